Source: an optimization exercise on an open RTL-to-GDS flow (aim: small area and a short achievable clock period). Production flows keep margins and buffers that such runs may drop.
The RTL was checked by simulation tests, not by an equivalence proof against the original design.
Runs are listed by start time; runs that overlapped did not see each other's results, and the first one shown may already differ from the original design.
Some runs may be left out. An edit can pass the tests and still lose a function that they never use.

==> flow/design.v <==
module mxe_fp8_group (
    input  wire        clk,
    input  wire        rst,           
    input  wire        in_valid,
    input  wire [31:0] in_acc,        
    input  wire [15:0] in_a,          
    input  wire [15:0] in_b,          
    input  wire        in_fmt_a,      
    input  wire        in_fmt_b,
    input  wire [7:0]  in_scale_a,    
    input  wire [7:0]  in_scale_b,
    output reg         out_valid,
    output reg  [31:0] out_acc
);
    reg        v_r;
    reg [31:0] acc_r;
    reg [15:0] a_r, b_r;
    reg        fa_r, fb_r;
    reg [7:0]  sa_r, sb_r;
    always @(posedge clk) begin
        if (rst) v_r <= 1'b0;
        else     v_r <= in_valid;
        acc_r <= in_acc;
        a_r   <= in_a;
        b_r   <= in_b;
        fa_r  <= in_fmt_a;
        fb_r  <= in_fmt_b;
        sa_r  <= in_scale_a;
        sb_r  <= in_scale_b;
    end
    wire [3:0]        ea_sig0, ea_sig1, eb_sig0, eb_sig1;
    wire signed [6:0] ea_exp0, ea_exp1, eb_exp0, eb_exp1;
    wire              ea_nan0, ea_nan1, eb_nan0, eb_nan1;
    wire              ea_inf0, ea_inf1, eb_inf0, eb_inf1;
    fp8_decode dec_a0 (.x(a_r[7:0]),  .e5m2(fa_r), .sig(ea_sig0), .ex(ea_exp0), .nan(ea_nan0), .inf(ea_inf0));
    fp8_decode dec_a1 (.x(a_r[15:8]), .e5m2(fa_r), .sig(ea_sig1), .ex(ea_exp1), .nan(ea_nan1), .inf(ea_inf1));
    fp8_decode dec_b0 (.x(b_r[7:0]),  .e5m2(fb_r), .sig(eb_sig0), .ex(eb_exp0), .nan(eb_nan0), .inf(eb_inf0));
    fp8_decode dec_b1 (.x(b_r[15:8]), .e5m2(fb_r), .sig(eb_sig1), .ex(eb_exp1), .nan(eb_nan1), .inf(eb_inf1));
    wire scale_nan = (sa_r == 8'hFF) || (sb_r == 8'hFF);
    wire signed [10:0] scale_exp = $signed({3'b000, sa_r}) + $signed({3'b000, sb_r}) - 11'sd254;
    wire [7:0] p0_sig = ea_sig0 * eb_sig0;
    wire [7:0] p1_sig = ea_sig1 * eb_sig1;
    wire signed [10:0] p0_exp = ea_exp0 + eb_exp0 + scale_exp;
    wire signed [10:0] p1_exp = ea_exp1 + eb_exp1 + scale_exp;
    wire p0_neg = a_r[7] ^ b_r[7];
    wire p1_neg = a_r[15] ^ b_r[15];
    wire p0_zero = (p0_sig == 8'd0);
    wire p1_zero = (p1_sig == 8'd0);
    wire p0_nan = ea_nan0 | eb_nan0 | scale_nan |
                  (ea_inf0 & (eb_sig0 == 4'd0)) | (eb_inf0 & (ea_sig0 == 4'd0));
    wire p1_nan = ea_nan1 | eb_nan1 | scale_nan |
                  (ea_inf1 & (eb_sig1 == 4'd0)) | (eb_inf1 & (ea_sig1 == 4'd0));
    wire p0_inf = (ea_inf0 | eb_inf0) & ~p0_nan;
    wire p1_inf = (ea_inf1 | eb_inf1) & ~p1_nan;
    wire       c_neg = acc_r[31];
    wire [7:0] c_be  = acc_r[30:23];
    wire [22:0] c_fr = acc_r[22:0];
    wire       c_nan = (c_be == 8'hFF) && (c_fr != 23'd0);
    wire       c_inf = (c_be == 8'hFF) && (c_fr == 23'd0);
    wire [23:0] c_sig = {c_be != 8'd0, c_fr};
    wire signed [10:0] c_exp = $signed({3'b000, (c_be == 8'd0) ? 8'd1 : c_be}) - 11'sd150;
    wire       c_zero = (c_sig == 24'd0);
    wire [4:0] c_lz;
    wire [2:0] p0_lz, p1_lz;
    lzc24 lz_c (.x(c_sig), .n(c_lz));
    lzc8  lz_0 (.x(p0_sig), .n(p0_lz));
    lzc8  lz_1 (.x(p1_sig), .n(p1_lz));
    wire [47:0] c_y  = {c_sig << c_lz, 24'd0};
    wire [47:0] p0_y = {p0_sig << p0_lz, 40'd0};
    wire [47:0] p1_y = {p1_sig << p1_lz, 40'd0};
    wire signed [11:0] c_top  = c_exp + 12'sd23 - $signed({7'd0, c_lz});
    wire signed [11:0] p0_top = p0_exp + 12'sd7 - $signed({9'd0, p0_lz});
    wire signed [11:0] p1_top = p1_exp + 12'sd7 - $signed({9'd0, p1_lz});
    wire signed [11:0] big_c0 = (c_zero) ? p0_top :
                                (p0_zero || c_top >= p0_top) ? c_top : p0_top;
    wire               any_c0 = ~c_zero | ~p0_zero;
    wire signed [11:0] big_e  = (!any_c0) ? p1_top :
                                (p1_zero || big_c0 >= p1_top) ? big_c0 : p1_top;
    wire               any_nz = any_c0 | ~p1_zero;
    wire [47:0] c_w  = window(c_y,  c_zero,  big_e - c_top);
    wire [47:0] p0_w = window(p0_y, p0_zero, big_e - p0_top);
    wire [47:0] p1_w = window(p1_y, p1_zero, big_e - p1_top);
    function [47:0] window(input [47:0] y, input zero, input signed [11:0] r);
        begin
            if (zero || r >= 12'sd48)
                window = 48'd0;
            else
                window = y >> r[5:0];
        end
    endfunction
    wire signed [50:0] c_s  = c_neg  ? -$signed({3'b000, c_w})  : $signed({3'b000, c_w});
    wire signed [50:0] p0_s = p0_neg ? -$signed({3'b000, p0_w}) : $signed({3'b000, p0_w});
    wire signed [50:0] p1_s = p1_neg ? -$signed({3'b000, p1_w}) : $signed({3'b000, p1_w});
    wire signed [50:0] sum  = c_s + p0_s + p1_s;
    wire        s_neg = sum[50];
    wire [49:0] mag   = s_neg ? -sum[49:0] : sum[49:0];
    wire [5:0] m_lz;
    lzc50 lz_m (.x(mag), .n(m_lz));
    wire signed [11:0] msb_pos = 12'sd49 - $signed({6'd0, m_lz});
    wire signed [11:0] k_norm = msb_pos - 12'sd23;
    wire signed [11:0] k_sub  = -12'sd102 - big_e;
    wire signed [11:0] k      = (k_norm >= k_sub) ? k_norm : k_sub;
    wire signed [11:0] lsb_e  = big_e - 12'sd47 + k;
    reg [24:0] q;
    reg        guard, sticky;
    reg [49:0] dropped;
    always @(*) begin
        q = 25'd0;
        guard = 1'b0;
        sticky = 1'b0;
        dropped = 50'd0;
        if (k <= 12'sd0) begin
            q = {1'b0, mag[23:0] << (-k)};
        end else if (k > 12'sd50) begin
            sticky = (mag != 50'd0);
        end else begin
            q = mag >> k;
            guard = mag[k - 1];
            dropped = mag << (12'sd51 - k);
            sticky = (dropped != 50'd0);
        end
    end
    wire        rnd_up = guard & (sticky | q[0]);
    wire [24:0] qr     = q + {24'd0, rnd_up};
    wire        carry  = qr[24];
    wire [23:0] qn     = carry ? qr[24:1] : qr[23:0];
    wire signed [11:0] lsb_n = carry ? lsb_e + 12'sd1 : lsb_e;
    wire signed [11:0] bexp  = lsb_n + 12'sd150;
    wire        ovf    = qn[23] && (bexp >= 12'sd255);
    wire any_nan = c_nan | p0_nan | p1_nan;
    wire pinf = (c_inf & ~c_neg) | (p0_inf & ~p0_neg) | (p1_inf & ~p1_neg);
    wire ninf = (c_inf &  c_neg) | (p0_inf &  p0_neg) | (p1_inf &  p1_neg);
    wire all_neg_zero = c_neg & p0_neg & p1_neg;
    reg [31:0] result;
    always @(*) begin
        if (any_nan || (pinf && ninf))
            result = 32'h7FC0_0000;
        else if (pinf)
            result = 32'h7F80_0000;
        else if (ninf)
            result = 32'hFF80_0000;
        else if (!any_nz)
            result = {all_neg_zero, 31'd0};
        else if (mag == 50'd0)
            result = 32'h0000_0000;
        else if (ovf)
            result = {s_neg, 8'hFF, 23'd0};
        else
            result = {s_neg, qn[23] ? bexp[7:0] : 8'd0, qn[22:0]};
    end
    always @(posedge clk) begin
        if (rst) out_valid <= 1'b0;
        else     out_valid <= v_r;
        out_acc <= result;
    end
endmodule
module fp8_decode (
    input  wire [7:0]        x,
    input  wire              e5m2,
    output wire [3:0]        sig,
    output wire signed [6:0] ex,
    output wire              nan,
    output wire              inf
);
    wire [3:0] e4 = x[6:3];
    wire [4:0] e5 = x[6:2];
    wire [3:0] sig4 = {e4 != 4'd0, x[2:0]};
    wire [3:0] sig5 = {e5 != 5'd0, x[1:0], 1'b0};
    wire signed [6:0] exp4 = $signed({3'b000, (e4 == 4'd0) ? 4'd1 : e4}) - 7'sd10;
    wire signed [6:0] exp5 = $signed({2'b00,  (e5 == 5'd0) ? 5'd1 : e5}) - 7'sd18;
    assign sig = e5m2 ? sig5 : sig4;
    assign ex = e5m2 ? exp5 : exp4;
    assign nan = e5m2 ? (e5 == 5'h1F && x[1:0] != 2'd0) : (x[6:0] == 7'h7F);
    assign inf = e5m2 & (e5 == 5'h1F) & (x[1:0] == 2'd0);
endmodule
module lzc8 (input wire [7:0] x, output reg [2:0] n);
    integer i;
    always @(*) begin
        n = 3'd0;
        for (i = 0; i < 8; i = i + 1)
            if (x[i]) n = 3'd7 - i[2:0];
    end
endmodule
module lzc24 (input wire [23:0] x, output reg [4:0] n);
    integer i;
    always @(*) begin
        n = 5'd0;
        for (i = 0; i < 24; i = i + 1)
            if (x[i]) n = 5'd23 - i[4:0];
    end
endmodule
module lzc50 (input wire [49:0] x, output reg [5:0] n);
    integer i;
    always @(*) begin
        n = 6'd0;
        for (i = 0; i < 50; i = i + 1)
            if (x[i]) n = 6'd49 - i[5:0];
    end
endmodule
==> flow/run.sh <==
#!/bin/bash
# synth_recipe.tcl (not shown) runs the flow's synth.tcl, then flattens the netlist and writes it again
# the make line also repeats each setting of config.mk as NAME=value (left out here)
make -C /OpenROAD-flow-scripts/flow DESIGN_CONFIG=/design/flow/config.mk WORK_HOME=/design/flow/orfs CLKGATE_MAP_FILE= SYNTH_SCRIPT=/design/flow/synth_recipe.tcl finish
==> flow/config.mk <==
export PLATFORM = sky130hd
export DESIGN_NAME = mxe_fp8_group
export DESIGN_NICKNAME = mxe_fp8_group
export VERILOG_FILES = /design/flow/design.v
export SDC_FILE = /design/flow/constraint.sdc
export NUM_CORES = 4
export LEC_CHECK = 0
export CAP_MARGIN = 20
export CORE_MARGIN = 2
export CORE_UTILIZATION = 40
export SLEW_MARGIN = 20
==> flow/constraint.sdc <==
create_clock -name core_clock -period 28.0 [get_ports {clk}]
set_input_delay 5.6000 -clock core_clock [delete_from_list [all_inputs] [get_ports {clk}]]
set_output_delay 5.6000 -clock core_clock [all_outputs]
set_load 0.01 [all_outputs]
==> run summary, run 1 <==
- The flow ran to the end and the layout has no timing, DRC or antenna violations.
- The number of buffers inserted during clock tree synthesis is 17.
- The share of cells above drive strength 1 is 24.1%.
- The setup path with the least slack is of type flip-flop to flip-flop.
- Port buffering added 117 buffers.
- The post-detailed-placement half-perimeter wirelength is 161,000 µm.
- The final critical path takes up 96.6% of the cycle.
- Clock tree synthesis selected as its root buffer the cell sky130_fd_sc_hd__clkbuf_16.
- The worst setup path is captured at a flip-flop.
- The detailed route wirelength on metal2 is 84,800 µm.
- The family with the most delay on the worst path is compound AO/OA/AOI/OAI gates.
- The sum of routed wire length over all layers is 196,000 µm.
- Fill cells in the final layout number 10,200.
- TritonCTS built the clock tree.
- The later-pin clock latency in the skew report is around 0.45 ns.
- Counting flops with an async set or reset pin after synthesis yields a share of 0%.
- The via count of the first global-routing pass is between 40,000 and 50,000.
- The DRC violation count after routing is 0.
- Pin placement for this block handled 118 I/O pins.
- The number of antenna violations at the first check in global routing came to 1.
- The sequential cell area fraction in the yosys report is 5.65%.
- The final global-route overflow total is 0.
- From synthesis to final layout, the design area changed by 30.2%.
- The number of flip-flops and latches in the synthesized netlist is 116.
- Setup repair after global routing could not meet its margin everywhere.
- The combinational family with the most area after synthesis is compound AO/OA/AOI/OAI gates.
- The required time reported for the critical path endpoint is 28.34 ns.
- The worst setup path is launched from a flip-flop.
- In this run, distinct cell masters in the synthesized netlist total 138.
- The worst register-to-register path begins at b_r[6].
- The number of buffers and inverters on the critical path is 20.
- The clock tree skew after final layout is between 0.015 and 0.02 ns.
- In the final layout, the multi-input gates occupy 0.0385 mm².
- Across the run, the number of max-cap violations was 0.
- The mean routed wirelength per cell is about 24 µm.
- The number of cells on the worst reg-to-reg path is ~140.
- The number of warnings issued by yosys is 4.
- The starting utilization of the core area is 40.4%.
- Measured against the total synthesized area, the mux share comes to 5.04%.
- The minimum setup slack in the final design is about 0.96 ns.
- The sequential standard cell area is 0.00233 mm².
- The detailed router put a total of 85,600 µm of wire on met1.
- The slew of the pin with the lowest slew margin is roughly 1.3 ns.
- The die extent in y is around 320 µm.
- The overall die area is 0.105 mm².
- The number of antenna diodes in the final layout is 0.
- After clock tree synthesis, the clock-pin slew on the worst setup and hold paths is around 0.06 ns.
- The synthesized netlist devotes about a third of its cell area to compound gates.
- The most numerous cell type found on the critical path is sky130_fd_sc_hd__buf_4.
- The length of routed met3 wiring is approximately 19,000 µm.
- The net count of the mapped netlist is 6,493.
- In this run the worst hold path is classified as flip-flop to flip-flop.
- Counting instances, the worst hold path has a depth of 1.
- Entering global routing, the biggest net connects 52 pins.
- The deepest level of the CTS H-tree is 4.
- The final-report hold violation count is 0.
- The placement-stage worst setup slack is -0.582 ns.
- The number of nets with antenna violations after detailed routing is 0.
- The number of buffers added to fix hold violations after cts is 0.
- The area of the core is 0.102 mm².
- For the finished layout, the period the worst path requires is 27.04 ns.
- After Yosys synthesis, and, or, nand and nor cells account for 27.6% of the synthesized area.
- The cell count after synthesis came out at between 6,000 and 7,000.
- Measured against its own limit, the worst slew margin works out to 15.8%.
- The floorplan step set the die width to 324 µm.
- In the routed layout, each cell is associated on average with a via count of around 6.4.
- For this run, the slowest stage of the critical path takes around 0.55 ns.
- The number of nets at the end of the flow is 7,323.
- The deepest clock path buffer count is 2.
- The worst hold path terminates at out_valid.
- The highest metal layer carrying signal wires in the routed design is met4.
- The sink count of the clock tree is 116.
- Data on the critical path arrives at its endpoint at 27.38 ns.
- The post-synthesis instance area is approximately 0.041 mm².
- The startpoint identified for the worst hold timing path is v_r.
- The pre-antenna-repair detailed-routing pass consisted of 9 iterations.
- Averaged over all synthesized cells, the footprint is between 6 and 7 µm².
- The count of vias placed by the detailed router is 52,900.
- The first global-routing pass estimated 293,000 µm of wire.
- The xor/xnor cell area share of the yosys netlist is 7.53%.
- Along the worst path, the maximum fanout reaches 21.
- The total setup violations reported at the end of the flow is 0.
- The setup check on the worst reg-to-reg path leaves a slack of 0.96 ns.
- After the first detailed-routing iteration, the DRC count stood at 6,800.
- The floorplan has roughly 120 rows.
- For this run, the total global-route usage over all layers was measured as a little over a third.
- The synthesized-area fraction occupied by adder cells is ~13%.
- For this run, the leading register cell type out of synthesis is sky130_fd_sc_hd__dfxtp_1.
- The synthesized design contains 0 enable-type register cells.
- The routability congestion estimate from global placement is 1.03.
- The total count of max-transition violations in the final report is 0.
- The timing-limited maximum frequency is about 37 MHz.
- The worst-path cell with the longest stage delay is sky130_fd_sc_hd__or4_4.
- The endpoint identified for the worst register-to-register timing path is out_acc[27].
-- cell usage after synthesis (56+ instances only) --
cell type	n	share of area [%]
sky130_fd_sc_hd__nand2_1	657	6.0
sky130_fd_sc_hd__nor2_1	623	5.7
sky130_fd_sc_hd__a21oi_1	437	5.3
sky130_fd_sc_hd__o21ai_0	330	4.0
sky130_fd_sc_hd__inv_1	298	2.7
sky130_fd_sc_hd__ha_1	269	8.2
sky130_fd_sc_hd__nand3_1	221	2.7
sky130_fd_sc_hd__xnor2_1	215	4.6
sky130_fd_sc_hd__nor3_1	209	2.5
sky130_fd_sc_hd__clkbuf_1	195	1.8
sky130_fd_sc_hd__mux2i_1	129	3.1
sky130_fd_sc_hd__xor2_1	125	2.7
sky130_fd_sc_hd__o211ai_1	124	2.3
sky130_fd_sc_hd__dfxtp_1	116	5.7
sky130_fd_sc_hd__a31oi_1	105	1.6
sky130_fd_sc_hd__a211oi_1	95	1.7
sky130_fd_sc_hd__fa_1	92	4.5
sky130_fd_sc_hd__a21o_1	79	1.4
sky130_fd_sc_hd__and2_1	79	1.2
sky130_fd_sc_hd__buf_2	79	0.96
sky130_fd_sc_hd__nor4_1	77	1.2
sky130_fd_sc_hd__o21a_1	68	1.2
sky130_fd_sc_hd__nand4_1	65	0.99
sky130_fd_sc_hd__o31ai_1	62	1.1
sky130_fd_sc_hd__a22oi_1	60	1.1
sky130_fd_sc_hd__nand2b_1	58	0.88
sky130_fd_sc_hd__o22ai_1	57	0.87
sky130_fd_sc_hd__and3_1	56	0.85
sky130_fd_sc_hd__o21ai_1	56	0.68
-- logic make-up after synthesis --
group | Yosys count
AND/OR/NAND/NOR | 2345
adder cells (fa/ha/maj) | 361
buffers and inverters | 644
AO/OA/AOI/OAI | 2054
XOR/XNOR | 346
multiplexers | 181
flip-flops | 116
-- cell usage in the layout (no fill, tap or decap), types with 64 or more instances in the layout --
master | Yosys | final
sky130_fd_sc_hd__o21ai_0 | 330 | 276
sky130_fd_sc_hd__clkdlybuf4s50_1 | 0 | 117
sky130_fd_sc_hd__nor2_1 | 623 | 595
sky130_fd_sc_hd__nand4_1 | 65 | 65
sky130_fd_sc_hd__a211oi_1 | 95 | 80
sky130_fd_sc_hd__nor3_1 | 209 | 193
sky130_fd_sc_hd__inv_1 | 298 | 285
sky130_fd_sc_hd__a31oi_1 | 105 | 97
sky130_fd_sc_hd__o21a_1 | 68 | 64
sky130_fd_sc_hd__dfxtp_1 | 116 | 113
sky130_fd_sc_hd__buf_4 | 21 | 959
sky130_fd_sc_hd__mux2i_1 | 129 | 111
sky130_fd_sc_hd__xor2_1 | 125 | 111
sky130_fd_sc_hd__ha_1 | 269 | 242
sky130_fd_sc_hd__a21o_1 | 79 | 78
sky130_fd_sc_hd__nand3_1 | 221 | 210
sky130_fd_sc_hd__xnor2_1 | 215 | 192
sky130_fd_sc_hd__nor4_1 | 77 | 73
sky130_fd_sc_hd__o21ai_1 | 56 | 85
sky130_fd_sc_hd__and2_1 | 79 | 77
sky130_fd_sc_hd__o211ai_1 | 124 | 124
sky130_fd_sc_hd__a21oi_1 | 437 | 398
sky130_fd_sc_hd__fa_1 | 92 | 84
sky130_fd_sc_hd__nand2_1 | 657 | 638
-- stage by stage --
step | cells | TNS (ns) | util [%] | cell area [µm²] | hold WS [ns]
CTS | 8138 | 0 | 49.8 | 50700 | 0.452
floorplan | 6047 | 0 | - | 41700 | 0.414
global route | 8257 | -6.21 | 52.6 | 53500 | 0.458
global placement | 8102 | -3.63 | 49.1 | 49900 | 0.421
finish | 8257 | 0 | 52.6 | 53500 | 0.452
detailed placement | 8102 | -15.30 | 49.1 | 49900 | 0.441
-- what timing repair did --
item,CTS,global route
setup buffers,5,112
gates resized for setup,24,448
endpoints found under the setup margin,31,31
cloned,0,5
pin swaps,5,167
-- state kept, by name (all words and copies together) (netlist names) --
name,count
out_acc,32
acc_r,32
a_r,16
sb_r,8
out_valid,1
v_r,1
fb_r,1
b_r,16
sa_r,8
fa_r,1
-- worst reg2reg max path, delay by kind of cell, from the launching register on --
family | cells | cell delay, ns
adder cells (fa/ha/maj) | 17 | 5.90
AND/OR/NAND/NOR | 39 | 6.00
XOR/XNOR | 8 | 1.65
buffers and inverters | 20 | 2.85
AO/OA/AOI/OAI | 52 | 9.53
flip-flops | 1 | 0.32
multiplexers | 3 | 0.68
-- how the worst max path moves through the flow --
stage,startpoint,endpoint,slack (ns),cells past startpoint
CTS,b_r[3],out_acc[29],0.01,131
detailed placement,b_r[3],out_acc[23],-0.58,129
finish,b_r[6],out_acc[27],0.96,139
floorplan,b_r[3],out_acc[18],0.01,146
global placement,b_r[3],out_acc[26],-0.19,129
global route,b_r[6],out_acc[27],-0.27,144
-- routing by layer --
metal	vias to the layer above	global-route usage [%]
met5	-	0
met4	0	10.5
met3	414	5.24
met2	2833	54.2
met1	25300	49.1
li1	24400	-
-- final cells by class --
class / instances / area share (%)
flip-flops and latches: 116 / 4.35
clock buffers: 17 / 0.795
well taps: 1368 / 3.20
repair buffers: 1137 / 17.2
clock inverters: 14 / 0.262
multi-input cells: 5290 / 71.9
inverters: 315 / 2.23
Power of run 1 is not shown: default switching activity piles up to over one toggle a cycle in this logic, so the estimate is an artifact.
==> inputs of run 2 (changes only) <==
==> flow/design.v (replaced) <==
module mxe_fp8_group (
    input  wire        clk,
    input  wire        rst,           
    input  wire        in_valid,
    input  wire [31:0] in_acc,        
    input  wire [15:0] in_a,          
    input  wire [15:0] in_b,          
    input  wire        in_fmt_a,      
    input  wire        in_fmt_b,
    input  wire [7:0]  in_scale_a,    
    input  wire [7:0]  in_scale_b,
    output reg         out_valid,
    output reg  [31:0] out_acc
);
    reg        v0;
    reg [31:0] acc_r;
    reg [15:0] a_r, b_r;
    reg        fa_r, fb_r;
    reg [7:0]  sa_r, sb_r;
    always @(posedge clk) begin
        if (rst) v0 <= 1'b0;
        else     v0 <= in_valid;
        acc_r <= in_acc;
        a_r   <= in_a;
        b_r   <= in_b;
        fa_r  <= in_fmt_a;
        fb_r  <= in_fmt_b;
        sa_r  <= in_scale_a;
        sb_r  <= in_scale_b;
    end
    wire [3:0] sa0, sa1, sb0, sb1;
    wire [5:0] xa0, xa1, xb0, xb1;      
    wire       na0, na1, nb0, nb1, ia0, ia1, ib0, ib1;
    fp8_dec dec_a0 (.x(a_r[7:0]),  .e5m2(fa_r), .sig(sa0), .ex(xa0), .nan(na0), .inf(ia0));
    fp8_dec dec_a1 (.x(a_r[15:8]), .e5m2(fa_r), .sig(sa1), .ex(xa1), .nan(na1), .inf(ia1));
    fp8_dec dec_b0 (.x(b_r[7:0]),  .e5m2(fb_r), .sig(sb0), .ex(xb0), .nan(nb0), .inf(ib0));
    fp8_dec dec_b1 (.x(b_r[15:8]), .e5m2(fb_r), .sig(sb1), .ex(xb1), .nan(nb1), .inf(ib1));
    wire scale_nan = (&sa_r) | (&sb_r);
    wire [9:0] sbase = {2'b00, sa_r} + {2'b00, sb_r} + 10'd222;
    wire [7:0] p0 = sa0 * sb0;
    wire [7:0] p1 = sa1 * sb1;
    wire [9:0] l0 = {3'd0, {1'b0, xa0} + {1'b0, xb0}} + sbase;
    wire [9:0] l1 = {3'd0, {1'b0, xa1} + {1'b0, xb1}} + sbase;
    wire p0_neg = a_r[7] ^ b_r[7];
    wire p1_neg = a_r[15] ^ b_r[15];
    wire p0_z = (sa0 == 4'd0) | (sb0 == 4'd0);
    wire p1_z = (sa1 == 4'd0) | (sb1 == 4'd0);
    wire p0_nan = na0 | nb0 | scale_nan | (ia0 & (sb0 == 4'd0)) | (ib0 & (sa0 == 4'd0));
    wire p1_nan = na1 | nb1 | scale_nan | (ia1 & (sb1 == 4'd0)) | (ib1 & (sa1 == 4'd0));
    wire p0_inf = ia0 | ib0;
    wire p1_inf = ia1 | ib1;
    wire        c_neg = acc_r[31];
    wire [7:0]  c_be  = acc_r[30:23];
    wire        c_hid = (c_be != 8'd0);
    wire        c_fz  = (acc_r[22:0] == 23'd0);
    wire        c_all = (&c_be);
    wire        c_nan = c_all & ~c_fz;
    wire        c_inf = c_all & c_fz;
    wire        c_z   = ~c_hid & c_fz;
    wire [9:0]  lc = {2'd0, c_be[7:1], c_be[0] | ~c_hid} + 10'd362;
    wire [2:0] m0, m1;
    wire [4:0] mc;
    msb8  u_m0 (.x(p0), .n(m0));
    msb8  u_m1 (.x(p1), .n(m1));
    msb24 u_mc (.x(acc_r[22:0]), .n(mc));
    wire [9:0] t0 = p0_z ? 10'd0 : l0 + {7'd0, m0};
    wire [9:0] t1 = p1_z ? 10'd0 : l1 + {7'd0, m1};
    wire [9:0] tc = c_hid ? {2'd0, c_be} + 10'd385 :
                    c_fz  ? 10'd0 : 10'd363 + {5'd0, mc};
    wire g01 = (t0 >= t1);
    wire g0c = (t0 >= tc);
    wire g1c = (t1 >= tc);
    wire [9:0] e = (g01 & g0c) ? t0 : (~g01 & g1c) ? t1 : tc;    
    wire [9:0] r0 = e - l0;
    wire [9:0] r1 = e - l1;
    wire [9:0] rc = e - lc;
    wire pinf = (c_inf & ~c_neg) | (p0_inf & ~p0_neg) | (p1_inf & ~p1_neg);
    wire ninf = (c_inf &  c_neg) | (p0_inf &  p0_neg) | (p1_inf &  p1_neg);
    wire sp_nan  = c_nan | p0_nan | p1_nan | (pinf & ninf);
    wire sp_inf  = pinf | ninf;
    wire sp_zero = c_z & p0_z & p1_z;
    wire sp_sign = sp_inf ? ninf : (c_neg & p0_neg & p1_neg);
    reg        v1;
    reg [23:0] c_sig1;
    reg        c_neg1, d0_1, d1_1;
    reg [7:0]  p0_1, p1_1;
    reg [5:0]  r0_1, r1_1;
    reg [6:0]  rc_1;
    reg [9:0]  e_1;
    reg        sp_1, sp_nan1, sp_inf1, sp_sign1;
    always @(posedge clk) begin
        if (rst) v1 <= 1'b0;
        else     v1 <= v0;
        c_sig1  <= {c_hid, acc_r[22:0]};
        c_neg1  <= c_neg;
        d0_1    <= p0_neg ^ c_neg;
        d1_1    <= p1_neg ^ c_neg;
        p0_1    <= p0;
        p1_1    <= p1;
        r0_1    <= (r0[9:6] != 4'd0) ? 6'd63 : r0[5:0];
        r1_1    <= (r1[9:6] != 4'd0) ? 6'd63 : r1[5:0];
        rc_1    <= (rc[9:7] != 3'd0) ? 7'd127 : rc[6:0];
        e_1     <= e;
        sp_1    <= sp_nan | sp_inf | sp_zero;
        sp_nan1 <= sp_nan;
        sp_inf1 <= sp_inf;
        sp_sign1 <= sp_sign;
    end
    wire [47:0] w0 = ({p0_1, 47'd0}) >> r0_1;
    wire [47:0] w1 = ({p1_1, 47'd0}) >> r1_1;
    wire [47:0] wc = ({c_sig1, 47'd0}) >> rc_1;
    wire [50:0] x0 = {3'd0, w0} ^ {51{d0_1}};
    wire [50:0] x1 = {3'd0, w1} ^ {51{d1_1}};
    wire [50:0] xc = {3'd0, wc};
    wire [50:0] cs_s = x0 ^ x1 ^ xc;
    wire [50:0] cs_c = (x0 & x1) | (x0 & xc) | (x1 & xc);
    wire [50:0] sum;
    bkadd #(51) u_add (.a(cs_s), .b({cs_c[49:0], d0_1}), .ci(d1_1), .s(sum));
    reg        v2;
    reg [50:0] sum2;
    reg        c_neg2;
    reg [9:0]  e_2;
    reg        sp_2, sp_nan2, sp_inf2, sp_sign2;
    always @(posedge clk) begin
        if (rst) v2 <= 1'b0;
        else     v2 <= v1;
        sum2     <= sum;
        c_neg2   <= c_neg1;
        e_2      <= e_1;
        sp_2     <= sp_1;
        sp_nan2  <= sp_nan1;
        sp_inf2  <= sp_inf1;
        sp_sign2 <= sp_sign1;
    end
    wire        neg = sum2[50];
    wire [49:0] u   = sum2[49:0] ^ {50{neg}};
    wire [5:0]  lz, tz;
    lzc50 u_lz (.x(u), .n(lz));
    tzc50 u_tz (.x(sum2[49:0]), .n(tz));
    wire [9:0] a_cap = e_2 - 10'd359;                  
    wire [6:0] a_lz  = {1'b0, lz} + 7'd25;
    wire       capped = (e_2 < 10'd359) || ({3'd0, a_lz} > a_cap);
    wire [6:0] a = (e_2 < 10'd359) ? 7'd0 : capped ? a_cap[6:0] : a_lz;
    wire [98:0] vsh = {{24{neg}}, sum2, 24'd0} << a;
    wire [23:0] q   = vsh[98:75];
    wire        g   = vsh[74];
    wire        st  = ({1'b0, tz} + {1'b0, a}) < 8'd50;
    wire [23:0] qq    = q ^ {24{neg}};
    wire        gg    = neg ? (g ^ st) : g;
    wire        carry = neg & ~g & ~st;
    wire        inc   = carry | (gg & (st | qq[0]));
    wire [24:0] qr    = {1'b0, qq} + {24'd0, inc};
    wire [23:0] qn    = qr[24] ? qr[24:1] : qr[23:0];
    wire [10:0] bexp  = {1'b0, e_2} - 11'd358 - {4'd0, a} + {10'd0, qr[24]};
    wire        ovf   = ~bexp[10] & (bexp[9:0] >= 10'd255);
    wire        s_zero = ~neg & (sum2[49:0] == 50'd0);
    wire        sgn    = c_neg2 ^ neg;
    reg [31:0] result;
    always @(*) begin
        if (sp_nan2)
            result = 32'h7FC0_0000;
        else if (sp_2)
            result = {sp_sign2, sp_inf2 ? 8'hFF : 8'h00, 23'd0};
        else if (s_zero)
            result = 32'h0000_0000;
        else if (qn[23] & ovf)
            result = {sgn, 8'hFF, 23'd0};
        else
            result = {sgn, qn[23] ? bexp[7:0] : 8'd0, qn[22:0]};
    end
    always @(posedge clk) begin
        if (rst) out_valid <= 1'b0;
        else     out_valid <= v2;
        out_acc <= result;
    end
endmodule
module fp8_dec (
    input  wire [7:0] x,
    input  wire       e5m2,
    output wire [3:0] sig,
    output wire [5:0] ex,
    output wire       nan,
    output wire       inf
);
    wire [3:0] e4 = x[6:3];
    wire [4:0] e5 = x[6:2];
    wire       h4 = (e4 != 4'd0);
    wire       h5 = (e5 != 5'd0);
    assign sig = e5m2 ? {h5, x[1:0], 1'b0} : {h4, x[2:0]};
    assign ex  = e5m2 ? {1'b0, e5[4:1], e5[0] | ~h5}
                      : {2'b00, e4[3:1], e4[0] | ~h4} + 6'd8;
    assign nan = e5m2 ? ((&e5) & (x[1:0] != 2'd0)) : (&x[6:0]);
    assign inf = e5m2 & (&e5) & (x[1:0] == 2'd0);
endmodule
module msb8 (input wire [7:0] x, output reg [2:0] n);
    integer i;
    always @(*) begin
        n = 3'd0;
        for (i = 0; i < 8; i = i + 1)
            if (x[i]) n = i[2:0];
    end
endmodule
module msb24 (input wire [22:0] x, output reg [4:0] n);
    integer i;
    always @(*) begin
        n = 5'd0;
        for (i = 0; i < 23; i = i + 1)
            if (x[i]) n = i[4:0];
    end
endmodule
module lzc50 (input wire [49:0] x, output reg [5:0] n);
    integer i;
    always @(*) begin
        n = 6'd50;
        for (i = 0; i < 50; i = i + 1)
            if (x[i]) n = 6'd49 - i[5:0];
    end
endmodule
module tzc50 (input wire [49:0] x, output reg [5:0] n);
    integer i;
    always @(*) begin
        n = 6'd50;
        for (i = 49; i >= 0; i = i - 1)
            if (x[i]) n = i[5:0];
    end
endmodule
module bkadd #(parameter N = 51) (input [N-1:0] a, b, input ci, output [N-1:0] s);
    localparam L = (N > 32) ? 6 : (N > 16) ? 5 : (N > 8) ? 4 : 3;
    wire [N-1:0] p0 = a ^ b;
    wire [N-1:0] g0 = a & b;
    reg [N-1:0] G, P;
    reg [N:0] c;
    integer i, l;
    always @(*) begin
        G = g0; P = p0;
        G[0] = g0[0] | (p0[0] & ci);
        for (l = 0; l < L; l = l + 1) begin
            for (i = 0; i < N; i = i + 1)
                if (i % (2 << l) == (2 << l) - 1) begin
                    G[i] = G[i] | (P[i] & G[i - (1 << l)]);
                    P[i] = P[i] & P[i - (1 << l)];
                end
        end
        for (l = L - 2; l >= 0; l = l - 1) begin
            for (i = 0; i < N; i = i + 1)
                if (i >= (3 << l) - 1 && i % (2 << l) == (1 << l) - 1) begin
                    G[i] = G[i] | (P[i] & G[i - (1 << l)]);
                    P[i] = P[i] & P[i - (1 << l)];
                end
        end
        c[0] = ci;
        for (i = 0; i < N; i = i + 1) c[i+1] = G[i];
    end
    assign s = p0 ^ c[N-1:0];
endmodule
--- a/flow/config.mk
+++ b/flow/config.mk
@@ -7,2 +7,3 @@
 export LEC_CHECK = 0
+export ABC_AREA = 1
 export CAP_MARGIN = 20
==> run summary, run 2 <==
- For this run, asynchronously set or reset flops after synthesis account for 0%.
- Static timing analysis puts the maximum clock frequency at 74.2 MHz.
- The count of vias placed by the detailed router is 26,100.
- The startpoint identified for the worst hold timing path is e_1[2].
- The number of nets at the end of the flow is ~4,500.
- The largest area contributor in the netlist is sky130_fd_sc_hd__dfxtp_1.
- The number of buffers inserted during clock tree synthesis is 29.
- The share of cells above drive strength 1 is approximately 4%.
- The worst setup path is of the flip-flop to flip-flop kind.
- The number of max-cap violations is 0.
- The deepest clock path buffer count is 3.
- The most repeated cell in the gate-level netlist after synthesis is sky130_fd_sc_hd__nand2_1.
- The routed design could run at a clock period as short as 13.47 ns.
- The area fraction of the dominant cell type after synthesis is 19.3%.
- The post-detailed-placement half-perimeter wirelength is 67,200 µm.
- Clock tree synthesis found a total of 260 sinks.
- The sum of routed wire length over all layers is 82,500 µm.
- At the worst endpoint, the required time is 28.49 ns.
- The final instance area is 0.0297 mm².
- The mapped netlist covers 0.0270 mm².
- The mean area per synthesized cell is 6.54 µm².
- For hold timing, the worst endpoint is e_2[2].
- Once the floorplan was initialized, standard cells occupied 40.3% of the core.
- The sequential standard cell area is 0.00521 mm².
- The number of inserted filler cells in the final layout is a little over 7,000.
- Ranked by total cell area, the synthesized netlist is headed by sky130_fd_sc_hd__dfxtp_1, sky130_fd_sc_hd__nand2_1, sky130_fd_sc_hd__nand3_1, sky130_fd_sc_hd__ha_1, sky130_fd_sc_hd__fa_1.
- The number of cells produced by synthesis is 4,123.
- The type of destination of the critical path is a flip-flop.
- The flow ran to the end and the layout has no timing, DRC or antenna violations.
- The longest individual stage delay on the worst path is 0.57 ns.
- The synthesized design contains 0 enable-type register cells.
- The multi-input gate area in the final layout is between 0.015 and 0.02 mm².
- After detailed routing, the average wire length per cell comes to 16.4 µm.
- Among all stages on the critical path, the largest delay is contributed by sky130_fd_sc_hd__buf_4.
- The final-report hold violation count is 0.
- The largest registers in the layout are sum2: 51 flops, acc_r: 32 flops, out_acc: 32 flops.
- The first-pass GRT wire length is 132,000 µm.
- The internal reg-to-reg setup slack is 14.53 ns.
- The number of standard cells in the layout, taps in and fillers out is ~5,000.
- The commonest cells after synthesis are sky130_fd_sc_hd__nand2_1, sky130_fd_sc_hd__nand3_1, sky130_fd_sc_hd__inv_1, sky130_fd_sc_hd__nor2_1, sky130_fd_sc_hd__dfxtp_1.
- The deepest level of the CTS H-tree is 1.
- Synthesis inferred 260 register bits.
- The net count of the mapped netlist is roughly 4,500.
- The final global-route overflow total is 0.
- For this run, the leading register cell type out of synthesis is sky130_fd_sc_hd__dfxtp_1.
- In this run, post-CTS hold repair placed 0 buffers.
- The post-place instance area is 0.0287 mm².
- The total setup violations reported at the end of the flow is 0.
- The total of cells resized after clock tree synthesis is 0.
- The post-route clock period utilization is 48.1%.
- The post-CTS clock slew at the launch and capture registers of the worst setup and hold paths is 0.07 ns.
- Data on the critical path arrives at its endpoint at 13.96 ns.
- The most common library cell in the layout ignoring fill and taps is sky130_fd_sc_hd__nand2_1.
- For the worst flop-to-flop path, the logic depth is 94.
- The number of optimization iterations in the first detailed-route pass is 6.
- The detailed-routing wirelength on met1 is 36,200 µm.
- The number of setup buffers added after CTS is 0.
- In this run the core area contains 95 standard-cell rows.
- The area growth from synthesis to layout is 10.1%.
- The clock arrives with approximately 0.045 ns of skew.
- The flip-flop count of the largest register after layout is 51.
- Once detail routing completed, the nets flagged for antenna violations numbered 0.
- The number of cells after detailed placement is roughly 5,000.
- The type of the most critical hold path is flip-flop to flip-flop.
- The total count of max-transition violations in the final report was 0.
- In the detailed route, the total length drawn on met2 is 39,300 µm.
- The number of antenna violations at the first check in global routing is 0.
- The floorplan step defined a die boundary enclosing 0.0695 mm².
- The number of unique standard cell types used by synthesis is 59.
- The normalized max-slew margin is 25.1%.
- The via count of the first global-routing pass is 24,800.
- From left edge to right edge, the die measures 264 µm.
- The number of diodes is 0.
- STA classifies the critical path startpoint as a flip-flop.
- The maximum fanout along the worst path is 60.
- The floorplan step defined a core boundary enclosing 0.0669 mm².
- The root buffer cell chosen for the clock tree is sky130_fd_sc_hd__clkbuf_16.
- Signal routing reaches up to met4.
- TritonCTS built the clock tree.
- The length of routed met3 wiring is 3930 µm.
- The die extent in y is between 200 and 300 µm.
- The total I/O pin count is 118.
- The routability congestion estimate from global placement is 1.00.
- In this run, the number of DRC markers left after iteration 0 of detailed routing was 2,170.
- Port buffering added between 100 and 150 buffers.
- For this run, the total global-route usage over all layers was measured as a little under a quarter.
- In the layout the commonest cells are sky130_fd_sc_hd__nand2_1, sky130_fd_sc_hd__nand3_1, sky130_fd_sc_hd__inv_1.
- Setup repair after global routing left no endpoint under its margin.
- At the pin with the least slew margin, the transition time is around 1.1 ns.
- The register with the most flip-flops is sum2.
- By instance count, the cell type seen most on the critical path is sky130_fd_sc_hd__nand2_1.
- The aggregate negative setup slack is 0 ns.
- The later pin in the worst-skew pair is clocked with a latency of 0.60 ns.
- The worst hold path cell count is 0.
- In this run the critical register-to-register path is captured at out_acc[21].
- The share of the Yosys chip area taken by registers is 19.3%.
- The DRC violation count after routing is 0.
- Entering global routing, the biggest net connects 61 pins.
- During synthesis, Yosys emitted a total of 6 warnings.
- The mean number of vias per cell is 5.18.
- The startpoint identified for the worst register-to-register timing path is sum2[50].
-- run 2: changes by cell type in the layout (fill, tap and decap cells not counted), sizes merged, moves of 148 or more --
cell and delta:
buf -998, nand2 +394, nand3 +357, a21oi -301, nor2 -286, inv +227
nor3 -184, xnor2 -148
-- run 2: worst max path at each step --
stage | startpoint | cells past startpoint | slack, ns | to
6_report | sum2[50] | 94 | 14.53 | out_acc[21]
5_1_grt | sum2[50] | 94 | 12.81 | out_acc[0]
4_1_cts | sum2[50] | 94 | 14.51 | out_acc[21]
3_5_place_dp | sum2[50] | 94 | 14.55 | out_acc[21]
3_3_place_gp | sum2[50] | 94 | 14.72 | out_acc[0]
2_1_floorplan | sum2[50] | 106 | 17.64 | out_acc[20]
-- run 2: through the flow --
stage,setup slack [ns],hold slack [ns],util (%)
after floorplan,17.64,0.310,-
after global placement,14.72,0.311,42.8
after detailed placement,14.55,0.312,42.8
after CTS,14.51,0.326,44.4
after global routing,12.81,0.333,44.4
final,14.53,0.326,44.4
-- run 2: layout make-up --
type	instances	area share, %
Clock buffer	35	2.66
Clock inverter	18	0.784
Inverter	544	6.90
Multi-Input combinational cell	3172	64.0
Sequential cell	260	17.5
Tap cell	873	3.68
Timing Repair Buffer	136	4.43
-- run 2: cells by family (layout without fill, tap and decap cells) --
kind of cell	after synthesis	count (layout)	synth area share [%]
compound gates	514	514	10.7
xor+xnor	246	246	7.99
fa+ha+maj	309	309	17.2
buf+inv	691	733	10.4
flops	260	260	19.3
mux	18	18	0.668
simple gates	2085	2085	33.8
-- run 2: worst max-delay path, delay by kind of cell, from the launching register on --
family          cells  cell delay (ns)
simple gates       60             6.26
compound gates     14             1.80
flops               1             0.49
fa+ha+maj           8             2.22
buf+inv             8             1.89
xor+xnor            4             0.60
-- run 2: routing by layer --
layer / vias to the layer above / GRT usage (%)
met2: 736 / 40.9
met1: 11800 / 30.4
met5: - / 0
met3: 159 / 2.23
li1: 13400 / -
met4: 0 / 7.88
Power of run 2 is left out for the same reason.
==> inputs of run 3 (changes only) <==
--- a/flow/design.v
+++ b/flow/design.v
@@ -38,7 +38,12 @@
     wire scale_nan = (&sa_r) | (&sb_r);
-    wire [9:0] sbase = {2'b00, sa_r} + {2'b00, sb_r} + 10'd222;
+    wire [8:0] ssum = {1'b0, sa_r} + {1'b0, sb_r};
     wire [7:0] p0 = sa0 * sb0;
     wire [7:0] p1 = sa1 * sb1;
-    wire [9:0] l0 = {3'd0, {1'b0, xa0} + {1'b0, xb0}} + sbase;
-    wire [9:0] l1 = {3'd0, {1'b0, xa1} + {1'b0, xb1}} + sbase;
+    wire [6:0] lam0 = {1'b0, xa0} + {1'b0, xb0};
+    wire [6:0] lam1 = {1'b0, xa1} + {1'b0, xb1};
+    wire [2:0] m0, m1;
+    msb8 u_m0 (.x(p0), .n(m0));
+    msb8 u_m1 (.x(p1), .n(m1));
+    wire [6:0] tau0 = lam0 + {4'd0, m0};
+    wire [6:0] tau1 = lam1 + {4'd0, m1};
     wire p0_neg = a_r[7] ^ b_r[7];
@@ -59,19 +64,30 @@
     wire        c_z   = ~c_hid & c_fz;
-    wire [9:0]  lc = {2'd0, c_be[7:1], c_be[0] | ~c_hid} + 10'd362;
-    wire [2:0] m0, m1;
-    wire [4:0] mc;
-    msb8  u_m0 (.x(p0), .n(m0));
-    msb8  u_m1 (.x(p1), .n(m1));
+    wire [4:0]  mc;
     msb24 u_mc (.x(acc_r[22:0]), .n(mc));
-    wire [9:0] t0 = p0_z ? 10'd0 : l0 + {7'd0, m0};
-    wire [9:0] t1 = p1_z ? 10'd0 : l1 + {7'd0, m1};
-    wire [9:0] tc = c_hid ? {2'd0, c_be} + 10'd385 :
-                    c_fz  ? 10'd0 : 10'd363 + {5'd0, mc};
-    wire g01 = (t0 >= t1);
-    wire g0c = (t0 >= tc);
-    wire g1c = (t1 >= tc);
-    wire [9:0] e = (g01 & g0c) ? t0 : (~g01 & g1c) ? t1 : tc;    
-    wire [9:0] r0 = e - l0;
-    wire [9:0] r1 = e - l1;
-    wire [9:0] rc = e - lc;
+    wire [4:0]  tcl = c_hid ? 5'd23 : mc;                
+    wire [7:0]  c_e1 = {c_be[7:1], c_be[0] | ~c_hid};    
+    wire signed [10:0] k_c = $signed({3'd0, c_e1}) + 11'sd140 - $signed({2'd0, ssum});
+    wire signed [10:0] t_c = k_c + $signed({6'd0, tcl});
+    wire g01 = (tau0 >= tau1);
+    wire gc0 = (t_c >= $signed({4'd0, tau0}));
+    wire gc1 = (t_c >= $signed({4'd0, tau1}));
+    wire wc  = ~c_z & (gc0 | p0_z) & (gc1 | p1_z);
+    wire w0  = ~wc & ~p0_z & (g01 | p1_z);
+    wire signed [10:0] rc_0 = $signed({4'd0, tau0}) - k_c;
+    wire signed [10:0] rc_1 = $signed({4'd0, tau1}) - k_c;
+    wire signed [10:0] r0_c = t_c - $signed({4'd0, lam0});
+    wire signed [10:0] r1_c = t_c - $signed({4'd0, lam1});
+    wire [6:0]  r0_1 = tau1 - lam0;
+    wire [6:0]  r1_0 = tau0 - lam1;
+    wire [5:0] r0 = wc ? ((r0_c[10:6] != 5'd0) ? 6'd63 : r0_c[5:0]) :
+                    w0 ? {3'd0, m0} :
+                         (r0_1[6] ? 6'd63 : r0_1[5:0]);
+    wire [5:0] r1 = wc ? ((r1_c[10:6] != 5'd0) ? 6'd63 : r1_c[5:0]) :
+                    w0 ? (r1_0[6] ? 6'd63 : r1_0[5:0]) :
+                         {3'd0, m1};
+    wire [6:0] rc = wc ? {2'd0, tcl} :
+                    w0 ? ((rc_0[10:7] != 4'd0) ? 7'd127 : rc_0[6:0]) :
+                         ((rc_1[10:7] != 4'd0) ? 7'd127 : rc_1[6:0]);
+    wire [9:0] e_pre = wc ? {2'd0, c_e1} + 10'd362 : {1'b0, ssum} + 10'd222;
+    wire [6:0] e_add = wc ? {2'd0, tcl} : w0 ? tau0 : tau1;
     wire pinf = (c_inf & ~c_neg) | (p0_inf & ~p0_neg) | (p1_inf & ~p1_neg);
@@ -86,5 +102,6 @@
     reg [7:0]  p0_1, p1_1;
-    reg [5:0]  r0_1, r1_1;
-    reg [6:0]  rc_1;
-    reg [9:0]  e_1;
+    reg [5:0]  r0_1q, r1_1q;
+    reg [6:0]  rc_1q;
+    reg [9:0]  e_1q;
+    reg [6:0]  e_1a;
     reg        sp_1, sp_nan1, sp_inf1, sp_sign1;
@@ -93,23 +110,24 @@
         else     v1 <= v0;
-        c_sig1  <= {c_hid, acc_r[22:0]};
-        c_neg1  <= c_neg;
-        d0_1    <= p0_neg ^ c_neg;
-        d1_1    <= p1_neg ^ c_neg;
-        p0_1    <= p0;
-        p1_1    <= p1;
-        r0_1    <= (r0[9:6] != 4'd0) ? 6'd63 : r0[5:0];
-        r1_1    <= (r1[9:6] != 4'd0) ? 6'd63 : r1[5:0];
-        rc_1    <= (rc[9:7] != 3'd0) ? 7'd127 : rc[6:0];
-        e_1     <= e;
-        sp_1    <= sp_nan | sp_inf | sp_zero;
-        sp_nan1 <= sp_nan;
-        sp_inf1 <= sp_inf;
+        c_sig1   <= {c_hid, acc_r[22:0]};
+        c_neg1   <= c_neg;
+        d0_1     <= p0_neg ^ c_neg;
+        d1_1     <= p1_neg ^ c_neg;
+        p0_1     <= p0;
+        p1_1     <= p1;
+        r0_1q    <= r0;
+        r1_1q    <= r1;
+        rc_1q    <= rc;
+        e_1q     <= e_pre;
+        e_1a     <= e_add;
+        sp_1     <= sp_nan | sp_inf | sp_zero;
+        sp_nan1  <= sp_nan;
+        sp_inf1  <= sp_inf;
         sp_sign1 <= sp_sign;
     end
-    wire [47:0] w0 = ({p0_1, 47'd0}) >> r0_1;
-    wire [47:0] w1 = ({p1_1, 47'd0}) >> r1_1;
-    wire [47:0] wc = ({c_sig1, 47'd0}) >> rc_1;
-    wire [50:0] x0 = {3'd0, w0} ^ {51{d0_1}};
-    wire [50:0] x1 = {3'd0, w1} ^ {51{d1_1}};
-    wire [50:0] xc = {3'd0, wc};
+    wire [47:0] ww0 = ({p0_1, 47'd0}) >> r0_1q;
+    wire [47:0] ww1 = ({p1_1, 47'd0}) >> r1_1q;
+    wire [47:0] wwc = ({c_sig1, 47'd0}) >> rc_1q;
+    wire [50:0] x0 = {3'd0, ww0} ^ {51{d0_1}};
+    wire [50:0] x1 = {3'd0, ww1} ^ {51{d1_1}};
+    wire [50:0] xc = {3'd0, wwc};
     wire [50:0] cs_s = x0 ^ x1 ^ xc;
@@ -128,3 +146,3 @@
         c_neg2   <= c_neg1;
-        e_2      <= e_1;
+        e_2      <= e_1q + {3'd0, e_1a};
         sp_2     <= sp_1;
@@ -136,35 +154,59 @@
     wire [49:0] u   = sum2[49:0] ^ {50{neg}};
-    wire [5:0]  lz, tz;
-    lzc50 u_lz (.x(u), .n(lz));
-    tzc50 u_tz (.x(sum2[49:0]), .n(tz));
+    wire [49:0] sr;
+    genvar gi;
+    generate
+        for (gi = 0; gi < 50; gi = gi + 1) begin : rev
+            assign sr[gi] = sum2[49 - gi];
+        end
+    endgenerate
+    wire [6:0]  lz, tz;
+    lzc64 u_lz (.x({u, 1'b1, 13'd0}), .n(lz));
+    lzc64 u_tz (.x({sr, 1'b1, 13'd0}), .n(tz));
     wire [9:0] a_cap = e_2 - 10'd359;                  
-    wire [6:0] a_lz  = {1'b0, lz} + 7'd25;
-    wire       capped = (e_2 < 10'd359) || ({3'd0, a_lz} > a_cap);
-    wire [6:0] a = (e_2 < 10'd359) ? 7'd0 : capped ? a_cap[6:0] : a_lz;
-    wire [98:0] vsh = {{24{neg}}, sum2, 24'd0} << a;
+    wire [6:0] a_lz  = lz + 7'd25;
+    wire       tiny  = (e_2 < 10'd359);
+    wire       capped = ({3'd0, a_lz} > a_cap);
+    wire [6:0] a = tiny ? 7'd0 : capped ? a_cap[6:0] : a_lz;
+    wire       st = ({1'b0, tz} + {1'b0, a}) < 8'd50;
+    wire [10:0] bexp0 = {1'b0, e_2} - 11'd358 - {4'd0, a};
+    wire        s_zero = ~neg & (lz == 7'd50);
+    reg        v3;
+    reg [50:0] sum3;
+    reg [6:0]  a3;
+    reg        st3;
+    reg [10:0] bexp3;
+    reg        sgn3, spz3, sp_nan3, sp_inf3, sp_sign3;
+    always @(posedge clk) begin
+        if (rst) v3 <= 1'b0;
+        else     v3 <= v2;
+        sum3     <= sum2;
+        a3       <= a;
+        st3      <= st;
+        bexp3    <= bexp0;
+        sgn3     <= c_neg2 ^ neg;
+        spz3     <= sp_2 | s_zero;
+        sp_nan3  <= sp_nan2;
+        sp_inf3  <= sp_inf2;
+        sp_sign3 <= sp_2 & sp_sign2;
+    end
+    wire        neg3 = sum3[50];
+    wire [98:0] vsh = {{24{neg3}}, sum3, 24'd0} << a3;
     wire [23:0] q   = vsh[98:75];
     wire        g   = vsh[74];
-    wire        st  = ({1'b0, tz} + {1'b0, a}) < 8'd50;
-    wire [23:0] qq    = q ^ {24{neg}};
-    wire        gg    = neg ? (g ^ st) : g;
-    wire        carry = neg & ~g & ~st;
-    wire        inc   = carry | (gg & (st | qq[0]));
+    wire [23:0] qq    = q ^ {24{neg3}};
+    wire        inc   = neg3 ? (~g | (~st3 & qq[0])) : (g & (st3 | qq[0]));
     wire [24:0] qr    = {1'b0, qq} + {24'd0, inc};
     wire [23:0] qn    = qr[24] ? qr[24:1] : qr[23:0];
-    wire [10:0] bexp  = {1'b0, e_2} - 11'd358 - {4'd0, a} + {10'd0, qr[24]};
+    wire [10:0] bexp  = bexp3 + {10'd0, qr[24]};
     wire        ovf   = ~bexp[10] & (bexp[9:0] >= 10'd255);
-    wire        s_zero = ~neg & (sum2[49:0] == 50'd0);
-    wire        sgn    = c_neg2 ^ neg;
     reg [31:0] result;
     always @(*) begin
-        if (sp_nan2)
+        if (sp_nan3)
             result = 32'h7FC0_0000;
-        else if (sp_2)
-            result = {sp_sign2, sp_inf2 ? 8'hFF : 8'h00, 23'd0};
-        else if (s_zero)
-            result = 32'h0000_0000;
+        else if (spz3)
+            result = {sp_sign3, sp_inf3 ? 8'hFF : 8'h00, 23'd0};
         else if (qn[23] & ovf)
-            result = {sgn, 8'hFF, 23'd0};
+            result = {sgn3, 8'hFF, 23'd0};
         else
-            result = {sgn, qn[23] ? bexp[7:0] : 8'd0, qn[22:0]};
+            result = {sgn3, qn[23] ? bexp[7:0] : 8'd0, qn[22:0]};
     end
@@ -172,3 +214,3 @@
         if (rst) out_valid <= 1'b0;
-        else     out_valid <= v2;
+        else     out_valid <= v3;
         out_acc <= result;
@@ -210,17 +252,24 @@
 endmodule
-module lzc50 (input wire [49:0] x, output reg [5:0] n);
-    integer i;
-    always @(*) begin
-        n = 6'd50;
-        for (i = 0; i < 50; i = i + 1)
-            if (x[i]) n = 6'd49 - i[5:0];
-    end
-endmodule
-module tzc50 (input wire [49:0] x, output reg [5:0] n);
-    integer i;
-    always @(*) begin
-        n = 6'd50;
-        for (i = 49; i >= 0; i = i - 1)
-            if (x[i]) n = i[5:0];
-    end
+module lzc64 (input wire [63:0] x, output wire [6:0] n);
+    genvar l, g;
+    generate
+        for (l = 0; l < 6; l = l + 1) begin : lv
+            wire [(32 >> l) - 1:0]     v;      
+            wire [(32 >> l) * 7 - 1:0] c;      
+            for (g = 0; g < (32 >> l); g = g + 1) begin : gr
+                if (l == 0) begin : leaf
+                    assign v[g] = x[63 - 2*g] | x[62 - 2*g];
+                    assign c[g*7 +: 7] = {6'd0, ~x[63 - 2*g]};
+                end else begin : node
+                    wire       vh = lv[l-1].v[2*g];
+                    wire       vl = lv[l-1].v[2*g+1];
+                    wire [6:0] ch = lv[l-1].c[(2*g)*7 +: 7];
+                    wire [6:0] cl = lv[l-1].c[(2*g+1)*7 +: 7];
+                    assign v[g] = vh | vl;
+                    assign c[g*7 +: 7] = vh ? ch : (cl | (7'd1 << l));
+                end
+            end
+        end
+    endgenerate
+    assign n = lv[5].v[0] ? lv[5].c[6:0] : 7'd64;
 endmodule
==> run summary, run 3 <==
- The flow ran to the end and the layout has no timing, DRC or antenna violations.
- The count of vias placed by the detailed router is between 20,000 and 30,000.
- The total I/O pin count is 118.
- The first detailed-routing pass took 6 iterations.
- The total count of max-transition violations in the final report was 0.
- The number of flops mapped to enable cells by yosys is 0.
- The first-pass GRT wire length is 137,000 µm.
- The most used flip-flop cell after synthesis is sky130_fd_sc_hd__dfxtp_1.
- The fraction of registers with async set/reset is 0%.
- The cell repeated most along the worst path is sky130_fd_sc_hd__inv_1.
- Max-cap violations in this run came to 0.
- The detailed route wirelength on metal2 is 41,600 µm.
- The total setup violations reported at the end of the flow is 0.
- Ranked by total cell area, the synthesized netlist is headed by sky130_fd_sc_hd__dfxtp_1, sky130_fd_sc_hd__nand2_1, sky130_fd_sc_hd__ha_1, sky130_fd_sc_hd__nand3_1, sky130_fd_sc_hd__fa_1.
- The number of port buffers is 117.
- The final-report hold violation count is 0.
- Leaving out fill and tap cells, the most frequent cells in the layout are sky130_fd_sc_hd__nand2_1, sky130_fd_sc_hd__nand3_1, sky130_fd_sc_hd__inv_1.
- STA classifies the critical path startpoint as a flip-flop.
- The area fraction of the dominant cell type after synthesis is about a quarter.
- The number of antenna violations at the first check in global routing is 1.
- Buffers added to address setup during post-CTS repair amount to 0.
- On the critical path the largest part of the delay comes from simple AND/OR/NAND/NOR gates.
- The setup path with the least slack is of type flip-flop to flip-flop.
- The area growth from synthesis to layout is 10.7%.
- The synthesized design spends more area on one cell type than any other, namely sky130_fd_sc_hd__dfxtp_1.
- After detailed routing, the average wire length per cell comes to ~16 µm.
- The multi-input gate area in the final layout is 0.0195 mm².
- The library cell used most frequently in the layout, excluding fill and tap cells, is sky130_fd_sc_hd__nand2_1.
- In this run the worst path has a maximum fanout of 35.
- The total track usage is between 20% and 30%.
- The worst-path cell with the longest stage delay is sky130_fd_sc_hd__dfxtp_1.
- Wires add up to 86,200 µm.
- After synthesis, the most frequently instantiated cells are sky130_fd_sc_hd__nand2_1, sky130_fd_sc_hd__nand3_1, sky130_fd_sc_hd__inv_1, sky130_fd_sc_hd__nor2_1, sky130_fd_sc_hd__dfxtp_1.
- The deepest level of the CTS H-tree is 2.
- Cells with a size suffix above 1 make up between 4 and 5% of the layout.
- The required time reported for the critical path endpoint is 28.46 ns.
- Synthesis instantiated between 60 and 70 different standard cells from the library.
- Clock skew on the completed layout was measured at 0.0320 ns.
- The number of nets handed over by synthesis was 4,750.
- The floorplan step defined a die boundary enclosing between 0.07 and 0.08 mm².
- The critical path starts at fb_r.
- The length of routed met3 wiring is 3000 µm.
- The highest metal layer carrying signal wires in the routed design is met5.
- The number of nets at the end of the flow is 4,780.
- The number of inserted filler cells in the final layout is 7,587.
- The DRC violation count after routing is 0.
- Gates resized during post-CTS repair numbered 0.
- The most repeated cell in the gate-level netlist after synthesis is sky130_fd_sc_hd__nand2_1.
- The post-route clock period utilization is between 30% and 40%.
- The type of the most critical hold path is flip-flop to flip-flop.
- The slew of the pin with the lowest slew margin is 1.05 ns.
- The longest clock path from root to sink contains 3 buffers.
- The post-synthesis instance area is a little under 0.03 mm².
- Buffers inserted to repair hold after CTS numbered 0.
- Yosys printed 4 warnings.
- The number of flip-flops and latches in the synthesized netlist is 343.
- After synthesis, flip-flops and latches occupy roughly a quarter of the total area.
- Setup repair after global routing left no endpoint under its margin.
- Using the TritonRoute via totals, the vias-per-cell ratio works out to 5.09.
- The routability congestion estimate from global placement is 0.963.
- The sequential standard cell area is 0.00687 mm².
- The CTS tree is built.
- The detailed-routing wirelength on met1 is 37,800 µm.
- The largest registers in the layout are sum2: 51 flops, sum3: 51 flops.
- The sink count of the clock tree is approximately 340.
- The average instance in the mapped netlist occupies 6.73 µm².
- The critical path contains buffers and inverters numbering 7 combined.
- The number of nets with antenna violations after detailed routing is 0.
- The data arrival time at the worst-slack endpoint is 8.91 ns.
- The root buffer selected by CTS is sky130_fd_sc_hd__clkbuf_16.
- After clock tree synthesis, the clock-pin slew on the worst setup and hold paths is 0.06 ns.
- Entering global routing, the biggest net connects between 50 and 60 pins.
- The row count is 99.
- In this run the most critical hold path is launched from sp_nan2.
- Synthesis handed over a netlist of 4,343 instances.
- The final global-route overflow total is 0.
- The later-pin clock latency in the skew report is 0.58 ns.
- In this run, CTS created clock tree buffers numbering 40.
- The via count of the first global-routing pass came to between 20,000 and 30,000.
- The detailed router's first-iteration violation count is 1,960.
- Derived from the worst setup path, the maximum achievable clock frequency is 118 MHz.
- The starting utilization of the core area is 40.2%.
- The area of the core is 0.0727 mm².
- The startpoint identified for the worst register-to-register timing path is fb_r.
- In this run the tightest slew margin relative to its limit is approximately 30%.
- The clock period minus worst slack is 8.45 ns.
- Detailed placement ended at an HPWL of 71,100 µm.
- The die extent in y is 274 µm.
- The longest individual stage delay on the worst path is 0.80 ns.
- The type of destination of the critical path is a flip-flop.
- The number of antenna diodes in the final layout is 0.
- After routing, the total negative slack on setup checks comes to 0 ns.
- The die is 274 µm wide.
run 3: path summary, 6_finish.rpt:
kind,cells past startpoint,slack (ns),end
setup / recovery,35,19.55,rc_1q[6]
hold / removal,0,0.32,sp_nan3
setup reg to reg,35,19.55,rc_1q[6]
hold reg to reg,0,0.32,sp_nan3
run 3: routing by layer:
layer | global-route usage (%) | vias up
met5 | 0 | -
met4 | 9.45 | 2
met3 | 2.05 | 177
met2 | 40.2 | 620
met1 | 28.4 | 12400
li1 | - | 14100
run 3: cell type report:
| type | count | area share (%) |
|---|---|---|
| timing repair buffer | 136 | 4.06 |
| tap | 959 | 3.71 |
| clock inverter | 18 | 0.692 |
| clock buffer | 54 | 3.57 |
| multi-input combinational | 3306 | 60.4 |
| sequential | 343 | 21.2 |
| inverter | 546 | 6.36 |
run 3: cell families after synthesis:
group | share of synthesized area, %
AO/OA/AOI/OAI | 11.8
XOR/XNOR | 7.03
adder cells (fa/ha/maj) | 16.3
buffers and inverters | 9.72
flip-flops | 23.5
multiplexers | 0.411
AND/OR/NAND/NOR | 31.3
run 3: per-stage QoR:
step	setup slack [ns]	utilization, %	hold slack (ns)	instances	area, µm²
after global placement	19.84	42.6	0.311	5290	31000
final	19.55	44.5	0.322	5362	32400
after detailed placement	19.62	42.6	0.313	5290	31000
after global routing	18.85	44.5	0.326	5362	32400
after CTS	19.58	44.5	0.326	5362	32400
after floorplan	21.85	-	0.310	4343	29200
Power of run 3 is not shown: the default activity estimate is doubtful for this run.
==> inputs of run 4 (changes only) <==
--- a/flow/design.v
+++ b/flow/design.v
@@ -14,7 +14,16 @@
 );
+    wire [3:0] ia0_xn, ia1_xn, ib0_xn, ib1_xn;
+    wire [5:0] ia0_te, ia1_te, ib0_te, ib1_te;
+    wire       ia0_nan, ia1_nan, ib0_nan, ib1_nan, ia0_inf, ia1_inf, ib0_inf, ib1_inf;
+    fp8_norm n_a0 (.x(in_a[7:0]),  .e5m2(in_fmt_a), .xn(ia0_xn), .te(ia0_te), .nan(ia0_nan), .inf(ia0_inf));
+    fp8_norm n_a1 (.x(in_a[15:8]), .e5m2(in_fmt_a), .xn(ia1_xn), .te(ia1_te), .nan(ia1_nan), .inf(ia1_inf));
+    fp8_norm n_b0 (.x(in_b[7:0]),  .e5m2(in_fmt_b), .xn(ib0_xn), .te(ib0_te), .nan(ib0_nan), .inf(ib0_inf));
+    fp8_norm n_b1 (.x(in_b[15:8]), .e5m2(in_fmt_b), .xn(ib1_xn), .te(ib1_te), .nan(ib1_nan), .inf(ib1_inf));
     reg        v0;
     reg [31:0] acc_r;
-    reg [15:0] a_r, b_r;
-    reg        fa_r, fb_r;
-    reg [7:0]  sa_r, sb_r;
+    reg [3:0]  xa0, xa1, xb0, xb1;
+    reg [5:0]  ta0, ta1, tb0, tb1;
+    reg        q0_neg, q1_neg, q0_nan, q1_nan, q0_inf, q1_inf;
+    reg [8:0]  ssum;
+    reg        snan;
     always @(posedge clk) begin
@@ -22,36 +31,33 @@
         else     v0 <= in_valid;
-        acc_r <= in_acc;
-        a_r   <= in_a;
-        b_r   <= in_b;
-        fa_r  <= in_fmt_a;
-        fb_r  <= in_fmt_b;
-        sa_r  <= in_scale_a;
-        sb_r  <= in_scale_b;
-    end
-    wire [3:0] sa0, sa1, sb0, sb1;
-    wire [5:0] xa0, xa1, xb0, xb1;      
-    wire       na0, na1, nb0, nb1, ia0, ia1, ib0, ib1;
-    fp8_dec dec_a0 (.x(a_r[7:0]),  .e5m2(fa_r), .sig(sa0), .ex(xa0), .nan(na0), .inf(ia0));
-    fp8_dec dec_a1 (.x(a_r[15:8]), .e5m2(fa_r), .sig(sa1), .ex(xa1), .nan(na1), .inf(ia1));
-    fp8_dec dec_b0 (.x(b_r[7:0]),  .e5m2(fb_r), .sig(sb0), .ex(xb0), .nan(nb0), .inf(ib0));
-    fp8_dec dec_b1 (.x(b_r[15:8]), .e5m2(fb_r), .sig(sb1), .ex(xb1), .nan(nb1), .inf(ib1));
-    wire scale_nan = (&sa_r) | (&sb_r);
-    wire [8:0] ssum = {1'b0, sa_r} + {1'b0, sb_r};
-    wire [7:0] p0 = sa0 * sb0;
-    wire [7:0] p1 = sa1 * sb1;
-    wire [6:0] lam0 = {1'b0, xa0} + {1'b0, xb0};
-    wire [6:0] lam1 = {1'b0, xa1} + {1'b0, xb1};
-    wire [2:0] m0, m1;
-    msb8 u_m0 (.x(p0), .n(m0));
-    msb8 u_m1 (.x(p1), .n(m1));
-    wire [6:0] tau0 = lam0 + {4'd0, m0};
-    wire [6:0] tau1 = lam1 + {4'd0, m1};
-    wire p0_neg = a_r[7] ^ b_r[7];
-    wire p1_neg = a_r[15] ^ b_r[15];
-    wire p0_z = (sa0 == 4'd0) | (sb0 == 4'd0);
-    wire p1_z = (sa1 == 4'd0) | (sb1 == 4'd0);
-    wire p0_nan = na0 | nb0 | scale_nan | (ia0 & (sb0 == 4'd0)) | (ib0 & (sa0 == 4'd0));
-    wire p1_nan = na1 | nb1 | scale_nan | (ia1 & (sb1 == 4'd0)) | (ib1 & (sa1 == 4'd0));
-    wire p0_inf = ia0 | ib0;
-    wire p1_inf = ia1 | ib1;
+        acc_r  <= in_acc;
+        xa0    <= ia0_xn;
+        xa1    <= ia1_xn;
+        xb0    <= ib0_xn;
+        xb1    <= ib1_xn;
+        ta0    <= ia0_te;
+        ta1    <= ia1_te;
+        tb0    <= ib0_te;
+        tb1    <= ib1_te;
+        q0_neg <= in_a[7] ^ in_b[7];
+        q1_neg <= in_a[15] ^ in_b[15];
+        q0_nan <= ia0_nan | ib0_nan | (ia0_inf & ~ib0_xn[3]) | (ib0_inf & ~ia0_xn[3]);
+        q1_nan <= ia1_nan | ib1_nan | (ia1_inf & ~ib1_xn[3]) | (ib1_inf & ~ia1_xn[3]);
+        q0_inf <= ia0_inf | ib0_inf;
+        q1_inf <= ia1_inf | ib1_inf;
+        ssum   <= {1'b0, in_scale_a} + {1'b0, in_scale_b};
+        snan   <= (&in_scale_a) | (&in_scale_b);
+    end
+    wire [7:0] pn0 = xa0 * xb0;
+    wire [7:0] pn1 = xa1 * xb1;
+    wire       c0, c1;
+    pcarry u_c0 (.a(xa0[2:0]), .b(xb0[2:0]), .ovf(c0));
+    pcarry u_c1 (.a(xa1[2:0]), .b(xb1[2:0]), .ovf(c1));
+    wire [6:0] te0  = {1'b0, ta0} + {1'b0, tb0};
+    wire [6:0] te1  = {1'b0, ta1} + {1'b0, tb1};
+    wire [6:0] tau0 = te0 + {6'd0, c0};
+    wire [6:0] tau1 = te1 + {6'd0, c1};
+    wire p0_z = ~xa0[3] | ~xb0[3];
+    wire p1_z = ~xa1[3] | ~xb1[3];
+    wire p0_nan = q0_nan | snan;
+    wire p1_nan = q1_nan | snan;
     wire        c_neg = acc_r[31];
@@ -68,4 +74,5 @@
     wire [7:0]  c_e1 = {c_be[7:1], c_be[0] | ~c_hid};    
-    wire signed [10:0] k_c = $signed({3'd0, c_e1}) + 11'sd140 - $signed({2'd0, ssum});
-    wire signed [10:0] t_c = k_c + $signed({6'd0, tcl});
+    wire [8:0]  atc = c_hid ? {1'b0, c_be} + 9'd23 : {8'd0, 1'b1} + {4'd0, mc};
+    wire signed [10:0] k_c = $signed({3'd0, c_e1} + 11'd140) - $signed({2'd0, ssum});
+    wire signed [10:0] t_c = $signed({2'd0, atc} + 11'd140) - $signed({2'd0, ssum});
     wire g01 = (tau0 >= tau1);
@@ -75,21 +82,23 @@
     wire w0  = ~wc & ~p0_z & (g01 | p1_z);
-    wire signed [10:0] rc_0 = $signed({4'd0, tau0}) - k_c;
-    wire signed [10:0] rc_1 = $signed({4'd0, tau1}) - k_c;
-    wire signed [10:0] r0_c = t_c - $signed({4'd0, lam0});
-    wire signed [10:0] r1_c = t_c - $signed({4'd0, lam1});
-    wire [6:0]  r0_1 = tau1 - lam0;
-    wire [6:0]  r1_0 = tau0 - lam1;
-    wire [5:0] r0 = wc ? ((r0_c[10:6] != 5'd0) ? 6'd63 : r0_c[5:0]) :
-                    w0 ? {3'd0, m0} :
-                         (r0_1[6] ? 6'd63 : r0_1[5:0]);
-    wire [5:0] r1 = wc ? ((r1_c[10:6] != 5'd0) ? 6'd63 : r1_c[5:0]) :
-                    w0 ? (r1_0[6] ? 6'd63 : r1_0[5:0]) :
-                         {3'd0, m1};
-    wire [6:0] rc = wc ? {2'd0, tcl} :
-                    w0 ? ((rc_0[10:7] != 4'd0) ? 7'd127 : rc_0[6:0]) :
-                         ((rc_1[10:7] != 4'd0) ? 7'd127 : rc_1[6:0]);
-    wire [9:0] e_pre = wc ? {2'd0, c_e1} + 10'd362 : {1'b0, ssum} + 10'd222;
-    wire [6:0] e_add = wc ? {2'd0, tcl} : w0 ? tau0 : tau1;
-    wire pinf = (c_inf & ~c_neg) | (p0_inf & ~p0_neg) | (p1_inf & ~p1_neg);
-    wire ninf = (c_inf &  c_neg) | (p0_inf &  p0_neg) | (p1_inf &  p1_neg);
+    wire signed [10:0] te0m = $signed({4'd0, te0}) - 11'sd6;    
+    wire signed [10:0] te1m = $signed({4'd0, te1}) - 11'sd6;
+    wire signed [10:0] r0_c = t_c - te0m;
+    wire signed [10:0] r1_c = t_c - te1m;
+    wire signed [10:0] r0_b = $signed({4'd0, tau1}) - te0m;
+    wire signed [10:0] r1_a = $signed({4'd0, tau0}) - te1m;
+    wire signed [10:0] rc_a = $signed({4'd0, tau0}) - k_c;
+    wire signed [10:0] rc_b = $signed({4'd0, tau1}) - k_c;
+    wire [5:0] r0 = wc ? sat6(r0_c) : w0 ? {3'd0, 3'd6 + {2'd0, c0}} : sat6(r0_b);
+    wire [5:0] r1 = wc ? sat6(r1_c) : w0 ? sat6(r1_a) : {3'd0, 3'd6 + {2'd0, c1}};
+    wire [6:0] rc = wc ? {2'd0, tcl} : w0 ? sat7(rc_a) : sat7(rc_b);
+    function [5:0] sat6(input signed [10:0] v);
+        sat6 = (v[10:6] != 5'd0) ? 6'd63 : v[5:0];
+    endfunction
+    function [6:0] sat7(input signed [10:0] v);
+        sat7 = (v[10:7] != 4'd0) ? 7'd127 : v[6:0];
+    endfunction
+    wire [9:0] e_pre = wc ? {1'b0, atc} + 10'd362 : {1'b0, ssum} + 10'd222;
+    wire [6:0] e_add = wc ? 7'd0 : w0 ? tau0 : tau1;
+    wire pinf = (c_inf & ~c_neg) | (q0_inf & ~q0_neg) | (q1_inf & ~q1_neg);
+    wire ninf = (c_inf &  c_neg) | (q0_inf &  q0_neg) | (q1_inf &  q1_neg);
     wire sp_nan  = c_nan | p0_nan | p1_nan | (pinf & ninf);
@@ -97,3 +106,3 @@
     wire sp_zero = c_z & p0_z & p1_z;
-    wire sp_sign = sp_inf ? ninf : (c_neg & p0_neg & p1_neg);
+    wire sp_sign = sp_inf ? ninf : (c_neg & q0_neg & q1_neg);
     reg        v1;
@@ -102,4 +111,4 @@
     reg [7:0]  p0_1, p1_1;
-    reg [5:0]  r0_1q, r1_1q;
-    reg [6:0]  rc_1q;
+    reg [5:0]  r0_1q, r1_1q, r0_1n, r1_1n;
+    reg [6:0]  rc_1q, rc_1n;
     reg [9:0]  e_1q;
@@ -112,9 +121,12 @@
         c_neg1   <= c_neg;
-        d0_1     <= p0_neg ^ c_neg;
-        d1_1     <= p1_neg ^ c_neg;
-        p0_1     <= p0;
-        p1_1     <= p1;
+        d0_1     <= q0_neg ^ c_neg;
+        d1_1     <= q1_neg ^ c_neg;
+        p0_1     <= pn0;
+        p1_1     <= pn1;
         r0_1q    <= r0;
         r1_1q    <= r1;
+        r0_1n    <= ~r0;           
+        r1_1n    <= ~r1;
         rc_1q    <= rc;
+        rc_1n    <= ~rc;
         e_1q     <= e_pre;
@@ -126,5 +138,10 @@
     end
-    wire [47:0] ww0 = ({p0_1, 47'd0}) >> r0_1q;
-    wire [47:0] ww1 = ({p1_1, 47'd0}) >> r1_1q;
-    wire [47:0] wwc = ({c_sig1, 47'd0}) >> rc_1q;
+    wire [54:0] w0x, w1x;
+    rshift_dup #(.W(55), .S(6)) u_sh0 (.x({p0_1, 47'd0}), .s_lo(r0_1q), .s_hi(~r0_1n), .y(w0x));
+    rshift_dup #(.W(55), .S(6)) u_sh1 (.x({p1_1, 47'd0}), .s_lo(r1_1q), .s_hi(~r1_1n), .y(w1x));
+    wire [47:0] ww0 = w0x[47:0];
+    wire [47:0] ww1 = w1x[47:0];
+    wire [70:0] wcx;
+    rshift_dup #(.W(71), .S(7)) u_shc (.x({c_sig1, 47'd0}), .s_lo(rc_1q), .s_hi(~rc_1n), .y(wcx));
+    wire [47:0] wwc = wcx[47:0];
     wire [50:0] x0 = {3'd0, ww0} ^ {51{d0_1}};
@@ -169,10 +186,15 @@
     wire [6:0] a = tiny ? 7'd0 : capped ? a_cap[6:0] : a_lz;
-    wire       st = ({1'b0, tz} + {1'b0, a}) < 8'd50;
-    wire [10:0] bexp0 = {1'b0, e_2} - 11'd358 - {4'd0, a};
-    wire        s_zero = ~neg & (lz == 7'd50);
+    wire       s_zero = ~neg & (lz == 7'd50);
+    wire [7:0] tz_cap = {1'b0, tz} + {1'b0, a_cap[6:0]};
+    wire       st = tiny ? (tz != 7'd50) :
+                    capped ? (a_cap[9:7] == 3'd0) & (tz_cap < 8'd50) :
+                    ({1'b0, tz} + {1'b0, lz}) < 8'd25;
+    wire [10:0] e_lz  = {1'b0, e_2} - 11'd383 - {4'd0, lz};
+    wire [10:0] bexp0 = tiny ? {1'b0, e_2} - 11'd358 : capped ? 11'd1 : e_lz;
     reg        v3;
     reg [50:0] sum3;
-    reg [6:0]  a3;
+    reg [6:0]  a3, a3n;
     reg        st3;
-    reg [10:0] bexp3;
+    reg [10:0] eb3;
+    reg        ov03, ov13;
     reg        sgn3, spz3, sp_nan3, sp_inf3, sp_sign3;
@@ -183,4 +205,7 @@
         a3       <= a;
+        a3n      <= ~a;            
         st3      <= st;
-        bexp3    <= bexp0;
+        eb3      <= bexp0;
+        ov03     <= ~bexp0[10] & (bexp0[9:0] >= 10'd255);
+        ov13     <= ~bexp0[10] & (bexp0[9:0] >= 10'd254);
         sgn3     <= c_neg2 ^ neg;
@@ -192,11 +217,31 @@
     wire        neg3 = sum3[50];
-    wire [98:0] vsh = {{24{neg3}}, sum3, 24'd0} << a3;
-    wire [23:0] q   = vsh[98:75];
-    wire        g   = vsh[74];
+    wire [98:0] vin = {{24{neg3}}, sum3, 24'd0};
+    wire [98:0] vrev, vsr;
+    generate
+        for (gi = 0; gi < 99; gi = gi + 1) begin : rv
+            assign vrev[gi] = vin[98 - gi];
+        end
+    endgenerate
+    rshift_dup #(.W(99), .S(7)) u_shn (.x(vrev), .s_lo(a3), .s_hi(~a3n), .y(vsr));
+    wire [23:0] q;
+    generate
+        for (gi = 0; gi < 24; gi = gi + 1) begin : qb
+            assign q[gi] = vsr[23 - gi];
+        end
+    endgenerate
+    wire        g   = vsr[24];
     wire [23:0] qq    = q ^ {24{neg3}};
     wire        inc   = neg3 ? (~g | (~st3 & qq[0])) : (g & (st3 | qq[0]));
-    wire [24:0] qr    = {1'b0, qq} + {24'd0, inc};
-    wire [23:0] qn    = qr[24] ? qr[24:1] : qr[23:0];
-    wire [10:0] bexp  = bexp3 + {10'd0, qr[24]};
-    wire        ovf   = ~bexp[10] & (bexp[9:0] >= 10'd255);
+    reg  [24:0] ones;
+    integer k;
+    always @(*) begin
+        ones[0] = inc;
+        for (k = 1; k < 25; k = k + 1)
+            ones[k] = inc & (&(qq | ~((24'd1 << k) - 24'd1)));
+    end
+    wire        cy    = ones[24];
+    wire [23:0] qi    = qq ^ ones[23:0];
+    wire [23:0] qn    = cy ? 24'h800000 : qi;
+    wire [10:0] bexp  = eb3 + {10'd0, cy};
+    wire        ovf   = cy ? ov13 : ov03;
     reg [31:0] result;
@@ -218,7 +263,7 @@
 endmodule
-module fp8_dec (
+module fp8_norm (
     input  wire [7:0] x,
     input  wire       e5m2,
-    output wire [3:0] sig,
-    output wire [5:0] ex,
+    output reg  [3:0] xn,
+    output reg  [5:0] te,
     output wire       nan,
@@ -228,7 +273,30 @@
     wire [4:0] e5 = x[6:2];
-    wire       h4 = (e4 != 4'd0);
-    wire       h5 = (e5 != 5'd0);
-    assign sig = e5m2 ? {h5, x[1:0], 1'b0} : {h4, x[2:0]};
-    assign ex  = e5m2 ? {1'b0, e5[4:1], e5[0] | ~h5}
-                      : {2'b00, e4[3:1], e4[0] | ~h4} + 6'd8;
+    always @(*) begin
+        if (!e5m2) begin
+            if (e4 != 4'd0) begin
+                xn = {1'b1, x[2:0]};
+                te = {2'b00, e4} + 6'd11;
+            end else if (x[2]) begin
+                xn = {1'b1, x[1:0], 1'b0};
+                te = 6'd11;
+            end else if (x[1]) begin
+                xn = {1'b1, x[0], 2'b00};
+                te = 6'd10;
+            end else begin
+                xn = {x[0], 3'b000};
+                te = 6'd9;
+            end
+        end else begin
+            if (e5 != 5'd0) begin
+                xn = {1'b1, x[1:0], 1'b0};
+                te = {1'b0, e5} + 6'd3;
+            end else if (x[1]) begin
+                xn = {1'b1, x[0], 2'b00};
+                te = 6'd3;
+            end else begin
+                xn = {x[0], 3'b000};
+                te = 6'd2;
+            end
+        end
+    end
     assign nan = e5m2 ? ((&e5) & (x[1:0] != 2'd0)) : (&x[6:0]);
@@ -236,2 +304,36 @@
 endmodule
+module pcarry (input wire [2:0] a, input wire [2:0] b, output reg ovf);
+    always @(*) begin
+        case ({a, b})
+            6'o17, 6'o25, 6'o26, 6'o27, 6'o34, 6'o35, 6'o36, 6'o37,
+            6'o43, 6'o44, 6'o45, 6'o46, 6'o47, 6'o52, 6'o53, 6'o54,
+            6'o55, 6'o56, 6'o57, 6'o62, 6'o63, 6'o64, 6'o65, 6'o66,
+            6'o67, 6'o71, 6'o72, 6'o73, 6'o74, 6'o75, 6'o76, 6'o77: ovf = 1'b1;
+            default: ovf = 1'b0;
+        endcase
+    end
+endmodule
+module rshift_dup #(parameter W = 71, parameter S = 7) (
+    input  wire [W-1:0] x,
+    input  wire [S-1:0] s_lo,       
+    input  wire [S-1:0] s_hi,       
+    output wire [W-1:0] y
+);
+    genvar l, i;
+    generate
+        for (l = 0; l <= S; l = l + 1) begin : lv
+            wire [W-1:0] v;
+            if (l == 0) begin : first
+                assign v = x;
+            end else begin : level
+                for (i = 0; i < W; i = i + 1) begin : bit_
+                    wire sel = (i < W/2) ? s_lo[l-1] : s_hi[l-1];
+                    wire hi  = (i + (1 << (l-1)) < W) ? lv[l-1].v[(i + (1 << (l-1))) % W] : 1'b0;
+                    assign v[i] = sel ? hi : lv[l-1].v[i];
+                end
+            end
+        end
+    endgenerate
+    assign y = lv[S].v;
+endmodule
 module msb8 (input wire [7:0] x, output reg [2:0] n);
==> run summary, run 4 <==
- The number of diodes is 0.
- The startpoint of the worst register-to-register path is rc_1n[1].
- Hold repair after CTS inserted 0 buffers.
- Synthesis produced approximately 4,500 cells.
- Setup violations remaining at the end of the flow were counted as 0.
- sky130_fd_sc_hd__nand2_1 is the most common cell in the netlist.
- The number of flip-flops and latches in the synthesized netlist is 364.
- After detailed routing, the number of remaining DRC violations is 0.
- The sum of routed wire length over all layers is 87,600 µm.
- The number of antenna violations at the first check in global routing is 0.
- Across every metal layer, demand over resource in global routing totals a little over a fifth.
- The launching instance or port of the critical path is in_fmt_b.
- In the layout the commonest cells are sky130_fd_sc_hd__nand2_1, sky130_fd_sc_hd__inv_1, sky130_fd_sc_hd__nor2_1.
- The tree built by TritonCTS fans out to between 300 and 400 sinks.
- The min-delay analysis places its worst path in the category flip-flop to flip-flop.
- After clock tree synthesis, the clock-pin slew on the worst setup and hold paths is 0.06 ns.
- The floorplan step set the die height to 283 µm.
- Detailed placement finished with a half-perimeter wire length of 72,500 µm.
- The cell sitting at the root of the clock tree is a sky130_fd_sc_hd__clkbuf_16.
- STA classifies the critical path endpoint as a flip-flop.
- In the final layout, the multi-input gates occupy 0.0209 mm².
- Of all flip-flops after synthesis, the portion carrying an async set or reset was 0%.
- The timing-limited maximum frequency is 130 MHz.
- The net count of the finished layout is 5,028.
- The width of the chip is 283 µm.
- The synthesized netlist contains 71 unique library cells.
- The mean routed wirelength per cell is 15.5 µm.
- The count of buffers added on input and output ports is about 120.
- The internal reg-to-reg setup slack is ~21 ns.
- The net count of the mapped netlist is 4,990.
- The deepest level of the CTS H-tree is 2.
- The largest area contributor in the netlist is sky130_fd_sc_hd__dfxtp_1.
- After layout, the worst setup slack is 20.28 ns.
- The maximum fanout along the worst path is 20.
- In this run the remaining antenna-violating nets after routing total 0.
- In this run the post-CTS setup repair buffer count came out at 0.
- Yosys attributes the largest share of cell area to sky130_fd_sc_hd__dfxtp_1, sky130_fd_sc_hd__nand2_1, sky130_fd_sc_hd__ha_1, sky130_fd_sc_hd__inv_1, sky130_fd_sc_hd__fa_1.
- The number of standard cells in the layout, taps in and fillers out is ~5,600.
- The pin count of the biggest net entering global routing is 54.
- The final global-route overflow total is 0.
- The post-route netlist has between 3 and 4% of its cells at a drive strength greater than 1.
- The area of the core is 0.0772 mm².
- The post-route clock period utilization is 27.6%.
- The congestion estimate from routability-driven global placement came to 0.952.
- The placement-stage worst setup slack is 19.79 ns.
- The number of max-cap violations is 0.
- In the synthesized netlist the dominant register cell turns out to be sky130_fd_sc_hd__dfxtp_1.
- In this run the core area contains slightly above 100 standard-cell rows.
- The CTS tree is built.
- The starting utilization of the core area is 40.3%.
- The run finished with no timing, DRC or antenna violations.
- The number of flops mapped to enable cells by yosys is 0.
- Setup total negative slack on the finished layout was measured at 0 ns.
- Summing the sequential cell areas from Yosys gives around a quarter of the chip area.
- The startpoint identified for the worst hold timing path is c_neg1.
- The mean number of vias per cell is around 5.
- Setup repair after global routing left no endpoint under its margin.
- Including well taps, the total number of placed cells is roughly 5,600.
- Across the routed clock network, the largest skew measured is about 0.026 ns.
- Summed over its instances, the top area cell type makes up between 20% and 30% of the synthesized netlist area.
- The post-synthesis instance area is 0.0311 mm².
- The number of warnings issued by yosys is 5.
- In the synthesized netlist, the cells that appear most often are sky130_fd_sc_hd__nand2_1, sky130_fd_sc_hd__inv_1, sky130_fd_sc_hd__nor2_1, sky130_fd_sc_hd__dfxtp_1, sky130_fd_sc_hd__o21ai_0.
- Fill cells in the final layout number roughly 8,000.
- The element type at the critical path start is a primary input.
- For this run, the share of the core covered by cells in the final layout is ~45%.
- The detailed router placed between 20,000 and 30,000 vias in this run.
- After clock tree synthesis, the repair step resized 0 gates.
- The total I/O pin count is 118.
- The via count of the first global-routing pass is 27,100.
- For the finished layout, the period the worst path requires is 7.72 ns.
- No sink is reached through more buffers than the 3 on the longest clock path.
- The largest registers in the layout are sum2: 51 flops, sum3: 51 flops.
- The die covers ~0.08 mm².
- The area growth from synthesis to layout is 11.4%.
- Data arrives at the worst endpoint at 8.22 ns.
- The pre-antenna-repair detailed-routing pass consisted of 6 iterations.
- The library cell used most frequently in the layout, excluding fill and tap cells, is sky130_fd_sc_hd__nand2_1.
- At the pin with the least slew margin, the transition time is 1.09 ns.
- The final-report hold violation count is 0.
- Buffers inserted during clock tree synthesis total 44.
- The critical path in this run is classified as primary input to flip-flop.
- Headroom to the max-slew limit came out at 25.1%.
- For this block, the initial DRC count from the detailed router was 1,894.
- After synthesis, the mean cell area works out to 6.87 µm².
- The total count of max-transition violations in the final report is 0.
- Clock latency on the worst-skew pair, taken at its later pin, is roughly 0.60 ns.
- The required time reported for the critical path endpoint is 28.50 ns.
- The first global-routing pass estimated 141,000 µm of wire.
- The sequential standard cell area is 0.00729 mm².
-- run 4: worst paths after layout --
path,end,depth (start not counted)
min reg2reg,c_neg2,0
max reg2reg,sum2[47],35
max,c0,9
min,c_neg2,0
-- run 4: area by class of cell --
class                           count  area share [%]
Clock buffer                       56            3.48
Sequential cell                   364            21.0
Inverter                          587            6.39
Tap cell                         1040            3.76
Timing Repair Buffer              141            3.92
Multi-Input combinational cell   3427            60.4
Clock inverter                     24           0.968
-- run 4: routing by layer --
layer	part of all wire [%]	vias to the layer above	track usage, %	routed length, µm
met1	44	13000	27.0	38500
li1	-	14800	-	-
met5	0	-	0	0
met2	48	623	39.4	42500
met4	4.1	0	8.75	3610
met3	3.5	155	2.04	3090
-- run 4: cells by family (layout without fill, tap and decap cells) --
kind of cell / Yosys count / after routing / synth area share, %
AO/OA/AOI/OAI: 851 / 851 / 15.4
buffers and inverters: 736 / 808 / 9.27
multiplexers: 35 / 35 / 1.13
AND/OR/NAND/NOR: 1892 / 1892 / 25.5
flip-flops: 364 / 364 / 23.4
XOR/XNOR: 271 / 271 / 7.68
adder cells (fa/ha/maj): 378 / 378 / 17.6
-- run 4: worst max-delay path: stages --
cell and delay (ns):
sky130_fd_sc_hd__clkdlybuf4s50_1 0.95, sky130_fd_sc_hd__inv_1 0.38, sky130_fd_sc_hd__nor2_1 0.28, sky130_fd_sc_hd__inv_1 0.10, sky130_fd_sc_hd__o21ai_0 0.42, sky130_fd_sc_hd__o21ai_0 0.14, sky130_fd_sc_hd__nor2_1 0.12, sky130_fd_sc_hd__nor2_1 0.04
sky130_fd_sc_hd__a31oi_1 0.18
-- run 4: metrics by stage --
| step | cell area [µm²] | hold WS, ns |
|---|---|---|
| floorplan | 31100 | 0.310 |
| global placement | 33100 | 0.311 |
| detailed placement | 33100 | 0.312 |
| CTS | 34600 | 0.326 |
| global route | 34600 | 0.331 |
| finish | 34600 | 0.325 |
Power of run 4 is not shown: the default activity estimate is doubtful for this run.
==> inputs of run 5 (changes only) <==
--- a/flow/design.v
+++ b/flow/design.v
@@ -51,5 +51,4 @@
     wire [7:0] pn1 = xa1 * xb1;
-    wire       c0, c1;
-    pcarry u_c0 (.a(xa0[2:0]), .b(xb0[2:0]), .ovf(c0));
-    pcarry u_c1 (.a(xa1[2:0]), .b(xb1[2:0]), .ovf(c1));
+    wire       c0 = pn0[7];     
+    wire       c1 = pn1[7];
     wire [6:0] te0  = {1'b0, ta0} + {1'b0, tb0};
@@ -139,4 +138,4 @@
     wire [54:0] w0x, w1x;
-    rshift_dup #(.W(55), .S(6)) u_sh0 (.x({p0_1, 47'd0}), .s_lo(r0_1q), .s_hi(~r0_1n), .y(w0x));
-    rshift_dup #(.W(55), .S(6)) u_sh1 (.x({p1_1, 47'd0}), .s_lo(r1_1q), .s_hi(~r1_1n), .y(w1x));
+    rshift_dup #(.W(55), .S(6)) u_sh0 (.x({p0_1, 47'd0}), .s_lo(r0_1q), .s_hi_n(r0_1n), .y(w0x));
+    rshift_dup #(.W(55), .S(6)) u_sh1 (.x({p1_1, 47'd0}), .s_lo(r1_1q), .s_hi_n(r1_1n), .y(w1x));
     wire [47:0] ww0 = w0x[47:0];
@@ -144,3 +143,3 @@
     wire [70:0] wcx;
-    rshift_dup #(.W(71), .S(7)) u_shc (.x({c_sig1, 47'd0}), .s_lo(rc_1q), .s_hi(~rc_1n), .y(wcx));
+    rshift_dup #(.W(71), .S(7)) u_shc (.x({c_sig1, 47'd0}), .s_lo(rc_1q), .s_hi_n(rc_1n), .y(wcx));
     wire [47:0] wwc = wcx[47:0];
@@ -195,3 +194,3 @@
     reg [50:0] sum3;
-    reg [6:0]  a3, a3n;
+    reg [6:0]  a3;
     reg        st3;
@@ -205,3 +204,2 @@
         a3       <= a;
-        a3n      <= ~a;            
         st3      <= st;
@@ -224,3 +222,3 @@
     endgenerate
-    rshift_dup #(.W(99), .S(7)) u_shn (.x(vrev), .s_lo(a3), .s_hi(~a3n), .y(vsr));
+    rshift_dup #(.W(99), .S(7)) u_shn (.x(vrev), .s_lo(a3), .s_hi_n(~a3), .y(vsr));
     wire [23:0] q;
@@ -304,13 +302,2 @@
 endmodule
-module pcarry (input wire [2:0] a, input wire [2:0] b, output reg ovf);
-    always @(*) begin
-        case ({a, b})
-            6'o17, 6'o25, 6'o26, 6'o27, 6'o34, 6'o35, 6'o36, 6'o37,
-            6'o43, 6'o44, 6'o45, 6'o46, 6'o47, 6'o52, 6'o53, 6'o54,
-            6'o55, 6'o56, 6'o57, 6'o62, 6'o63, 6'o64, 6'o65, 6'o66,
-            6'o67, 6'o71, 6'o72, 6'o73, 6'o74, 6'o75, 6'o76, 6'o77: ovf = 1'b1;
-            default: ovf = 1'b0;
-        endcase
-    end
-endmodule
 module rshift_dup #(parameter W = 71, parameter S = 7) (
@@ -318,3 +305,3 @@
     input  wire [S-1:0] s_lo,       
-    input  wire [S-1:0] s_hi,       
+    input  wire [S-1:0] s_hi_n,     
     output wire [W-1:0] y
@@ -329,5 +316,8 @@
                 for (i = 0; i < W; i = i + 1) begin : bit_
-                    wire sel = (i < W/2) ? s_lo[l-1] : s_hi[l-1];
                     wire hi  = (i + (1 << (l-1)) < W) ? lv[l-1].v[(i + (1 << (l-1))) % W] : 1'b0;
-                    assign v[i] = sel ? hi : lv[l-1].v[i];
+                    if (i < W/2) begin : lo_half
+                        assign v[i] = s_lo[l-1] ? hi : lv[l-1].v[i];
+                    end else begin : hi_half
+                        assign v[i] = s_hi_n[l-1] ? lv[l-1].v[i] : hi;
+                    end
                 end
@@ -346,9 +336,24 @@
 endmodule
-module msb24 (input wire [22:0] x, output reg [4:0] n);
-    integer i;
-    always @(*) begin
-        n = 5'd0;
-        for (i = 0; i < 23; i = i + 1)
-            if (x[i]) n = i[4:0];
-    end
+module msb24 (input wire [22:0] x, output wire [4:0] n);
+    genvar l, g;
+    generate
+        for (l = 0; l < 5; l = l + 1) begin : lv
+            wire [(16 >> l) - 1:0]     v;      
+            wire [(16 >> l) * 5 - 1:0] c;      
+            for (g = 0; g < (16 >> l); g = g + 1) begin : gr
+                if (l == 0) begin : leaf
+                    wire xh = (2*g+1 < 23) ? x[(2*g+1) % 23] : 1'b0;
+                    assign v[g] = xh | x[2*g];
+                    assign c[g*5 +: 5] = {4'd0, xh};
+                end else begin : node
+                    wire       vh = lv[l-1].v[2*g+1];
+                    wire [4:0] ch = lv[l-1].c[(2*g+1)*5 +: 5];
+                    wire [4:0] cl = lv[l-1].c[(2*g)*5 +: 5];
+                    assign v[g] = vh | lv[l-1].v[2*g];
+                    assign c[g*5 +: 5] = vh ? (ch | (5'd1 << l)) : cl;
+                end
+            end
+        end
+    endgenerate
+    assign n = lv[4].c[4:0];
 endmodule
==> run summary, run 5 <==
- Based on the critical path, the design can be clocked at up to about 140 MHz.
- The post-synthesis instance area is ~0.031 mm².
- The deepest level of the CTS H-tree is 2.
- The final global-route overflow total is 0.
- The number of buffers inserted during clock tree synthesis is 41.
- The type of destination of the critical path is a flip-flop.
- Setup violations remaining at the end of the flow were counted as 0.
- The row count is 102.
- The sum of routed wire length over all layers is 91,400 µm.
- In the post-route analysis, the smallest setup slack over all paths is approximately 21 ns.
- After filler insertion, the fill cell instance count of the layout stands at 8,202.
- In this run, distinct cell masters in the synthesized netlist total 69.
- The post-CTS clock slew at the launch and capture registers of the worst setup and hold paths is 0.06 ns.
- TritonCTS built the clock tree.
- The clock period could shrink to 7.16 ns.
- The deepest clock path buffer count is 3.
- The number of antenna violations at the first check in global routing is 0.
- The maximum fanout along the worst path is 26.
- The number of cells after detailed placement is 5,677.
- The number of optimization iterations in the first detailed-route pass is 6.
- The starting utilization of the core area is between 40% and 50%.
- Summing over every cut layer, the via total after detailed routing is 29,600.
- The dominant synthesized flop cell is sky130_fd_sc_hd__dfxtp_1.
- In this run, post-CTS repair resized a total of 0 instances.
- Routability-driven placement finished with a final weighted congestion of ~0.96.
- The total count of max-transition violations in the final report is 0.
- The signal on the critical path passes through clkinv_1, nand3_1, nand2_1, o21ai_0, mux2i_1, o21ai_0, a22oi_1, fa_1, inv_1, fa_1, fa_1, a31o_2, a221oi_1, o21ai_0, nand3_1, o21ai_0, nand3_1, nand2_1, nand2_1, nand2_1, a21oi_1, o21ai_0, fa_1, xor2_1.
- Summing all flip-flop and latch instances after layout gives 0.00713 mm².
- The number of max-cap violations is 0.
- The later pin in the worst-skew pair is clocked with a latency of 0.57 ns.
- The via count of the first global-routing pass was 28,000.
- After detailed routing, the average wire length per cell comes to ~16 µm.
- After legalization and detailed placement, the total HPWL measured about 75,000 µm.
- The total track usage is 22.4%.
- The number of flip-flops and latches in the synthesized netlist is ~360.
- The number of cells produced by synthesis is 4,649.
- The clock tree skew after final layout is around 0.014 ns.
- Sequential cells were found to cover between 20 and 25% of the synthesized design area.
- The number of port buffers is 117.
- The data arrival time at the worst-slack endpoint is around 7.6 ns.
- During I/O placement, the number of pins put on the boundary was 118.
- The multi-input gate area in the final layout is ~0.021 mm².
- The die covers roughly 0.081 mm².
- The sink count of the clock tree is 356.
- The area of the core is slightly below 0.08 mm².
- The number of diodes is 0.
- The depth of the most critical reg-to-reg path is 24.
- The first global-routing pass estimated 147,000 µm of wire.
- The area growth from synthesis to layout is 10.6%.
- The mean area per synthesized cell is 6.74 µm².
- The number of warnings issued by yosys is 7.
- The detailed router's first-iteration violation count is 2,332.
- For this run, the slowest stage of the critical path takes 0.80 ns.
- STA puts the critical path data required time at 28.45 ns.
- The final-report hold violation count is 0.
- The library cells used most frequently in the layout, excluding fill and tap cells, are sky130_fd_sc_hd__nand2_1, sky130_fd_sc_hd__inv_1, sky130_fd_sc_hd__nand3_1.
- The worst-path cell with the longest stage delay is sky130_fd_sc_hd__dfxtp_1.
- The die is 284 µm wide.
- The placement-stage worst setup slack is 20.33 ns.
- The largest registers in the layout are sum2: 51 flops, sum3: 51 flops.
- Along the worst hold path, the cell count comes to 0.
- The normalized max-slew margin is 23.1%.
- The mean number of vias per cell is 5.16.
- The finished layout holds 5,749 standard cells, fillers aside.
- The category of the critical setup timing path is flip-flop to flip-flop.
- The share of cells above drive strength 1 is under 10%.
- Of the available clock period, the critical path in the final layout requires about a quarter.
- The type of the most critical hold path is flip-flop to flip-flop.
- The slew of the pin with the lowest slew margin is 1.13 ns.
- The cell repeated most along the worst path is sky130_fd_sc_hd__o21ai_0.
- Buffers inserted to repair hold after CTS numbered 0.
- Yosys mapped a number of flops with a built-in enable equal to 0.
- The area fraction of the dominant cell type after synthesis is 22.8%.
- Buffers added to address setup during post-CTS repair amount to 0.
- The element type at the critical path start is a flip-flop.
- The synthesized design spends more area on one cell type than any other, namely sky130_fd_sc_hd__dfxtp_1.
- Setup total negative slack on the finished layout was measured at 0 ns.
- The number of nets with antenna violations after detailed routing is 0.
- In the post-synthesis netlist, the cell with the most instances is sky130_fd_sc_hd__nand2_1.
- The fraction of registers with async set/reset is 0%.
- The pin count of the biggest net entering global routing is 59.
- The net count of the mapped netlist is just over 5,000.
- For this run, design rule violations remaining after detail routing come to 0.
- Measured along the y axis, the die boundary spans about 280 µm.
- Yosys attributes the largest share of cell area to sky130_fd_sc_hd__dfxtp_1, sky130_fd_sc_hd__nand2_1, sky130_fd_sc_hd__ha_1, sky130_fd_sc_hd__nand3_1, sky130_fd_sc_hd__inv_1.
- The root buffer selected by CTS is sky130_fd_sc_hd__clkbuf_16.
- Counting instances in the post-synthesis netlist gives the leading cell types as sky130_fd_sc_hd__nand2_1, sky130_fd_sc_hd__inv_1, sky130_fd_sc_hd__nand3_1, sky130_fd_sc_hd__dfxtp_1, sky130_fd_sc_hd__nor2_1.
- The flow ran to the end and the layout has no timing, DRC or antenna violations.
- The most common library cell in the layout ignoring fill and taps is sky130_fd_sc_hd__nand2_1.
- The number of nets at the end of the flow is 5,139.
- Setup repair after global routing left no endpoint under its margin.
==> run 5: path summary, 6_finish.rpt <==
path | start | endpoint | slack, ns
setup / recovery | rc_1n[1] | sum2[47] | 20.84
hold / removal | c_neg1 | c_neg2 | 0.32
setup reg to reg | rc_1n[1] | sum2[47] | 20.84
hold reg to reg | c_neg1 | c_neg2 | 0.32
==> run 5: metrics by stage <==
stage	hold WS (ns)	instance area [µm²]	util, %
final	0.319	34600	44.7
after global routing	0.327	34600	44.7
after CTS	0.314	34600	44.7
after detailed placement	0.312	33200	42.9
after global placement	0.311	33200	42.9
after floorplan	0.310	31300	-
==> run 5: kinds of logic (layout without fill, tap and decap cells) <==
group,count (synthesis),after routing,share of synthesized area [%]
adder cells (fa/ha/maj),374,374,17.3
AO/OA/AOI/OAI,670,670,12.2
flip-flops,356,356,22.8
buffers and inverters,772,832,9.84
XOR/XNOR,260,260,7.41
AND/OR/NAND/NOR,2204,2204,30.1
multiplexers,13,13,0.415
==> run 5: area by class of cell <==
cell class                      instances  area share, %
Clock buffer                           54           3.36
Inverter                              621           6.76
Timing Repair Buffer                  139           3.86
Clock inverter                         18          0.708
Multi-Input combinational cell       3521           61.0
Sequential cell                       356           20.6
Tap cell                             1040           3.76
==> run 5: critical path: cells and delay by family (launching register included) <==
| family | cells | cell delay [ns] |
|---|---|---|
| XOR/XNOR | 1 | 0.16 |
| buffers and inverters | 2 | 0.77 |
| multiplexers | 1 | 0.16 |
| flip-flops | 1 | 0.80 |
| AND/OR/NAND/NOR | 7 | 1.06 |
| AO/OA/AOI/OAI | 9 | 2.29 |
| adder cells (fa/ha/maj) | 4 | 1.78 |
==> run 5: per-layer routing <==
layer / up-vias / part of all wire (%) / global-route usage [%]
li1: 15200 / - / -
met1: 13500 / 43 / 27.8
met2: 765 / 48 / 39.4
met3: 193 / 4.8 / 2.47
met4: 0 / 4.1 / 8.53
met5: - / 0 / 0
Power of run 5 is not shown: the default activity estimate is doubtful for this run.
==> inputs of run 6 (changes only) <==
--- a/flow/design.v
+++ b/flow/design.v
@@ -222,3 +222,3 @@
     endgenerate
-    rshift_dup #(.W(99), .S(7)) u_shn (.x(vrev), .s_lo(a3), .s_hi_n(~a3), .y(vsr));
+    rshift_big #(.W(99), .S(7)) u_shn (.x(vrev), .s_lo(a3), .s_hi_n(~a3), .y(vsr));
     wire [23:0] q;
@@ -322,2 +322,28 @@
                     end
+                end
+            end
+        end
+    endgenerate
+    assign y = lv[S].v;
+endmodule
+module rshift_big #(parameter W = 71, parameter S = 7) (
+    input  wire [W-1:0] x,
+    input  wire [S-1:0] s_lo,       
+    input  wire [S-1:0] s_hi_n,     
+    output wire [W-1:0] y
+);
+    genvar l, i;
+    generate
+        for (l = 0; l <= S; l = l + 1) begin : lv
+            wire [W-1:0] v;
+            if (l == 0) begin : first
+                assign v = x;
+            end else begin : level
+                for (i = 0; i < W; i = i + 1) begin : bit_
+                    wire hi  = (i + (1 << (S-l)) < W) ? lv[l-1].v[(i + (1 << (S-l))) % W] : 1'b0;
+                    if (i < W/2) begin : lo_half
+                        assign v[i] = s_lo[S-l] ? hi : lv[l-1].v[i];
+                    end else begin : hi_half
+                        assign v[i] = s_hi_n[S-l] ? lv[l-1].v[i] : hi;
+                    end
                 end
==> run summary, run 6 <==
- Setup violations remaining at the end of the flow were counted as 0.
- The area fraction of the dominant cell type after synthesis is 23.7%.
- The post-CTS clock slew at the launch and capture registers of the worst setup and hold paths is 0.06 ns.
- The pre-antenna-repair detailed-routing pass consisted of 6 iterations.
- The clock tree skew after final layout is 0.0243 ns.
- The most common library cell in the layout ignoring fill and taps is sky130_fd_sc_hd__nand2_1.
- The mapped netlist covers 0.0301 mm².
- For the worst-skew pair, the clock arrives at the later sink with an insertion delay of 0.57 ns.
- The detailed router's first-iteration violation count is 1,938.
- The floorplan step set the die width to 278 µm.
- The via count of the first global-routing pass was 26,700.
- The number of port buffers is about 120.
- For this run, design rule violations remaining after detail routing come to 0.
- For the pin with the worst max-slew slack, the measured transition is 1.20 ns.
- The final-report hold violation count is 0.
- Of the total synthesized cell area, the portion taken by full adders, half adders and majority gates is between 10% and 20%.
- The normalized max-slew margin is 18.2%.
- The mean number of vias per cell is between 5 and 6.
- The number of inserted filler cells in the final layout is 7,635.
- The die extent in y is around 280 µm.
- In this run, post-CTS hold repair placed 0 buffers.
- The proportion of synthesized area in mux cells is 0.507%.
- The routed design could run at a clock period as short as 7.36 ns.
- Data on the critical path arrives at its endpoint at 7.82 ns.
- Yosys mapped the design onto 64 distinct sky130hd cell types.
- The library cells used most frequently in the layout, excluding fill and tap cells, are sky130_fd_sc_hd__nand2_1, sky130_fd_sc_hd__inv_1, sky130_fd_sc_hd__nand3_1.
- In this run the number of H-tree levels came out at 2.
- The number of clock buffers added by TritonCTS is just over 40.
- The final global-route overflow total is 0.
- The first-pass GRT wire length is 138,000 µm.
- The number of antenna violations at the first check in global routing is 0.
- Yosys instantiated no cell more often than sky130_fd_sc_hd__nand2_1.
- For the worst setup path, the data required time is roughly 28 ns.
- The floorplan step defined a die boundary enclosing roughly 0.078 mm².
- The sequential cell area fraction in the yosys report is 23.7%.
- In the finished design, the share of the clock period the worst path needs comes to 26.3%.
- The row count is 100.
- The xor/xnor cell area share of the yosys netlist is 7.56%.
- The final layout contains 4,897 nets.
- The total I/O pin count is 118.
- Setup repair after global routing left no endpoint under its margin.
- The dominant synthesized flop cell is sky130_fd_sc_hd__dfxtp_1.
- The number of flops mapped to enable cells by yosys is 0.
- Static timing analysis puts the maximum clock frequency at 136 MHz.
- For this configuration, the core starts out at a cell density of about two fifths.
- The number of nets with antenna violations after detailed routing is 0.
- The net count of the mapped netlist is 4,860.
- TritonCTS built the clock tree.
- In this run the clock root is driven by a sky130_fd_sc_hd__clkbuf_16.
- Of all flip-flops after synthesis, the portion carrying an async set or reset was 0%.
- The sum of routed wire length over all layers is approximately 86,000 µm.
- The mean area per synthesized cell is 6.85 µm².
- Clock tree synthesis found a total of 356 sinks.
- The combinational family with the most area after synthesis is simple AND/OR/NAND/NOR gates.
- The post-route netlist has 3.20% of its cells at a drive strength greater than 1.
- The largest registers in the layout are sum2: 51 flops, sum3: 51 flops.
- Entering global routing, the biggest net connects 50 pins.
- Relative to the synthesized area, the layout overhead comes to 11.1%.
- The number of buffers added for setup after CTS is 0.
- The synthesized-area fraction occupied by and/or/nand/nor cells is 28.5%.
- Summed over all nets, the half-perimeter wirelength after detailed placement is 70,700 µm.
- The category of the critical setup timing path is primary input to flip-flop.
- The total count of max-transition violations in the final report was 0.
- The area fraction in compound gates after synthesis is 12.5%.
- Synthesis handed over a netlist of 4,400 instances.
- The number of warnings issued by yosys is 7.
- The worst hold path belongs to the class flip-flop to flip-flop.
- The core region is 0.0744 mm².
- By area the synthesized netlist is led by sky130_fd_sc_hd__dfxtp_1, sky130_fd_sc_hd__nand2_1, sky130_fd_sc_hd__ha_1, sky130_fd_sc_hd__nand3_1, sky130_fd_sc_hd__inv_1.
- For the final routed database, the setup TNS stands at 0 ns.
- The number of antenna diodes in the final layout is 0.
- The element type at the critical path start is a primary input.
- No sink is reached through more buffers than the 3 on the longest clock path.
- The tool flagged a number of max-cap violations equal to 0.
- The mean routed wirelength per cell is about 16 µm.
- The flow ran to the end and the layout has no timing, DRC or antenna violations.
- The commonest cells after synthesis are sky130_fd_sc_hd__nand2_1, sky130_fd_sc_hd__inv_1, sky130_fd_sc_hd__nand3_1, sky130_fd_sc_hd__dfxtp_1, sky130_fd_sc_hd__nor2_1.
- The largest area contributor in the netlist is sky130_fd_sc_hd__dfxtp_1.
- At the end of routability-driven placement, the weighted congestion stood at 0.945.
- Summing over every cut layer, the via total after detailed routing is 28,300.
- The maximum fanout along the worst path is 17.
- Across every metal layer, demand over resource in global routing totals 22.0%.
- The worst setup path is captured at a flip-flop.
- After clock tree synthesis, the repair step resized 0 gates.
- The number of flip-flops and latches in the synthesized netlist is 356.
-- run 6: path summary, 6_finish.rpt --
| path | from | endpoint | slack, ns | depth (start not counted) |
|---|---|---|---|---|
| worst min-delay path | sp_sign1 | sp_sign2 | 0.32 | 0 |
| worst max register to register | xa1[2] | r1_1n[4] | 21.24 | 30 |
| worst min register to register | sp_sign1 | sp_sign2 | 0.32 | 0 |
| worst max-delay path | in_fmt_a | q1_nan | 20.64 | 8 |
-- run 6: cells by family (layout without fill, tap and decap cells) --
| family | Yosys count | count (layout) |
|---|---|---|
| fa+ha+maj | 375 | 375 |
| xor+xnor | 260 | 260 |
| buf+inv | 718 | 783 |
| simple gates | 2003 | 2003 |
| flops | 356 | 356 |
| compound gates | 673 | 673 |
| mux | 15 | 15 |
-- run 6: per-layer routing --
metal | track usage [%] | wire (µm)
met2 | 38.3 | 40500
met1 | 27.5 | 38200
met5 | 0 | 0
met4 | 9.15 | 3750
met3 | 2.54 | 3900
-- run 6: area by class of cell --
type	instances	area (µm²)	area share, %
Clock buffer	49	1120	3.34
Clock inverter	22	318	0.950
Inverter	576	2160	6.46
Multi-Input combinational cell	3326	20200	60.4
Sequential cell	356	7130	21.3
Tap cell	969	1210	3.62
Timing Repair Buffer	136	1310	3.93
-- run 6: through the flow --
stage / std cells / utilization (%) / setup WS, ns / hold slack (ns) / area [µm²]
floorplan: 4400 / - / 21.02 / 0.310 / 30100
global placement: 5363 / 43.0 / 20.06 / 0.310 / 32000
detailed placement: 5363 / 43.0 / 20.09 / 0.312 / 32000
CTS: 5434 / 44.9 / 20.69 / 0.324 / 33500
global route: 5434 / 44.9 / 20.41 / 0.331 / 33500
finish: 5434 / 44.9 / 20.64 / 0.323 / 33500
-- run 6: worst max-delay path: stages --
cell                              delay, ns
sky130_fd_sc_hd__clkdlybuf4s50_1       0.95
sky130_fd_sc_hd__clkinv_1              0.50
sky130_fd_sc_hd__nor2_1                0.30
sky130_fd_sc_hd__inv_1                 0.14
sky130_fd_sc_hd__nand3_1               0.11
sky130_fd_sc_hd__nor2_1                0.05
sky130_fd_sc_hd__nor2_1                0.08
sky130_fd_sc_hd__o21ai_0               0.08
Power of run 6 is not shown: the default activity estimate is doubtful for this run.
==> inputs of run 7 (changes only) <==
--- a/flow/design.v
+++ b/flow/design.v
@@ -25,3 +25,4 @@
     reg [5:0]  ta0, ta1, tb0, tb1;
-    reg        q0_neg, q1_neg, q0_nan, q1_nan, q0_inf, q1_inf;
+    reg        q0_neg, q1_neg, q0_nan, q1_nan;
+    reg        fa0_inf, fa1_inf, fb0_inf, fb1_inf;
     reg [8:0]  ssum;
@@ -42,6 +43,8 @@
         q1_neg <= in_a[15] ^ in_b[15];
-        q0_nan <= ia0_nan | ib0_nan | (ia0_inf & ~ib0_xn[3]) | (ib0_inf & ~ia0_xn[3]);
-        q1_nan <= ia1_nan | ib1_nan | (ia1_inf & ~ib1_xn[3]) | (ib1_inf & ~ia1_xn[3]);
-        q0_inf <= ia0_inf | ib0_inf;
-        q1_inf <= ia1_inf | ib1_inf;
+        q0_nan <= ia0_nan | ib0_nan;
+        q1_nan <= ia1_nan | ib1_nan;
+        fa0_inf <= ia0_inf;
+        fa1_inf <= ia1_inf;
+        fb0_inf <= ib0_inf;
+        fb1_inf <= ib1_inf;
         ssum   <= {1'b0, in_scale_a} + {1'b0, in_scale_b};
@@ -59,4 +62,6 @@
     wire p1_z = ~xa1[3] | ~xb1[3];
-    wire p0_nan = q0_nan | snan;
-    wire p1_nan = q1_nan | snan;
+    wire p0_nan = q0_nan | snan | (fa0_inf & ~xb0[3]) | (fb0_inf & ~xa0[3]);
+    wire p1_nan = q1_nan | snan | (fa1_inf & ~xb1[3]) | (fb1_inf & ~xa1[3]);
+    wire q0_inf = fa0_inf | fb0_inf;
+    wire q1_inf = fa1_inf | fb1_inf;
     wire        c_neg = acc_r[31];
@@ -151,3 +156,3 @@
     wire [50:0] sum;
-    bkadd #(51) u_add (.a(cs_s), .b({cs_c[49:0], d0_1}), .ci(d1_1), .s(sum));
+    skadd #(51) u_add (.a(cs_s), .b({cs_c[49:0], d0_1}), .ci(d1_1), .s(sum));
     reg        v2;
@@ -408,2 +413,25 @@
 endmodule
+module skadd #(parameter N = 51) (input [N-1:0] a, b, input ci, output [N-1:0] s);
+    wire [N-1:0] p0 = a ^ b;
+    wire [N-1:0] g0 = a & b;
+    reg  [N-1:0] G, P, Gn, Pn;
+    integer i, l;
+    always @(*) begin
+        G = g0;
+        P = p0;
+        G[0] = g0[0] | (p0[0] & ci);
+        for (l = 0; l < 6; l = l + 1) begin
+            Gn = G;
+            Pn = P;
+            for (i = 0; i < N; i = i + 1)
+                if ((i >> l) & 1) begin
+                    Gn[i] = G[i] | (P[i] & G[((i >> l) << l) - 1]);
+                    Pn[i] = P[i] & P[((i >> l) << l) - 1];
+                end
+            G = Gn;
+            P = Pn;
+        end
+    end
+    assign s = p0 ^ {G[N-2:0], ci};
+endmodule
 module bkadd #(parameter N = 51) (input [N-1:0] a, b, input ci, output [N-1:0] s);
==> run summary, run 7 <==
- In the final layout, the registers with the most flip-flops are sum2: 51 flops, sum3: 51 flops.
- The critical path starts at in_scale_a[0].
- For the pin with the worst max-slew slack, the measured transition is 1.08 ns.
- Leaving out fill and tap cells, the most frequent cells in the layout are sky130_fd_sc_hd__nand2_1, sky130_fd_sc_hd__inv_1, sky130_fd_sc_hd__nand3_1.
- The number of warnings issued by yosys is 7.
- Measured along the x axis, the die boundary spans about 280 µm.
- In this run the tightest slew margin relative to its limit is 27.7%.
- For this run, design rule violations remaining after detail routing come to 0.
- The most common library cell in the layout ignoring fill and taps is sky130_fd_sc_hd__nand2_1.
- The number of buffers added for setup after CTS is 0.
- Setup violations remaining at the end of the flow were counted as 0.
- In the final layout, the share of cells above drive strength 1 is 3.80%.
- The via count of the first global-routing pass came to 26,300.
- Row generation in the floorplan step produced 100 rows.
- The number of flip-flops and latches in the synthesized netlist is 358.
- The type of destination of the critical path is a flip-flop.
- Entering global routing, the biggest net connects 52 pins.
- The root buffer selected by CTS is sky130_fd_sc_hd__clkbuf_16.
- The critical path buffer and inverter count is 2.
- The count of nets left with antenna violations once routing finished came out at 0.
- The data arrival time at the worst-slack endpoint is approximately 7.6 ns.
- The number of optimization iterations in the first detailed-route pass is 8.
- Summing the areas of all fa, ha and maj instances in the mapped netlist gives 16.7% of the synthesized area.
- In this run the standard cell core region covers 0.0746 mm².
- The total track usage is between 20% and 30%.
- The proportion of synthesized area in mux cells is 0.469%.
- The post-route clock period utilization is 25.3%.
- The number of max-cap violations is 0.
- The worst path needs between 7 and 8 ns of the cycle, external delays included.
- The CTS tree is built.
- Synthesis produced a netlist whose cell count is 4,409.
- The tightest hold path in the finished design has a slack of 0.325 ns.
- The final global-route overflow total is 0.
- The worst-path cell with the longest stage delay is sky130_fd_sc_hd__clkdlybuf4s50_1.
- The later-pin clock latency in the skew report is 0.58 ns.
- After Yosys synthesis, XOR and XNOR cells account for 8.16% of the synthesized area.
- The total I/O pin count is 118.
- The count of vias placed by the detailed router is 28,100.
- The worst setup path is launched from a primary input.
- The longest individual stage delay on the worst path is 0.49 ns.
- The final-report hold violation count is 0.
- The mean area per synthesized cell is 6.84 µm².
- The sequential cell area fraction in the yosys report is 23.8%.
- The area fraction of the dominant cell type after synthesis is 23.8%.
- Among all flip-flop cells after synthesis, the most frequent one is sky130_fd_sc_hd__dfxtp_1.
- The sum of routed wire length over all layers is slightly below 90,000 µm.
- The total of cells resized after clock tree synthesis is 0.
- The total count of max-transition violations in the final report was 0.
- The initial utilization of the core area, before any placement, comes to 40.5%.
- The detailed router's first-iteration violation count is 2,090.
- Yosys mapped a number of flops with a built-in enable equal to 0.
- The aggregate negative setup slack is 0 ns.
- The category of the critical setup timing path is primary input to flip-flop.
- The mean number of vias per cell is slightly above 5.
- The largest area contributor in the netlist is sky130_fd_sc_hd__dfxtp_1.
- Traced cell by cell, the critical path runs through clkdlybuf4s50_1, ha_1, inv_1, fa_1, o21ai_0, a21oi_1, nor2_1, nor2_1, o21ai_0, a21o_1.
- Derived from the worst setup path, the maximum achievable clock frequency is 141 MHz.
- The H-tree was split into 2 levels.
- Summing the areas of all and, or, nand and nor instances in the mapped netlist gives 28.6% of the synthesized area.
- The final layout contains 4,887 nets.
- The launch point of the worst hold path is sp_sign1.
- Clock-pin slew was measured on the worst setup and hold paths at 0.06 ns.
- The first global-routing pass estimated 139,000 µm of wire.
- The maximum fanout along the worst path is 2.
- In this run the worst hold path is classified as flip-flop to flip-flop.
- The number of antenna violations at the first check in global routing came to 0.
- The number of buffers added to fix hold violations after cts is 0.
- The number of inserted filler cells in the final layout is 7,713.
- The deepest clock path buffer count is 3.
- The sink count of the clock tree is 358.
- The cell family contributing the most delay on the critical path is compound AO/OA/AOI/OAI gates.
- By area, the combinational part of the netlist is dominated by simple AND/OR/NAND/NOR gates.
- Summed over all nets, the half-perimeter wirelength after detailed placement is between 70,000 and 80,000 µm.
- Summing the areas of all compound-gate instances in the mapped netlist gives 12.8% of the synthesized area.
- Setup repair after global routing left no endpoint under its margin.
- The fraction of registers with async set/reset is 0%.
- In the post-synthesis netlist, the cell with the most instances is sky130_fd_sc_hd__nand2_1.
- After detailed routing, the average wire length per cell comes to 16.0 µm.
- The floorplan step defined a die boundary enclosing 0.0776 mm².
- The number of buffers inserted during clock tree synthesis is 42.
- Yosys attributes the largest share of cell area to sky130_fd_sc_hd__dfxtp_1, sky130_fd_sc_hd__nand2_1, sky130_fd_sc_hd__ha_1, sky130_fd_sc_hd__nand3_1, sky130_fd_sc_hd__inv_1.
- The net count of the mapped netlist is 4,850.
- The post-synthesis instance area is slightly above 0.03 mm².
- The startpoint of the worst register-to-register path is xb0[3].
- The repair_antennas step left the layout with diodes totalling 0.
- The die extent in y is 279 µm.
- The number of unique standard cell types used by synthesis is 60.
- The area growth from synthesis to layout is 11.0%.
- The routability congestion estimate from global placement is 0.951.
- The required time reported for the critical path endpoint is approximately 29 ns.
- The number of port buffers is around 120.
- The run finished with no timing, DRC or antenna violations.
- Ranked by instance count, the synthesized netlist is headed by sky130_fd_sc_hd__nand2_1, sky130_fd_sc_hd__inv_1, sky130_fd_sc_hd__nand3_1, sky130_fd_sc_hd__dfxtp_1, sky130_fd_sc_hd__o21ai_0.
- Between clock sinks in the finished design, the worst skew comes to between 0.03 and 0.04 ns.
## run 7: kinds of logic (layout without fill, tap and decap cells)
group,after synthesis,in the layout
muxes,14,14
xor gates and xnor gates,281,281
DFF,358,358
and+or+nand+nor,1983,1983
adders and majority gates,356,356
AOI/OAI and AO/OA,690,690
buffers and inverters,727,795
## run 7: layer usage
| layer | wire [µm] | vias up | global-route usage [%] |
|---|---|---|---|
| met5 | 0 | - | 0 |
| met4 | 3190 | 0 | 7.71 |
| met3 | 4280 | 156 | 2.48 |
| met2 | 41000 | 722 | 38.1 |
| met1 | 38600 | 12800 | 28.9 |
| li1 | - | 14500 | - |
## run 7: path summary, 6_finish.rpt
path	endpoint	slack [ns]	cells after the start
worst min register to register	sp_sign2	0.33	0
worst max register to register	rc_1n[5]	21.16	28
worst max-delay path	ssum[8]	20.90	10
worst min-delay path	sp_sign2	0.33	0
## run 7: cell type report
cell class | count | area, µm² | share of cell area [%]
Clock buffer | 54 | 1170 | 3.48
Clock inverter | 21 | 322 | 0.960
Inverter | 585 | 2200 | 6.55
Multi-Input combinational cell | 3324 | 20100 | 60.1
Sequential cell | 358 | 7170 | 21.4
Tap cell | 969 | 1210 | 3.62
Timing Repair Buffer | 135 | 1310 | 3.90
## run 7: metrics by stage
stage          utilization [%]  instance area [µm²]  std cells  setup slack [ns]
6_report                  44.9                33500       5446             20.90
5_1_grt                   44.9                33500       5446             20.66
4_1_cts                   44.9                33500       5446             20.92
3_5_place_dp              42.9                32000       5371             20.34
3_3_place_gp              42.9                32000       5371             20.35
2_1_floorplan                -                30200       4409             21.02
## run 7: worst register-to-register path: cells and delay by family (launching register included)
family	cells	cell delay, ns
simple gates	8	1.34
buf+inv	6	1.05
fa+ha+maj	6	2.05
flops	1	0.44
compound gates	6	1.14
xor+xnor	2	0.68
Power of run 7 is not shown: the default activity estimate is doubtful for this run.
==> inputs of run 8 (changes only) <==
--- a/flow/design.v
+++ b/flow/design.v
@@ -81,23 +81,28 @@
     wire signed [10:0] t_c = $signed({2'd0, atc} + 11'd140) - $signed({2'd0, ssum});
+    wire       tneg = t_c[10];
+    wire       tbig = ~t_c[10] & (t_c[9:7] != 3'd0);
+    wire [6:0] tcs  = t_c[6:0];
+    wire       kfar = k_c[10] & (k_c[9:7] != 3'b111);       
+    wire [7:0] kcs  = k_c[7:0];
     wire g01 = (tau0 >= tau1);
-    wire gc0 = (t_c >= $signed({4'd0, tau0}));
-    wire gc1 = (t_c >= $signed({4'd0, tau1}));
+    wire gc0 = tbig | (~tneg & (tcs >= tau0));
+    wire gc1 = tbig | (~tneg & (tcs >= tau1));
     wire wc  = ~c_z & (gc0 | p0_z) & (gc1 | p1_z);
     wire w0  = ~wc & ~p0_z & (g01 | p1_z);
-    wire signed [10:0] te0m = $signed({4'd0, te0}) - 11'sd6;    
-    wire signed [10:0] te1m = $signed({4'd0, te1}) - 11'sd6;
-    wire signed [10:0] r0_c = t_c - te0m;
-    wire signed [10:0] r1_c = t_c - te1m;
-    wire signed [10:0] r0_b = $signed({4'd0, tau1}) - te0m;
-    wire signed [10:0] r1_a = $signed({4'd0, tau0}) - te1m;
-    wire signed [10:0] rc_a = $signed({4'd0, tau0}) - k_c;
-    wire signed [10:0] rc_b = $signed({4'd0, tau1}) - k_c;
-    wire [5:0] r0 = wc ? sat6(r0_c) : w0 ? {3'd0, 3'd6 + {2'd0, c0}} : sat6(r0_b);
-    wire [5:0] r1 = wc ? sat6(r1_c) : w0 ? sat6(r1_a) : {3'd0, 3'd6 + {2'd0, c1}};
-    wire [6:0] rc = wc ? {2'd0, tcl} : w0 ? sat7(rc_a) : sat7(rc_b);
-    function [5:0] sat6(input signed [10:0] v);
-        sat6 = (v[10:6] != 5'd0) ? 6'd63 : v[5:0];
+    wire signed [8:0] te0m = $signed({2'd0, te0}) - 9'sd6;    
+    wire signed [8:0] te1m = $signed({2'd0, te1}) - 9'sd6;
+    wire signed [8:0] r0_c = $signed({2'd0, tcs}) - te0m;
+    wire signed [8:0] r1_c = $signed({2'd0, tcs}) - te1m;
+    wire signed [8:0] r0_b = $signed({2'd0, tau1}) - te0m;
+    wire signed [8:0] r1_a = $signed({2'd0, tau0}) - te1m;
+    wire signed [9:0] rc_a = $signed({3'd0, tau0}) - $signed({{2{kcs[7]}}, kcs});
+    wire signed [9:0] rc_b = $signed({3'd0, tau1}) - $signed({{2{kcs[7]}}, kcs});
+    wire [5:0] r0 = wc ? (tbig ? 6'd63 : sat6(r0_c)) : w0 ? {3'd0, 3'd6 + {2'd0, c0}} : sat6(r0_b);
+    wire [5:0] r1 = wc ? (tbig ? 6'd63 : sat6(r1_c)) : w0 ? sat6(r1_a) : {3'd0, 3'd6 + {2'd0, c1}};
+    wire [6:0] rc = wc ? {2'd0, tcl} : kfar ? 7'd127 : w0 ? sat7(rc_a) : sat7(rc_b);
+    function [5:0] sat6(input signed [8:0] v);
+        sat6 = (v[8:6] != 3'd0) ? 6'd63 : v[5:0];
     endfunction
-    function [6:0] sat7(input signed [10:0] v);
-        sat7 = (v[10:7] != 4'd0) ? 7'd127 : v[6:0];
+    function [6:0] sat7(input signed [9:0] v);
+        sat7 = (v[9:7] != 3'd0) ? 7'd127 : v[6:0];
     endfunction
==> run summary, run 8 <==
- The total setup violations reported at the end of the flow is 0.
- After detailed routing, the wire length on met1 is approximately 37,000 µm.
- The largest individual stage delay along the critical path comes from the cell sky130_fd_sc_hd__xor2_1.
- The area growth from synthesis to layout is 11.1%.
- Wires add up to 84,700 µm.
- The worst pin sits at a relative slew slack of 31.9%.
- The deepest clock path buffer count is 3.
- The filler cells instantiated in the layout total between 7,000 and 8,000.
- 118 I/O pins were placed.
- The overall die area is 0.0769 mm².
- The startpoint identified for the worst register-to-register timing path is xb0[1].
- The count of vias placed by the detailed router is 27,800.
- In the post-synthesis netlist, the biggest area contributors are sky130_fd_sc_hd__dfxtp_1, sky130_fd_sc_hd__nand2_1, sky130_fd_sc_hd__ha_1, sky130_fd_sc_hd__nand3_1, sky130_fd_sc_hd__inv_1.
- The multi-input gate area in the final layout is 0.0198 mm².
- The sequential cells in the finished layout cover a total of 0.00717 mm².
- The sink count of the clock tree is roughly 360.
- STA classifies the critical path startpoint as a flip-flop.
- The die is between 200 and 300 µm tall.
- The clock period minus worst slack is around 7 ns.
- The root buffer selected by CTS is sky130_fd_sc_hd__clkbuf_16.
- The total of cells resized after clock tree synthesis is 0.
- The number of antenna violations at the first check in global routing is 0.
- The net count of the finished layout is slightly below 5,000.
- The longest individual stage delay on the worst path is 0.56 ns.
- The post-route netlist has 3.87% of its cells at a drive strength greater than 1.
- Summing every instance area after synthesis gives 0.0299 mm².
- The first global-routing pass estimated 137,000 µm of wire.
- Of all nets on the critical path, the largest fanout is 35.
- After synthesis, the mean cell area works out to 6.84 µm².
- The number of buffers inserted during clock tree synthesis is 42.
- The number of warnings issued by yosys is 7.
- The total track usage is 21.9%.
- Across the run, the number of max-cap violations was 0.
- The detailed router used layers up to and including met4.
- The repair_antennas step left the layout with diodes totalling 0.
- The launching instance or port of the critical path is xb0[1].
- The most common library cell in the layout ignoring fill and taps is sky130_fd_sc_hd__nand2_1.
- By instance count, the leading cell after synthesis is sky130_fd_sc_hd__nand2_1.
- Buffers added to address setup during post-CTS repair amount to 0.
- Global routing finished with a remaining overflow of 0.
- Along the worst hold path, the cell count comes to 0.
- The via count of the first global-routing pass is 26,200.
- The required time reported for the critical path endpoint is 28.44 ns.
- In the synthesized netlist the dominant register cell turns out to be sky130_fd_sc_hd__dfxtp_1.
- The deepest level of the CTS H-tree is 2.
- The detailed router's first-iteration violation count is 1,979.
- The CTS tree is built.
- The timing-limited maximum frequency is around 140 MHz.
- The DRC violation count after routing is 0.
- The sequential cell area fraction in the yosys report is between 20% and 30%.
- In this run the standard cell core region covers 0.0742 mm².
- At the worst endpoint, the arrival time is 7.61 ns.
- The largest registers in the layout are sum2: 51 flops, sum3: 51 flops.
- In the detailed route, the total length drawn on met3 is 4500 µm.
- The slew of the pin with the lowest slew margin is 1.01 ns.
- When the netlist entered floorplanning its net count stood at 4,808.
- The starting utilization of the core area is 40.3%.
- The library cells used most frequently in the layout, excluding fill and tap cells, are sky130_fd_sc_hd__nand2_1, sky130_fd_sc_hd__inv_1, sky130_fd_sc_hd__nand3_1.
- The number of optimization iterations in the first detailed-route pass is 9.
- Dividing the final minimum period by the clock period gives 25.6%.
- Counting instances in the post-synthesis netlist gives the leading cell types as sky130_fd_sc_hd__nand2_1, sky130_fd_sc_hd__inv_1, sky130_fd_sc_hd__nand3_1, sky130_fd_sc_hd__dfxtp_1, sky130_fd_sc_hd__nor2_1.
- The detailed route wirelength on metal2 is 39,100 µm.
- The cell that appears most often on the critical path is sky130_fd_sc_hd__inv_1.
- The post-CTS clock slew at the launch and capture registers of the worst setup and hold paths is 0.06 ns.
- Detailed placement ended at an HPWL of 69,400 µm.
- The clock tree skew after final layout is 0.0195 ns.
- The type of the most critical hold path is flip-flop to flip-flop.
- The number of hold buffers added after CTS was 0.
- The type of destination of the critical path is a flip-flop.
- The number of cells produced by synthesis is 4,369.
- The fraction of registers with async set/reset is 0%.
- The mean number of vias per cell is 5.14.
- The synthesized design contains 0 enable-type register cells.
- The mean routed wirelength per cell is 15.6 µm.
- The total count of max-transition violations in the final report is 0.
- The final-report hold violation count is 0.
- The number of port buffers is 117.
- The aggregate negative setup slack is 0 ns.
- The width of the chip is 277 µm.
- Setup repair after global routing left no endpoint under its margin.
- The number of flip-flops and latches in the synthesized netlist is 358.
- The number of unique standard cell types used by synthesis is 68.
- The routability congestion estimate from global placement is roughly 0.93.
- The clock reaches the later pin of the worst-skew pair after 0.57 ns.
- The startpoint identified for the worst hold timing path is sp_nan1.
- The pin count of the biggest net entering global routing is 51.
- The number of nets with antenna violations after detailed routing is 0.
- The run finished with no timing, DRC or antenna violations.
- The critical path is of the flip-flop to flip-flop type.
- The row count is 100.
- The depth of the most critical reg-to-reg path is 31.
- The largest area contributor in the netlist is sky130_fd_sc_hd__dfxtp_1.
- The area fraction of the dominant cell type after synthesis is 24.0%.
run 8: changes by cell type in the layout (fill, tap and decap cells not counted), moves of 7 or more:
cell / previous run / this run
sky130_fd_sc_hd__nand2_1: 954 / 961
sky130_fd_sc_hd__nor3_1: 42 / 30
sky130_fd_sc_hd__inv_1: 569 / 597
sky130_fd_sc_hd__o21ai_0: 340 / 320
sky130_fd_sc_hd__a21o_1: 17 / 10
sky130_fd_sc_hd__nor2_1: 335 / 323
sky130_fd_sc_hd__xnor2_1: 59 / 46
sky130_fd_sc_hd__nor2_2: 21 / 14
sky130_fd_sc_hd__nand3_1: 496 / 473
sky130_fd_sc_hd__nand2_2: 6 / 16
run 8: final timing paths:
| kind | end | slack, ns |
|---|---|---|
| worst min-delay path | sp_nan2 | 0.32 |
| worst min register to register | sp_nan2 | 0.32 |
| worst max register to register | rc_1q[5] | 20.83 |
| worst max-delay path | rc_1q[5] | 20.83 |
run 8: worst max-delay path, delay by kind of cell (launching register included):
kind	cells	cell delay [ns]
and+or+nand+nor	10	1.65
AOI/OAI and AO/OA	8	1.69
buffers and inverters	5	0.54
adders and majority gates	6	1.92
DFF	1	0.39
xor gates and xnor gates	2	0.82
run 8: routing by layer:
metal / vias up / GRT usage [%]
li1: 14300 / -
met1: 12600 / 28.0
met2: 704 / 36.8
met3: 169 / 2.94
met4: 0 / 9.63
met5: - / 0
run 8: logic make-up (layout without fill, tap and decap cells):
kind of cell	after synthesis	count (layout)	share of synthesized area, %
and+or+nand+nor	1944	1944	28.3
buffers and inverters	752	828	9.86
AOI/OAI and AO/OA	686	686	12.9
DFF	358	358	24.0
adders and majority gates	354	354	16.8
xor gates and xnor gates	262	262	7.68
muxes	13	13	0.440
run 8: through the flow:
| stage | cells | hold WS (ns) | setup slack, ns | util [%] | cell area, µm² |
|---|---|---|---|---|---|
| floorplan | 4369 | 0.310 | 21.02 | - | 29900 |
| global placement | 5338 | 0.313 | 20.40 | 42.8 | 31800 |
| detailed placement | 5338 | 0.312 | 20.38 | 42.8 | 31800 |
| CTS | 5414 | 0.324 | 20.87 | 44.8 | 33200 |
| global route | 5414 | 0.337 | 20.17 | 44.8 | 33200 |
| finish | 5414 | 0.324 | 20.83 | 44.8 | 33200 |
run 8: area by class of cell:
type / count / area share, %
clock buffer: 52 / 3.40
clock inverter: 24 / 0.912
inverter: 615 / 6.95
multi-input combinational: 3259 / 59.5
sequential: 358 / 21.6
tap: 969 / 3.65
timing repair buffer: 137 / 3.98
Power of run 8 is not shown: the default activity estimate is doubtful for this run.
==> inputs of run 9 (changes only) <==
==> flow/design.v: back to that of run 7 <==
--- a/flow/config.mk
+++ b/flow/config.mk
@@ -10,3 +10,4 @@
 export CORE_MARGIN = 2
-export CORE_UTILIZATION = 40
+export CORE_UTILIZATION = 65
+export PLACE_DENSITY = 0.75
 export SLEW_MARGIN = 20
==> run summary, run 9 <==
- The flow ran to the end and the layout has no timing, DRC or antenna violations.
- Once layout is complete, the cells apart from fillers number 5,071.
- Using the TritonRoute via totals, the vias-per-cell ratio works out to 5.71.
- The number of nets handed over by synthesis was 4,850.
- The number of antenna violations at the first check in global routing is 0.
- The number of nets at the end of the flow is 4,882.
- The synthesized-area fraction occupied by and/or/nand/nor cells is around 29%.
- In the final layout, the registers with the most flip-flops are sum2: 51 flops, sum3: 51 flops.
- The sequential cell area fraction in the yosys report is 23.8%.
- In this run the number of cells on the critical path is 25.
- The area fraction in compound gates after synthesis is roughly an eighth.
- The final-report hold violation count came to 0.
- After synthesis, the largest family of logic cells by area is simple AND/OR/NAND/NOR gates.
- Routability-driven placement finished with a final weighted congestion of 1.02.
- Synthesis instantiated 60 different standard cells from the library.
- The cell area that synthesis handed to floorplanning was 0.0302 mm².
- The post-detailed-placement half-perimeter wirelength is roughly 67,000 µm.
- The final critical path takes up 25.6% of the cycle.
- The proportion of synthesized area in mux cells is 0.469%.
- The number of cells after detailed placement is 4,999.
- Clock skew on the completed layout was measured at 0.0162 ns.
- The aggregate negative setup slack is 0 ns.
- Setup violations remaining at the end of the flow were counted as 0.
- The total track usage is a little over a third.
- The total I/O pin count is 118.
- The count of vias placed by the detailed router is roughly 29,000.
- The total count of max-transition violations in the final report was 0.
- The sum of routed wire length over all layers is 84,000 µm.
- Measured against its own limit, the worst slew margin works out to 29.7%.
- The number of hold buffers added after CTS was 0.
- The timing-limited maximum frequency is between 100 and 150 MHz.
- The type of destination of the critical path is a flip-flop.
- The library cells used most frequently in the layout, excluding fill and tap cells, are sky130_fd_sc_hd__nand2_1, sky130_fd_sc_hd__inv_1, sky130_fd_sc_hd__nand3_1.
- The number of port buffers is 117.
- Setup repair after global routing left no endpoint under its margin.
- The multi-input gate area in the final layout is 0.0201 mm².
- The initial utilization of the core area, before any placement, comes to between 60% and 70%.
- The row count is 78.
- The synthesized-area fraction occupied by adder cells is between 10% and 20%.
- The worst hold path passes through 0 cells.
- The clock period minus worst slack is about 7.2 ns.
- The largest individual stage delay along the critical path comes from the cell sky130_fd_sc_hd__dfxtp_1.
- The sink count of the clock tree is 358.
- After global routing the overflow that remains totals 0.
- The element type at the critical path start is a flip-flop.
- Once the clock tree was built, the resizer swapped 0 gates to a different size.
- The overall die area is approximately 0.048 mm².
- After clock tree synthesis, the clock-pin slew on the worst setup and hold paths is about 0.06 ns.
- STA puts the critical path data required time at around 28 ns.
- The category of the critical setup timing path is flip-flop to flip-flop.
- The mean routed wirelength per cell is ~17 µm.
- The detailed router's first-iteration violation count is 2,579.
- The number of warnings issued by yosys is 7.
- The most repeated cell in the gate-level netlist after synthesis is sky130_fd_sc_hd__nand2_1.
- In this run the biggest area consumer among cell types represents 23.8% of the synthesized area.
- The cell repeated most along the worst path is sky130_fd_sc_hd__nand2_1.
- The first global-routing pass estimated around 130,000 µm of wire.
- The number of setup buffers added after CTS is 0.
- The area growth from synthesis to layout is 8.93%.
- The number of antenna diodes in the final layout is 0.
- The cell sitting at the root of the clock tree is a sky130_fd_sc_hd__clkbuf_16.
- The longest individual stage delay on the worst path is 0.88 ns.
- The deepest clock path buffer count is 3.
- The sequential standard cell area is 0.00717 mm².
- Counting the buffers created by CTS gives 40.
- In this run the worst path has a maximum fanout of 29.
- The CTS tree is built.
- The most used flip-flop cell after synthesis is sky130_fd_sc_hd__dfxtp_1.
- The number of buffers and inverters on the critical path is 1.
- In the routed design, unresolved DRC markers number 0.
- The depth of the most critical reg-to-reg path is 25.
- After synthesis, the share of flip-flops with an asynchronous set or reset is 0%.
- The mean area per synthesized cell is 6.84 µm².
- The first detailed-routing pass took 8 iterations.
- Entering global routing, the biggest net connects 52 pins.
- Of the cells placed in the final design, the portion with a size suffix greater than 1 is 3.60%.
- The die is between 200 and 250 µm tall.
- Sorting the synthesized cells by area gives the leading types as sky130_fd_sc_hd__dfxtp_1, sky130_fd_sc_hd__nand2_1, sky130_fd_sc_hd__ha_1, sky130_fd_sc_hd__nand3_1, sky130_fd_sc_hd__inv_1.
- The family with the most delay on the worst path is compound AO/OA/AOI/OAI gates.
- After synthesis, the most frequently instantiated cells are sky130_fd_sc_hd__nand2_1, sky130_fd_sc_hd__inv_1, sky130_fd_sc_hd__nand3_1, sky130_fd_sc_hd__dfxtp_1, sky130_fd_sc_hd__o21ai_0.
- The later pin in the worst-skew pair is clocked with a latency of 0.58 ns.
- The number of inserted filler cells in the final layout is 3,973.
- Counting flops with a built-in enable in the synthesized netlist gives 0.
- The width of the chip is 219 µm.
- The number of max-cap violations is 0.
- Counting flops and latches in the post-synthesis netlist gives 358.
- For the worst setup path, the data arrival time is 7.63 ns.
- Final hold analysis gives a worst-case slack of 0.326 ns.
- The largest total area in the synthesized netlist belongs to sky130_fd_sc_hd__dfxtp_1.
- The xor/xnor cell area share of the yosys netlist is 8.16%.
- At the pin with the least slew margin, the transition time is around 1.1 ns.
- Leaving out fill and tap cells, the most frequent cell in the layout is sky130_fd_sc_hd__nand2_1.
- Synthesis produced 4,409 cells.
- The deepest level of the CTS H-tree is 2.
- The via count of the first global-routing pass was 26,400.
- The total area inside the core boundary comes to between 0.04 and 0.05 mm².
- The number of nets with antenna violations after detailed routing is 0.
- The type of the most critical hold path is flip-flop to flip-flop.
## run 9: layout make-up
type / count / area share, %
clock buffers: 52 / 3.30
inverters: 585 / 6.68
clock inverters: 20 / 0.773
repair buffers: 132 / 3.91
multi-input cells: 3324 / 61.2
flip-flops and latches: 358 / 21.8
well taps: 600 / 2.28
## run 9: final timing paths
kind | start | slack [ns] | to
setup / recovery | rc_1n[0] | 20.82 | sum2[46]
hold / removal | sp_1 | 0.33 | sp_2
setup reg to reg | rc_1n[0] | 20.82 | sum2[46]
hold reg to reg | sp_1 | 0.33 | sp_2
## run 9: cell families (layout without fill, tap and decap cells)
| family | count (synthesis) | in the layout |
|---|---|---|
| muxes | 14 | 14 |
| and+or+nand+nor | 1983 | 1983 |
| xor gates and xnor gates | 281 | 281 |
| AOI/OAI and AO/OA | 690 | 690 |
| adders and majority gates | 356 | 356 |
| DFF | 358 | 358 |
| buffers and inverters | 727 | 789 |
## run 9: metrics by stage
stage          cell area, µm²  util, %  worst slack, ns
2_1_floorplan           30200        -            21.02
3_3_place_gp            31500     69.2            20.39
3_5_place_dp            31500     69.2            20.37
4_1_cts                 32900     72.1            20.90
5_1_grt                 32900     72.1            20.06
6_report                32900     72.1            20.82
## run 9: per-layer routing
layer | wire length [µm] | vias up | global-route usage, %
met5 | 0 | - | 0
met4 | 4360 | 0 | 16.8
met3 | 6220 | 240 | 5.34
met2 | 38000 | 1177 | 57.3
met1 | 35400 | 13100 | 44.3
li1 | - | 14500 | -
Power of run 9 is not shown: the default activity estimate is doubtful for this run.
==> inputs of run 10 (changes only) <==
--- a/flow/design.v
+++ b/flow/design.v
@@ -81,23 +81,28 @@
     wire signed [10:0] t_c = $signed({2'd0, atc} + 11'd140) - $signed({2'd0, ssum});
+    wire       tneg = t_c[10];
+    wire       tbig = ~t_c[10] & (t_c[9:7] != 3'd0);
+    wire [6:0] tcs  = t_c[6:0];
+    wire       kfar = k_c[10] & (k_c[9:7] != 3'b111);       
+    wire [7:0] kcs  = k_c[7:0];
     wire g01 = (tau0 >= tau1);
-    wire gc0 = (t_c >= $signed({4'd0, tau0}));
-    wire gc1 = (t_c >= $signed({4'd0, tau1}));
+    wire gc0 = tbig | (~tneg & (tcs >= tau0));
+    wire gc1 = tbig | (~tneg & (tcs >= tau1));
     wire wc  = ~c_z & (gc0 | p0_z) & (gc1 | p1_z);
     wire w0  = ~wc & ~p0_z & (g01 | p1_z);
-    wire signed [10:0] te0m = $signed({4'd0, te0}) - 11'sd6;    
-    wire signed [10:0] te1m = $signed({4'd0, te1}) - 11'sd6;
-    wire signed [10:0] r0_c = t_c - te0m;
-    wire signed [10:0] r1_c = t_c - te1m;
-    wire signed [10:0] r0_b = $signed({4'd0, tau1}) - te0m;
-    wire signed [10:0] r1_a = $signed({4'd0, tau0}) - te1m;
-    wire signed [10:0] rc_a = $signed({4'd0, tau0}) - k_c;
-    wire signed [10:0] rc_b = $signed({4'd0, tau1}) - k_c;
-    wire [5:0] r0 = wc ? sat6(r0_c) : w0 ? {3'd0, 3'd6 + {2'd0, c0}} : sat6(r0_b);
-    wire [5:0] r1 = wc ? sat6(r1_c) : w0 ? sat6(r1_a) : {3'd0, 3'd6 + {2'd0, c1}};
-    wire [6:0] rc = wc ? {2'd0, tcl} : w0 ? sat7(rc_a) : sat7(rc_b);
-    function [5:0] sat6(input signed [10:0] v);
-        sat6 = (v[10:6] != 5'd0) ? 6'd63 : v[5:0];
+    wire signed [8:0] te0m = $signed({2'd0, te0}) - 9'sd6;    
+    wire signed [8:0] te1m = $signed({2'd0, te1}) - 9'sd6;
+    wire signed [8:0] r0_c = $signed({2'd0, tcs}) - te0m;
+    wire signed [8:0] r1_c = $signed({2'd0, tcs}) - te1m;
+    wire signed [8:0] r0_b = $signed({2'd0, tau1}) - te0m;
+    wire signed [8:0] r1_a = $signed({2'd0, tau0}) - te1m;
+    wire signed [9:0] rc_a = $signed({3'd0, tau0}) - $signed({{2{kcs[7]}}, kcs});
+    wire signed [9:0] rc_b = $signed({3'd0, tau1}) - $signed({{2{kcs[7]}}, kcs});
+    wire [5:0] r0 = wc ? (tbig ? 6'd63 : sat6(r0_c)) : w0 ? {3'd0, 3'd6 + {2'd0, c0}} : sat6(r0_b);
+    wire [5:0] r1 = wc ? (tbig ? 6'd63 : sat6(r1_c)) : w0 ? sat6(r1_a) : {3'd0, 3'd6 + {2'd0, c1}};
+    wire [6:0] rc = wc ? {2'd0, tcl} : kfar ? 7'd127 : w0 ? sat7(rc_a) : sat7(rc_b);
+    function [5:0] sat6(input signed [8:0] v);
+        sat6 = (v[8:6] != 3'd0) ? 6'd63 : v[5:0];
     endfunction
-    function [6:0] sat7(input signed [10:0] v);
-        sat7 = (v[10:7] != 4'd0) ? 7'd127 : v[6:0];
+    function [6:0] sat7(input signed [9:0] v);
+        sat7 = (v[9:7] != 3'd0) ? 7'd127 : v[6:0];
     endfunction
@@ -127,4 +132,4 @@
         d1_1     <= q1_neg ^ c_neg;
-        p0_1     <= pn0;
-        p1_1     <= pn1;
+        p0_1     <= pn0 ^ {8{q0_neg ^ c_neg}};    
+        p1_1     <= pn1 ^ {8{q1_neg ^ c_neg}};
         r0_1q    <= r0;
@@ -143,11 +148,9 @@
     wire [54:0] w0x, w1x;
-    rshift_dup #(.W(55), .S(6)) u_sh0 (.x({p0_1, 47'd0}), .s_lo(r0_1q), .s_hi_n(r0_1n), .y(w0x));
-    rshift_dup #(.W(55), .S(6)) u_sh1 (.x({p1_1, 47'd0}), .s_lo(r1_1q), .s_hi_n(r1_1n), .y(w1x));
-    wire [47:0] ww0 = w0x[47:0];
-    wire [47:0] ww1 = w1x[47:0];
+    rshift_dup #(.W(55), .S(6)) u_sh0 (.x({p0_1, {47{d0_1}}}), .fill(d0_1), .s_lo(r0_1q), .s_hi_n(r0_1n), .y(w0x));
+    rshift_dup #(.W(55), .S(6)) u_sh1 (.x({p1_1, {47{d1_1}}}), .fill(d1_1), .s_lo(r1_1q), .s_hi_n(r1_1n), .y(w1x));
     wire [70:0] wcx;
-    rshift_dup #(.W(71), .S(7)) u_shc (.x({c_sig1, 47'd0}), .s_lo(rc_1q), .s_hi_n(rc_1n), .y(wcx));
+    rshift_dup #(.W(71), .S(7)) u_shc (.x({c_sig1, 47'd0}), .fill(1'b0), .s_lo(rc_1q), .s_hi_n(rc_1n), .y(wcx));
     wire [47:0] wwc = wcx[47:0];
-    wire [50:0] x0 = {3'd0, ww0} ^ {51{d0_1}};
-    wire [50:0] x1 = {3'd0, ww1} ^ {51{d1_1}};
+    wire [50:0] x0 = {{3{d0_1}}, w0x[47:0]};
+    wire [50:0] x1 = {{3{d1_1}}, w1x[47:0]};
     wire [50:0] xc = {3'd0, wwc};
@@ -227,3 +230,3 @@
     endgenerate
-    rshift_big #(.W(99), .S(7)) u_shn (.x(vrev), .s_lo(a3), .s_hi_n(~a3), .y(vsr));
+    rshift_big #(.W(99), .S(7)) u_shn (.x(vrev), .fill(1'b0), .s_lo(a3), .s_hi_n(~a3), .y(vsr));
     wire [23:0] q;
@@ -309,2 +312,3 @@
     input  wire [W-1:0] x,
+    input  wire         fill,       
     input  wire [S-1:0] s_lo,       
@@ -321,3 +325,3 @@
                 for (i = 0; i < W; i = i + 1) begin : bit_
-                    wire hi  = (i + (1 << (l-1)) < W) ? lv[l-1].v[(i + (1 << (l-1))) % W] : 1'b0;
+                    wire hi  = (i + (1 << (l-1)) < W) ? lv[l-1].v[(i + (1 << (l-1))) % W] : fill;
                     if (i < W/2) begin : lo_half
@@ -335,2 +339,3 @@
     input  wire [W-1:0] x,
+    input  wire         fill,       
     input  wire [S-1:0] s_lo,       
@@ -347,3 +352,3 @@
                 for (i = 0; i < W; i = i + 1) begin : bit_
-                    wire hi  = (i + (1 << (S-l)) < W) ? lv[l-1].v[(i + (1 << (S-l))) % W] : 1'b0;
+                    wire hi  = (i + (1 << (S-l)) < W) ? lv[l-1].v[(i + (1 << (S-l))) % W] : fill;
                     if (i < W/2) begin : lo_half
==> flow/flow/run.sh (new file) <==
#!/bin/bash
# Layout: the standard flow, with the input and output ports buffered
# by sky130_fd_sc_hd__buf_4 cells instead of the cell buffer_ports picks.
set -e
cp standard.sh standard_sh.log
export BUFFER_PORTS_ARGS="-buffer_cell sky130_fd_sc_hd__buf_4"
bash standard.sh > standard.log 2>&1
==> flow/standard.sh (new file) <==
#!/bin/bash
# synth_recipe.tcl (not shown) runs the flow's synth.tcl, then flattens the netlist and writes it again
# the make line also repeats each setting of config.mk as NAME=value (left out here)
make -C /OpenROAD-flow-scripts/flow DESIGN_CONFIG=/design/flow/config.mk WORK_HOME=/design/flow/orfs CLKGATE_MAP_FILE= SYNTH_SCRIPT=/design/flow/synth_recipe.tcl "${@:-finish}"
--- a/flow/config.mk
+++ b/flow/config.mk
@@ -10,4 +10,3 @@
 export CORE_MARGIN = 2
-export CORE_UTILIZATION = 65
-export PLACE_DENSITY = 0.75
+export CORE_UTILIZATION = 40
 export SLEW_MARGIN = 20
removed: flow/run.sh
==> run summary, run 10 <==
- The run finished with no timing, DRC or antenna violations.
- In this run the worst hold path is classified as flip-flop to flip-flop.
- The number of antenna violations at the first check in global routing is 0.
- The minimum hold slack is 0.325 ns.
- The longest individual stage delay on the worst path is ~0.60 ns.
- The largest area contributor in the netlist is sky130_fd_sc_hd__dfxtp_1.
- The starting utilization of the core area is 40.5%.
- In the layout the commonest cells are sky130_fd_sc_hd__nand2_1, sky130_fd_sc_hd__inv_1, sky130_fd_sc_hd__nand3_1.
- The normalized max-slew margin is between 20% and 30%.
- Clock tree synthesis inserted a total of 43 buffers.
- The area of the core is 0.0733 mm².
- The number of flops mapped to enable cells by yosys is 0.
- The global-route met3 utilization is 2.32%.
- The deepest level of the CTS H-tree is 2.
- By instance count, the cell type seen most on the critical path is sky130_fd_sc_hd__nand2_1.
- The Yosys step of the flow raised 7 warnings.
- For the pin with the worst max-slew slack, the measured transition is 1.09 ns.
- For met1 alone, demand over resource in global routing was 28.8%.
- After global routing, the most crowded layer is met2.
- The number of unique standard cell types used by synthesis is 62.
- The mean number of vias per cell is 5.17.
- Ranked by total cell area, the synthesized netlist is headed by sky130_fd_sc_hd__dfxtp_1, sky130_fd_sc_hd__nand2_1, sky130_fd_sc_hd__ha_1, sky130_fd_sc_hd__inv_1, sky130_fd_sc_hd__nand3_1.
- The worst hold path cell count is 0.
- After detailed routing, the number of remaining DRC violations is 0.
- The count of vias placed by the detailed router is 28,500.
- Across the whole layout, storage elements account for 0.00717 mm².
- The worst-path cell with the longest stage delay is sky130_fd_sc_hd__fa_1.
- The number of max-cap violations is 0.
- The area fraction of the dominant cell type after synthesis is 24.1%.
- TritonCTS built the clock tree.
- At the worst endpoint, the arrival time is approximately 7.5 ns.
- The maximum fanout along the worst path is 27.
- Yosys instantiated no cell more often than sky130_fd_sc_hd__nand2_1.
- The overall die area is 0.0765 mm².
- Sequential elements use roughly 24% of the synthesized area.
- The internal reg-to-reg setup slack is 20.93 ns.
- Global routing consumed, on the met2 layer, between 30% and 40% of the routing resources.
- The total track usage is 22.6%.
- The element type at the critical path start is a flip-flop.
- The pin count of the biggest net entering global routing is 52.
- The total of cells resized after clock tree synthesis is 0.
- Compared with the post-synthesis result, the final layout area differs by 10.0%.
- Detailed placement ended at an HPWL of 71,700 µm.
- The launch point of the worst hold path is sp_sign1.
- The mean routed wirelength per cell is 15.9 µm.
- Counting instances in the post-synthesis netlist gives the leading cell types as sky130_fd_sc_hd__nand2_1, sky130_fd_sc_hd__inv_1, sky130_fd_sc_hd__nand3_1, sky130_fd_sc_hd__o21ai_0, sky130_fd_sc_hd__dfxtp_1.
- Counting flops and latches in the post-synthesis netlist gives 358.
- The width of the chip is roughly 280 µm.
- The total count of max-transition violations in the final report came to 0.
- The clock tree skew after final layout is 0.0312 ns.
- 118 I/O pins were placed.
- The sum of routed wire length over all layers is 87,500 µm.
- The timing-limited maximum frequency is 141 MHz.
- The number of antenna diodes in the final layout is 0.
- The most common library cell in the layout ignoring fill and taps is sky130_fd_sc_hd__nand2_1.
- The number of nets at the end of the flow is between 4,000 and 5,000.
- The number of buffers added for setup after CTS is 0.
- The number of hold buffers added after CTS was 0.
- Counting every sink on the clock net gives ~360.
- In the final layout, the registers with the most flip-flops are sum2: 51 flops, sum3: 51 flops.
- The family with the most delay on the worst path is adder cells.
- The post-CTS clock slew at the launch and capture registers of the worst setup and hold paths is ~0.060 ns.
- The critical path buffer and inverter count is 5.
- The end-of-flow core utilization is between 40% and 50%.
- The layout has a little under 8,000 filler cells.
- The fraction of registers with async set/reset is 0%.
- The detail route stage leaves a number of antenna-violating nets equal to 0.
- The final critical path takes up between 20% and 30% of the cycle.
- A synthesized cell averages roughly 6.7 µm².
- The required time reported for the critical path endpoint is 28.46 ns.
- CTS placed an instance of sky130_fd_sc_hd__clkbuf_16 at the clock tree root.
- The depth of the most critical reg-to-reg path is 33.
- The worst setup path is captured at a flip-flop.
- The deepest clock path buffer count is 3.
- The startpoint of the worst register-to-register path is xb0[3].
- The die extent in y is about 280 µm.
- The post-route netlist has under 10% of its cells at a drive strength greater than 1.
- Synthesis handed over a netlist of 4,463 instances.
- The later-pin clock latency in the skew report is approximately 0.60 ns.
- The multi-input gate area in the final layout is 0.0195 mm².
- The final-report hold violation count came to 0.
- The floorplan has 99 rows.
- The number of port buffers is 117.
- The first global-routing pass estimated 141,000 µm of wire.
- For hold timing, the worst endpoint is sp_sign2.
- By startpoint and endpoint, the worst setup path is classified as flip-flop to flip-flop.
- The congestion estimate from routability-driven global placement came to about 0.96.
- The number of nets handed over by synthesis was 4,902.
- Setup repair after global routing left no endpoint under its margin.
- Summed over all layers, the global routing overflow is 0.
- The first TritonRoute pass finished after 6 iterations.
- The dominant synthesized flop cell is sky130_fd_sc_hd__dfxtp_1.
- The via count of the first global-routing pass is 26,900.
- Summing every instance area after synthesis gives roughly 0.03 mm².
- The first routing iteration left 1,950 violations.
- The total setup violations reported at the end of the flow is 0.
- The aggregate negative setup slack is 0 ns.
- The capturing point of the worst reg2reg path is rc_1n[6].
- The clock period minus worst slack is between 7 and 8 ns.
==> run 10: changes by cell type in the layout (fill, tap and decap cells not counted), sizes merged, moves of 11 or more <==
cell | previous run | this run
buf | 15 | 135
clkdlybuf4s50 | 117 | 0
o21ai | 343 | 441
xor2 | 222 | 127
inv | 579 | 661
a21oi | 191 | 235
nand3 | 511 | 490
nand2 | 962 | 977
nor2 | 360 | 347
nand4 | 46 | 35
==> run 10: cell families after synthesis <==
group,after synthesis,synth area share [%]
AO/OA/AOI/OAI,819,14.9
XOR/XNOR,182,5.36
adder cells (fa/ha/maj),354,16.9
buffers and inverters,801,10.5
flip-flops,358,24.1
multiplexers,19,0.640
AND/OR/NAND/NOR,1930,27.6
==> run 10: how the worst max path moves through the flow <==
| stage | startpoint | endpoint | slack [ns] | cells after the start |
|---|---|---|---|---|
| finish | xb0[3] | rc_1n[6] | 20.93 | 33 |
| global route | xb0[3] | rc_1n[6] | 20.34 | 33 |
| detailed placement | in_scale_a[2] | ssum[7] | 20.78 | 12 |
| floorplan | in_scale_a[2] | ssum[7] | 21.02 | 11 |
| CTS | xb0[3] | rc_1n[6] | 20.93 | 33 |
| global placement | in_scale_a[2] | ssum[7] | 20.73 | 12 |
==> run 10: stage by stage <==
stage,area [µm²],std cells,setup slack [ns]
floorplan,29700,4463,21.02
global placement,31300,5421,20.73
detailed placement,31300,5421,20.78
CTS,32700,5498,20.93
global route,32700,5499,20.34
finish,32700,5499,20.93
==> run 10: final cells by class <==
| class | count | share of cell area, % |
|---|---|---|
| multi-input combinational | 3304 | 59.5 |
| timing repair buffer | 135 | 3.09 |
| tap | 959 | 3.67 |
| clock inverter | 22 | 0.677 |
| inverter | 666 | 7.65 |
| sequential | 358 | 21.9 |
| clock buffer | 55 | 3.52 |
==> run 10: routing by layer <==
metal | up-vias | wire [µm]
met1 | 12900 | 38900
met5 | - | 0
met4 | 0 | 3600
met3 | 159 | 4090
met2 | 716 | 40900
li1 | 14700 | -
Power of run 10 is not shown: the default activity estimate is doubtful for this run.
==> inputs of run 11 (changes only) <==
==> flow/run.sh (new file) <==
#!/bin/bash
# synth_recipe.tcl (not shown) runs the flow's synth.tcl, then flattens the netlist and writes it again
# the make line also repeats each setting of config.mk as NAME=value (left out here)
make -C /OpenROAD-flow-scripts/flow DESIGN_CONFIG=/design/flow/config.mk WORK_HOME=/design/flow/orfs CLKGATE_MAP_FILE= SYNTH_SCRIPT=/design/flow/synth_recipe.tcl finish
removed: flow/flow/run.sh
removed: flow/standard.sh
==> run summary, run 11 <==
- The flow ran to the end and the layout has no timing, DRC or antenna violations.
- Relative to the synthesized area, the layout overhead comes to 11.5%.
- After synthesis, the netlist uses 62 different library cells.
- The count of nets left with antenna violations once routing finished came out at 0.
- Once placement completed, the tool counted placed cells totaling between 5,000 and 6,000.
- The number of buffers inserted during clock tree synthesis is 42.
- For this run, the slowest stage of the critical path takes 0.61 ns.
- The minimum hold slack is 0.324 ns.
- The largest individual stage delay along the critical path comes from the cell sky130_fd_sc_hd__fa_1.
- The post-synthesis instance area is 0.0297 mm².
- The clock passes through at most 3 buffers.
- The count of vias placed by the detailed router is 28,300.
- The library cells used most frequently in the layout, excluding fill and tap cells, are sky130_fd_sc_hd__nand2_1, sky130_fd_sc_hd__inv_1, sky130_fd_sc_hd__nand3_1.
- The net count of the finished layout is 4,946.
- The number of buffers added to fix hold violations after cts is 0.
- The total count of max-transition violations in the final report is 0.
- The deepest level of the CTS H-tree is 2.
- Summed over all layers, the routed wires come to 87,600 µm.
- Post-CTS timing repair inserted 0 buffers for setup.
- The number of flip-flops and latches in the synthesized netlist is 358.
- The required time reported for the critical path endpoint is approximately 28 ns.
- Setup slack closes at 20.78 ns.
- Yosys attributes the largest share of cell area to sky130_fd_sc_hd__dfxtp_1, sky130_fd_sc_hd__nand2_1, sky130_fd_sc_hd__ha_1, sky130_fd_sc_hd__inv_1, sky130_fd_sc_hd__nand3_1.
- The tree is rooted in a sky130_fd_sc_hd__clkbuf_16.
- The total of cells resized after clock tree synthesis is 0.
- Setup repair after global routing left no endpoint under its margin.
- The die covers about 0.077 mm².
- The number of antenna diodes in the final layout is 0.
- For this run, the top clock speed supported by timing is 139 MHz.
- The sequential cell area fraction in the yosys report is 24.1%.
- The width of the chip is roughly 280 µm.
- Entering global routing, the biggest net connects 52 pins.
- The number of antenna violations at the first check in global routing is 0.
- The aggregate negative setup slack is 0 ns.
- The Yosys step of the flow raised 7 warnings.
- The element type at the critical path start is a flip-flop.
- The number of max-cap violations is 0.
- The min-delay analysis places its worst path in the category flip-flop to flip-flop.
- During placement, the flow inserted port buffers numbering 117.
- The number of flops mapped to enable cells by yosys is 0.
- The die extent in y is 277 µm.
- The worst path needs 7.22 ns of the cycle, external delays included.
- Leaving out fill and tap cells, the most frequent cell in the layout is sky130_fd_sc_hd__nand2_1.
- In this run the worst path has a maximum fanout of 27.
- Data on the critical path arrives at its endpoint at 7.66 ns.
- Summed over its instances, the top area cell type makes up around 24% of the synthesized netlist area.
- The area of the core is 0.0733 mm².
- The largest registers in the layout are sum2: 51 flops, sum3: 51 flops.
- The cell that appears most often on the critical path is sky130_fd_sc_hd__nand2_1.
- The mean number of vias per cell is 5.15.
- Each instance of the synthesized netlist takes up on average ~6.7 µm².
- Clock latency on the worst-skew pair, taken at its later pin, is between 0.5 and 0.6 ns.
- Cells with a size suffix above 1 make up between 2 and 3% of the layout.
- The number of cells produced by synthesis is 4,463.
- The placement-stage worst setup slack is ~20 ns.
- The first-pass GRT wire length is roughly 140,000 µm.
- The routability congestion estimate from global placement is 0.945.
- The commonest cells after synthesis are sky130_fd_sc_hd__nand2_1, sky130_fd_sc_hd__inv_1, sky130_fd_sc_hd__nand3_1, sky130_fd_sc_hd__o21ai_0, sky130_fd_sc_hd__dfxtp_1.
- The clock tree skew after final layout is 0.0356 ns.
- The sink count of the clock tree is 358.
- The type of destination of the critical path is a flip-flop.
- The total track usage is approximately 23%.
- In this run, the number of DRC markers left after iteration 0 of detailed routing was 2,125.
- Summed over all nets, the half-perimeter wirelength after detailed placement is ~72,000 µm.
- For this run, asynchronously set or reset flops after synthesis account for 0%.
- The number of standard cells in the layout, taps in and fillers out is 5,499.
- The normalized max-slew margin is 24.8%.
- The first detailed-routing pass ran for 6 iterations.
- The starting utilization of the core area is between 40% and 50%.
- The largest area contributor in the netlist is sky130_fd_sc_hd__dfxtp_1.
- The total setup violations reported at the end of the flow is 0.
- After clock tree synthesis, the clock-pin slew on the worst setup and hold paths is about 0.060 ns.
- The net count of the mapped netlist is just under 5,000.
- The final-report hold violation count is 0.
- The row count is 99.
- The CTS tree is built.
- 118 I/O pins were placed.
- In the post-synthesis netlist, the cell with the most instances is sky130_fd_sc_hd__nand2_1.
- The setup path with the least slack is of type flip-flop to flip-flop.
- The final critical path takes up between 20 and 30% of the cycle.
- In the synthesized netlist the dominant register cell turns out to be sky130_fd_sc_hd__dfxtp_1.
- The via count of the first global-routing pass is 26,800.
- At the pin with the least slew margin, the transition time is 1.12 ns.
- The DRC violation count after routing is 0.
- The mean routed wirelength per cell is 15.9 µm.
- The final global-route overflow total is 0.
-- run 11: kinds of logic after synthesis --
| group | Yosys count | share of synthesized area, % |
|---|---|---|
| AOI/OAI and AO/OA | 819 | 14.9 |
| xor gates and xnor gates | 182 | 5.36 |
| adders and majority gates | 354 | 16.9 |
| buffers and inverters | 801 | 10.5 |
| DFF | 358 | 24.1 |
| muxes | 19 | 0.640 |
| and+or+nand+nor | 1930 | 27.6 |
-- run 11: metrics by stage --
stage | cell area (µm²) | utilization, %
finish | 33200 | 45.2
global route | 33200 | 45.2
CTS | 33100 | 45.2
detailed placement | 31600 | 43.1
global placement | 31600 | 43.1
floorplan | 29700 | -
-- run 11: final cells by class --
type / count / area [µm²]
Sequential cell: 358 / 7170
Tap cell: 959 / 1200
Timing Repair Buffer: 135 / 1300
Inverter: 666 / 2500
Clock buffer: 56 / 1170
Fill cell: 7695 / 40200
Multi-Input combinational cell: 3304 / 19500
Clock inverter: 21 / 352
-- run 11: final timing paths --
kind,start,to,slack (ns),depth (start not counted)
hold reg to reg,sp_sign1,sp_sign2,0.32,0
hold / removal,sp_sign1,sp_sign2,0.32,0
setup reg to reg,xb0[3],rc_1n[6],20.78,33
setup / recovery,xb0[3],rc_1n[6],20.78,33
-- run 11: per-layer routing --
layer  global-route usage (%)  up-vias  part of all wire, %
met5                        0        -                    0
met4                     9.66        0                  4.6
met3                     2.36      177                  4.6
met2                     38.9      763                   46
met1                     28.7    12700                   44
li1                         -    14600                    -
-- run 11: critical path: cells and delay by family, from the launching register on --
kind / cells / cell delay (ns)
AND/OR/NAND/NOR: 14 / 1.67
XOR/XNOR: 2 / 0.89
flip-flops: 1 / 0.43
AO/OA/AOI/OAI: 6 / 0.88
adder cells (fa/ha/maj): 6 / 2.23
buffers and inverters: 5 / 0.98
Power of run 11 is not shown: the default activity estimate is doubtful for this run.
==> inputs of run 12 (changes only) <==
==> flow/flow/run.sh (new file) <==
#!/bin/bash
# Layout: the standard flow, with the input and output ports buffered
# by sky130_fd_sc_hd__buf_4 cells instead of the cell buffer_ports picks,
# and timing repair aimed at a 6.9 ns period (the clock stays at 28 ns).
set -e
export BUFFER_PORTS_ARGS="-buffer_cell sky130_fd_sc_hd__buf_4"
export SETUP_SLACK_MARGIN=21.1
bash standard.sh > standard.log 2>&1
==> flow/standard.sh (new file) <==
#!/bin/bash
# synth_recipe.tcl (not shown) runs the flow's synth.tcl, then flattens the netlist and writes it again
# the make line also repeats each setting of config.mk as NAME=value (left out here)
make -C /OpenROAD-flow-scripts/flow DESIGN_CONFIG=/design/flow/config.mk WORK_HOME=/design/flow/orfs CLKGATE_MAP_FILE= SYNTH_SCRIPT=/design/flow/synth_recipe.tcl "${@:-finish}"
removed: flow/run.sh
==> run summary, run 12 <==
- The clock reaches the later pin of the worst-skew pair after between 0.5 and 0.6 ns.
- The worst-path cell with the longest stage delay is sky130_fd_sc_hd__dfxtp_1.
- The tightest min-delay check is of the flip-flop to flip-flop type.
- Max-cap violations in this run came to 0.
- The type of destination of the critical path is an output port.
- The first global-routing pass estimated 140,000 µm of wire.
- In the synthesized netlist, the number of instances is between 4,000 and 5,000.
- The flow ran to the end and the layout has no timing, DRC or antenna violations.
- At the worst endpoint, the arrival time is between 1 and 1.5 ns.
- The slew of the pin with the lowest slew margin is 1.10 ns.
- In this run the standard cell core region covers 0.0733 mm².
- The die covers 0.0765 mm².
- The number of nets at the end of the flow is 4,951.
- In the routed layout, each cell is associated on average with a via count of roughly 5.2.
- The capturing point of the worst reg2reg path is r0_1n[5].
- The critical path buffer and inverter count is 1.
- The depth of the most critical reg-to-reg path is 29.
- TritonCTS built the clock tree.
- Setup slack on the worst reg-to-reg path comes out at 21.59 ns.
- Global routing used 22.4% of the available tracks across all layers.
- The cell family contributing the most delay on the critical path is flip-flops.
- The routability congestion estimate from global placement is 0.983.
- The total count of max-transition violations in the final report was 0.
- The number of port buffers is 117.
- 0 antenna diodes ended up in the layout.
- Yosys printed 7 warnings.
- The floorplan step set the die height to 277 µm.
- Setup violations remaining at the end of the flow were counted as 0.
- The area growth from synthesis to layout is 10.7%.
- Cells fill about 45% of the core in the end.
- In the final layout, the registers with the most flip-flops are sum2: 51 flops, sum3: 51 flops.
- The startpoint of the worst register-to-register path is xb1[3].
- During I/O placement, the number of pins put on the boundary was 118.
- The clock passes through at most 3 buffers.
- The detail route stage leaves a number of antenna-violating nets equal to 0.
- The minimum setup slack in the final design is 21.38 ns.
- The clock period minus worst slack is ~6.6 ns.
- The longest individual stage delay on the worst path is ~0.3 ns.
- The net count of the mapped netlist is around 4,900.
- Detailed placement ended at an HPWL of slightly above 70,000 µm.
- The dominant synthesized flop cell is sky130_fd_sc_hd__dfxtp_1.
- The number of flip-flops and latches in the synthesized netlist is 358.
- The number of inserted filler cells in the final layout is 7,687.
- The largest area contributor in the netlist is sky130_fd_sc_hd__dfxtp_1.
- The die is 277 µm wide.
- By area the synthesized netlist is led by sky130_fd_sc_hd__dfxtp_1, sky130_fd_sc_hd__nand2_1, sky130_fd_sc_hd__ha_1, sky130_fd_sc_hd__inv_1, sky130_fd_sc_hd__nand3_1.
- Setup repair after global routing left no endpoint under its margin.
- After routing, the total negative slack on setup checks comes to 0 ns.
- In the post-synthesis netlist, the cell with the most instances is sky130_fd_sc_hd__nand2_1.
- In this run the number of cells on the critical path is 1.
- The number of unique standard cell types used by synthesis is a little over 60.
- The number of buffers added to fix hold violations after cts is 0.
- Headroom to the max-slew limit came out at 26.7%.
- The number of flops mapped to enable cells by yosys is 0.
- The row count is 99.
- Of the synthesized area, sequential elements account for 24.1%.
- The detailed router placed 28,400 vias in this run.
- In this run the biggest area consumer among cell types represents 24.1% of the synthesized area.
- For the worst setup path, the data required time is 22.40 ns.
- Walking the worst path, the cells encountered are buf_4.
- The post-CTS clock slew at the launch and capture registers of the worst setup and hold paths is 0.06 ns.
- For this run, design rule violations remaining after detail routing come to 0.
- Averaged over all synthesized cells, the footprint is 6.66 µm².
- The final-report hold violation count was 0.
- The category of the critical setup timing path is flip-flop to output port.
- The tree built by TritonCTS fans out to approximately 360 sinks.
- Prior to clock tree synthesis, the placed netlist has a worst setup slack of around 21 ns.
- Leaving out fill and tap cells, the most frequent cells in the layout are sky130_fd_sc_hd__nand2_1, sky130_fd_sc_hd__inv_1, sky130_fd_sc_hd__nand3_1.
- Before antenna repair, the detailed router went through 6 iterations.
- The deepest level of the CTS H-tree is 2.
- The detailed router's first-iteration violation count is 1,924.
- The mean routed wirelength per cell is 15.9 µm.
- The clock arrives with 0.0444 ns of skew.
- The final global-route overflow total is 0.
- Following the worst setup path forward leads to its endpoint at out_acc[10].
- Of all flip-flops after synthesis, the portion carrying an async set or reset was 0%.
- The number of buffers inserted during clock tree synthesis is 43.
- The tree is rooted in a sky130_fd_sc_hd__clkbuf_16.
- The post-synthesis instance area is 0.0297 mm².
- After synthesis, the most frequently instantiated cells are sky130_fd_sc_hd__nand2_1, sky130_fd_sc_hd__inv_1, sky130_fd_sc_hd__nand3_1, sky130_fd_sc_hd__o21ai_0, sky130_fd_sc_hd__dfxtp_1.
- The sum of routed wire length over all layers is between 80,000 and 90,000 µm.
- The via count of the first global-routing pass is 26,700.
- The starting utilization of the core area is 40.5%.
- The share of cells above drive strength 1 is under 10%.
- Leaving out fill and tap cells, the most frequent cell in the layout is sky130_fd_sc_hd__nand2_1.
- STA classifies the critical path startpoint as a flip-flop.
- The post-route clock period utilization is 23.7%.
- The number of antenna violations at the first check in global routing came to 0.
- The pin count of the biggest net entering global routing is 52.
- Of all nets on the critical path, the largest fanout is 1.
- The critical path starts at out_acc[10].
- Based on the critical path, the design can be clocked at up to 151 MHz.
-- run 12: cell counts after synthesis --
No cell type changed its count.
-- run 12: kinds of logic after synthesis --
logic type | synth area share, %
and+or+nand+nor | 27.6
buffers and inverters | 10.5
adders and majority gates | 16.9
DFF | 24.1
xor gates and xnor gates | 5.36
AOI/OAI and AO/OA | 14.9
muxes | 0.640
-- run 12: worst min path at each step --
stage / from / to / slack, ns / depth (start not counted)
after floorplan: c_neg1 / c_neg2 / 0.31 / 0
after global placement: c_neg1 / c_neg2 / 0.31 / 0
after detailed placement: sp_inf2 / sp_inf3 / 0.31 / 0
after CTS: sp_inf2 / sp_inf3 / 0.33 / 0
after global routing: sp_inf2 / sp_inf3 / 0.33 / 0
final: sp_inf2 / sp_inf3 / 0.33 / 0
-- run 12: repair_timing --
action / CTS / global route
endpoints found under the setup margin: 23 / 54
gates resized for setup: 1 / 11
setup buffers: 0 / 4
pin swaps: 0 / 0
gates cloned: 0 / 3
-- run 12: metal layers --
| layer | vias to the layer above | GRT usage, % | wire [µm] | share of wire (%) |
|---|---|---|---|---|
| li1 | 14700 | - | - | - |
| met1 | 12900 | 28.3 | 39000 | 44 |
| met2 | 704 | 38.6 | 40900 | 47 |
| met3 | 174 | 2.40 | 3610 | 4.1 |
| met4 | 0 | 9.94 | 4120 | 4.7 |
| met5 | - | 0 | 0 | 0 |
-- run 12: final cells by class --
| type | count | area (µm²) | share of cell area (%) |
|---|---|---|---|
| repair buffers | 136 | 1030 | 3.14 |
| inverters | 666 | 2520 | 7.65 |
| flip-flops and latches | 358 | 7170 | 21.8 |
| clock buffers | 55 | 1210 | 3.69 |
| clock inverters | 20 | 268 | 0.814 |
| multi-input cells | 3304 | 19500 | 59.2 |
| well taps | 959 | 1200 | 3.65 |
| repair inverters | 3 | 15.0 | 0.0456 |
-- run 12: per-stage QoR --
stage / instance area, µm² / hold WS (ns) / instances
final: 32900 / 0.326 / 5501
after global routing: 32900 / 0.329 / 5501
after CTS: 32800 / 0.326 / 5494
after detailed placement: 31300 / 0.312 / 5419
after global placement: 31300 / 0.311 / 5419
after floorplan: 29700 / 0.310 / 4463
Power of run 12 is not shown: the default activity estimate is doubtful for this run.
==> inputs of run 13 (changes only) <==
==> flow/flow/run.sh (replaced) <==
#!/bin/bash
# Layout: the standard flow, with the input and output ports buffered
# by sky130_fd_sc_hd__buf_4 cells instead of the cell buffer_ports picks,
# and timing repair aimed at a 6.5 ns period (the clock stays at 28 ns).
set -e
export BUFFER_PORTS_ARGS="-buffer_cell sky130_fd_sc_hd__buf_4"
export SETUP_SLACK_MARGIN=21.5
bash standard.sh > standard.log 2>&1
==> run summary, run 13 <==
- The run finished with no timing, DRC or antenna violations.
- The largest total area in the synthesized netlist belongs to sky130_fd_sc_hd__dfxtp_1.
- The worst pin sits at a relative slew slack of between 20 and 30%.
- When the netlist entered floorplanning its net count stood at 4,902.
- The area fraction of the dominant cell type after synthesis is roughly a quarter.
- In this run the vertical extent of the chip is 277 µm.
- The number of buffers inserted during clock tree synthesis is 43.
- The fraction of registers with async set/reset is 0%.
- The final-report hold violation count is 0.
- The post-CTS clock slew at the launch and capture registers of the worst setup and hold paths is 0.06 ns.
- Measured against the total synthesized area, the mux share comes to 0.640%.
- Once the floorplan was initialized, standard cells occupied 40.5% of the core.
- Yosys attributes the largest share of cell area to sky130_fd_sc_hd__dfxtp_1, sky130_fd_sc_hd__nand2_1, sky130_fd_sc_hd__ha_1, sky130_fd_sc_hd__inv_1, sky130_fd_sc_hd__nand3_1.
- The most common library cell in the layout ignoring fill and taps is sky130_fd_sc_hd__nand2_1.
- The later-pin clock latency in the skew report is 0.58 ns.
- The type of the most critical hold path is flip-flop to flip-flop.
- Global routing used between 20 and 25% of the available tracks across all layers.
- The dominant synthesized flop cell is sky130_fd_sc_hd__dfxtp_1.
- The number of diodes is 0.
- After synthesis the cells add up to 0.0297 mm².
- In the synthesized netlist, the cells that appear most often are sky130_fd_sc_hd__nand2_1, sky130_fd_sc_hd__inv_1, sky130_fd_sc_hd__nand3_1, sky130_fd_sc_hd__o21ai_0, sky130_fd_sc_hd__dfxtp_1.
- The most repeated cell in the gate-level netlist after synthesis is sky130_fd_sc_hd__nand2_1.
- STA classifies the critical path startpoint as a flip-flop.
- The row count is 99.
- For the worst setup path, the data required time is between 20 and 25 ns.
- The width of the chip is about 280 µm.
- Leaving out fill and tap cells, the most frequent cells in the layout are sky130_fd_sc_hd__nand2_1, sky130_fd_sc_hd__inv_1, sky130_fd_sc_hd__nand3_1.
- The first-pass GRT wire length is 142,000 µm.
- STA puts the critical path data arrival time at 1.01 ns.
- At the pin with the least slew margin, the transition time is 1.06 ns.
- Routability-driven placement finished with a final weighted congestion of roughly 0.98.
- The number of buffers added to fix hold violations after cts is 0.
- The xor/xnor cell area share of the yosys netlist is between 5 and 6%.
- Cells with a size suffix above 1 make up under 10% of the layout.
- The clock tree skew after final layout is 0.0255 ns.
- The number of max-cap violations is 0.
- The largest registers in the layout are sum2: 51 flops, sum3: 51 flops.
- For this run the aggregate overflow at the end of global routing stands at 0.
- In this design, the stage delay of the slowest critical-path cell is 0.32 ns.
- The pin count of the biggest net entering global routing is 52.
- The detailed router's first-iteration violation count is between 2,000 and 2,500.
- Counting along the longest clock path gives a buffer depth of 3.
- Sequential cells were found to cover 24.1% of the synthesized design area.
- The final layout contains 4,959 nets.
- The number of antenna violations at the first check in global routing is 1.
- The critical path goes through buf_6.
- The deepest level of the CTS H-tree is 2.
- After detailed routing, the number of remaining DRC violations is 0.
- For this run, the top clock speed supported by timing is 151 MHz.
- The post-route clock period utilization is 23.6%.
- Compared with the post-synthesis result, the final layout area differs by 11.9%.
- The sink count of the clock tree is 358.
- After detailed routing, the number of vias per cell comes to between 5 and 6.
- 118 I/O pins were placed.
- The type of destination of the critical path is an output port.
- The number of port buffers is 117.
- By startpoint and endpoint, the worst setup path is classified as flip-flop to output port.
- The synthesized netlist devotes between 10% and 20% of its cell area to compound gates.
- The overall die area is between 0.07 and 0.08 mm².
- The post-detailed-placement half-perimeter wirelength is about 72,000 µm.
- The sum of routed wire length over all layers is a little under 90,000 µm.
- The number of unique standard cell types used by synthesis is 62.
- The via count of the first global-routing pass was 26,900.
- Dividing the detail-routed wire length by the instance count gives 16.1 µm.
- Setup violations remaining at the end of the flow were counted as 0.
- The first TritonRoute pass finished after 6 iterations.
- The number of cells produced by synthesis is 4,463.
- The critical path buffer and inverter count is 1.
- The root buffer selected by CTS is sky130_fd_sc_hd__clkbuf_16.
- The floorplan step defined a core boundary enclosing 0.0733 mm².
- The total count of max-transition violations in the final report came to 0.
- Synthesis inferred 358 register bits.
- Setup repair after global routing could not meet its margin everywhere.
- Yosys mapped a number of flops with a built-in enable equal to 0.
- By area, the combinational part of the netlist is dominated by simple AND/OR/NAND/NOR gates.
- The synthesized-area fraction occupied by adder cells is between 10% and 20%.
- The clock period minus worst slack is 6.61 ns.
- For the final routed database, the setup TNS stands at 0 ns.
- The count of vias placed by the detailed router is between 20,000 and 30,000.
- The average instance in the mapped netlist occupies 6.66 µm².
- The family with the most delay on the worst path is flip-flops.
- The CTS tree is built.
- The number of warnings issued by yosys is 7.
- The number of nets with antenna violations after detailed routing is 0.
- Among all stages on the critical path, the largest delay is contributed by sky130_fd_sc_hd__dfxtp_2.
- In this run the worst path has a maximum fanout of 1.
- After Yosys synthesis, and, or, nand and nor cells account for 27.6% of the synthesized area.
==> run 13: cell counts after synthesis <==
No cell type changed its count.
==> run 13: final cells by class <==
class	instances	area, µm²
Clock buffer	58	1190
Clock inverter	19	258
Inverter	666	2520
Sequential cell	358	7220
Multi-Input combinational cell	3304	19700
Timing Repair inverter	4	22.5
Tap cell	959	1200
Fill cell	7646	40000
Timing Repair Buffer	143	1220
==> run 13: final timing paths <==
| check | to | from | cells after the start | slack (ns) |
|---|---|---|---|---|
| setup / recovery | out_acc[15] | out_acc[15] | 1 | 21.39 |
| hold / removal | sp_2 | sp_1 | 0 | 0.32 |
| setup reg to reg | r1_1q[4] | xb0[3] | 32 | 21.80 |
| hold reg to reg | sp_2 | sp_1 | 0 | 0.32 |
==> run 13: timing repair <==
item	in CTS	in global routing
setup buffers	2	9
pin swaps	1	4
setup endpoints to repair	78	98
gates cloned	2	2
resized for setup	61	46
==> run 13: kinds of logic (layout without fill, tap and decap cells) <==
group / count (synthesis) / count (layout)
AO/OA/AOI/OAI: 819 / 819
multiplexers: 19 / 19
buffers and inverters: 801 / 890
adder cells (fa/ha/maj): 354 / 354
AND/OR/NAND/NOR: 1930 / 1930
flip-flops: 358 / 358
XOR/XNOR: 182 / 182
==> run 13: per-layer routing <==
layer | global-route usage (%) | routed length [µm] | vias up
li1 | - | - | 14700
met1 | 29.0 | 39800 | 12900
met2 | 40.1 | 42300 | 684
met3 | 2.22 | 3760 | 149
met4 | 7.59 | 2970 | 0
met5 | 0 | 0 | -
==> run 13: stage by stage <==
| stage | util [%] | cell area, µm² | instances | setup WS, ns | hold slack, ns |
|---|---|---|---|---|---|
| floorplan | - | 29800 | 4463 | 21.18 | 0.310 |
| global placement | 42.8 | 31400 | 5418 | 20.89 | 0.311 |
| detailed placement | 42.8 | 31400 | 5418 | 20.91 | 0.312 |
| CTS | 45.0 | 33000 | 5499 | 21.35 | 0.325 |
| global route | 45.4 | 33300 | 5511 | 21.35 | 0.335 |
| finish | 45.4 | 33300 | 5511 | 21.39 | 0.324 |
Power of run 13 is not shown: the default activity estimate is doubtful for this run.
==> inputs of run 14 (changes only) <==
==> flow/flow/run.sh (replaced) <==
#!/bin/bash
# Layout: the standard flow, with the input and output ports buffered
# by sky130_fd_sc_hd__buf_4 cells instead of the cell buffer_ports picks,
# and timing repair aimed at a 6.9 ns period (the clock stays at 28 ns).
set -e
export BUFFER_PORTS_ARGS="-buffer_cell sky130_fd_sc_hd__buf_4"
export SETUP_SLACK_MARGIN=21.1
bash standard.sh > standard.log 2>&1
--- a/flow/config.mk
+++ b/flow/config.mk
@@ -11,2 +11,4 @@
 export CORE_UTILIZATION = 40
+export CTS_CLUSTER_DIAMETER = 80
+export CTS_CLUSTER_SIZE = 30
 export SLEW_MARGIN = 20
==> run summary, run 14 <==
- The flow ran to the end and the layout has no timing, DRC or antenna violations.
- The Yosys step of the flow raised 7 warnings.
- The fraction of registers with async set/reset is 0%.
- The later-pin clock latency in the skew report is 0.60 ns.
- The area growth from synthesis to layout is 9.12%.
- Walking the worst path, the cells encountered are buf_4.
- The total I/O pin count is 118.
- Tracing the worst setup path back leads to its startpoint at out_acc[10].
- The capturing point of the worst reg2reg path is r0_1n[5].
- The most repeated cell in the gate-level netlist after synthesis is sky130_fd_sc_hd__nand2_1.
- TritonCTS built the clock tree.
- The area of the core is 0.0733 mm².
- In this run the worst hold path is classified as flip-flop to flip-flop.
- The minimum setup slack in the final design is 21.35 ns.
- The sum of routed wire length over all layers is 87,200 µm.
- Sorting the synthesized cells by how often they occur yields sky130_fd_sc_hd__nand2_1, sky130_fd_sc_hd__inv_1, sky130_fd_sc_hd__nand3_1, sky130_fd_sc_hd__o21ai_0, sky130_fd_sc_hd__dfxtp_1.
- The die is 277 µm wide.
- The minimum hold slack is 0.333 ns.
- Cells fill 44.2% of the core in the end.
- The deepest level of the CTS H-tree is 1.
- The family with the most delay on the worst path is flip-flops.
- The type of destination of the critical path is an output port.
- Together, buffers and inverters on the worst path number 1.
- The pin count of the biggest net entering global routing is 52.
- sky130_fd_sc_hd__dfxtp_1 takes more of the synthesized area than any other cell.
- The number of port buffers is 117.
- The detailed route wirelength on metal2 is 40,800 µm.
- The clock arrives with 0.0317 ns of skew.
- The clock passes through at most 3 buffers.
- The depth of the critical timing path with buffers and inverters included is 1.
- The most common library cell in the layout ignoring fill and taps is sky130_fd_sc_hd__nand2_1.
- Detailed routing placed a total of 3590 µm of wire on met3.
- Leaving out fill and tap cells, the most frequent cells in the layout are sky130_fd_sc_hd__nand2_1, sky130_fd_sc_hd__inv_1, sky130_fd_sc_hd__nand3_1.
- Synthesis produced a netlist with a net count of a little under 5,000.
- Summing all multi-input logic gate instances after layout gives 0.0195 mm².
- After detailed routing, the number of remaining DRC violations is 0.
- The final-report hold violation count came to 0.
- The slew of the pin with the lowest slew margin is around 1.1 ns.
- In this run the biggest area consumer among cell types represents 24.1% of the synthesized area.
- The worst pin sits at a relative slew slack of 27.6%.
- Based on the critical path, the design can be clocked at up to about 150 MHz.
- The number of buffers inserted during clock tree synthesis is 26.
- For the worst setup path, the data arrival time is 1.05 ns.
- The dominant synthesized flop cell is sky130_fd_sc_hd__dfxtp_1.
- The first-pass GRT wire length is 139,000 µm.
- Setup repair after global routing left no endpoint under its margin.
- The maximum fanout along the worst path is 1.
- The share of cells above drive strength 1 is 5.27%.
- The number of antenna violations at the first check in global routing is 0.
- The tree built by TritonCTS fans out to 358 sinks.
- The root buffer selected by CTS is sky130_fd_sc_hd__clkbuf_16.
- The row count is 99.
- Along the worst hold path, the cell count comes to 0.
- The worst path uses between 20% and 30% of the clock period.
- The starting utilization of the core area is 40.5%.
- The startpoint of the worst register-to-register path is xb1[3].
- The number of diodes is 0.
- The number of nets at the end of the flow is 4,934.
- The sequential cell area fraction in the yosys report is between 20% and 30%.
- Routed signal wires occupy layers up through met4.
- The mean area per synthesized cell is between 6 and 7 µm².
- By area the synthesized netlist is led by sky130_fd_sc_hd__dfxtp_1, sky130_fd_sc_hd__nand2_1, sky130_fd_sc_hd__ha_1, sky130_fd_sc_hd__inv_1, sky130_fd_sc_hd__nand3_1.
- The category of the critical setup timing path is flip-flop to output port.
- The detailed router's first-iteration violation count is 1,939.
- The via count of the first global-routing pass is 26,600.
- In the routed layout, each cell is associated on average with a via count of roughly 5.2.
- The worst-path cell with the longest stage delay is sky130_fd_sc_hd__dfxtp_1.
- Yosys mapped a number of flops with a built-in enable equal to 0.
- The routability congestion estimate from global placement is a little under 1.
- The floorplan step defined a die boundary enclosing 0.0765 mm².
- The die extent in y is about 280 µm.
- The total count of max-transition violations in the final report is 0.
- The detailed-routing wirelength on met1 is 38,900 µm.
- After clock tree synthesis, the clock-pin slew on the worst setup and hold paths is about 0.090 ns.
- The HPWL after detailed placement is 71,700 µm.
- In the synthesized netlist, the number of instances is 4,463.
- The longest individual stage delay on the worst path is 0.31 ns.
- The internal reg-to-reg setup slack is 21.59 ns.
- The depth of the most critical reg-to-reg path is 29.
- The placement-stage worst setup slack is around 21 ns.
- Summing every instance area after synthesis gives slightly below 0.03 mm².
- The count of vias placed by the detailed router is 28,200.
- After detailed routing, the average wire length per cell comes to 15.9 µm.
- The aggregate negative setup slack is 0 ns.
- The final global-route overflow total is 0.
- The number of max-cap violations is 0.
- The synthesized netlist contains 62 unique library cells.
- Global routing used between 20% and 30% of the available tracks.
- The destination of the critical timing path is out_acc[10].
- In the final layout, the registers with the most flip-flops are sum2: 51 flops, sum3: 51 flops.
- The layout has 7,698 filler cells.
- The required time reported for the critical path endpoint is 22.40 ns.
- STA classifies the critical path startpoint as a flip-flop.
- Synthesis inferred 358 register bits.
- The number of optimization iterations in the first detailed-route pass is 6.
- After layout, the minimum clock period comes to around 6.7 ns.
- The sequential standard cell area is just over 0.007 mm².
- The total setup violations reported at the end of the flow is 0.
- The number of nets with antenna violations after detailed routing is 0.
run 14: cell count changes in the layout (fill, tap and decap cells not counted), moves of 7 or more:
cell                        change
sky130_fd_sc_hd__a21oi_1        +7
sky130_fd_sc_hd__buf_4         +28
sky130_fd_sc_hd__buf_6         -33
sky130_fd_sc_hd__clkbuf_1       -9
sky130_fd_sc_hd__clkbuf_16     -17
sky130_fd_sc_hd__dfxtp_1       +34
sky130_fd_sc_hd__dfxtp_2       -34
run 14: logic make-up (layout without fill, tap and decap cells):
logic type | count (synthesis) | in the layout | synth area share, %
XOR/XNOR | 182 | 182 | 5.36
adder cells (fa/ha/maj) | 354 | 354 | 16.9
AND/OR/NAND/NOR | 1930 | 1930 | 27.6
buffers and inverters | 801 | 853 | 10.5
AO/OA/AOI/OAI | 819 | 819 | 14.9
multiplexers | 19 | 19 | 0.640
flip-flops | 358 | 358 | 24.1
run 14: area by class of cell:
class | count | share of cell area, %
Clock inverter | 22 | 1.11
Timing Repair inverter | 3 | 0.0463
Multi-Input combinational cell | 3304 | 60.1
Tap cell | 959 | 3.70
Timing Repair Buffer | 136 | 3.19
Inverter | 666 | 7.76
Sequential cell | 358 | 22.1
Clock buffer | 26 | 2.01
run 14: through the flow:
| step | cells | area (µm²) |
|---|---|---|
| global route | 5474 | 32400 |
| detailed placement | 5419 | 31300 |
| CTS | 5467 | 32300 |
| finish | 5474 | 32400 |
| floorplan | 4463 | 29700 |
| global placement | 5419 | 31300 |
run 14: timing repair:
action                                  4_1_cts  5_1_grt
setup buffers                                 0        4
hold buffers                                  0        0
resized for setup                             1       11
endpoints found under the setup margin       24       55
pin swaps                                     0        0
gates cloned                                  0        3
run 14: per-layer routing:
metal | GRT usage [%] | vias up
met1 | 28.3 | 12800
met3 | 1.90 | 155
met5 | 0 | -
met4 | 9.38 | 0
li1 | - | 14600
met2 | 38.5 | 677
run 14: how the worst min path moves through the flow:
stage,start,to,slack (ns)
2_1_floorplan,c_neg1,c_neg2,0.31
5_1_grt,sp_inf2,sp_inf3,0.34
4_1_cts,sp_inf2,sp_inf3,0.34
3_5_place_dp,sp_inf2,sp_inf3,0.31
3_3_place_gp,c_neg1,c_neg2,0.31
6_report,sp_nan2,sp_nan3,0.33
Power of run 14 is not shown: the default activity estimate is doubtful for this run.
==> inputs of run 15 (changes only) <==
--- a/flow/design.v
+++ b/flow/design.v
@@ -27,3 +27,3 @@
     reg        fa0_inf, fa1_inf, fb0_inf, fb1_inf;
-    reg [8:0]  ssum;
+    reg [4:0]  ss_lo, ss_hi;      
     reg        snan;
@@ -49,5 +49,7 @@
         fb1_inf <= ib1_inf;
-        ssum   <= {1'b0, in_scale_a} + {1'b0, in_scale_b};
+        ss_lo  <= {1'b0, in_scale_a[3:0]} + {1'b0, in_scale_b[3:0]};
+        ss_hi  <= {1'b0, in_scale_a[7:4]} + {1'b0, in_scale_b[7:4]};
         snan   <= (&in_scale_a) | (&in_scale_b);
     end
+    wire [8:0] ssum = {ss_hi + {4'd0, ss_lo[4]}, ss_lo[3:0]};    
     wire [7:0] pn0 = xa0 * xb0;
--- a/flow/config.mk
+++ b/flow/config.mk
@@ -11,4 +11,4 @@
 export CORE_UTILIZATION = 40
-export CTS_CLUSTER_DIAMETER = 80
-export CTS_CLUSTER_SIZE = 30
+export CTS_CLUSTER_DIAMETER = 100
+export CTS_CLUSTER_SIZE = 24
 export SLEW_MARGIN = 20
==> run summary, run 15 <==
- The flow ran to the end and the layout has no timing, DRC or antenna violations.
- The clock tree skew after final layout is 0.0477 ns.
- Buffers placed on the I/O ports in this run total 117.
- The number of cells on the worst reg-to-reg path is 29.
- The critical path buffer and inverter count is 1.
- For this block, the routed nets add up to 88,700 µm of wire.
- In this run the critical register-to-register path is captured at rc_1q[6].
- In this run the register-to-register setup slack is 21.51 ns.
- Yosys printed 7 warnings.
- The detailed router put a total of 39,100 µm of wire on met1.
- The die is approximately 280 µm wide.
- The commonest cells after synthesis are sky130_fd_sc_hd__nand2_1, sky130_fd_sc_hd__inv_1, sky130_fd_sc_hd__nand3_1, sky130_fd_sc_hd__o21ai_0, sky130_fd_sc_hd__dfxtp_1.
- Among all cell types in the netlist, the one instantiated most often is sky130_fd_sc_hd__nand2_1.
- Max-cap violations in this run came to 0.
- After global routing the overflow that remains totals 0.
- The via count of the first global-routing pass came to between 20,000 and 30,000.
- TritonCTS built the clock tree.
- The pin count of the biggest net entering global routing is 51.
- The startpoint identified for the worst register-to-register timing path is xb1[3].
- The net count of the mapped netlist is 4,899.
- The deepest level of the CTS H-tree is 1.
- Counting instances, the worst hold path has a depth of 0.
- The number of antenna violations at the first check in global routing is 1.
- The number of inserted filler cells in the final layout is between 7,000 and 8,000.
- The required time reported for the critical path endpoint is 22.40 ns.
- Across all layers, the routed design uses 28,600 vias.
- The clock period minus worst slack is around 6.7 ns.
- The type of destination of the critical path is an output port.
- The mean area per synthesized cell is 6.70 µm².
- Counting tap cells, the placed design contains a total of 5,431 instances.
- The category of the critical setup timing path is flip-flop to output port.
- Using the TritonRoute via totals, the vias-per-cell ratio works out to 5.22.
- The most common library cell in the layout ignoring fill and taps is sky130_fd_sc_hd__nand2_1.
- The die extent in y is 277 µm.
- The number of flip-flops and latches in the synthesized netlist is 359.
- Among all flip-flop cells after synthesis, the most frequent one is sky130_fd_sc_hd__dfxtp_1.
- For the worst-skew pair, the clock arrives at the later sink with an insertion delay of 0.62 ns.
- The detailed route wirelength on metal2 is between 40,000 and 50,000 µm.
- Data on the critical path arrives at its endpoint at 1.06 ns.
- STA classifies the critical path startpoint as a flip-flop.
- At the pin with the least slew margin, the transition time is 1.02 ns.
- The total setup violations reported at the end of the flow is 0.
- Walking the worst path, the cells encountered are buf_4.
- The finished layout holds 5,475 standard cells, fillers aside.
- The timing-limited maximum frequency is 150 MHz.
- For this run, design rule violations remaining after detail routing come to 0.
- The share of cells above drive strength 1 is 5.39%.
- The cell sitting at the root of the clock tree is a sky130_fd_sc_hd__clkbuf_16.
- The post-synthesis instance area is 0.0299 mm².
- In the final timing run, aggregate negative setup slack is 0 ns.
- The area growth from synthesis to layout is 8.29%.
- The type of the most critical hold path is flip-flop to flip-flop.
- Final hold analysis gives a worst-case slack of 0.334 ns.
- The area fraction of the dominant cell type after synthesis is 24.1%.
- The longest clock path from root to sink contains 3 buffers.
- The endpoint of the worst hold path is sp_nan3.
- The total count of max-transition violations in the final report is 0.
- The length of routed met3 wiring is 4440 µm.
- The first-pass GRT wire length is 142,000 µm.
- The biggest area contributor in the post-synthesis netlist is sky130_fd_sc_hd__dfxtp_1.
- The total I/O pin count is between 100 and 150.
- By area the synthesized netlist is led by sky130_fd_sc_hd__dfxtp_1, sky130_fd_sc_hd__nand2_1, sky130_fd_sc_hd__ha_1, sky130_fd_sc_hd__nand3_1, sky130_fd_sc_hd__inv_1.
- The highest signal layer in the routed design is met4.
- The largest registers in the layout are sum2: 51 flops, sum3: 51 flops.
- The final-report hold violation count was 0.
- After the last flow step, the layout net total stands at 4,933.
- The detail route stage leaves a number of antenna-violating nets equal to 0.
- The launch point of the worst hold path is sp_nan2.
- Measured against its own limit, the worst slew margin works out to roughly a third.
- In the synthesized netlist the async set-or-reset flop fraction comes to 0%.
- The number of flops mapped to enable cells by yosys is 0.
- The HPWL after detailed placement is 73,500 µm.
- The library cells used most frequently in the layout, excluding fill and tap cells, are sky130_fd_sc_hd__nand2_1, sky130_fd_sc_hd__inv_1, sky130_fd_sc_hd__nand3_1.
- The routability congestion estimate from global placement is 1.00.
- Dividing the detail-routed wire length by the instance count gives between 15 and 20 µm.
- The longest individual stage delay on the worst path is 0.32 ns.
- The end-of-flow core utilization is 43.6%.
- The floorplan step defined a die boundary enclosing 0.0769 mm².
- The starting utilization of the core area is approximately two fifths.
- The post-CTS clock slew at the launch and capture registers of the worst setup and hold paths is 0.09 ns.
- In this run the worst path has a maximum fanout of 1.
- The row count is 100.
- The number of buffers inserted during clock tree synthesis is 23.
- The sequential cell area fraction in the yosys report is between 20% and 30%.
- For this block, the initial DRC count from the detailed router was between 2,000 and 2,500.
- The first TritonRoute pass finished after 6 iterations.
- The post-route clock period utilization is 23.8%.
- Synthesis instantiated 63 different standard cells from the library.
- After technology mapping, the gate count stands at between 4,000 and 5,000.
- The family with the most delay on the worst path is flip-flops.
- The worst-path cell with the longest stage delay is sky130_fd_sc_hd__dfxtp_1.
- For this run, the total global-route usage over all layers was measured as between 20 and 25%.
- The clock net in this run drives a total of 359 sinks.
- In this run the standard cell core region covers 0.0742 mm².
- Setup repair after global routing left no endpoint under its margin.
-- run 15: cell types whose count changed after synthesis, moves of 6 or more --
cell                       previous run  this run
sky130_fd_sc_hd__o22ai_1             28        35
sky130_fd_sc_hd__inv_1              655       637
sky130_fd_sc_hd__nor3b_1              2         8
sky130_fd_sc_hd__clkbuf_1            84        74
sky130_fd_sc_hd__nand3_1            487       502
sky130_fd_sc_hd__o21ai_0            434       421
sky130_fd_sc_hd__inv_2                2         9
sky130_fd_sc_hd__nand2_1            973       953
sky130_fd_sc_hd__o21bai_1            20        11
-- run 15: cell families after synthesis --
group	Yosys count	share of synthesized area, %
and+or+nand+nor	1944	27.9
xor gates and xnor gates	189	5.54
adders and majority gates	356	16.9
AOI/OAI and AO/OA	801	14.6
DFF	359	24.1
buffers and inverters	789	10.3
muxes	20	0.670
-- run 15: through the flow --
step / setup WS, ns / area (µm²)
3_3_place_gp: 21.25 / 31500
2_1_floorplan: 21.49 / 29900
4_1_cts: 21.28 / 32300
6_report: 21.34 / 32300
3_5_place_dp: 21.22 / 31500
5_1_grt: 21.10 / 32300
-- run 15: what timing repair did --
action,CTS,global route
hold buffers,0,0
resized for setup,0,8
hold endpoints to repair,0,0
setup buffers,0,5
endpoints found under the setup margin,0,38
-- run 15: layout make-up --
type                    count  area [µm²]  share of cell area [%]
diodes                      1        2.50                 0.00774
clock buffers              25         593                    1.83
clock inverters            13         160                   0.495
inverters                 656        2470                    7.65
multi-input cells        3310       19700                    60.8
flip-flops and latches    359        7190                    22.2
well taps                 969        1210                    3.75
repair buffers            142        1070                    3.30
-- run 15: per-layer routing --
| layer | vias to the layer above | GRT usage (%) |
|---|---|---|
| met5 | - | 0 |
| met4 | 0 | 7.30 |
| met3 | 130 | 1.72 |
| met2 | 725 | 40.2 |
| met1 | 13100 | 29.3 |
| li1 | 14600 | - |
-- run 15: worst max path at each step --
stage	endpoint	cells past startpoint	slack [ns]	start
6_report	out_acc[31]	1	21.34	out_acc[31]
5_1_grt	rc_1n[4]	31	21.10	xb0[3]
4_1_cts	out_acc[31]	1	21.28	out_acc[31]
3_5_place_dp	tb1[0]	8	21.22	in_b[11]
3_3_place_gp	tb1[4]	7	21.25	in_fmt_b
2_1_floorplan	xb0[1]	6	21.49	in_fmt_b
Power of run 15 is not shown: the default activity estimate is doubtful for this run.
==> inputs of run 16 (changes only) <==
--- a/flow/design.v
+++ b/flow/design.v
@@ -27,3 +27,3 @@
     reg        fa0_inf, fa1_inf, fb0_inf, fb1_inf;
-    reg [4:0]  ss_lo, ss_hi;      
+    reg [8:0]  ssum;
     reg        snan;
@@ -49,7 +49,5 @@
         fb1_inf <= ib1_inf;
-        ss_lo  <= {1'b0, in_scale_a[3:0]} + {1'b0, in_scale_b[3:0]};
-        ss_hi  <= {1'b0, in_scale_a[7:4]} + {1'b0, in_scale_b[7:4]};
+        ssum   <= {1'b0, in_scale_a} + {1'b0, in_scale_b};
         snan   <= (&in_scale_a) | (&in_scale_b);
     end
-    wire [8:0] ssum = {ss_hi + {4'd0, ss_lo[4]}, ss_lo[3:0]};    
     wire [7:0] pn0 = xa0 * xb0;
--- a/flow/config.mk
+++ b/flow/config.mk
@@ -12,3 +12,3 @@
 export CTS_CLUSTER_DIAMETER = 100
-export CTS_CLUSTER_SIZE = 24
+export CTS_CLUSTER_SIZE = 32
 export SLEW_MARGIN = 20
==> run summary, run 16 <==
- The number of inserted filler cells in the final layout is 7,701.
- In the final layout, the registers with the most flip-flops are sum2: 51 flops, sum3: 51 flops.
- The area growth from synthesis to layout is 8.68%.
- The launch point of the worst hold path is sp_inf2.
- The later pin in the worst-skew pair is clocked with a latency of 0.60 ns.
- At the worst endpoint, the required time is 22.40 ns.
- Yosys printed 7 warnings.
- The aggregate negative setup slack is 0 ns.
- The run finished with no timing, DRC or antenna violations.
- After detailed routing, the number of vias per cell comes to 5.15.
- The number of antenna violations at the first check in global routing is 0.
- The library cell used most frequently in the layout, excluding fill and tap cells, is sky130_fd_sc_hd__nand2_1.
- The DRC violation count after routing is 0.
- Measured against its own limit, the worst slew margin works out to between 20 and 30%.
- The final global-route overflow total is 0.
- The first global-routing pass estimated 139,000 µm of wire.
- For this design the top-level I/O count stands at about 120.
- The number of standard cells in the layout, taps in and fillers out is 5,465.
- The synthesized design contains 0 enable-type register cells.
- The library cells used most frequently in the layout, excluding fill and tap cells, are sky130_fd_sc_hd__nand2_1, sky130_fd_sc_hd__inv_1, sky130_fd_sc_hd__nand3_1.
- For this design, the slowest cell found on the critical path is sky130_fd_sc_hd__dfxtp_1.
- The commonest cells after synthesis are sky130_fd_sc_hd__nand2_1, sky130_fd_sc_hd__inv_1, sky130_fd_sc_hd__nand3_1, sky130_fd_sc_hd__o21ai_0, sky130_fd_sc_hd__dfxtp_1.
- In this run the critical register-to-register path is captured at rc_1n[1].
- Walking the worst path, the cells encountered are buf_4.
- The worst hold path cell count is 0.
- The type of destination of the critical path is an output port.
- The number of flip-flops and latches in the synthesized netlist is ~360.
- The worst setup path is of the flip-flop to output port kind.
- The post-detailed-placement half-perimeter wirelength is 71,700 µm.
- The data arrival time at the worst-slack endpoint is ~1.0 ns.
- The mean area per synthesized cell is 6.66 µm².
- Across all layers, the routed design uses 28,200 vias.
- The dominant synthesized flop cell is sky130_fd_sc_hd__dfxtp_1.
- The root buffer selected by CTS is sky130_fd_sc_hd__clkbuf_16.
- The row count is ~100.
- Counting cells, the worst reg-to-reg path comes to 28.
- The timing-limited maximum frequency is 151 MHz.
- The post-route netlist has 5.08% of its cells at a drive strength greater than 1.
- The internal reg-to-reg setup slack is 21.61 ns.
- The slew of the pin with the lowest slew margin is around 1.1 ns.
- The net count of the mapped netlist is 4,902.
- The sequential cell area fraction in the yosys report is 24.1%.
- The launching instance or port of the critical path is out_acc[10].
- The number of antenna diodes in the final layout is 0.
- The total track usage is 22.2%.
- The largest area contributor in the netlist is sky130_fd_sc_hd__dfxtp_1.
- The overall die area is between 0.07 and 0.08 mm².
- The type of the most critical hold path is flip-flop to flip-flop.
- The number of port buffers is around 120.
- Of the available clock period, the critical path in the final layout requires 23.7%.
- The number of unique standard cell types used by synthesis is slightly above 60.
- At the end of the flow, the number of nets in the layout was 4,930.
- The number of cells after detailed placement is 5,419.
- Once detail routing completed, the nets flagged for antenna violations numbered 0.
- The number of buffers added to fix hold violations after cts is 0.
- Setup repair after global routing could not meet its margin everywhere.
- The worst register-to-register path begins at xb1[3].
- The maximum fanout along the worst path is 1.
- TritonCTS built the clock tree.
- CTS built an H-tree with a depth of 1.
- The deepest clock path buffer count is 3.
- Ranked by total cell area, the synthesized netlist is headed by sky130_fd_sc_hd__dfxtp_1, sky130_fd_sc_hd__nand2_1, sky130_fd_sc_hd__ha_1, sky130_fd_sc_hd__inv_1, sky130_fd_sc_hd__nand3_1.
- The cell area that synthesis handed to floorplanning was 0.0297 mm².
- The final-report hold violation count is 0.
- The first detailed-routing pass took 5 iterations.
- The total count of max-transition violations in the final report is 0.
- STA classifies the critical path startpoint as a flip-flop.
- The pin count of the biggest net entering global routing is 52.
- The clock tree skew after final layout is 0.0410 ns.
- The path with the worst hold slack has its endpoint at sp_inf3.
- The family with the most delay on the worst path is flip-flops.
- Dividing the detail-routed wire length by the instance count gives 15.9 µm.
- The tree built by TritonCTS fans out to 358 sinks.
- The tool flagged a number of max-cap violations equal to 0.
- The area fraction of the dominant cell type after synthesis is between 20% and 30%.
- In this run the vertical extent of the chip is 277 µm.
- The fraction of registers with async set/reset is 0%.
- Buffers inserted during clock tree synthesis total 22.
- The routability congestion estimate from global placement is 0.983.
- For this run, the slowest stage of the critical path takes about 0.32 ns.
- The via count of the first global-routing pass is approximately 27,000.
- Clock-pin slew was measured on the worst setup and hold paths at 0.10 ns.
- After the first detailed-routing iteration, the DRC count stood at 1,922.
- The area of the core is 0.0733 mm².
- Together, buffers and inverters on the worst path number 1.
- The total setup violations reported at the end of the flow is 0.
- The clock period minus worst slack is 6.64 ns.
- The tightest hold path in the finished design has a slack of 0.336 ns.
- After detailed routing, the total wire length is 87,000 µm.
- Synthesis produced 4,463 cells.
- The most repeated cell in the gate-level netlist after synthesis is sky130_fd_sc_hd__nand2_1.
- For this configuration, the core starts out at a cell density of 40.5%.
- The width of the chip is 277 µm.
-- run 16: cell types whose count changed after synthesis, sizes merged, moves of 9 or more --
cell    before  now
clkbuf      74   84
nand3      508  490
o21ai      425  441
inv        646  658
o21bai      11   20
nand2      960  977
-- run 16: logic make-up (layout without fill, tap and decap cells) --
kind of cell,after synthesis,count (layout),share of synthesized area (%)
compound gates,819,819,14.9
xor+xnor,182,182,5.36
fa+ha+maj,354,354,16.9
buf+inv,801,844,10.5
flops,358,358,24.1
mux,19,19,0.640
simple gates,1930,1930,27.6
-- run 16: final cells by class --
cell class	count	area [µm²]	share of cell area [%]
sequential	358	7170	22.2
clock inverter	17	329	1.02
multi-input combinational	3304	19500	60.3
clock buffer	22	551	1.70
timing repair inverter	3	15.0	0.0465
tap	959	1200	3.71
inverter	666	2520	7.79
timing repair buffer	136	1030	3.20
-- run 16: repair_timing --
action / 4_1_cts / 5_1_grt
setup buffers: 0 / 4
endpoints found under the setup margin: 24 / 54
gates cloned: 0 / 3
resized for setup: 1 / 11
-- run 16: metal layers --
metal | part of all wire, % | track usage (%)
met3 | 3.7 | 1.85
met1 | 45 | 28.3
met4 | 4.6 | 9.36
met2 | 47 | 38.4
met5 | 0 | 0
-- run 16: worst max path at each step --
| stage | depth (start not counted) | to |
|---|---|---|
| 6_report | 1 | out_acc[10] |
| 5_1_grt | 24 | sum2[44] |
| 4_1_cts | 31 | rc_1n[1] |
| 3_5_place_dp | 31 | rc_1n[1] |
| 3_3_place_gp | 12 | ssum[7] |
| 2_1_floorplan | 10 | ssum[8] |
-- run 16: through the flow --
stage | setup slack [ns] | instance area [µm²] | utilization, %
floorplan | 21.15 | 29700 | -
detailed placement | 20.81 | 31300 | 42.7
finish | 21.36 | 32300 | 44.1
global placement | 20.89 | 31300 | 42.7
global route | 21.10 | 32300 | 44.1
CTS | 21.17 | 32200 | 43.9
Power of run 16 is not shown: the default activity estimate is doubtful for this run.
==> inputs of run 17 (changes only) <==
--- a/flow/config.mk
+++ b/flow/config.mk
@@ -12,3 +12,3 @@
 export CTS_CLUSTER_DIAMETER = 100
-export CTS_CLUSTER_SIZE = 32
+export CTS_CLUSTER_SIZE = 24
 export SLEW_MARGIN = 20
==> run summary, run 17 <==
- The pin count of the biggest net entering global routing is 52.
- The number of unique standard cell types used by synthesis is 62.
- The most common library cell in the layout ignoring fill and taps is sky130_fd_sc_hd__nand2_1.
- The deepest clock path buffer count is 3.
- The post-synthesis instance area is a little under 0.03 mm².
- The data arrival time at the worst-slack endpoint is just over 1 ns.
- In the final layout, the registers with the most flip-flops are sum2: 51 flops, sum3: 51 flops.
- The number of diodes is 0.
- Measured along the x axis, the die boundary spans ~280 µm.
- 118 I/O pins were placed.
- The area of the core is 0.0733 mm².
- The post-detailed-placement half-perimeter wirelength is between 70,000 and 80,000 µm.
- Port buffering added 117 buffers.
- The path class of the tightest hold or removal check is flip-flop to flip-flop.
- The die extent in y is 277 µm.
- The mean area per synthesized cell is 6.66 µm².
- The number of buffers added to fix hold violations after cts is 0.
- Headroom to the max-slew limit came out at 28.6%.
- The number of antenna violations at the first check in global routing is 0.
- The dominant synthesized flop cell is sky130_fd_sc_hd__dfxtp_1.
- The critical path goes through buf_4.
- In this design, the stage delay of the slowest critical-path cell is 0.32 ns.
- Leaving out fill and tap cells, the most frequent cells in the layout are sky130_fd_sc_hd__nand2_1, sky130_fd_sc_hd__inv_1, sky130_fd_sc_hd__nand3_1.
- The area fraction in compound gates after synthesis is 14.9%.
- Synthesis inferred 358 register bits.
- The via count of the first global-routing pass is 26,500.
- The worst-path cell with the longest stage delay is sky130_fd_sc_hd__dfxtp_1.
- The total count of max-transition violations in the final report is 0.
- The synthesized netlist devotes 5.36% of its cell area to XOR and XNOR gates.
- The first detailed-routing pass ran for 6 iterations.
- The critical path in this run is classified as flip-flop to output port.
- The critical path buffer and inverter count is 1.
- Clock tree synthesis inserted a total of 23 buffers.
- The type of destination of the critical path is an output port.
- In the post-route analysis, the smallest setup slack over all paths is 21.37 ns.
- After Yosys synthesis, and, or, nand and nor cells account for 27.6% of the synthesized area.
- The aggregate negative setup slack is 0 ns.
- The portion of synthesized area spent on multiplexers is 0.640%.
- After synthesis, the cell types taking the most area are sky130_fd_sc_hd__dfxtp_1, sky130_fd_sc_hd__nand2_1, sky130_fd_sc_hd__ha_1, sky130_fd_sc_hd__inv_1, sky130_fd_sc_hd__nand3_1.
- The cell count after synthesis came out at 4,463.
- After synthesis, the most frequently instantiated cells are sky130_fd_sc_hd__nand2_1, sky130_fd_sc_hd__inv_1, sky130_fd_sc_hd__nand3_1, sky130_fd_sc_hd__o21ai_0, sky130_fd_sc_hd__dfxtp_1.
- In this run the number of H-tree levels came out at 1.
- After the flow finishes, the layout carries non-filler instances totaling 5,463.
- The CTS tree is built.
- For the worst-skew pair, the clock arrives at the later sink with an insertion delay of 0.58 ns.
- In this run the clock root is driven by a sky130_fd_sc_hd__clkbuf_16.
- The overall die area is 0.0765 mm².
- The number of nets with antenna violations after detailed routing is 0.
- Of the cells placed in the final design, the portion with a size suffix greater than 1 is 5.02%.
- The mean routed wirelength per cell is 16.0 µm.
- Setup repair after global routing left no endpoint under its margin.
- The routability congestion estimate from global placement is around 0.98.
- The combinational family with the most area after synthesis is simple AND/OR/NAND/NOR gates.
- The first-pass GRT wire length is roughly 140,000 µm.
- For the pin with the worst max-slew slack, the measured transition is 1.07 ns.
- Measured on the finished design, the core utilization comes to 43.9%.
- The clock tree skew after final layout is 0.0257 ns.
- The number of cells after detailed placement is 5,419.
- Derived from the worst setup path, the maximum achievable clock frequency is 151 MHz.
- The post-route clock period utilization is between 20% and 30%.
- The number of warnings issued by yosys is 7.
- Yosys instantiated no cell more often than sky130_fd_sc_hd__nand2_1.
- The largest area contributor in the netlist is sky130_fd_sc_hd__dfxtp_1.
- For this configuration, the core starts out at a cell density of about 40%.
- The final-report hold violation count was 0.
- Of all nets on the critical path, the largest fanout is 1.
- Setup violations remaining at the end of the flow were counted as 0.
- Of the total synthesized cell area, the portion taken by full adders, half adders and majority gates is 16.9%.
- Subtracting the final worst setup slack from the clock period gives between 6 and 7 ns.
- The post-CTS clock slew at the launch and capture registers of the worst setup and hold paths is approximately 0.09 ns.
- The element type at the critical path start is a flip-flop.
- After detailed routing, the number of remaining DRC violations is 0.
- The number of nets at the end of the flow is 4,931.
- Global routing finished with a remaining overflow of 0.
- After synthesis, flip-flops and latches occupy between 20% and 30% of the total area.
- The family with the most delay on the worst path is flip-flops.
- Using the TritonRoute via totals, the vias-per-cell ratio works out to 5.16.
- The total track usage is 22.2%.
- The net count of the mapped netlist is slightly below 5,000.
- The top cell type by area accounts for 24.1% of the synthesized area.
- For the worst setup path, the data required time is 22.40 ns.
- The fraction of registers with async set/reset is 0%.
- The count of vias placed by the detailed router is 28,200.
- The number of flops mapped to enable cells by yosys is 0.
- For this design, the sink count on the clock tree is 358.
- The area growth from synthesis to layout is 8.19%.
- The sum of routed wire length over all layers is 87,200 µm.
- The row count is 99.
- The detailed router's first-iteration violation count is around 2,100.
- The number of max-cap violations is 0.
- The flow ran to the end and the layout has no timing, DRC or antenna violations.
- Before CTS, the worst setup slack after placement is 20.81 ns.
## run 17: metal layers
layer | GRT usage (%) | part of all wire [%]
met2 | 38.6 | 47
met4 | 8.90 | 4.4
met1 | 28.4 | 45
met5 | 0 | 0
met3 | 1.81 | 4.0
## run 17: area by class of cell
class	count	area, µm²
fillers	7734	41200
multi-input cells	3304	19500
flip-flops and latches	358	7170
inverters	666	2520
well taps	959	1200
repair buffers	136	1030
clock buffers	24	579
clock inverters	13	155
repair inverters	3	15.0
## run 17: cells by family after synthesis
family,Yosys count
buffers and inverters,801
multiplexers,19
XOR/XNOR,182
adder cells (fa/ha/maj),354
AND/OR/NAND/NOR,1930
AO/OA/AOI/OAI,819
flip-flops,358
## run 17: path summary, 6_finish.rpt
check	from	endpoint	slack (ns)	depth (start not counted)
worst max-delay path	out_acc[10]	out_acc[10]	21.37	1
worst min-delay path	sp_nan2	sp_nan3	0.33	0
worst max register to register	xb1[3]	r0_1n[5]	21.59	29
worst min register to register	sp_nan2	sp_nan3	0.33	0
## run 17: timing repair
action | in CTS | in global routing
resized for setup | 1 | 11
setup endpoints to repair | 23 | 55
setup buffers | 0 | 4
gates cloned | 0 | 3
## run 17: per-stage QoR
stage	cell area, µm²	hold slack (ns)
4_1_cts	32100	0.334
6_report	32200	0.332
3_5_place_dp	31300	0.312
2_1_floorplan	29700	0.310
3_3_place_gp	31300	0.311
5_1_grt	32200	0.338
Power of run 17 is not shown: the default activity estimate is doubtful for this run.
==> inputs of run 18 (changes only) <==
--- a/flow/design.v
+++ b/flow/design.v
@@ -54,4 +54,9 @@
     wire [7:0] pn1 = xa1 * xb1;
-    wire       c0 = pn0[7];     
-    wire       c1 = pn1[7];
+    wire       c0 = pcarry(xa0[2:0], xb0[2:0]);
+    wire       c1 = pcarry(xa1[2:0], xb1[2:0]);
+    function pcarry(input [2:0] a, input [2:0] b);
+        pcarry = (a == 3'd7 && b >= 3'd1) || (a >= 3'd5 && b >= 3'd2) ||
+                 (a == 3'd4 && b >= 3'd3) || (a == 3'd3 && b >= 3'd4) ||
+                 (a == 3'd2 && b >= 3'd5) || (a == 3'd1 && b == 3'd7);
+    endfunction
     wire [6:0] te0  = {1'b0, ta0} + {1'b0, tb0};
@@ -86,15 +91,19 @@
     wire [7:0] kcs  = k_c[7:0];
-    wire g01 = (tau0 >= tau1);
-    wire gc0 = tbig | (~tneg & (tcs >= tau0));
-    wire gc1 = tbig | (~tneg & (tcs >= tau1));
+    wire signed [7:0] d01 = $signed({1'b0, te0}) - $signed({1'b0, te1});    
+    wire signed [7:0] dc0 = $signed({1'b0, tcs}) - $signed({1'b0, te0});    
+    wire signed [7:0] dc1 = $signed({1'b0, tcs}) - $signed({1'b0, te1});
+    wire d01_z = (d01 == 8'sd0), d01_m = (d01 == -8'sd1), d01_p = ~d01[7] & ~d01_z;
+    wire dc0_z = (dc0 == 8'sd0), dc0_p = ~dc0[7] & ~dc0_z;
+    wire dc1_z = (dc1 == 8'sd0), dc1_p = ~dc1[7] & ~dc1_z;
+    wire g01 = d01_p | (d01_z & (c0 | ~c1)) | (d01_m & c0 & ~c1);    
+    wire gc0 = tbig | (~tneg & (dc0_p | (dc0_z & ~c0)));             
+    wire gc1 = tbig | (~tneg & (dc1_p | (dc1_z & ~c1)));
     wire wc  = ~c_z & (gc0 | p0_z) & (gc1 | p1_z);
     wire w0  = ~wc & ~p0_z & (g01 | p1_z);
-    wire signed [8:0] te0m = $signed({2'd0, te0}) - 9'sd6;    
-    wire signed [8:0] te1m = $signed({2'd0, te1}) - 9'sd6;
-    wire signed [8:0] r0_c = $signed({2'd0, tcs}) - te0m;
-    wire signed [8:0] r1_c = $signed({2'd0, tcs}) - te1m;
-    wire signed [8:0] r0_b = $signed({2'd0, tau1}) - te0m;
-    wire signed [8:0] r1_a = $signed({2'd0, tau0}) - te1m;
-    wire signed [9:0] rc_a = $signed({3'd0, tau0}) - $signed({{2{kcs[7]}}, kcs});
-    wire signed [9:0] rc_b = $signed({3'd0, tau1}) - $signed({{2{kcs[7]}}, kcs});
+    wire signed [8:0] r0_c = $signed({dc0[7], dc0}) + 9'sd6;
+    wire signed [8:0] r1_c = $signed({dc1[7], dc1}) + 9'sd6;
+    wire signed [8:0] r0_b = 9'sd6 - $signed({d01[7], d01}) + $signed({8'd0, c1});
+    wire signed [8:0] r1_a = 9'sd6 + $signed({d01[7], d01}) + $signed({8'd0, c0});
+    wire signed [9:0] rc_a = $signed({3'd0, te0}) - $signed({{2{kcs[7]}}, kcs}) + $signed({9'd0, c0});
+    wire signed [9:0] rc_b = $signed({3'd0, te1}) - $signed({{2{kcs[7]}}, kcs}) + $signed({9'd0, c1});
     wire [5:0] r0 = wc ? (tbig ? 6'd63 : sat6(r0_c)) : w0 ? {3'd0, 3'd6 + {2'd0, c0}} : sat6(r0_b);
==> run summary, run 18 <==
- The run finished with no timing, DRC or antenna violations.
- Setup violations remaining at the end of the flow were counted as 0.
- In this run the deepest clock path goes through 3 buffers.
- Entering global routing, the biggest net connects between 50 and 60 pins.
- Measured along the x axis, the die boundary spans approximately 280 µm.
- The routability congestion estimate from global placement is 0.964.
- The first routing iteration left 2,231 violations.
- Sorting the synthesized cells by how often they occur yields sky130_fd_sc_hd__nand2_1, sky130_fd_sc_hd__inv_1, sky130_fd_sc_hd__nand3_1, sky130_fd_sc_hd__o21ai_0, sky130_fd_sc_hd__dfxtp_1.
- STA classifies the critical path startpoint as a flip-flop.
- The total track usage is 22.3%.
- The total count of max-transition violations in the final report is 0.
- In the routed design, unresolved DRC markers number 0.
- The mean routed wirelength per cell is 16.0 µm.
- The maximum fanout along the worst path is 1.
- The via count of the first global-routing pass is ~27,000.
- The first global-routing pass estimated 140,000 µm of wire.
- The data arrival time at the worst-slack endpoint is 1.03 ns.
- The row count is 100.
- The first detailed-routing pass ran for 6 iterations.
- The count of vias placed by the detailed router is 28,500.
- The longest individual stage delay on the worst path is between 0.3 and 0.4 ns.
- The total I/O pin count is between 100 and 150.
- The area growth from synthesis to layout is 8.04%.
- CTS built an H-tree with a depth of 1.
- The count of nets left with antenna violations once routing finished came out at 0.
- The worst-path cell with the longest stage delay is sky130_fd_sc_hd__dfxtp_1.
- Measured in cells, the most critical reg-to-reg path has a length of 31.
- The type of the most critical hold path is flip-flop to flip-flop.
- The fraction of registers with async set/reset is 0%.
- The root buffer selected by CTS is sky130_fd_sc_hd__clkbuf_16.
- The largest registers in the layout are sum2: 51 flops, sum3: 51 flops.
- The post-detailed-placement half-perimeter wirelength is 72,300 µm.
- The total overflow left after global routing is 0.
- After detailed routing, the met3 layer carries between 4000 and 5000 µm of wire.
- In this run the cell area of the synthesized design comes to 0.0300 mm².
- The timing-limited maximum frequency is 151 MHz.
- The starting utilization of the core area is 40.4%.
- Clock skew on the completed layout was measured at approximately 0.031 ns.
- The internal reg-to-reg setup slack is between 20 and 25 ns.
- The area fraction of the dominant cell type after synthesis is a little under a quarter.
- Setup repair after global routing left no endpoint under its margin.
- The type of destination of the critical path is an output port.
- Adding up every negative setup slack in the final design gives 0 ns.
- The tool flagged a number of max-cap violations equal to 0.
- The CTS tree is built.
- The mean number of vias per cell is 5.19.
- The slew of the pin with the lowest slew margin is 1.00 ns.
- The number of antenna diodes in the final layout is 0.
- The critical path buffer and inverter count is 1.
- The family with the most delay on the worst path is flip-flops.
- After the last flow step, the layout net total stands at 4,946.
- The clock period minus worst slack is ~6.6 ns.
- The floorplan step defined a die boundary enclosing approximately 0.077 mm².
- Counting every net in the synthesized netlist gives between 4,000 and 5,000.
- Detailed routing placed a total of 42,200 µm of wire on met2.
- Counting flops and latches in the post-synthesis netlist gives 358.
- The minimum setup slack in the final design is 21.37 ns.
- The worst hold path cell count is 0.
- The category of the critical setup timing path is flip-flop to output port.
- Data on the critical path is required at its endpoint by 22.40 ns.
- The detailed router put a total of about 39,000 µm of wire on met1.
- Excluding fillers, the count of instances in the completed layout stands at 5,499.
- The endpoint of the worst hold path is sp_inf3.
- Hold is met by 0.335 ns.
- The layout has 7,920 filler cells.
- The signal on the critical path passes through buf_4.
- The number of unique standard cell types used by synthesis is 66.
- The Yosys step of the flow raised 7 warnings.
- The die is between 200 and 300 µm tall.
- The post-CTS clock slew at the launch and capture registers of the worst setup and hold paths is approximately 0.09 ns.
- The number of buffers added for setup after CTS is 0.
- The final-report hold violation count was 0.
- The synthesized design contains 0 enable-type register cells.
- The startpoint of the worst register-to-register path is rc_1n[1].
- The routed design has 87,800 µm of wire.
- Leaving out fill and tap cells, the most frequent cell in the layout is sky130_fd_sc_hd__nand2_1.
- In the post-synthesis netlist, the cell with the most instances is sky130_fd_sc_hd__nand2_1.
- Clock tree synthesis found a total of 358 sinks.
- The placement-stage worst setup slack is 20.86 ns.
- In the finished design, the share of the clock period the worst path needs comes to between 20% and 30%.
- Port buffering added around 120 buffers.
- In this run, CTS created clock tree buffers numbering 23.
- The share of cells above drive strength 1 is 5.72%.
- In the layout the commonest cells are sky130_fd_sc_hd__nand2_1, sky130_fd_sc_hd__inv_1, sky130_fd_sc_hd__nand3_1.
- The number of antenna violations at the first check in global routing is 0.
- The highest signal layer in the routed design is met4.
- The dominant synthesized flop cell is sky130_fd_sc_hd__dfxtp_1.
- In this run the most critical hold path is launched from sp_inf2.
- The mean area per synthesized cell is 6.69 µm².
- Clock latency on the worst-skew pair, taken at its later pin, is between 0.5 and 0.6 ns.
- The number of cells produced by synthesis is 4,486.
- Headroom to the max-slew limit came out at 33.0%.
- The largest area contributor in the netlist is sky130_fd_sc_hd__dfxtp_1.
- The number of cells after detailed placement is 5,457.
- The floorplan step defined a core boundary enclosing 0.0743 mm².
- In this run the critical register-to-register path is captured at sum2[43].
- Yosys attributes the largest share of cell area to sky130_fd_sc_hd__dfxtp_1, sky130_fd_sc_hd__nand2_1, sky130_fd_sc_hd__ha_1, sky130_fd_sc_hd__nand3_1, sky130_fd_sc_hd__inv_1.
- The sequential cell area fraction in the yosys report is 23.9%.
==> run 18: cell count changes in the layout (fill, tap and decap cells not counted), moves of 13 or more <==
cell / previous run / this run
sky130_fd_sc_hd__nand2_1: 971 / 1023
sky130_fd_sc_hd__nor2_1: 342 / 311
sky130_fd_sc_hd__o21ai_0: 431 / 405
sky130_fd_sc_hd__xor2_1: 126 / 148
sky130_fd_sc_hd__inv_1: 651 / 637
sky130_fd_sc_hd__a21oi_1: 233 / 220
sky130_fd_sc_hd__nor2_2: 2 / 15
==> run 18: logic make-up (layout without fill, tap and decap cells) <==
kind of cell	Yosys count	in the layout	synth area share [%]
and+or+nand+nor	1995	1995	28.6
buffers and inverters	784	828	10.3
DFF	358	358	23.9
AOI/OAI and AO/OA	769	769	13.9
muxes	20	20	0.667
adders and majority gates	347	347	16.4
xor gates and xnor gates	213	213	6.22
==> run 18: what timing repair did <==
item | CTS | global route
endpoints found under the setup margin | 15 | 39
pin swaps | 0 | 0
gates resized for setup | 3 | 6
hold buffers | 0 | 0
cloned | 0 | 1
==> run 18: how the worst max path moves through the flow <==
stage             startpoint           to  slack (ns)  cells past startpoint
2_1_floorplan  in_scale_a[2]      ssum[7]       21.07                     10
3_3_place_gp   in_scale_a[2]      ssum[7]       20.81                     11
3_5_place_dp   in_scale_a[2]      ssum[7]       20.86                     11
4_1_cts             rc_1n[0]     sum2[43]       21.20                     32
5_1_grt                 d0_1     sum2[41]       21.19                     29
6_report         out_acc[22]  out_acc[22]       21.37                      1
==> run 18: stage by stage <==
| stage | instance area, µm² | utilization (%) |
|---|---|---|
| floorplan | 30000 | - |
| CTS | 32400 | 43.6 |
| global placement | 31600 | 42.5 |
| finish | 32400 | 43.6 |
| global route | 32400 | 43.6 |
| detailed placement | 31600 | 42.5 |
==> run 18: area by class of cell <==
| type | count | area (µm²) | share of cell area [%] |
|---|---|---|---|
| clock buffers | 27 | 601 | 1.85 |
| clock inverters | 14 | 189 | 0.583 |
| inverters | 652 | 2460 | 7.58 |
| multi-input cells | 3344 | 19800 | 61.0 |
| flip-flops and latches | 358 | 7170 | 22.1 |
| well taps | 969 | 1210 | 3.74 |
| repair buffers | 134 | 1010 | 3.10 |
| repair inverters | 1 | 5.00 | 0.0154 |
==> run 18: routing by layer <==
metal / vias to the layer above / track usage [%]
li1: 14700 / -
met3: 127 / 1.82
met5: - / 0
met1: 13000 / 28.9
met4: 0 / 6.81
met2: 704 / 39.2
Power of run 18 is not shown: the default activity estimate is doubtful for this run.

[re-timing with driven ports]
In the flow no input, the clock included, has a driving cell. The finished layouts below were timed again as built, in two steps.
Step 1, drivers: a clkbuf_16 drives clk and a buf_2 each remaining input, both assumed.
Step 2 adds t to the input delays and takes it off the output delays; t is the mean of the earliest and latest rising clock arrival at the registers after step 1. Input paths then give back, and output paths get back, about the clock's delay inside the block.
Slacks: ideal / step 1 / step 2; pairs: ideal / step 1.
run | t, ns | setup WS [ns] | worst slew at a driven data input, ns
run 1 | 0.509 | 0.961 / 0.961 / 0.961 | 0.07
run 2 | 0.641 | 14.531 / 14.531 / 14.531 | 0.04
run 3 | 0.627 | 19.546 / 19.546 / 19.546 | 0.05
run 4 | 0.655 | 20.280 / 20.327 / 19.672 | 0.07
run 5 | 0.627 | 20.836 / 20.836 / 20.306 | 0.07
run 6 | 0.624 | 20.638 / 20.682 / 20.058 | 0.07
run 7 | 0.623 | 20.904 / 20.897 / 20.311 | 0.06
run 8 | 0.626 | 20.832 / 20.832 / 20.368 | 0.07
run 9 | 0.628 | 20.819 / 20.819 / 20.330 | 0.05
run 10 | 0.647 | 20.929 / 20.929 / 20.783 | 0.06
run 11 | 0.623 | 20.784 / 20.784 / 20.225 | 0.05
run 12 | 0.630 | 21.376 / 21.314 / 20.898 | 0.06
run 13 | 0.633 | 21.388 / 21.326 / 20.923 | 0.07
run 14 | 0.649 | 21.350 / 21.289 / 20.904 | 0.06
run 15 | 0.655 | 21.339 / 21.276 / 21.192 | 0.07
run 16 | 0.641 | 21.358 / 21.295 / 20.905 | 0.06
run 17 | 0.628 | 21.375 / 21.311 / 20.912 | 0.06
run 18 | 0.643 | 21.367 / 21.300 / 20.848 | 0.06
After both steps setup and hold are still met in every run listed. For run 4, which loses most, drivers alone change the setup slack by +0.047 ns; drivers and shift together by -0.608 ns.
